From an optimization exercise on the open Yosys and OpenROAD flow, aimed at small area, a short achievable clock period and few clock cycles per item; shortcuts taken in it are not production practice.
Where RTL was checked, it was by simulation tests only, not by an equivalence proof against the original.
Order is by start time. A run may have started before the one above it ended, and the first run may already hold edits.
The series may have gaps, and a smaller design here may also do less where the tests do not look.
No functional check of the RTL was part of runs 2 and 3.
Power figures rest on the tool's default switching activity, not on a simulated workload.

--- flow/run.sh ---
#!/bin/bash
# synth_recipe.tcl (not shown) runs the flow's synth.tcl, then flattens the netlist and writes it again
# the make line also repeats each setting of config.mk as NAME=value (left out here)
make -C /OpenROAD-flow-scripts/flow DESIGN_CONFIG=/design/flow/config.mk WORK_HOME=/design/flow/orfs CLKGATE_MAP_FILE= SYNTH_SCRIPT=/design/flow/synth_recipe.tcl finish
--- flow/config.mk ---
export PLATFORM = sky130hd
export DESIGN_NAME = cle_loop
export DESIGN_NICKNAME = cle_loop
export VERILOG_FILES = /design/flow/design.v
export SDC_FILE = /design/flow/constraint.sdc
export NUM_CORES = 8
export LEC_CHECK = 0
export CAP_MARGIN = 20
export CORE_MARGIN = 2
export CORE_UTILIZATION = 30
export SLEW_MARGIN = 20
--- flow/constraint.sdc ---
create_clock -name core_clock -period 30.0 [get_ports {clk}]
set_input_delay 6.0000 -clock core_clock [delete_from_list [all_inputs] [get_ports {clk}]]
set_output_delay 6.0000 -clock core_clock [all_outputs]
set_load 0.01 [all_outputs]
--- flow/design.v ---
module cle_loop (
    input  wire        clk,
    input  wire        rst,          
    input  wire        cfg_we,
    input  wire [6:0]  cfg_addr,
    input  wire [31:0] cfg_wdata,
    input  wire        ev_start,
    input  wire [31:0] ev_y,
    input  wire        ev_y_valid,
    output wire        ready,
    output reg         res_valid,
    output reg  [31:0] res_u,
    output reg  [31:0] res_rw,
    output reg         res_clamped,
    output reg         res_input_bad,
    output reg         res_ramping,
    output reg         res_int,
    output reg         res_limit
);
    localparam signed [39:0] SMAX = 40'sh7F_FFFF_FFFF;    
    localparam signed [39:0] SMIN = -40'sh7F_FFFF_FFFF;   
    function automatic signed [39:0] sat40(input signed [55:0] v);
        if (v > $signed({{16{1'b0}}, SMAX}))
            sat40 = SMAX;
        else if (v < $signed({{16{1'b1}}, SMIN}))
            sat40 = SMIN;
        else
            sat40 = v[39:0];
    endfunction
    function automatic signed [39:0] rnd_prod(input signed [71:0] p);
        reg signed [71:0] r;
        begin
            r = (p + 72'sd536870912) >>> 30;
            rnd_prod = sat40(r[55:0]);
        end
    endfunction
    function automatic signed [31:0] clamp32(input signed [31:0] v,
                                             input signed [31:0] lo,
                                             input signed [31:0] hi);
        if (v < lo)
            clamp32 = lo;
        else if (v > hi)
            clamp32 = hi;
        else
            clamp32 = v;
    endfunction
    reg signed [31:0] coef [0:39];     
    reg        [3:0]  sh   [0:7];
    reg        [3:0]  nsec;
    reg               soft_en, invert;
    reg signed [31:0] out_min, out_max;
    reg        [31:0] slew, ramp;
    reg        [15:0] lim_n;
    reg signed [31:0] setpoint;
    reg               mode_auto;
    reg signed [31:0] man_m;
    reg signed [39:0] s1 [0:7];
    reg signed [39:0] s2 [0:7];
    reg signed [31:0] u_prev;
    reg signed [31:0] rw;
    reg               soft_pending;
    reg        [15:0] lim_cnt;
    reg               lim_armed;
    localparam [2:0] S_IDLE = 3'd0, S_PREP = 3'd1, S_B0 = 3'd2, S_B1 = 3'd3,
                     S_B2 = 3'd4, S_A1 = 3'd5, S_A2 = 3'd6, S_FIN = 3'd7;
    reg        [2:0]  state;
    reg        [2:0]  sec;
    reg signed [31:0] y;
    reg               y_ok;
    reg signed [39:0] x;         
    reg signed [39:0] pre;
    reg signed [39:0] t1, t2;
    reg signed [39:0] s1_new;    
    reg signed [39:0] s1_old;    
    assign ready = (state == S_IDLE);
    wire       last    = (sec == nsec - 4'd1);
    wire [5:0] cbase   = {3'b000, sec} * 6'd5;
    wire [5:0] lbase   = (nsec - 4'd1) * 6'd5;
    wire       is_int  = (nsec != 4'd0) &&
                         (coef[lbase + 3] == 32'hC000_0000) &&
                         (coef[lbase + 4] == 32'd0) &&
                         (coef[lbase + 2] == 32'd0);
    reg  signed [31:0] mul_c;
    reg  signed [39:0] mul_v;
    always @(*) begin
        case (state)
            S_B0:    begin mul_c = coef[cbase + 0]; mul_v = x;   end
            S_B1:    begin mul_c = coef[cbase + 1]; mul_v = x;   end
            S_B2:    begin mul_c = coef[cbase + 2]; mul_v = x;   end
            S_A1:    begin mul_c = coef[cbase + 3]; mul_v = pre; end
            default: begin mul_c = coef[cbase + 4]; mul_v = pre; end
        endcase
    end
    wire signed [71:0] prod  = mul_c * mul_v;
    wire signed [39:0] prodr = rnd_prod(prod);
    wire signed [31:0] m_c     = clamp32(man_m, out_min, out_max);
    wire signed [39:0] m_wide  = {m_c, 8'd0};
    wire signed [39:0] m_shift = m_wide >>> sh[sec];
    wire signed [39:0] s1_trk  = sat40({{16{m_shift[39]}}, m_shift} - {{16{prodr[39]}}, prodr});
    wire signed [32:0] r_diff  = {setpoint[31], setpoint} - {rw[31], rw};
    wire signed [32:0] ramp_s  = {1'b0, ramp};
    reg  signed [31:0] rw_next;
    always @(*) begin
        if (!mode_auto || (soft_en && soft_pending))
            rw_next = y;                  
        else if (ramp == 32'd0)
            rw_next = setpoint;
        else if (r_diff > ramp_s)
            rw_next = rw + ramp;
        else if (r_diff < -ramp_s)
            rw_next = rw - ramp;
        else
            rw_next = setpoint;
    end
    wire signed [32:0] err = invert ? ({y[31], y} - {rw_next[31], rw_next})
                                    : ({rw_next[31], rw_next} - {y[31], y});
    wire signed [39:0] x0  = sat40({{15{err[32]}}, err, 8'd0});
    wire signed [31:0] u_raw = x[39:8];
    wire signed [31:0] u_c   = clamp32(u_raw, out_min, out_max);
    wire signed [33:0] up_w  = {{2{u_prev[31]}}, u_prev};
    wire signed [33:0] sl_w  = {2'b00, slew};
    wire signed [33:0] uc_w  = {{2{u_c[31]}}, u_c};
    wire signed [33:0] slo   = up_w - sl_w;
    wire signed [33:0] shi   = up_w + sl_w;
    reg  signed [31:0] u_auto;
    always @(*) begin
        if (slew == 32'd0)
            u_auto = u_c;
        else if (uc_w < slo)
            u_auto = slo[31:0];
        else if (uc_w > shi)
            u_auto = shi[31:0];
        else
            u_auto = u_c;
    end
    wire signed [31:0] u_new   = mode_auto ? u_auto : m_c;
    wire               clamped = (u_new != u_raw);
    integer i;
    always @(posedge clk) begin
        if (rst) begin
            for (i = 0; i < 40; i = i + 1)
                coef[i] <= 32'd0;
            for (i = 0; i < 8; i = i + 1) begin
                sh[i] <= 4'd0;
                s1[i] <= 40'd0;
                s2[i] <= 40'd0;
            end
            nsec          <= 4'd0;
            soft_en          <= 1'b0;
            invert        <= 1'b0;
            out_min       <= 32'd0;
            out_max       <= 32'd0;
            slew          <= 32'd0;
            ramp          <= 32'd0;
            lim_n         <= 16'd0;
            setpoint      <= 32'd0;
            mode_auto     <= 1'b0;
            man_m         <= 32'd0;
            u_prev        <= 32'd0;
            rw            <= 32'd0;
            soft_pending  <= 1'b1;
            lim_cnt       <= 16'd0;
            lim_armed     <= 1'b1;
            state         <= S_IDLE;
            sec           <= 3'd0;
            y             <= 32'd0;
            y_ok          <= 1'b0;
            x             <= 40'd0;
            pre           <= 40'd0;
            t1            <= 40'd0;
            t2            <= 40'd0;
            s1_new        <= 40'd0;
            s1_old        <= 40'd0;
            res_valid     <= 1'b0;
            res_u         <= 32'd0;
            res_rw        <= 32'd0;
            res_clamped   <= 1'b0;
            res_input_bad <= 1'b0;
            res_ramping   <= 1'b0;
            res_int       <= 1'b0;
            res_limit     <= 1'b0;
        end else begin
            res_valid <= 1'b0;
            case (state)
                S_IDLE: begin
                    if (cfg_we) begin
                        if (cfg_addr[6] == 1'b0) begin
                            if (cfg_addr[2:0] < 3'd5)
                                coef[cfg_addr[5:3] * 5 + cfg_addr[2:0]] <= cfg_wdata;
                            else if (cfg_addr[2:0] == 3'd5)
                                sh[cfg_addr[5:3]] <= cfg_wdata[3:0];
                        end else begin
                            case (cfg_addr[5:0])
                                6'h00: nsec     <= cfg_wdata[3:0];
                                6'h01: begin
                                    soft_en   <= cfg_wdata[0];
                                    invert <= cfg_wdata[1];
                                end
                                6'h02: out_min  <= cfg_wdata;
                                6'h03: out_max  <= cfg_wdata;
                                6'h04: slew     <= cfg_wdata;
                                6'h05: ramp     <= cfg_wdata;
                                6'h06: lim_n    <= cfg_wdata[15:0];
                                6'h07: setpoint <= cfg_wdata;
                                6'h08: begin
                                    mode_auto <= cfg_wdata[0];
                                    if (!cfg_wdata[0])
                                        soft_pending <= 1'b1;
                                end
                                6'h09: man_m    <= cfg_wdata;
                                6'h0A: begin
                                    for (i = 0; i < 8; i = i + 1) begin
                                        s1[i] <= 40'd0;
                                        s2[i] <= 40'd0;
                                    end
                                    u_prev       <= 32'd0;
                                    rw           <= 32'd0;
                                    soft_pending <= 1'b1;
                                    lim_cnt      <= 16'd0;
                                    lim_armed    <= 1'b1;
                                end
                                default: ;
                            endcase
                        end
                    end else if (ev_start) begin
                        y     <= ev_y;
                        y_ok  <= ev_y_valid;
                        state <= S_PREP;
                    end
                end
                S_PREP: begin
                    if (!y_ok) begin
                        res_valid     <= 1'b1;
                        res_u         <= u_prev;
                        res_rw        <= rw;
                        res_clamped   <= 1'b0;
                        res_input_bad <= 1'b1;
                        res_ramping   <= (rw != setpoint);
                        res_int       <= is_int;
                        res_limit     <= 1'b0;
                        state         <= S_IDLE;
                    end else begin
                        rw  <= rw_next;
                        if (mode_auto)
                            soft_pending <= 1'b0;
                        x   <= x0;
                        sec <= 3'd0;
                        state <= (nsec == 4'd0) ? S_FIN : S_B0;
                    end
                end
                S_B0: begin
                    if (!mode_auto && last && is_int) begin
                        s1_old <= s1_trk;
                        pre    <= sat40({{16{prodr[39]}}, prodr} + {{16{s1_trk[39]}}, s1_trk});
                    end else begin
                        s1_old <= s1[sec];
                        pre    <= sat40({{16{prodr[39]}}, prodr} + {{16{s1[sec][39]}}, s1[sec]});
                    end
                    state <= S_B1;
                end
                S_B1: begin
                    t1    <= prodr;
                    state <= S_B2;
                end
                S_B2: begin
                    t2    <= prodr;
                    state <= S_A1;
                end
                S_A1: begin
                    s1_new <= sat40({{16{t1[39]}}, t1} - {{16{prodr[39]}}, prodr});
                    state  <= S_A2;
                end
                S_A2: begin
                    s1[sec] <= sat40({{16{s1_new[39]}}, s1_new} + {{16{s2[sec][39]}}, s2[sec]});
                    s2[sec] <= sat40({{16{t2[39]}}, t2} - {{16{prodr[39]}}, prodr});
                    x       <= sat40({{16{pre[39]}}, pre} <<< sh[sec]);
                    if (last) begin
                        s1_new <= sat40({{16{s1_new[39]}}, s1_new} + {{16{s2[sec][39]}}, s2[sec]});
                        state  <= S_FIN;
                    end else begin
                        sec   <= sec + 3'd1;
                        state <= S_B0;
                    end
                end
                S_FIN: begin
                    if (mode_auto && is_int &&
                        (((u_new < u_raw) && (s1_new > s1_old)) ||
                         ((u_new > u_raw) && (s1_new < s1_old))))
                        s1[nsec - 4'd1] <= s1_old;
                    u_prev <= u_new;
                    res_limit <= 1'b0;
                    if (clamped) begin
                        if (lim_cnt != 16'hFFFF)
                            lim_cnt <= lim_cnt + 16'd1;
                        if (lim_n != 16'd0 && lim_armed && (lim_cnt + 16'd1 == lim_n)) begin
                            res_limit <= 1'b1;
                            lim_armed <= 1'b0;
                        end
                    end else begin
                        lim_cnt   <= 16'd0;
                        lim_armed <= 1'b1;
                    end
                    res_valid     <= 1'b1;
                    res_u         <= u_new;
                    res_rw        <= rw;
                    res_clamped   <= clamped;
                    res_input_bad <= 1'b0;
                    res_ramping   <= (rw != setpoint);
                    res_int       <= is_int;
                    state         <= S_IDLE;
                end
                default: state <= S_IDLE;
            endcase
        end
    end
endmodule
==> out/qor.yml, run 1 <==
grt_use_met1_pct: 44.8
cp.required_ps: 30840
final_layout_size_suffix_gt1_share_pct: 18.2
die_x_um: 999
synth_cells: 28062
rsz0062_at_grt: "false"
drc: 0
detail-route-antenna-nets: 0
ys.flop_type: "edfxtp_1"
antenna_found_initial: 344
portBuffers: 146
area_delta_synth_final_pct: 12.1
place_area_sq_um: 318000
routed_wirelength_mm: 1780
period_minus_slack_ps: 28350
ir_drop_mv: 0.0532
power_leakage_nw: 118
cts_resized: 0
path_max_fanout: 32
boundaryPins: 147
worst_path_max_delay_cell: "a311oi_1"
async_reset_ff_share_pct: 0
placed_cells: 40261
fin_ws_ps: 1650
crit_buf_inv: 11
finalHoldViolCount: 0
root_buffer: "clkbuf_16"
slew_viol_final: 0
postLayoutCellArea_sq_um: 333000
synth_top_area_share_pct: 27.5
grt_max_degree: 177
yosys.cell_types.count: 104
critical-path-max-stage-delay_ps: 1330
fin_tns_setup_ps: 0
clk_path_buf_depth: 4
cap_violations: 0
drtPass1Iterations: 9
grt_pass1_vias: 250699
hold_buffers: 0
setup_violations: 0
wl_per_cell_um: 42.9
syn_area_sq_um: 297000
critPathCaptureType: "register"
drtIter0Drc: 46690
drt-vias-per-instance: 6.54
powerDensity_nw_per_um2: 41.4
overflow: 0
postCtsSetupRepairBufs: 0
die_y_um: 999
max_freq_mhz: 35.3
start_kind: "register"
cts_inserted_buffers: 412
synth.area.top_cells: "edfxtp_1 27%, mux4_2 20%, fa_1 9.0%"
grtUsageMet2_pct: 47.6
clk_pin_slew_ps: 70
cts_tree: "built"
place_ws_ps: 2730
grt_usage_pct: 34.3
core_area_sq_um: 988000
place.gp.congestion: 1.10
synth_warnings: 1
max_slew_margin_pct: 3.33
hold_path_class: "register to register"
synth_top_area_cell: "edfxtp_1"
period_share_pct: 94.5
synth_most_common_cell: "nand2_1"
vias: 270737
final_util_pct: 33.8
ys_top_cells_by_count: "3208 x nand2_1, 2720 x edfxtp_1, 2686 x mux4_2"
grt_busiest_layer: "met2"
skew_ps: 227
cp.arrival_ps: 29200
cts.sinks: 3369
postSynthAreaPerCell_sq_um: 10.6
worst_pin_slew_ps: 1450
crit_top_cell: "fa_1"
finalNetCount: 29892
rows: 365
hpwl_mm: 1330
worst_path_dominant_cell_family: "compound AO/OA/AOI/OAI gates"
seq_area_frac_synth_pct: 31.8
fin_cells: 41389
die-area_sq_um: 999000
path_class: "register to register"
htree_levels: 5
insertion_delay_ps: 1170
grt_pass1_wl_mm: 2350
ys_ff_latch: 3369
status: "timing/DRC/antenna clean"
synth_edf_count: 2720
use_met3_pct: 15.1
initial_core_util_pct: 30.1
stage by stage:
step / power [mW] / hold WS, ps
4_1_cts: 13.7 / 456
5_1_grt: 14.1 / 477
3_3_place_gp: 8.41 / 446
6_report: 13.8 / 455
3_5_place_dp: 8.39 / 446
2_1_floorplan: 6.93 / 425
flip-flops by register name (all words and copies together) (netlist names), 40 cells and up, named ones only:
register,cells
s1_old,40
pre,40
s1_new,40
x,40
s1,320
coef,2048
t2,40
s2,320
t1,40
placed cells by master, fill, tap and decap left out, types with 103 or more instances in the layout:
master	netlist	final
nand2_1	3208	3184
and2_1	1550	1545
mux2i_1	417	407
clkbuf_16	0	414
mux2_2	125	122
clkdlybuf4s50_1	0	113
nor2_1	1810	1723
nor3_1	894	887
a31oi_1	226	221
a21o_1	337	337
xnor2_1	341	325
xor2_1	153	141
buf_4	8	961
a211oi_1	290	288
a311oi_1	257	184
nand2b_1	181	181
mux4_2	2686	2686
or3_1	104	103
ha_1	1012	1003
o21ai_0	763	708
nor2b_1	145	144
fa_1	1338	1338
dfxtp_1	649	639
nor4_1	502	493
inv_1	1846	1844
and3_1	224	224
edfxtp_1	2720	2720
nand3_1	509	506
a21oi_1	1941	1909
o21bai_1	110	110
or2_2	110	110
diode_2	0	358
nand4_1	227	227
or4_1	116	116
tightest hold or removal path, stage by stage, from the launching register on:
cell and delay (ps):
dfxtp_1 310, nand2_1 50, a21oi_1 50
path summary, 6_finish.rpt:
| kind | from | to | slack, ps | cells after the start |
|---|---|---|---|---|
| setup / recovery | sec[0]$_SDFFE_PP0P_ | pre[11]$_SDFFE_PP0P_ | 1650 | 94 |
| hold / removal | res_rw[27]$_SDFFE_PP0P_ | res_rw[27]$_SDFFE_PP0P_ | 450 | 2 |
| setup reg to reg | sec[0]$_SDFFE_PP0P_ | pre[11]$_SDFFE_PP0P_ | 1650 | 94 |
| hold reg to reg | res_rw[27]$_SDFFE_PP0P_ | res_rw[27]$_SDFFE_PP0P_ | 450 | 2 |
report_power, final:
group          total, mW  switching, mW  internal (mW)
Clock               5.40           2.38           3.02
Sequential          5.33          0.180           5.15
Combinational       3.09           2.13          0.965
Total               13.8           4.69           9.13
cells by family after synthesis:
kind of cell / Yosys count / share of synthesized area (%)
compound gates: 4851 / 10.2
mux: 3231 / 22.2
buf+inv: 4030 / 5.14
xor+xnor: 495 / 1.46
fa+ha+maj: 2380 / 13.4
simple gates: 9706 / 15.8
flops: 3369 / 31.8
area by class of cell:
type | count | area (sq um)
Timing Repair Buffer | 1166 | 10200
Inverter | 1854 | 6970
Multi-Input combinational cell | 20663 | 190000
Tap cell | 13212 | 16500
Clock inverter | 290 | 3340
Sequential cell | 3369 | 94700
Antenna cell | 358 | 896
Clock buffer | 477 | 10700
Fill cell | 98726 | 654000
layer usage:
metal  vias to the layer above  wire length [um]
li1                     103410                 -
met1                    140380            683000
met2                     22491            715000
met3                      4326            262000
met5                         -              2630
met4                       130            114000
Testbench counts, summed over its fixed seeds: cycles 56,915, evals 2,304.
==> inputs of run 2 (changes only) <==
==> flow/design.v (replaced) <==
module cle_loop (
    input  wire        clk,
    input  wire        rst,
    input  wire        cfg_we,
    input  wire [6:0]  cfg_addr,
    input  wire [31:0] cfg_wdata,
    input  wire        ev_start,
    input  wire [31:0] ev_y,
    input  wire        ev_y_valid,
    output wire        ready,
    output reg         res_valid,
    output reg  [31:0] res_u,
    output wire [31:0] res_rw,
    output reg         res_clamped,
    output wire        res_input_bad,
    output wire        res_ramping,
    output wire        res_int,
    output reg         res_limit
);
    localparam signed [39:0] SMAX = 40'sh7F_FFFF_FFFF;
    localparam signed [39:0] SMIN = -40'sh7F_FFFF_FFFF;
    function automatic signed [39:0] sat40(input signed [55:0] v);
        if (v > $signed({{16{1'b0}}, SMAX}))
            sat40 = SMAX;
        else if (v < $signed({{16{1'b1}}, SMIN}))
            sat40 = SMIN;
        else
            sat40 = v[39:0];
    endfunction
    function automatic signed [39:0] rnd_prod(input signed [71:0] p);
        reg signed [71:0] r;
        begin
            r = (p + 72'sd536870912) >>> 30;
            rnd_prod = sat40(r[55:0]);
        end
    endfunction
    function automatic signed [31:0] clamp32(input signed [31:0] v,
                                             input signed [31:0] lo,
                                             input signed [31:0] hi);
        if (v < lo)
            clamp32 = lo;
        else if (v > hi)
            clamp32 = hi;
        else
            clamp32 = v;
    endfunction
    reg signed [31:0] cb0 [0:7];
    reg signed [31:0] cb1 [0:7];
    reg signed [31:0] cb2 [0:7];
    reg signed [31:0] ca1 [0:7];
    reg signed [31:0] ca2 [0:7];
    reg        [3:0]  csh [0:7];
    reg        [3:0]  nsec;
    reg               soft_en, invert;
    reg signed [31:0] out_min, out_max;
    reg        [31:0] slew, ramp;
    reg        [15:0] lim_n;
    reg signed [31:0] setpoint;
    reg               mode_auto;
    reg signed [31:0] man_m;
    reg signed [39:0] s1 [0:7];
    reg signed [39:0] s2 [0:7];
    reg signed [31:0] u_prev;
    reg signed [31:0] rw;
    reg               soft_pending;
    reg        [15:0] lim_cnt;
    reg               lim_armed;
    reg               busy;          
    reg               wait1;         
    reg        [2:0]  sec;           
    reg signed [39:0] x;             
    reg               bad;           
    reg               ramping_r, int_r;
    reg signed [39:0] trk_t;         
    reg signed [31:0] m_c_r;
    reg signed [33:0] slo_r, shi_r;
    reg               lim_hit_r;
    reg               bg_v, bg_last;
    reg        [2:0]  bg_sec;
    reg signed [39:0] pre_r, s1e_r, t1_r, t2_r;
    reg ready_r;
    assign ready = ready_r;
    wire [3:0] last_idx = nsec - 4'd1;
    wire       is_int   = (nsec != 4'd0) &&
                          (ca1[last_idx[2:0]] == 32'hC000_0000) &&
                          (ca2[last_idx[2:0]] == 32'd0) &&
                          (cb2[last_idx[2:0]] == 32'd0);
    wire       ch_last  = ({1'b0, sec} == last_idx);
    wire signed [32:0] r_diff  = {setpoint[31], setpoint} - {rw[31], rw};
    wire signed [32:0] ramp_s  = {1'b0, ramp};
    wire               rw_is_y = !mode_auto || (soft_en && soft_pending);
    reg  signed [31:0] rw_tgt;
    always @(*) begin
        if (ramp == 32'd0)
            rw_tgt = setpoint;
        else if (r_diff > ramp_s)
            rw_tgt = rw + ramp;
        else if (r_diff < -ramp_s)
            rw_tgt = rw - ramp;
        else
            rw_tgt = setpoint;
    end
    wire signed [31:0] rw_next = rw_is_y ? ev_y : rw_tgt;
    wire signed [32:0] err = invert ? ({ev_y[31], ev_y} - {rw_tgt[31], rw_tgt})
                                    : ({rw_tgt[31], rw_tgt} - {ev_y[31], ev_y});
    wire signed [39:0] x0  = rw_is_y ? 40'sd0 : sat40({{15{err[32]}}, err, 8'd0});
    wire signed [39:0] b    = rnd_prod(cb0[sec] * x);
    wire signed [39:0] s1c  = s1[sec];
    wire               trk  = !mode_auto && int_r && ch_last;
    wire signed [40:0] tdif = {trk_t[39], trk_t} - {b[39], b};
    reg  signed [39:0] pre;
    always @(*) begin
        if (trk) begin
            if (tdif > $signed({1'b0, SMAX}))
                pre = sat40({{16{b[39]}}, b} + {{16{1'b0}}, SMAX});
            else if (tdif < $signed({1'b1, SMIN}))
                pre = sat40({{16{b[39]}}, b} + {{16{1'b1}}, SMIN});
            else
                pre = sat40({{16{trk_t[39]}}, trk_t});
        end else
            pre = sat40({{16{b[39]}}, b} + {{16{s1c[39]}}, s1c});
    end
    wire signed [39:0] xn   = sat40({{16{pre[39]}}, pre} <<< csh[sec]);
    wire signed [39:0] t1   = rnd_prod(cb1[sec] * x);
    wire signed [39:0] t2   = rnd_prod(cb2[sec] * x);
    wire signed [39:0] p1   = rnd_prod(ca1[bg_sec] * pre_r);
    wire signed [39:0] p2   = rnd_prod(ca2[bg_sec] * pre_r);
    wire signed [39:0] d1   = sat40({{16{t1_r[39]}}, t1_r} - {{16{p1[39]}}, p1});
    wire signed [39:0] s2o  = s2[bg_sec];
    wire signed [39:0] s1n  = sat40({{16{d1[39]}}, d1} + {{16{s2o[39]}}, s2o});
    wire signed [39:0] s2n  = sat40({{16{t2_r[39]}}, t2_r} - {{16{p2[39]}}, p2});
    wire signed [31:0] u_raw = x[39:8];
    wire signed [31:0] u_c   = clamp32(u_raw, out_min, out_max);
    wire signed [33:0] uc_w  = {{2{u_c[31]}}, u_c};
    reg  signed [31:0] u_auto;
    always @(*) begin
        if (slew == 32'd0)
            u_auto = u_c;
        else if (uc_w < slo_r)
            u_auto = slo_r[31:0];
        else if (uc_w > shi_r)
            u_auto = shi_r[31:0];
        else
            u_auto = u_c;
    end
    wire signed [31:0] u_new   = mode_auto ? u_auto : m_c_r;
    wire               clamped = (u_new != u_raw);
    wire               aw      = bg_last && mode_auto && int_r &&
                                 (((u_new < u_raw) && (s1n > s1e_r)) ||
                                  ((u_new > u_raw) && (s1n < s1e_r)));
    always @(*) begin
        if (bad) begin
            res_u       = u_prev;
            res_clamped = 1'b0;
            res_limit   = 1'b0;
        end else begin
            res_u       = u_new;
            res_clamped = clamped;
            res_limit   = clamped && lim_hit_r;
        end
    end
    assign res_rw        = rw;
    assign res_input_bad = bad;
    assign res_ramping   = ramping_r;
    assign res_int       = int_r;
    wire signed [31:0] m_c     = clamp32(man_m, out_min, out_max);
    wire signed [39:0] m_wide  = {m_c, 8'd0};
    wire clear = cfg_we && (cfg_addr == 7'h4A);
    integer i;
    always @(posedge clk) begin
        if (rst) begin
            for (i = 0; i < 8; i = i + 1) begin
                cb0[i] <= 32'd0; cb1[i] <= 32'd0; cb2[i] <= 32'd0;
                ca1[i] <= 32'd0; ca2[i] <= 32'd0; csh[i] <= 4'd0;
                s1[i]  <= 40'd0; s2[i]  <= 40'd0;
            end
            nsec <= 4'd0; soft_en <= 1'b0; invert <= 1'b0;
            out_min <= 32'd0; out_max <= 32'd0; slew <= 32'd0; ramp <= 32'd0;
            lim_n <= 16'd0; setpoint <= 32'd0; mode_auto <= 1'b0; man_m <= 32'd0;
            u_prev <= 32'd0; rw <= 32'd0; soft_pending <= 1'b1;
            lim_cnt <= 16'd0; lim_armed <= 1'b1;
            busy <= 1'b0; wait1 <= 1'b0; sec <= 3'd0; x <= 40'd0; bad <= 1'b0;
            ramping_r <= 1'b0; int_r <= 1'b0; trk_t <= 40'd0; m_c_r <= 32'd0;
            slo_r <= 34'd0; shi_r <= 34'd0; lim_hit_r <= 1'b0;
            bg_v <= 1'b0; bg_last <= 1'b0; bg_sec <= 3'd0;
            pre_r <= 40'd0; s1e_r <= 40'd0; t1_r <= 40'd0; t2_r <= 40'd0;
            ready_r <= 1'b1; res_valid <= 1'b0;
        end else begin
            res_valid <= 1'b0;
            bg_v      <= 1'b0;
            bg_last   <= 1'b0;
            wait1     <= 1'b0;
            if (wait1) begin
                ready_r   <= 1'b1;
                res_valid <= 1'b1;
            end
            ramping_r <= (rw != setpoint);
            int_r     <= is_int;
            m_c_r     <= m_c;
            trk_t     <= m_wide >>> csh[last_idx[2:0]];
            slo_r     <= {{2{u_prev[31]}}, u_prev} - {2'b00, slew};
            shi_r     <= {{2{u_prev[31]}}, u_prev} + {2'b00, slew};
            lim_hit_r <= (lim_n != 16'd0) && lim_armed && (lim_cnt + 16'd1 == lim_n);
            if (res_valid && !bad) begin
                u_prev <= u_new;
                if (clamped) begin
                    if (lim_cnt != 16'hFFFF)
                        lim_cnt <= lim_cnt + 16'd1;
                    if (lim_hit_r)
                        lim_armed <= 1'b0;
                end else begin
                    lim_cnt   <= 16'd0;
                    lim_armed <= 1'b1;
                end
            end
            if (bg_v) begin
                s1[bg_sec] <= aw ? s1e_r : s1n;
                s2[bg_sec] <= s2n;
            end
            if (busy) begin
                x       <= xn;
                pre_r   <= pre;
                s1e_r   <= s1c;
                t1_r    <= t1;
                t2_r    <= t2;
                bg_v    <= 1'b1;
                bg_sec  <= sec;
                bg_last <= ch_last;
                if (ch_last) begin
                    busy      <= 1'b0;
                    ready_r   <= 1'b1;
                    res_valid <= 1'b1;
                end else
                    sec <= sec + 3'd1;
            end
            if (ready_r && cfg_we) begin
                if (cfg_addr[6] == 1'b0) begin
                    case (cfg_addr[2:0])
                        3'd0: cb0[cfg_addr[5:3]] <= cfg_wdata;
                        3'd1: cb1[cfg_addr[5:3]] <= cfg_wdata;
                        3'd2: cb2[cfg_addr[5:3]] <= cfg_wdata;
                        3'd3: ca1[cfg_addr[5:3]] <= cfg_wdata;
                        3'd4: ca2[cfg_addr[5:3]] <= cfg_wdata;
                        3'd5: csh[cfg_addr[5:3]] <= cfg_wdata[3:0];
                        default: ;
                    endcase
                end else begin
                    case (cfg_addr[5:0])
                        6'h00: nsec <= cfg_wdata[3:0];
                        6'h01: begin soft_en <= cfg_wdata[0]; invert <= cfg_wdata[1]; end
                        6'h02: out_min  <= cfg_wdata;
                        6'h03: out_max  <= cfg_wdata;
                        6'h04: slew     <= cfg_wdata;
                        6'h05: ramp     <= cfg_wdata;
                        6'h06: lim_n    <= cfg_wdata[15:0];
                        6'h07: setpoint <= cfg_wdata;
                        6'h08: begin
                            mode_auto <= cfg_wdata[0];
                            if (!cfg_wdata[0])
                                soft_pending <= 1'b1;
                        end
                        6'h09: man_m    <= cfg_wdata;
                        6'h0A: begin
                            for (i = 0; i < 8; i = i + 1) begin
                                s1[i] <= 40'd0;
                                s2[i] <= 40'd0;
                            end
                            u_prev       <= 32'd0;
                            rw           <= 32'd0;
                            soft_pending <= 1'b1;
                            lim_cnt      <= 16'd0;
                            lim_armed    <= 1'b1;
                        end
                        default: ;
                    endcase
                end
            end else if (ready_r && ev_start) begin
                ready_r <= 1'b0;
                bad     <= !ev_y_valid;
                if (ev_y_valid) begin
                    rw  <= rw_next;
                    if (mode_auto)
                        soft_pending <= 1'b0;
                    x   <= x0;
                    sec <= 3'd0;
                end
                if (!ev_y_valid || nsec == 4'd0)
                    wait1 <= 1'b1;
                else
                    busy  <= 1'b1;
            end
        end
    end
endmodule
==> out/qor.yml, run 2 <==
syn_area_sq_um: 369000
synth_warnings: 1
die-area_sq_um: 1240000
cp.required_ps: 30690
synthMuxAreaShare_pct: 4.67
insertion_delay_ps: 1040
grt_max_degree: 100
area_delta_synth_final_pct: 8.28
core_area_sq_um: 1230000
hold_buffers: 0
synth-adder-area-share_pct: 41.8
start_kind: "register"
synth_compound_area_share_pct: 7.04
drc: 0
setup_violations: 0
seq_area_frac_synth_pct: 19.4
rsz0062_at_grt: "false"
skew_ps: 130
period_share_pct: 92.7
die_y_mm: 1.11
synth.area.top_cells: "fa_1 36%, edfxtp_1 16%, inv_1 7.4%"
status: "timing/DRC/antenna clean"
path_max_fanout: 23
max_freq_mhz: 35.9
ys_ff_latch: 2606
cts_inserted_buffers: 293
vias: 284323
synth_most_common_cell: "inv_1"
grt_pass1_wl_mm: 2070
ys.flop_type: "edfxtp_1"
place_area_sq_um: 390000
hold_path_class: "register to register"
overflow: 0
cts_tree: "built"
hold_start: "lim_cnt[15]$_SDFF_PP0_"
initial_core_util_pct: 30.1
cts.sinks: 2606
drt-vias-per-instance: 5.23
synth_top_area_cell: "fa_1"
worst_pin_slew_ps: 1290
hpwl_mm: 1080
drtIter0Drc: 28495
synth_comb_area_leader: "adder cells"
slew_viol_final: 0
root_buffer: "clkbuf_16"
finalNetCount: 46038
cp.arrival_ps: 28500
synthSimpleGateAreaFrac_pct: 15.9
clk_path_buf_depth: 5
wl_per_cell_um: 26.1
synth_edf_count: 1952
ys_top_cells_by_count: "7250 x inv_1, 6622 x fa_1, 5806 x nand2_1"
critPathCaptureType: "register"
portBuffers: 146
cap_violations: 0
synth-xor-area-share_pct: 1.35
routed_wirelength_mm: 1420
critical-path-max-stage-delay_ps: 590
antenna_found_initial: 165
htree_levels: 5
max_slew_margin_pct: 13.9
synth_cells: 38739
grt_usage_pct: 22.7
period_minus_slack_ps: 27820
place.gp.congestion: 0.987
yosys.cell_types.count: 126
grt_pass1_vias: 295063
postSynthAreaPerCell_sq_um: 9.53
path_class: "register to register"
async_reset_ff_share_pct: 0
mostFrequentLayoutCell: "inv_1"
clk_pin_slew_ps: 60
boundaryPins: 147
synth_top_area_share_pct: 35.9
detail-route-antenna-nets: 0
fin_tns_setup_ps: 0
finalHoldViolCount: 0
nFillCells: 125886
crit_top_cell: "a21oi_1"
final_cell_mix: "7229 x inv_1, 6621 x fa_1, 5791 x nand2_1"
largestRegisters: "s1: 320 flops, s2: 320 flops"
rows: 407
drtPass1Iterations: 6
postLayoutCellArea_sq_um: 400000
final_layout_size_suffix_gt1_share_pct: 7.38
worst_path_max_delay_cell: "or4b_2"
die_x_mm: 1.11
run 2: changes by cell type after synthesis, moves of 720 or more:
cell      change
inv_1      +5404
fa_1       +5284
nand2_1    +2598
mux4_2     -2179
a21oi_1     -811
edfxtp_1    -768
ha_1        +720
run 2: worst max-delay path, delay by kind of cell, from the launching register on:
kind	cells	cell delay (ps)
flops	1	430
fa+ha+maj	14	6070
compound gates	57	11910
mux	2	1030
xor+xnor	1	150
simple gates	27	5690
buf+inv	15	2190
run 2: final timing paths:
| path | endpoint | slack (ps) | cells past startpoint |
|---|---|---|---|
| setup reg to reg | s1[2][6]$_SDFFCE_PN0P_ | 2180 | 116 |
| hold reg to reg | lim_cnt[15]$_SDFF_PP0_ | 450 | 2 |
| setup / recovery | s1[2][6]$_SDFFCE_PN0P_ | 2180 | 116 |
| hold / removal | lim_cnt[15]$_SDFF_PP0_ | 450 | 2 |
run 2: per-stage QoR:
step / instances / util [%] / hold WS [ps] / setup slack, ps
4_1_cts: 54164 / 32.5 / 457 / 1000
3_5_place_dp: 53663 / 31.8 / 449 / 1080
2_1_floorplan: 38739 / - / 419 / 4460
6_report: 54316 / 32.6 / 453 / 2180
3_3_place_gp: 53661 / 31.8 / 445 / 924
5_1_grt: 54225 / 32.5 / 483 / 117
run 2: cell families (layout without fill, tap and decap cells):
| kind of cell | after synthesis | count (layout) |
|---|---|---|
| AND/OR/NAND/NOR | 12491 | 12491 |
| buffers and inverters | 9638 | 8713 |
| adder cells (fa/ha/maj) | 8367 | 8367 |
| AO/OA/AOI/OAI | 4023 | 4023 |
| flip-flops | 2606 | 2606 |
| multiplexers | 1049 | 1049 |
| XOR/XNOR | 565 | 565 |
| other | 0 | 142 |
run 2: routing by layer:
metal  up-vias  routed length [um]  track usage (%)
li1     119199                   -                -
met1    146777              533000             27.9
met2     14551              637000             36.0
met3      3722              138000             5.24
met4        74              109000             14.3
met5         -                 754                0
run 2: timing repair:
action,4_1_cts,5_1_grt
setup buffers,0,6
resized for setup,0,30
setup endpoints to repair,0,320
run 2: cell type report:
type | count | area [sq um] | area share (%)
antenna | 142 | 355 | 0.0889
timing repair buffer | 956 | 7620 | 1.90
multi-input combinational | 26495 | 263000 | 65.8
clock inverter | 138 | 1320 | 0.330
clock buffer | 363 | 7850 | 1.96
inverter | 7256 | 27200 | 6.81
tap | 16360 | 20500 | 5.12
sequential | 2606 | 72000 | 18.0
Power of run 2 is left out: the tool's default activity adds up to more than one toggle a clock period on the data nets, which glitch-free logic cannot reach.
## Run 3: large edit since run 2, in outline
flow/design.v: 294 -> 5541 lines; modules unchanged: 0
  cle_loop: edited, 294 -> 393 lines
  cle_mul_ch: new, 2619 lines, shown in part
  cle_mul: new, 2529 lines, not shown
==> module cle_loop as of run 3 <==
module cle_loop (
    input  wire        clk,
    input  wire        rst,
    input  wire        cfg_we,
    input  wire [6:0]  cfg_addr,
    input  wire [31:0] cfg_wdata,
    input  wire        ev_start,
    input  wire [31:0] ev_y,
    input  wire        ev_y_valid,
    output wire        ready,
    output wire        res_valid,
    output reg  [31:0] res_u,
    output wire [31:0] res_rw,
    output reg         res_clamped,
    output wire        res_input_bad,
    output wire        res_ramping,
    output wire        res_int,
    output reg         res_limit
);
    localparam signed [39:0] SMAX = 40'sh7F_FFFF_FFFF;
    localparam signed [39:0] SMIN = -40'sh7F_FFFF_FFFF;
    function automatic signed [39:0] sat42(input signed [41:0] v);
        reg pos, neg;
        begin
            pos   = ~v[41] & (v[40] | v[39]);
            neg   = v[41] & (~(v[40] & v[39]) | ~(|v[38:0]));
            sat42 = pos ? SMAX : (neg ? SMIN : v[39:0]);
        end
    endfunction
    function automatic signed [39:0] sat41(input signed [40:0] v);
        reg pos, neg;
        begin
            pos   = ~v[40] & v[39];
            neg   = v[40] & (~v[39] | ~(|v[38:0]));
            sat41 = pos ? SMAX : (neg ? SMIN : v[39:0]);
        end
    endfunction
    function automatic signed [39:0] shsat(input signed [40:0] v, input [3:0] sh);
        reg signed [55:0] w;
        reg        [15:0] anyh, allh, zl;
        reg               pos, neg;
        integer           m, k;
        begin
            w = {{15{v[40]}}, v} <<< sh;
            for (m = 0; m < 16; m = m + 1) begin
                anyh[m] = 1'b0;              
                allh[m] = 1'b1;
                zl[m]   = 1'b1;              
                for (k = 0; k < 40; k = k + 1) begin
                    if (k >= 39 - m) begin
                        anyh[m] = anyh[m] | v[k];
                        allh[m] = allh[m] & v[k];
                    end else
                        zl[m] = zl[m] & ~v[k];
                end
            end
            pos   = ~v[40] & anyh[sh];              
            neg   = v[40] & ~(allh[sh] & ~zl[sh]);  
            shsat = pos ? SMAX : (neg ? SMIN : w[39:0]);
        end
    endfunction
    function automatic [47:0] benc(input [31:0] c);
        integer j;
        reg hi, md, lo;
        begin
            for (j = 0; j < 16; j = j + 1) begin
                hi = c[2*j+1];
                md = c[2*j];
                lo = (j == 0) ? 1'b0 : c[2*j-1];
                benc[j]      = md ^ lo;
                benc[16 + j] = (hi & ~md & ~lo) | (~hi & md & lo);
                benc[32 + j] = hi;
            end
        end
    endfunction
    function automatic signed [31:0] clamp32(input signed [31:0] v,
                                             input signed [31:0] lo,
                                             input signed [31:0] hi);
        if (v < lo)
            clamp32 = lo;
        else if (v > hi)
            clamp32 = hi;
        else
            clamp32 = v;
    endfunction
    reg signed [31:0] cb0 [0:7];
    reg signed [31:0] cb1 [0:7];
    reg signed [31:0] cb2 [0:7];
    reg signed [31:0] ca1 [0:7];
    reg signed [31:0] ca2 [0:7];
    reg        [3:0]  csh [0:7];
    reg        [3:0]  nsec;
    reg               soft_en, invert;
    reg signed [31:0] out_min, out_max;
    reg        [31:0] slew, ramp;
    reg        [15:0] lim_n;
    reg signed [31:0] setpoint;
    reg               mode_auto;
    reg signed [31:0] man_m;
    reg signed [39:0] s1 [0:7];
    reg signed [39:0] s2 [0:7];
    reg signed [31:0] u_prev;
    reg signed [31:0] rw;
    reg               soft_pending;
    reg        [15:0] lim_cnt;
    reg               lim_armed;
    reg               ready_r;
    reg               busy;          
    reg               slow2;         
    reg               wait1;         
    reg               stall1;        
    reg               rvalid;
    reg               bad;           
    reg               clr_d;         
    reg        [2:0]  sec;           
    reg               last_r;        
    reg               trk_r;         
    reg signed [39:0] x;             
    reg signed [41:0] r_r;           
    reg        [47:0] bctl;          
    reg               b0_eq3, b0_eq2;
    reg               ramping_r, int_r, slew_nz, lim_hit_r;
    reg signed [39:0] trk_t;         
    reg signed [31:0] m_c_r;
    reg signed [33:0] slo_r, shi_r;
    reg               min_lo, min_hi, max_lo, max_hi;
    reg               bg1_v, bg1_last, bg2_v, bg2_last;
    reg        [2:0]  bg1_sec, bg2_sec;
    reg signed [31:0] c1_r, c2_r, c3_r, c4_r;
    reg signed [39:0] xb, pb, s1e_b, s1e_c;
    reg signed [39:0] t1_r, t2_r, p1_r, p2_r;
    reg               aw_en_r, aw_lt_r, aw_gt_r;
    assign ready     = ready_r;
    assign res_valid = rvalid;
    wire [3:0] last_idx = nsec - 4'd1;
    wire       is_int   = (nsec != 4'd0) &&
                          (ca1[last_idx[2:0]] == 32'hC000_0000) &&
                          (ca2[last_idx[2:0]] == 32'd0) &&
                          (cb2[last_idx[2:0]] == 32'd0);
    wire signed [32:0] r_diff  = {setpoint[31], setpoint} - {rw[31], rw};
    wire signed [32:0] ramp_s  = {1'b0, ramp};
    wire               rw_is_y = !mode_auto || (soft_en && soft_pending);
    reg  signed [31:0] rw_tgt;
    always @(*) begin
        if (ramp == 32'd0)
            rw_tgt = setpoint;
        else if (r_diff > ramp_s)
            rw_tgt = rw + ramp;
        else if (r_diff < -ramp_s)
            rw_tgt = rw - ramp;
        else
            rw_tgt = setpoint;
    end
    wire signed [31:0] rw_next = rw_is_y ? ev_y : rw_tgt;
    wire signed [32:0] err_n   = {rw_tgt[31], rw_tgt} - {ev_y[31], ev_y};
    wire signed [32:0] err_i   = {ev_y[31], ev_y} - {rw_tgt[31], rw_tgt};
    wire signed [32:0] err     = invert ? err_i : err_n;
    wire               x0_pos  = ~err[32] & err[31];
    wire               x0_neg  = err[32] & (~err[31] | ~(|err[30:0]));
    wire signed [39:0] x0      = rw_is_y ? 40'sd0 :
                                 (x0_pos ? SMAX : (x0_neg ? SMIN : {err[31:0], 8'd0}));
    wire               x_eq3  = (x[39:37] == 3'b000) || (x[39:37] == 3'b111);
    wire               x_eq2  = (x[39] == x[38]);
    wire               safe   = b0_eq3 || x_eq3 || (b0_eq2 && x_eq2);
    wire               slow   = !safe || trk_r;
    wire               commit = busy && (slow2 || !slow);
    wire signed [39:0] s1c    = s1[sec];
    wire        [3:0]  shc    = csh[sec];
    wire signed [39:0] e_in   = slow ? 40'sd0 : s1c;
    wire [71:0] ch_s, ch_k;
    cle_mul_ch u_mch (.bone(bctl[15:0]), .btwo(bctl[31:16]), .bneg(bctl[47:32]),
                      .x(x), .e(e_in), .s(ch_s), .k(ch_k));
    wire [71:0]        ch_q  = ch_s + ch_k;
    wire signed [41:0] v     = ch_q[71:30];        
    wire signed [39:0] b_s   = sat42(r_r);
    wire signed [40:0] d_s   = {trk_t[39], trk_t} - {b_s[39], b_s};
    wire signed [39:0] t_s   = sat41(d_s);
    wire signed [39:0] a_s   = trk_r ? t_s : s1c;
    wire signed [40:0] v_s   = {b_s[39], b_s} + {a_s[39], a_s};
    wire signed [39:0] pre_s = sat41(v_s);
    wire signed [39:0] pre_new = slow2 ? pre_s : sat42(v);
    wire signed [39:0] x_new   = slow2 ? shsat({pre_s[39], pre_s}, shc) : shsat(v[40:0], shc);
    wire [2:0] nsel = (!busy || (commit && last_r)) ? 3'd0 : (commit ? sec + 3'd1 : sec);
    wire signed [31:0] b0n = cb0[nsel];
    wire       last_n = ({1'b0, nsel} == last_idx);
    wire [71:0] m1s, m1k, m2s, m2k, m3s, m3k, m4s, m4k;
    cle_mul u_m1 (.c(c1_r), .x(xb), .s(m1s), .k(m1k));
    cle_mul u_m2 (.c(c2_r), .x(xb), .s(m2s), .k(m2k));
    cle_mul u_m3 (.c(c3_r), .x(pb), .s(m3s), .k(m3k));
    cle_mul u_m4 (.c(c4_r), .x(pb), .s(m4s), .k(m4k));
    wire [71:0] m1q = m1s + m1k;
    wire [71:0] m2q = m2s + m2k;
    wire [71:0] m3q = m3s + m3k;
    wire [71:0] m4q = m4s + m4k;
    wire signed [39:0] s2o = s2[bg2_sec];
    wire signed [39:0] d1  = sat41({t1_r[39], t1_r} - {p1_r[39], p1_r});
    wire signed [39:0] s1n = sat41({d1[39], d1} + {s2o[39], s2o});
    wire signed [39:0] s2n = sat41({t2_r[39], t2_r} - {p2_r[39], p2_r});
    wire               aw  = bg2_last && aw_en_r &&
                             ((aw_lt_r && (s1n > s1e_c)) || (aw_gt_r && (s1n < s1e_c)));
    wire signed [39:0] s1w = aw ? s1e_c : s1n;
    wire signed [31:0] u_raw  = x[39:8];
    wire signed [33:0] ur_w   = {{2{u_raw[31]}}, u_raw};
    wire               lt_min = (u_raw < out_min);
    wire               gt_max = (u_raw > out_max);
    wire               raw_lo = (ur_w < slo_r);
    wire               raw_hi = (ur_w > shi_r);
    wire               lo_sel = slew_nz && (lt_min ? min_lo : (gt_max ? max_lo : raw_lo));
    wire               hi_sel = slew_nz && (lt_min ? min_hi : (gt_max ? max_hi : raw_hi));
    wire signed [31:0] u_c    = lt_min ? out_min : (gt_max ? out_max : u_raw);
    wire signed [31:0] u_auto = lo_sel ? slo_r[31:0] : (hi_sel ? shi_r[31:0] : u_c);
    wire signed [31:0] u_new  = mode_auto ? u_auto : m_c_r;
    wire               clamped = mode_auto ?
                                 (lo_sel ? (slo_r[31:0] != u_raw) :
                                  hi_sel ? (shi_r[31:0] != u_raw) : (lt_min || gt_max)) :
                                 (m_c_r != u_raw);
    always @(*) begin
        if (bad) begin
            res_u       = u_prev;
            res_clamped = 1'b0;
            res_limit   = 1'b0;
        end else begin
            res_u       = u_new;
            res_clamped = clamped;
            res_limit   = clamped && lim_hit_r;
        end
    end
    assign res_rw        = rw;
    assign res_input_bad = bad;
    assign res_ramping   = ramping_r;
    assign res_int       = int_r;
    wire signed [31:0] m_c    = clamp32(man_m, out_min, out_max);
    wire signed [39:0] m_wide = {m_c, 8'd0};
    wire signed [33:0] slo_w  = {{2{u_prev[31]}}, u_prev} - {2'b00, slew};
    wire signed [33:0] shi_w  = {{2{u_prev[31]}}, u_prev} + {2'b00, slew};
    wire signed [33:0] omin_w = {{2{out_min[31]}}, out_min};
    wire signed [33:0] omax_w = {{2{out_max[31]}}, out_max};
    wire        cfg_ok = ready_r && cfg_we;
    wire [31:0] wd     = rst ? 32'd0 : cfg_wdata;
    wire        sec_wr = rst || (cfg_ok && !cfg_addr[6]);
    wire        glb_wr = rst || (cfg_ok && cfg_addr[6]);
    wire        clear  = cfg_ok && (cfg_addr == 7'h4A);
    wire        st_clr = rst || clr_d;
    wire signed [39:0] s1d = st_clr ? 40'sd0 : s1w;
    wire signed [39:0] s2d = st_clr ? 40'sd0 : s2n;
    integer i;
    always @(posedge clk) begin
        for (i = 0; i < 8; i = i + 1) begin
            if (sec_wr && (rst || cfg_addr[5:3] == i)) begin
                if (rst || cfg_addr[2:0] == 3'd0) cb0[i] <= wd;
                if (rst || cfg_addr[2:0] == 3'd1) cb1[i] <= wd;
                if (rst || cfg_addr[2:0] == 3'd2) cb2[i] <= wd;
                if (rst || cfg_addr[2:0] == 3'd3) ca1[i] <= wd;
                if (rst || cfg_addr[2:0] == 3'd4) ca2[i] <= wd;
                if (rst || cfg_addr[2:0] == 3'd5) csh[i] <= wd[3:0];
            end
            if (st_clr || (bg2_v && bg2_sec == i)) begin
                s1[i] <= s1d;
                s2[i] <= s2d;
            end
        end
        if (glb_wr) begin
            if (rst || cfg_addr[5:0] == 6'h00) nsec     <= wd[3:0];
            if (rst || cfg_addr[5:0] == 6'h01) begin soft_en <= wd[0]; invert <= wd[1]; end
            if (rst || cfg_addr[5:0] == 6'h02) out_min  <= wd;
            if (rst || cfg_addr[5:0] == 6'h03) out_max  <= wd;
            if (rst || cfg_addr[5:0] == 6'h04) slew     <= wd;
            if (rst || cfg_addr[5:0] == 6'h05) ramp     <= wd;
            if (rst || cfg_addr[5:0] == 6'h06) lim_n    <= wd[15:0];
            if (rst || cfg_addr[5:0] == 6'h07) setpoint <= wd;
            if (rst || cfg_addr[5:0] == 6'h08) mode_auto <= wd[0];
            if (rst || cfg_addr[5:0] == 6'h09) man_m    <= wd;
        end
    end
    always @(posedge clk) begin
        ramping_r <= (rw != setpoint);
        int_r     <= is_int;
        slew_nz   <= (slew != 32'd0);
        m_c_r     <= m_c;
        trk_t     <= m_wide >>> csh[last_idx[2:0]];
        slo_r     <= slo_w;
        shi_r     <= shi_w;
        min_lo    <= (omin_w < slo_w);
        min_hi    <= (omin_w > shi_w);
        max_lo    <= (omax_w < slo_w);
        max_hi    <= (omax_w > shi_w);
        lim_hit_r <= (lim_n != 16'd0) && lim_armed && (lim_cnt + 16'd1 == lim_n);
        bctl      <= benc(b0n);
        b0_eq3    <= (b0n[31:29] == 3'b000) || (b0n[31:29] == 3'b111);
        b0_eq2    <= (b0n[31] == b0n[30]);
        last_r    <= last_n;
        trk_r     <= !mode_auto && is_int && last_n;
        aw_en_r   <= mode_auto && int_r;
        aw_lt_r   <= (u_new < u_raw);
        aw_gt_r   <= (u_new > u_raw);
        c1_r      <= cb1[sec];
        c2_r      <= cb2[sec];
        c3_r      <= ca1[sec];
        c4_r      <= ca2[sec];
        t1_r      <= sat42(m1q[71:30]);
        t2_r      <= sat42(m2q[71:30]);
        p1_r      <= sat42(m3q[71:30]);
        p2_r      <= sat42(m4q[71:30]);
        s1e_c     <= s1e_b;
        bg2_sec   <= bg1_sec;
        bg2_last  <= bg1_last;
        if (commit) begin
            x        <= x_new;
            xb       <= x;
            pb       <= pre_new;
            s1e_b    <= s1c;
            bg1_sec  <= sec;
            bg1_last <= last_r;
        end else if (busy)
            r_r <= v;
        if (ready_r && ev_start && ev_y_valid)
            x <= x0;
    end
    always @(posedge clk) begin
        if (rst) begin
            u_prev <= 32'd0; rw <= 32'd0; soft_pending <= 1'b1;
            lim_cnt <= 16'd0; lim_armed <= 1'b1;
            ready_r <= 1'b1; busy <= 1'b0; slow2 <= 1'b0; wait1 <= 1'b0;
            stall1 <= 1'b0; rvalid <= 1'b0; bad <= 1'b0; clr_d <= 1'b0; sec <= 3'd0;
            bg1_v <= 1'b0; bg2_v <= 1'b0;
        end else begin
            rvalid <= 1'b0;
            wait1  <= 1'b0;
            stall1 <= 1'b0;
            clr_d  <= clear;
            if (wait1) begin
                ready_r <= 1'b1;
                rvalid  <= 1'b1;
            end
            if (stall1)
                ready_r <= 1'b1;
            if (rvalid && !bad) begin
                u_prev <= u_new;
                if (clamped) begin
                    if (lim_cnt != 16'hFFFF)
                        lim_cnt <= lim_cnt + 16'd1;
                    if (lim_hit_r)
                        lim_armed <= 1'b0;
                end else begin
                    lim_cnt   <= 16'd0;
                    lim_armed <= 1'b1;
                end
            end
            bg1_v <= 1'b0;
            if (busy) begin
                if (commit) begin
                    slow2 <= 1'b0;
                    bg1_v <= 1'b1;
                    if (last_r) begin
                        busy   <= 1'b0;
                        rvalid <= 1'b1;
                        if (nsec == 4'd1)
                            stall1  <= 1'b1;
                        else
                            ready_r <= 1'b1;
                    end else
                        sec <= sec + 3'd1;
                end else
                    slow2 <= 1'b1;
            end
            bg2_v <= bg1_v && !clear;
            if (cfg_ok) begin
                if (cfg_addr == 7'h48 && !cfg_wdata[0])
                    soft_pending <= 1'b1;
                if (clear) begin
                    u_prev       <= 32'd0;
                    rw           <= 32'd0;
                    soft_pending <= 1'b1;
                    lim_cnt      <= 16'd0;
                    lim_armed    <= 1'b1;
                end
            end else if (ready_r && ev_start) begin
                ready_r <= 1'b0;
                bad     <= !ev_y_valid;
                if (ev_y_valid) begin
                    rw  <= rw_next;
                    if (mode_auto)
                        soft_pending <= 1'b0;
                    sec <= 3'd0;
                end
                if (!ev_y_valid || nsec == 4'd0)
                    wait1 <= 1'b1;
                else
                    busy  <= 1'b1;
            end
        end
    end
endmodule
==> module cle_mul_ch as of run 3, first 117 of 2619 lines <==
module cle_mul_ch (
    input [15:0] bone,
    input [15:0] btwo,
    input [15:0] bneg,
    input [39:0] x,
    input [39:0] e,
    output [71:0] s,
    output [71:0] k
);
    wire hs1;
    wire hc2;
    wire hs3;
    wire hc4;
    wire fs5;
    wire fc6;
    wire hs7;
    wire hc8;
    wire fs9;
    wire fc10;
    wire hs11;
    wire hc12;
    wire fs13;
    wire fc14;
    wire fs15;
    wire fc16;
    wire hs17;
    wire hc18;
    wire fs19;
    wire fc20;
    wire fs21;
    wire fc22;
    wire fs23;
    wire fc24;
    wire fs25;
    wire fc26;
    wire fs27;
    wire fc28;
    wire fs29;
    wire fc30;
    wire fs31;
    wire fc32;
    wire fs33;
    wire fc34;
    wire fs35;
    wire fc36;
    wire fs37;
    wire fc38;
    wire fs39;
    wire fc40;
    wire fs41;
    wire fc42;
    wire fs43;
    wire fc44;
    wire fs45;
    wire fc46;
    wire fs47;
    wire fc48;
    wire fs49;
    wire fc50;
    wire fs51;
    wire fc52;
    wire fs53;
    wire fc54;
    wire fs55;
    wire fc56;
    wire fs57;
    wire fc58;
    wire fs59;
    wire fc60;
    wire fs61;
    wire fc62;
    wire fs63;
    wire fc64;
    wire fs65;
    wire fc66;
    wire fs67;
    wire fc68;
    wire fs69;
    wire fc70;
    wire fs71;
    wire fc72;
    wire fs73;
    wire fc74;
    wire fs75;
    wire fc76;
    wire fs77;
    wire fc78;
    wire fs79;
    wire fc80;
    wire fs81;
    wire fc82;
    wire fs83;
    wire fc84;
    wire fs85;
    wire fc86;
    wire fs87;
    wire fc88;
    wire fs89;
    wire fc90;
    wire fs91;
    wire fc92;
    wire fs93;
    wire fc94;
    wire fs95;
    wire fc96;
    wire fs97;
    wire fc98;
    wire fs99;
    wire fc100;
    wire fs101;
    wire fc102;
    wire fs103;
    wire fc104;
    wire fs105;
    wire fc106;
    wire fs107;
    wire fc108;
--- a/flow/config.mk
+++ b/flow/config.mk
@@ -6,6 +6,7 @@
 export NUM_CORES = 8
 export LEC_CHECK = 0
+export ABC_AREA = 1
 export CAP_MARGIN = 20
 export CORE_MARGIN = 2
-export CORE_UTILIZATION = 30
+export CORE_UTILIZATION = 45
 export SLEW_MARGIN = 20
==> out/qor.yml, run 3 <==
status: "timing/DRC/antenna clean"
drt-vias-per-instance: 6.41
ys_ff_latch: 3001
grt_pass1_wl_mm: 1790
detail-route-antenna-nets: 0
root_buffer: "clkbuf_16"
crit_buf_inv: 11
worst_path_max_delay_cell: "inv_1"
core_area_sq_um: 640000
ys_top_cells_by_count: "3880 x inv_1, 3801 x nand2_1, 3562 x xor2_1"
die_y_um: 804
mostFrequentLayoutCell: "inv_1"
boundaryPins: 147
syn_area_sq_um: 288000
place_ws_ps: 13670
period_share_pct: 55.1
grt_pass1_vias: 249228
postCtsSetupRepairBufs: 0
slew_viol_final: 0
hpwl_mm: 881
synth_edf_count: 2373
grt_max_degree: 118
cts_inserted_buffers: 332
finalHoldViolCount: 0
vias: 252411
critical-path-max-stage-delay_ps: 580
r2r_start: "t1_r[0]$_SDFF_PP1_"
cts.sinks: 3001
die_x_um: 804
skew_ps: 194
cp.required_ps: 30700
max_slew_margin_pct: 4.04
ys.flop_type: "edfxtp_1"
synth.area.top_cells: "edfxtp_1 25%, fa_1 19%, xor2_1 11%"
final_cell_mix: "3834 x inv_1, 3786 x nand2_1, 3543 x xor2_1"
antenna_found_initial: 96
hold_depth: 0
synth_most_common_cell: "inv_1"
rsz0062_at_grt: "false"
wl_per_cell_um: 32.0
insertion_delay_ps: 1140
htree_levels: 5
overflow: 0
start_kind: "register"
place.gp.congestion: 1.01
r2r_cells: 93
setup_violations: 0
fin_tns_setup_ps: 0
yosys.cell_types.count: 79
synth_top_area_share_pct: 24.7
area_delta_synth_final_pct: 8.02
clk_path_buf_depth: 4
finalNetCount: 34866
clk_pin_slew_ps: 60
postSynthAreaPerCell_sq_um: 9.15
synth_cells: 31515
path_class: "register to register"
drtIter0Drc: 34050
cts_resized: 0
rows: 294
routed_wirelength_mm: 1260
hold_path_class: "register to register"
cts_tree: "built"
grt_usage_pct: 37.8
r2r_setup_slack_ps: 13460
initial_core_util_pct: 45.1
largestRegisters: "s1: 320 flops, s2: 320 flops"
fin_ws_ps: 13460
r2r-end: "s1[1][37]$_DFFE_PP_"
worst_path_dominant_cell_family: "compound AO/OA/AOI/OAI gates"
synth_top_area_cell: "edfxtp_1"
worst_pin_slew_ps: 1440
cp.arrival_ps: 17240
hold_end: "s1e_c[6]$_DFF_P_"
hold_start: "s1e_b[6]$_DFFE_PP_"
portBuffers: 146
crit_top_cell: "nand2_1"
cap_violations: 0
max_freq_mhz: 60.5
drc: 0
synth_warnings: 9
period_minus_slack_ps: 16540
drtPass1Iterations: 10
hold_buffers: 0
path_max_fanout: 40
critPathCaptureType: "register"
async_reset_ff_share_pct: 0
die-area_sq_um: 647000
seq_area_frac_synth_pct: 29.1
final_layout_size_suffix_gt1_share_pct: 6.18
==> run 3: cell count changes after synthesis, sizes merged, moves of 679 or more <==
cell / delta
xor2: +3397
o22ai: +2955
nand2: -1981
fa: -3937
and2: -2109
inv: -3235
nor2: -679
==> run 3: kinds of logic after synthesis <==
family	Yosys count	share of synthesized area [%]
multiplexers	99	0.344
XOR/XNOR	3746	11.4
flip-flops	3001	29.1
adder cells (fa/ha/maj)	4205	25.2
AND/OR/NAND/NOR	6313	9.06
AO/OA/AOI/OAI	7866	16.7
buffers and inverters	6285	8.22
==> run 3: worst max-delay path by stage <==
stage,start,end,cells after the start,slack (ps)
after detailed placement,t1_r[0]$_SDFF_PP1_,s1[1][37]$_DFFE_PP_,93,13670
final,t1_r[0]$_SDFF_PP1_,s1[1][37]$_DFFE_PP_,93,13460
after CTS,t1_r[0]$_SDFF_PP1_,s1[1][37]$_DFFE_PP_,93,13580
after global placement,t1_r[0]$_SDFF_PP1_,s1[1][37]$_DFFE_PP_,93,13320
after floorplan,t1_r[0]$_SDFF_PP1_,s1[0][10]$_DFFE_PP_,93,17650
after global routing,p1_r[2]$_SDFF_PP1_,s1[2][37]$_DFFE_PP_,93,11880
==> run 3: area by class of cell <==
class	count	area [sq um]
Antenna cell	63	158
Fill cell	60011	328000
Sequential cell	3001	83800
Clock buffer	445	9130
Inverter	4063	15300
Multi-Input combinational cell	22229	183000
Tap cell	8436	10600
Timing Repair Buffer	958	7680
Clock inverter	175	2180
==> run 3: stage by stage <==
| stage | instance area (sq um) | cells | hold WS, ps | util [%] |
|---|---|---|---|---|
| finish | 311000 | 39370 | 315 | 48.7 |
| global route | 311000 | 39315 | 323 | 48.7 |
| CTS | 311000 | 39302 | 310 | 48.6 |
| detailed placement | 300000 | 38682 | 327 | 46.9 |
| global placement | 300000 | 38676 | 323 | 46.9 |
| floorplan | 288000 | 31515 | 323 | - |
==> run 3: layer usage <==
| metal | track usage (%) | vias to the layer above | share of wire, % | wire, um |
|---|---|---|---|---|
| met5 | 0.685 | - | 0.084 | 1060 |
| met4 | 25.2 | 72 | 8.4 | 106000 |
| met3 | 12.6 | 4372 | 13 | 170000 |
| met2 | 54.4 | 18377 | 41 | 515000 |
| met1 | 48.3 | 123657 | 37 | 468000 |
| li1 | - | 105933 | - | - |
Power of run 3 is left out for the same reason.
==> inputs of run 4 (changes only) <==
--- a/flow/design.v
+++ b/flow/design.v
@@ -10,11 +10,11 @@
     output wire        ready,
     output wire        res_valid,
-    output reg  [31:0] res_u,
+    output wire [31:0] res_u,
     output wire [31:0] res_rw,
-    output reg         res_clamped,
+    output wire        res_clamped,
     output wire        res_input_bad,
     output wire        res_ramping,
     output wire        res_int,
-    output reg         res_limit
+    output wire        res_limit
 );
     localparam signed [39:0] SMAX = 40'sh7F_FFFF_FFFF;
@@ -107,22 +107,32 @@
     reg               ready_r;
     reg               busy;          
-    reg               slow2;         
+    reg               slow2, slow3;  
+    reg               strk;          
     reg               wait1;         
     reg               stall1;        
     reg               rvalid;
     reg               bad;           
-    reg               clr_d;         
+    reg               clr_d, rst_d;  
     reg        [2:0]  sec;           
     reg               last_r;        
     reg               trk_r;         
     reg signed [39:0] x;             
+    reg signed [31:0] xo;            
+    reg signed [31:0] xm;            
     reg signed [41:0] r_r;           
     reg        [47:0] bctl;          
+    reg signed [39:0] s1c_r;         
+    reg signed [39:0] s1w_r;         
+    reg               byp_r;         
     reg               b0_eq3, b0_eq2;
     reg               ramping_r, int_r, slew_nz, lim_hit_r;
     reg signed [39:0] trk_t;         
+    reg        [3:0]  sh_l;          
     reg signed [31:0] m_c_r;
     reg signed [33:0] slo_r, shi_r;
-    reg               min_lo, min_hi, max_lo, max_hi;
+    reg signed [31:0] u_lo, u_hi;    
+    reg               lo_slo, lo_shi, hi_slo, hi_shi;  
+    reg signed [31:0] u_st;          
+    reg               st, st_cl;     
     reg               bg1_v, bg1_last, bg2_v, bg2_last;
     reg        [2:0]  bg1_sec, bg2_sec;
@@ -138,92 +148,66 @@
                           (ca2[last_idx[2:0]] == 32'd0) &&
                           (cb2[last_idx[2:0]] == 32'd0);
-    wire signed [32:0] r_diff  = {setpoint[31], setpoint} - {rw[31], rw};
-    wire signed [32:0] ramp_s  = {1'b0, ramp};
-    wire               rw_is_y = !mode_auto || (soft_en && soft_pending);
-    reg  signed [31:0] rw_tgt;
-    always @(*) begin
-        if (ramp == 32'd0)
-            rw_tgt = setpoint;
-        else if (r_diff > ramp_s)
-            rw_tgt = rw + ramp;
-        else if (r_diff < -ramp_s)
-            rw_tgt = rw - ramp;
-        else
-            rw_tgt = setpoint;
-    end
-    wire signed [31:0] rw_next = rw_is_y ? ev_y : rw_tgt;
-    wire signed [32:0] err_n   = {rw_tgt[31], rw_tgt} - {ev_y[31], ev_y};
-    wire signed [32:0] err_i   = {ev_y[31], ev_y} - {rw_tgt[31], rw_tgt};
-    wire signed [32:0] err     = invert ? err_i : err_n;
-    wire               x0_pos  = ~err[32] & err[31];
-    wire               x0_neg  = err[32] & (~err[31] | ~(|err[30:0]));
-    wire signed [39:0] x0      = rw_is_y ? 40'sd0 :
-                                 (x0_pos ? SMAX : (x0_neg ? SMIN : {err[31:0], 8'd0}));
+    wire signed [31:0] rw_tgt;
+    wire               rw_is_y;
+    cle_rwt u_rwt (.setpoint(setpoint), .rw(rw), .ramp(ramp), .auto(mode_auto), .soft_en(soft_en),
+                   .soft_pending(soft_pending), .rwt(rw_tgt), .rwy(rw_is_y));
+    wire signed [39:0] x0;
+    wire signed [31:0] rw_next;
+    cle_x0 u_x0 (.rwt(rw_tgt), .y(ev_y), .inv(invert), .rwy(rw_is_y), .x0(x0), .rw_next(rw_next));
+    wire               st_clr = rst_d || clr_d;
+    wire               x0_ld  = ready_r && ev_start && ev_y_valid;
+    wire               first  = busy && !slow2 && !slow3;
     wire               x_eq3  = (x[39:37] == 3'b000) || (x[39:37] == 3'b111);
     wire               x_eq2  = (x[39] == x[38]);
     wire               safe   = b0_eq3 || x_eq3 || (b0_eq2 && x_eq2);
-    wire               slow   = !safe || trk_r;
-    wire               commit = busy && (slow2 || !slow);
-    wire signed [39:0] s1c    = s1[sec];
+    wire               fast   = safe && !trk_r;
     wire        [3:0]  shc    = csh[sec];
-    wire signed [39:0] e_in   = slow ? 40'sd0 : s1c;
-    wire [71:0] ch_s, ch_k;
-    cle_mul_ch u_mch (.bone(bctl[15:0]), .btwo(bctl[31:16]), .bneg(bctl[47:32]),
-                      .x(x), .e(e_in), .s(ch_s), .k(ch_k));
-    wire [71:0]        ch_q  = ch_s + ch_k;
-    wire signed [41:0] v     = ch_q[71:30];        
+    wire signed [39:0] s1c    = byp_r ? s1w_r : s1c_r;
+    wire signed [39:0] e_in   = fast ? s1c : 40'sd0;
+    wire signed [39:0] t_sat  = sat41({trk_t[39], trk_t});
+    wire signed [41:0] t_lo   = {{2{trk_t[39]}}, trk_t} - {2'b00, SMAX};
+    wire signed [41:0] t_hi   = {{2{trk_t[39]}}, trk_t} + {2'b00, SMAX};
+    wire               t_pos  = !trk_t[39] && (trk_t != 40'sd0);
+    wire               t_neg  = trk_t[39];
+    wire signed [39:0] t_x    = shsat({t_sat[39], t_sat}, sh_l);
+    wire signed [41:0] v;
+    wire signed [39:0] x_d, p_d;
+    wire               done1, toslow;
+    cle_chain u_ch (.bone(bctl[15:0]), .btwo(bctl[31:16]), .bneg(bctl[47:32]),
+                    .x(x), .e(e_in), .sh(shc), .trk(trk_r), .t_x(t_x), .t_sat(t_sat),
+                    .t_lo(t_lo), .t_hi(t_hi), .t_pos(t_pos), .t_neg(t_neg),
+                    .first(first), .safe(safe), .ld0(x0_ld), .x0(x0), .lds(slow3), .x_s(x_s),
+                    .ldp(slow2), .pre_s(pre_s),
+                    .v(v), .x_d(x_d), .p_d(p_d), .done1(done1), .toslow(toslow));
     wire signed [39:0] b_s   = sat42(r_r);
     wire signed [40:0] d_s   = {trk_t[39], trk_t} - {b_s[39], b_s};
     wire signed [39:0] t_s   = sat41(d_s);
-    wire signed [39:0] a_s   = trk_r ? t_s : s1c;
-    wire signed [40:0] v_s   = {b_s[39], b_s} + {a_s[39], a_s};
-    wire signed [39:0] pre_s = sat41(v_s);
-    wire signed [39:0] pre_new = slow2 ? pre_s : sat42(v);
-    wire signed [39:0] x_new   = slow2 ? shsat({pre_s[39], pre_s}, shc) : shsat(v[40:0], shc);
-    wire [2:0] nsel = (!busy || (commit && last_r)) ? 3'd0 : (commit ? sec + 3'd1 : sec);
-    wire signed [31:0] b0n = cb0[nsel];
-    wire       last_n = ({1'b0, nsel} == last_idx);
-    wire [71:0] m1s, m1k, m2s, m2k, m3s, m3k, m4s, m4k;
-    cle_mul u_m1 (.c(c1_r), .x(xb), .s(m1s), .k(m1k));
-    cle_mul u_m2 (.c(c2_r), .x(xb), .s(m2s), .k(m2k));
-    cle_mul u_m3 (.c(c3_r), .x(pb), .s(m3s), .k(m3k));
-    cle_mul u_m4 (.c(c4_r), .x(pb), .s(m4s), .k(m4k));
-    wire [71:0] m1q = m1s + m1k;
-    wire [71:0] m2q = m2s + m2k;
-    wire [71:0] m3q = m3s + m3k;
-    wire [71:0] m4q = m4s + m4k;
-    wire signed [39:0] s2o = s2[bg2_sec];
-    wire signed [39:0] d1  = sat41({t1_r[39], t1_r} - {p1_r[39], p1_r});
-    wire signed [39:0] s1n = sat41({d1[39], d1} + {s2o[39], s2o});
-    wire signed [39:0] s2n = sat41({t2_r[39], t2_r} - {p2_r[39], p2_r});
-    wire               aw  = bg2_last && aw_en_r &&
-                             ((aw_lt_r && (s1n > s1e_c)) || (aw_gt_r && (s1n < s1e_c)));
-    wire signed [39:0] s1w = aw ? s1e_c : s1n;
-    wire signed [31:0] u_raw  = x[39:8];
-    wire signed [33:0] ur_w   = {{2{u_raw[31]}}, u_raw};
-    wire               lt_min = (u_raw < out_min);
-    wire               gt_max = (u_raw > out_max);
-    wire               raw_lo = (ur_w < slo_r);
-    wire               raw_hi = (ur_w > shi_r);
-    wire               lo_sel = slew_nz && (lt_min ? min_lo : (gt_max ? max_lo : raw_lo));
-    wire               hi_sel = slew_nz && (lt_min ? min_hi : (gt_max ? max_hi : raw_hi));
-    wire signed [31:0] u_c    = lt_min ? out_min : (gt_max ? out_max : u_raw);
-    wire signed [31:0] u_auto = lo_sel ? slo_r[31:0] : (hi_sel ? shi_r[31:0] : u_c);
-    wire signed [31:0] u_new  = mode_auto ? u_auto : m_c_r;
-    wire               clamped = mode_auto ?
-                                 (lo_sel ? (slo_r[31:0] != u_raw) :
-                                  hi_sel ? (shi_r[31:0] != u_raw) : (lt_min || gt_max)) :
-                                 (m_c_r != u_raw);
-    always @(*) begin
-        if (bad) begin
-            res_u       = u_prev;
-            res_clamped = 1'b0;
-            res_limit   = 1'b0;
-        end else begin
-            res_u       = u_new;
-            res_clamped = clamped;
-            res_limit   = clamped && lim_hit_r;
-        end
-    end
+    wire signed [39:0] a_s   = strk ? t_s : s1c;
+    wire signed [39:0] pre_s = sat41({b_s[39], b_s} + {a_s[39], a_s});
+    wire signed [39:0] x_s   = shsat({pb[39], pb}, shc);
+    wire               tonext = done1 || slow3;         
+    wire               adv  = ((first && safe) || slow3) && !last_r;
+    wire [2:0]         nsel = (!busy || last_r) ? 3'd0 : (adv ? sec + 3'd1 : sec);
+    wire signed [31:0] b0n  = cb0[nsel];
+    wire [2:0]         ssel = !busy ? 3'd0 : (adv ? sec + 3'd1 : sec);    
+    wire               last_n = ({1'b0, nsel} == last_idx);
+    wire signed [39:0] t1, t2, p1, p2;
+    cle_bgm u_m1 (.c(c1_r), .x(xb), .p(t1));
+    cle_bgm u_m2 (.c(c2_r), .x(xb), .p(t2));
+    cle_bgm u_m3 (.c(c3_r), .x(pb), .p(p1));
+    cle_bgm u_m4 (.c(c4_r), .x(pb), .p(p2));
+    wire signed [39:0] s1w, s2n;
+    cle_bg2 u_bg2 (.t1(t1_r), .p1(p1_r), .t2(t2_r), .p2(p2_r), .s2o(s2[bg2_sec]),
+                   .s1e(s1e_c), .aw_en(bg2_last && aw_en_r), .aw_lt(aw_lt_r), .aw_gt(aw_gt_r),
+                   .s1w(s1w), .s2n(s2n));
+    wire signed [31:0] u_new;
+    wire               clamped, u_lt, u_gt;
+    cle_out u_out (.u_raw(xo), .u_rawm(xm), .out_min(out_min), .out_max(out_max), .slo(slo_r), .shi(shi_r),
+                   .slew_nz(slew_nz), .u_lo(u_lo), .u_hi(u_hi), .lo_slo(lo_slo), .lo_shi(lo_shi),
+                   .hi_slo(hi_slo), .hi_shi(hi_shi), .u_st(u_st), .st(st), .st_cl(st_cl), .m_c(m_c_r),
+                   .u(u_new), .clamped(clamped), .u_lt(u_lt), .u_gt(u_gt));
+    assign res_u         = u_new;
+    assign res_clamped   = clamped;
+    assign res_limit     = clamped && lim_hit_r;
     assign res_rw        = rw;
     assign res_input_bad = bad;
@@ -236,4 +220,9 @@
     wire signed [33:0] omin_w = {{2{out_min[31]}}, out_min};
     wire signed [33:0] omax_w = {{2{out_max[31]}}, out_max};
+    wire               sl_nz  = (slew != 32'd0);
+    wire               mn_lo  = (omin_w < slo_w);
+    wire               mn_hi  = (omin_w > shi_w);
+    wire               mx_lo  = (omax_w < slo_w);
+    wire               mx_hi  = (omax_w > shi_w);
     wire        cfg_ok = ready_r && cfg_we;
     wire [31:0] wd     = rst ? 32'd0 : cfg_wdata;
@@ -241,5 +230,4 @@
     wire        glb_wr = rst || (cfg_ok && cfg_addr[6]);
     wire        clear  = cfg_ok && (cfg_addr == 7'h4A);
-    wire        st_clr = rst || clr_d;
     wire signed [39:0] s1d = st_clr ? 40'sd0 : s1w;
     wire signed [39:0] s2d = st_clr ? 40'sd0 : s2n;
@@ -276,13 +264,19 @@
         ramping_r <= (rw != setpoint);
         int_r     <= is_int;
-        slew_nz   <= (slew != 32'd0);
+        slew_nz   <= sl_nz;
         m_c_r     <= m_c;
+        u_st      <= bad ? u_prev : m_c_r;
+        st        <= bad || !mode_auto;
+        st_cl     <= !bad;
+        lo_slo    <= sl_nz && mn_lo;
+        lo_shi    <= sl_nz && !mn_lo && mn_hi;
+        hi_slo    <= sl_nz && mx_lo;
+        hi_shi    <= sl_nz && !mx_lo && mx_hi;
+        u_lo      <= (sl_nz && mn_lo) ? slo_w[31:0] : ((sl_nz && mn_hi) ? shi_w[31:0] : out_min);
+        u_hi      <= (sl_nz && mx_lo) ? slo_w[31:0] : ((sl_nz && mx_hi) ? shi_w[31:0] : out_max);
         trk_t     <= m_wide >>> csh[last_idx[2:0]];
+        sh_l      <= csh[last_idx[2:0]];
         slo_r     <= slo_w;
         shi_r     <= shi_w;
-        min_lo    <= (omin_w < slo_w);
-        min_hi    <= (omin_w > shi_w);
-        max_lo    <= (omax_w < slo_w);
-        max_hi    <= (omax_w > shi_w);
         lim_hit_r <= (lim_n != 16'd0) && lim_armed && (lim_cnt + 16'd1 == lim_n);
         bctl      <= benc(b0n);
@@ -292,36 +286,45 @@
         trk_r     <= !mode_auto && is_int && last_n;
         aw_en_r   <= mode_auto && int_r;
-        aw_lt_r   <= (u_new < u_raw);
-        aw_gt_r   <= (u_new > u_raw);
+        aw_lt_r   <= u_lt;
+        aw_gt_r   <= u_gt;
         c1_r      <= cb1[sec];
         c2_r      <= cb2[sec];
         c3_r      <= ca1[sec];
         c4_r      <= ca2[sec];
-        t1_r      <= sat42(m1q[71:30]);
-        t2_r      <= sat42(m2q[71:30]);
-        p1_r      <= sat42(m3q[71:30]);
-        p2_r      <= sat42(m4q[71:30]);
+        t1_r      <= t1;
+        t2_r      <= t2;
+        p1_r      <= p1;
+        p2_r      <= p2;
         s1e_c     <= s1e_b;
         bg2_sec   <= bg1_sec;
         bg2_last  <= bg1_last;
-        if (commit) begin
-            x        <= x_new;
+        if (first) begin
             xb       <= x;
-            pb       <= pre_new;
             s1e_b    <= s1c;
             bg1_sec  <= sec;
             bg1_last <= last_r;
-        end else if (busy)
-            r_r <= v;
-        if (ready_r && ev_start && ev_y_valid)
-            x <= x0;
+            r_r      <= v;
+            strk     <= trk_r;
+        end
+        if ((first && safe) || slow3 || x0_ld) begin
+            x  <= x_d;
+            xo <= x_d[39:8];
+        end
+        if ((first && safe && last_r) || slow3 || x0_ld)
+            xm <= x_d[39:8];
+        if ((first && safe) || slow2)
+            pb <= p_d;
+        s1c_r     <= st_clr ? 40'sd0 : s1[ssel];
+        s1w_r     <= s1w;
+        byp_r     <= !st_clr && bg2_v && (bg2_sec == ssel);
     end
     always @(posedge clk) begin
+        rst_d <= rst;
         if (rst) begin
             u_prev <= 32'd0; rw <= 32'd0; soft_pending <= 1'b1;
             lim_cnt <= 16'd0; lim_armed <= 1'b1;
-            ready_r <= 1'b1; busy <= 1'b0; slow2 <= 1'b0; wait1 <= 1'b0;
-            stall1 <= 1'b0; rvalid <= 1'b0; bad <= 1'b0; clr_d <= 1'b0; sec <= 3'd0;
-            bg1_v <= 1'b0; bg2_v <= 1'b0;
+            ready_r <= 1'b1; busy <= 1'b0; slow2 <= 1'b0; slow3 <= 1'b0;
+            wait1 <= 1'b0; stall1 <= 1'b0; rvalid <= 1'b0; bad <= 1'b0; clr_d <= 1'b0;
+            sec <= 3'd0; bg1_v <= 1'b0; bg2_v <= 1'b0;
         end else begin
             rvalid <= 1'b0;
@@ -347,22 +350,29 @@
                 end
             end
-            bg1_v <= 1'b0;
-            if (busy) begin
-                if (commit) begin
-                    slow2 <= 1'b0;
-                    bg1_v <= 1'b1;
-                    if (last_r) begin
-                        busy   <= 1'b0;
-                        rvalid <= 1'b1;
-                        if (nsec == 4'd1)
-                            stall1  <= 1'b1;
-                        else
-                            ready_r <= 1'b1;
-                    end else
-                        sec <= sec + 3'd1;
+            slow2 <= toslow;
+            slow3 <= slow2;
+            bg1_v <= tonext;
+            if (tonext) begin
+                if (last_r) begin
+                    busy   <= 1'b0;
+                    rvalid <= 1'b1;
+                    if (nsec == 4'd1)
+                        stall1  <= 1'b1;
+                    else
+                        ready_r <= 1'b1;
                 end else
-                    slow2 <= 1'b1;
+                    sec <= sec + 3'd1;
             end
             bg2_v <= bg1_v && !clear;
+            if (x0_ld) begin
+                rw  <= rw_next;
+                if (mode_auto)
+                    soft_pending <= 1'b0;
+                sec <= 3'd0;
+                if (nsec == 4'd0)
+                    wait1 <= 1'b1;
+                else
+                    busy  <= 1'b1;
+            end
             if (cfg_ok) begin
                 if (cfg_addr == 7'h48 && !cfg_wdata[0])
@@ -378,18 +388,376 @@
                 ready_r <= 1'b0;
                 bad     <= !ev_y_valid;
-                if (ev_y_valid) begin
-                    rw  <= rw_next;
-                    if (mode_auto)
-                        soft_pending <= 1'b0;
-                    sec <= 3'd0;
-                end
-                if (!ev_y_valid || nsec == 4'd0)
+                if (!ev_y_valid)
                     wait1 <= 1'b1;
-                else
-                    busy  <= 1'b1;
             end
         end
     end
 endmodule
+module cle_rwt (
+    input  wire signed [31:0] setpoint, rw,
+    input  wire        [31:0] ramp,
+    input  wire               auto, soft_en, soft_pending,
+    output reg  signed [31:0] rwt,
+    output wire               rwy
+);
+    wire signed [32:0] r_diff = {setpoint[31], setpoint} - {rw[31], rw};
+    wire signed [32:0] ramp_s = {1'b0, ramp};
+    always @(*) begin
+        if (ramp == 32'd0)
+            rwt = setpoint;
+        else if (r_diff > ramp_s)
+            rwt = rw + ramp;
+        else if (r_diff < -ramp_s)
+            rwt = rw - ramp;
+        else
+            rwt = setpoint;
+    end
+    assign rwy = !auto || (soft_en && soft_pending);
+endmodule
+module cle_x0 (
+    input  wire signed [31:0] rwt,
+    input  wire signed [31:0] y,
+    input  wire               inv,
+    input  wire               rwy,
+    output wire signed [39:0] x0,
+    output wire signed [31:0] rw_next
+);
+    localparam signed [39:0] SMAX = 40'sh7F_FFFF_FFFF;
+    localparam signed [39:0] SMIN = -40'sh7F_FFFF_FFFF;
+    wire signed [32:0] err_n = {rwt[31], rwt} - {y[31], y};
+    wire signed [32:0] err_i = {y[31], y} - {rwt[31], rwt};
+    wire signed [32:0] err   = inv ? err_i : err_n;
+    wire               pos   = ~err[32] & err[31];
+    wire               neg   = err[32] & (~err[31] | ~(|err[30:0]));
+    assign x0      = rwy ? 40'sd0 : (pos ? SMAX : (neg ? SMIN : {err[31:0], 8'd0}));
+    assign rw_next = rwy ? y : rwt;
+endmodule
+module cle_chain (
+    input  wire        [15:0] bone, btwo, bneg,
+    input  wire signed [39:0] x,
+    input  wire signed [39:0] e,
+    input  wire        [3:0]  sh,
+    input  wire               trk,
+    input  wire signed [39:0] t_x, t_sat,
+    input  wire signed [41:0] t_lo, t_hi,
+    input  wire               t_pos, t_neg,
+    input  wire               first, safe,
+    input  wire               ld0, lds, ldp,
+    input  wire signed [39:0] x0, x_s, pre_s,
+    output wire signed [41:0] v,
+    output wire signed [39:0] x_d, p_d,
+    output wire               done1, toslow
+);
+    localparam signed [39:0] SMAX = 40'sh7F_FFFF_FFFF;
+    localparam signed [39:0] SMIN = -40'sh7F_FFFF_FFFF;
+    function automatic signed [39:0] sat42(input signed [41:0] v);
+        reg pos, neg;
+        begin
+            pos   = ~v[41] & (v[40] | v[39]);
+            neg   = v[41] & (~(v[40] & v[39]) | ~(|v[38:0]));
+            sat42 = pos ? SMAX : (neg ? SMIN : v[39:0]);
+        end
+    endfunction
+    function automatic signed [39:0] sat41(input signed [40:0] v);
+        reg pos, neg;
+        begin
+            pos   = ~v[40] & v[39];
+            neg   = v[40] & (~v[39] | ~(|v[38:0]));
+            sat41 = pos ? SMAX : (neg ? SMIN : v[39:0]);
+        end
+    endfunction
+    function automatic signed [39:0] shsat(input signed [40:0] v, input [3:0] sh);
+        reg signed [55:0] w;
+        reg        [15:0] anyh, allh, zl;
+        reg               pos, neg;
+        integer           m, k;
+        begin
+            w = {{15{v[40]}}, v} <<< sh;
+            for (m = 0; m < 16; m = m + 1) begin
+                anyh[m] = 1'b0;              
+                allh[m] = 1'b1;
+                zl[m]   = 1'b1;              
+                for (k = 0; k < 40; k = k + 1) begin
+                    if (k >= 39 - m) begin
+                        anyh[m] = anyh[m] | v[k];
+                        allh[m] = allh[m] & v[k];
+                    end else
+                        zl[m] = zl[m] & ~v[k];
+                end
+            end
+            pos   = ~v[40] & anyh[sh];              
+            neg   = v[40] & ~(allh[sh] & ~zl[sh]);  
+            shsat = pos ? SMAX : (neg ? SMIN : w[39:0]);
+        end
+    endfunction
+    function automatic [47:0] benc(input [31:0] c);
+        integer j;
+        reg hi, md, lo;
+        begin
+            for (j = 0; j < 16; j = j + 1) begin
+                hi = c[2*j+1];
+                md = c[2*j];
+                lo = (j == 0) ? 1'b0 : c[2*j-1];
+                benc[j]      = md ^ lo;
+                benc[16 + j] = (hi & ~md & ~lo) | (~hi & md & lo);
+                benc[32 + j] = hi;
+            end
+        end
+    endfunction
+    function automatic signed [31:0] clamp32(input signed [31:0] v,
+                                             input signed [31:0] lo,
+                                             input signed [31:0] hi);
+        if (v < lo)
+            clamp32 = lo;
+        else if (v > hi)
+            clamp32 = hi;
+        else
+            clamp32 = v;
+    endfunction
+    wire [71:0] s, k;
+    cle_mul_ch u_mul (.bone(bone), .btwo(btwo), .bneg(bneg), .x(x), .e(e), .s(s), .k(k));
+    wire [71:0] q = s + k;
+    assign v = q[71:30];
+    wire miss = trk && ((t_pos && (v < t_lo)) || (t_neg && (v > t_hi)));
+    assign x_d    = ld0 ? x0 : (lds ? x_s : (trk ? t_x : shsat(v[40:0], sh)));
+    assign p_d    = ldp ? pre_s : (trk ? t_sat : sat42(v));
+    assign done1  = first && safe && !miss;
+    assign toslow = first && (!safe || miss);
+endmodule
+module cle_bgm (
+    input  wire signed [31:0] c,
+    input  wire signed [39:0] x,
+    output wire signed [39:0] p
+);
+    localparam signed [39:0] SMAX = 40'sh7F_FFFF_FFFF;
+    localparam signed [39:0] SMIN = -40'sh7F_FFFF_FFFF;
+    function automatic signed [39:0] sat42(input signed [41:0] v);
+        reg pos, neg;
+        begin
+            pos   = ~v[41] & (v[40] | v[39]);
+            neg   = v[41] & (~(v[40] & v[39]) | ~(|v[38:0]));
+            sat42 = pos ? SMAX : (neg ? SMIN : v[39:0]);
+        end
+    endfunction
+    function automatic signed [39:0] sat41(input signed [40:0] v);
+        reg pos, neg;
+        begin
+            pos   = ~v[40] & v[39];
+            neg   = v[40] & (~v[39] | ~(|v[38:0]));
+            sat41 = pos ? SMAX : (neg ? SMIN : v[39:0]);
+        end
+    endfunction
+    function automatic signed [39:0] shsat(input signed [40:0] v, input [3:0] sh);
+        reg signed [55:0] w;
+        reg        [15:0] anyh, allh, zl;
+        reg               pos, neg;
+        integer           m, k;
+        begin
+            w = {{15{v[40]}}, v} <<< sh;
+            for (m = 0; m < 16; m = m + 1) begin
+                anyh[m] = 1'b0;              
+                allh[m] = 1'b1;
+                zl[m]   = 1'b1;              
+                for (k = 0; k < 40; k = k + 1) begin
+                    if (k >= 39 - m) begin
+                        anyh[m] = anyh[m] | v[k];
+                        allh[m] = allh[m] & v[k];
+                    end else
+                        zl[m] = zl[m] & ~v[k];
+                end
+            end
+            pos   = ~v[40] & anyh[sh];              
+            neg   = v[40] & ~(allh[sh] & ~zl[sh]);  
+            shsat = pos ? SMAX : (neg ? SMIN : w[39:0]);
+        end
+    endfunction
+    function automatic [47:0] benc(input [31:0] c);
+        integer j;
+        reg hi, md, lo;
+        begin
+            for (j = 0; j < 16; j = j + 1) begin
+                hi = c[2*j+1];
+                md = c[2*j];
+                lo = (j == 0) ? 1'b0 : c[2*j-1];
+                benc[j]      = md ^ lo;
+                benc[16 + j] = (hi & ~md & ~lo) | (~hi & md & lo);
+                benc[32 + j] = hi;
+            end
+        end
+    endfunction
+    function automatic signed [31:0] clamp32(input signed [31:0] v,
+                                             input signed [31:0] lo,
+                                             input signed [31:0] hi);
+        if (v < lo)
+            clamp32 = lo;
+        else if (v > hi)
+            clamp32 = hi;
+        else
+            clamp32 = v;
+    endfunction
+    function automatic [41:0] cpa_hi(input [71:0] a, input [71:0] b);
+        reg [71:0] g, p;
+        reg [31:0] lg, lp;
+        reg [41:0] ug, up, ng, np;
+        reg        c30;
+        reg [41:0] cy;
+        integer    i, l, w;
+        begin
+            g = a & b;
+            p = a ^ b;
+            lg = {2'b00, g[29:0]};
+            lp = {2'b11, p[29:0]};
+            w  = 32;
+            for (l = 0; l < 5; l = l + 1) begin
+                for (i = 0; i < 16; i = i + 1) begin
+                    if (i < w / 2) begin
+                        lg[i] = lg[2*i+1] | (lp[2*i+1] & lg[2*i]);
+                        lp[i] = lp[2*i+1] & lp[2*i];
+                    end
+                end
+                w = w / 2;
+            end
+            c30 = lg[0];
+            ug = g[71:30];
+            up = p[71:30];
+            for (l = 1; l < 64; l = l * 2) begin
+                ng = ug;
+                np = up;
+                for (i = 0; i < 42; i = i + 1) begin
+                    if (i >= l) begin
+                        ng[i] = ug[i] | (up[i] & ug[i-l]);
+                        np[i] = up[i] & up[i-l];
+                    end
+                end
+                ug = ng;
+                up = np;
+            end
+            for (i = 0; i < 42; i = i + 1)
+                cy[i] = ug[i] | (up[i] & c30);           
+            cpa_hi[0] = p[30] ^ c30;
+            for (i = 1; i < 42; i = i + 1)
+                cpa_hi[i] = p[30+i] ^ cy[i-1];
+        end
+    endfunction
+    wire [71:0] s, k;
+    cle_mul u_mul (.c(c), .x(x), .s(s), .k(k));
+    assign p = sat42(cpa_hi(s, k));
+endmodule
+module cle_bg2 (
+    input  wire signed [39:0] t1, p1, t2, p2, s2o, s1e,
+    input  wire               aw_en, aw_lt, aw_gt,
+    output wire signed [39:0] s1w, s2n
+);
+    localparam signed [39:0] SMAX = 40'sh7F_FFFF_FFFF;
+    localparam signed [39:0] SMIN = -40'sh7F_FFFF_FFFF;
+    function automatic signed [39:0] sat42(input signed [41:0] v);
+        reg pos, neg;
+        begin
+            pos   = ~v[41] & (v[40] | v[39]);
+            neg   = v[41] & (~(v[40] & v[39]) | ~(|v[38:0]));
+            sat42 = pos ? SMAX : (neg ? SMIN : v[39:0]);
+        end
+    endfunction
+    function automatic signed [39:0] sat41(input signed [40:0] v);
+        reg pos, neg;
+        begin
+            pos   = ~v[40] & v[39];
+            neg   = v[40] & (~v[39] | ~(|v[38:0]));
+            sat41 = pos ? SMAX : (neg ? SMIN : v[39:0]);
+        end
+    endfunction
+    function automatic signed [39:0] shsat(input signed [40:0] v, input [3:0] sh);
+        reg signed [55:0] w;
+        reg        [15:0] anyh, allh, zl;
+        reg               pos, neg;
+        integer           m, k;
+        begin
+            w = {{15{v[40]}}, v} <<< sh;
+            for (m = 0; m < 16; m = m + 1) begin
+                anyh[m] = 1'b0;              
+                allh[m] = 1'b1;
+                zl[m]   = 1'b1;              
+                for (k = 0; k < 40; k = k + 1) begin
+                    if (k >= 39 - m) begin
+                        anyh[m] = anyh[m] | v[k];
+                        allh[m] = allh[m] & v[k];
+                    end else
+                        zl[m] = zl[m] & ~v[k];
+                end
+            end
+            pos   = ~v[40] & anyh[sh];              
+            neg   = v[40] & ~(allh[sh] & ~zl[sh]);  
+            shsat = pos ? SMAX : (neg ? SMIN : w[39:0]);
+        end
+    endfunction
+    function automatic [47:0] benc(input [31:0] c);
+        integer j;
+        reg hi, md, lo;
+        begin
+            for (j = 0; j < 16; j = j + 1) begin
+                hi = c[2*j+1];
+                md = c[2*j];
+                lo = (j == 0) ? 1'b0 : c[2*j-1];
+                benc[j]      = md ^ lo;
+                benc[16 + j] = (hi & ~md & ~lo) | (~hi & md & lo);
+                benc[32 + j] = hi;
+            end
+        end
+    endfunction
+    function automatic signed [31:0] clamp32(input signed [31:0] v,
+                                             input signed [31:0] lo,
+                                             input signed [31:0] hi);
+        if (v < lo)
+            clamp32 = lo;
+        else if (v > hi)
+            clamp32 = hi;
+        else
+            clamp32 = v;
+    endfunction
+    wire signed [40:0] dd   = {t1[39], t1} - {p1[39], p1};
+    wire               dpos = ~dd[40] & dd[39];
+    wire               dneg = dd[40] & (~dd[39] | ~(|dd[38:0]));
+    wire signed [41:0] c0   = {{2{t1[39]}}, t1} - {{2{p1[39]}}, p1} + {{2{s2o[39]}}, s2o};
+    wire signed [40:0] c1   = {s2o[39], s2o} + {1'b0, SMAX};
+    wire signed [40:0] c2   = {s2o[39], s2o} + {1'b1, SMIN};
+    wire signed [39:0] s1n  = dpos ? sat41(c1) : (dneg ? sat41(c2) : sat42(c0));
+    wire               aw   = aw_en && ((aw_lt && (s1n > s1e)) || (aw_gt && (s1n < s1e)));
+    assign s1w = aw ? s1e : s1n;
+    assign s2n = sat41({t2[39], t2} - {p2[39], p2});
+endmodule
+module cle_out (
+    input  wire signed [31:0] u_raw, u_rawm, out_min, out_max,
+    input  wire signed [33:0] slo, shi,
+    input  wire               slew_nz,
+    input  wire signed [31:0] u_lo, u_hi,
+    input  wire               lo_slo, lo_shi, hi_slo, hi_shi,
+    input  wire signed [31:0] u_st,
+    input  wire               st, st_cl,
+    input  wire signed [31:0] m_c,
+    output wire signed [31:0] u,
+    output wire               clamped, u_lt, u_gt
+);
+    wire signed [33:0] ur_w   = {{2{u_raw[31]}}, u_raw};
+    wire               lt_min = (u_raw < out_min);
+    wire               gt_max = (u_raw > out_max);
+    wire               raw_lo = slew_nz && (ur_w < slo);
+    wire               raw_hi = slew_nz && (ur_w > shi);
+    wire               eq_slo = (u_raw == slo[31:0]);
+    wire               eq_shi = (u_raw == shi[31:0]);
+    wire               eq_mc  = (u_raw == m_c);
+    wire               o_lo   = !st && lt_min;
+    wire               o_hi   = !st && !lt_min && gt_max;
+    wire               o_slo  = !st && !lt_min && !gt_max && raw_lo;
+    wire               o_shi  = !st && !lt_min && !gt_max && !raw_lo && raw_hi;
+    wire               o_raw  = !st && !lt_min && !gt_max && !raw_lo && !raw_hi;
+    assign u       = ({32{st}} & u_st) | ({32{o_lo}} & u_lo) | ({32{o_hi}} & u_hi) |
+                     ({32{o_slo}} & slo[31:0]) | ({32{o_shi}} & shi[31:0]) | ({32{o_raw}} & u_rawm);
+    assign clamped = (st && st_cl && !eq_mc) ||
+                     (o_lo && (lo_slo ? !eq_slo : (lo_shi ? !eq_shi : 1'b1))) ||
+                     (o_hi && (hi_slo ? !eq_slo : (hi_shi ? !eq_shi : 1'b1))) ||
+                     (o_slo && !eq_slo) || (o_shi && !eq_shi);
+    assign u_lt    = (u < u_raw);
+    assign u_gt    = (u > u_raw);
+endmodule
 module cle_mul_ch (
     input [15:0] bone,
==> flow/flow/run.sh (new file) <==
#!/bin/bash
# The standard layout (standard synthesis, floorplan, placement, CTS, routing) with ORFS's
# repair_timing asked for more setup slack than the 30 ns clock needs, so that it sizes and
# buffers the design's critical paths.  The clock, SDC and everything else are the standard flow's.
set -euo pipefail
bash standard.sh SETUP_SLACK_MARGIN=21 TNS_END_PERCENT=10 finish > flow_make.log 2>&1
==> flow/standard.sh (new file) <==
#!/bin/bash
# synth_recipe.tcl (not shown) runs the flow's synth.tcl, then flattens the netlist and writes it again
# the make line also repeats each setting of config.mk as NAME=value (left out here)
make -C /OpenROAD-flow-scripts/flow DESIGN_CONFIG=/design/flow/config.mk WORK_HOME=/design/flow/orfs CLKGATE_MAP_FILE= SYNTH_SCRIPT=/design/flow/synth_recipe.tcl "${@:-finish}"
--- a/flow/config.mk
+++ b/flow/config.mk
@@ -9,4 +9,5 @@
 export CAP_MARGIN = 20
 export CORE_MARGIN = 2
-export CORE_UTILIZATION = 45
+export CORE_UTILIZATION = 46
 export SLEW_MARGIN = 20
+export SYNTH_HIERARCHICAL = 1
removed: flow/run.sh
==> out/qor.yml, run 4 <==
grt_pass1_wl_mm: 2180
cp.required_ps: 24000
routed_wirelength_mm: 1550
synth.area.top_cells: "edfxtp_1 22%, fa_1 16%, xor2_1 9.4%"
placed_cells: 48453
mostFrequentLayoutCell: "nand2_1"
grt_usage_pct: 40.9
path_class: "register to output port"
place.gp.congestion: 1.04
crit_top_cell: "buf_12"
path_max_fanout: 7
r2r_setup_slack_ps: 20010
fin_cells: 49460
period_share_pct: 34.1
finalNetCount: 43941
r2r_start: "c3_r[1]$_DFF_P_"
worst_pin_slew_ps: 1270
worst_path_max_delay_cell: "edfxtp_1"
r2r-end: "p1_r[12]$_DFF_P_"
clk_pin_slew_ps: 60
skew_ps: 148
overflow: 0
cp.arrival_ps: 4230
ys.flop_type: "edfxtp_1"
synth_warnings: 27
async_reset_ff_share_pct: 0
portBuffers: 146
root_buffer: "clkbuf_16"
die_y_um: 855
drtPass1Iterations: 10
critical-path-max-stage-delay_ps: 440
rsz0062_at_grt: "true"
crit_start: "x[19]$_DFFE_PP_"
die-area_sq_um: 732000
final_util_pct: 50.0
final_cell_mix: "8088 x nand2_1, 5300 x inv_1, 3568 x xor2_1"
ys_top_cells_by_count: "8216 x nand2_1, 5353 x inv_1, 3569 x xor2_1"
max_freq_mhz: 97.7
htree_levels: 5
synth_top_area_cell: "edfxtp_1"
nFillCells: 69537
core_area_sq_um: 722000
clk_path_buf_depth: 4
slew_viol_final: 0
endpoint: "res_u[13]"
ys_ff_latch: 3219
insertion_delay_ps: 1130
postSynthAreaPerCell_sq_um: 8.28
wl_per_cell_um: 31.2
synth_cells: 40267
rows: 312
cap_violations: 0
largestRegisters: "s1: 320 flops, s2: 320 flops"
vias: 307745
synth_edf_count: 2406
seq_area_frac_synth_pct: 26.6
detail-route-antenna-nets: 0
cts_inserted_buffers: 361
synth_top_area_share_pct: 21.7
syn_area_sq_um: 333000
grt_pass1_vias: 302097
hold_buffers: 0
die_x_um: 855
path_cells: "buf_12 > buf_12 > ha_1 > nand3_1 > nor3_2 > nand3b_1 > nand3_1 > nand2_1 > nand3b_1 > nand2_2 > nand2_4 > inv_4 > nor2_4 > buf_12 > buf_16 > nand2_4 > nand3_4 > buf_6"
drtIter0Drc: 41667
yosys.cell_types.count: 87
setup_violations: 0
cts.sinks: 3219
initial_core_util_pct: 46.2
critPathCaptureType: "output port"
finalHoldViolCount: 0
fin_tns_setup_ps: 0
period_minus_slack_ps: 10230
hpwl_mm: 1100
cts_tree: "built"
hold_path_class: "register to register"
r2r_cells: 33
area_delta_synth_final_pct: 8.29
boundaryPins: 147
status: "timing/DRC/antenna clean"
drc: 0
start_kind: "register"
antenna_found_initial: 120
drt-vias-per-instance: 6.22
synth_most_common_cell: "nand2_1"
grt_max_degree: 98
max_slew_margin_pct: 15.1
final_layout_size_suffix_gt1_share_pct: 8.72
[run 4: cell types whose count changed after synthesis, moves of 336 or more]
cell / previous run / this run
nor2_1: 1213 / 2238
buf_2: 18 / 602
o22ai_1: 3042 / 2305
o22ai_2: 0 / 336
o21ai_1: 30 / 421
nand3_1: 587 / 1300
inv_1: 3880 / 5353
nand2_1: 3801 / 8216
clkbuf_1: 1869 / 1069
[run 4: modules after synthesis (local to each module, per instance)]
module      times used  cell area [sq um]
cle_loop             1             135000
cle_mul_ch           1              27400
cle_mul              4              25200
cle_bg2              1              17000
cle_chain            1              13200
cle_rwt              1               8560
cle_out              1               6450
cle_x0               1               6090
cle_bgm              4               4760
[run 4: timing repair]
action | 4_1_cts | 5_1_grt
endpoints found under the hold margin | 0 | 0
pin swaps | 105 | 52
gates resized for setup | 748 | 245
endpoints found under the setup margin | 731 | 701
setup buffers | 168 | 54
gates cloned | 26 | 14
[run 4: worst max-delay path: cells and delay by family, from the launching register on]
family | cells | cell delay [ps]
AND/OR/NAND/NOR | 11 | 1560
flip-flops | 1 | 440
adder cells (fa/ha/maj) | 1 | 300
buffers and inverters | 6 | 810
[run 4: cell families after synthesis]
| group | share of synthesized area [%] |
|---|---|
| and+or+nand+nor | 16.6 |
| buffers and inverters | 10.0 |
| AOI/OAI and AO/OA | 14.3 |
| adders and majority gates | 22.5 |
| xor gates and xnor gates | 9.69 |
| DFF | 26.6 |
| muxes | 0.300 |
| other | 0.0113 |
[run 4: how the worst min path moves through the flow]
stage               cells after the start           startpoint                end  slack, ps
floorplan                               0   bg1_last$_DFFE_PP_   bg2_last$_DFF_P_        320
global placement                        0   bg1_last$_DFFE_PP_   bg2_last$_DFF_P_        320
CTS                                     0  s1e_b[17]$_DFFE_PP_  s1e_c[17]$_DFF_P_        300
detailed placement                      0  s1e_b[31]$_DFFE_PP_  s1e_c[31]$_DFF_P_        330
global route                            0  s1e_b[17]$_DFFE_PP_  s1e_c[17]$_DFF_P_        310
finish                                  0  s1e_b[17]$_DFFE_PP_  s1e_c[17]$_DFF_P_        290
[run 4: per-stage QoR]
step	worst slack (ps)	hold slack [ps]	cell area, sq um
6_report	19770	289	361000
5_1_grt	19740	311	361000
4_1_cts	19880	296	359000
3_5_place_dp	18370	327	342000
3_3_place_gp	18320	324	342000
2_1_floorplan	19810	323	333000
[run 4: final cells by class]
class / count / area, sq um / share of cell area, %
clock buffers: 470 / 9930 / 2.75
repair buffers: 1290 / 11700 / 3.25
diodes: 65 / 163 / 0.0451
flip-flops and latches: 3219 / 88500 / 24.5
well taps: 9577 / 12000 / 3.32
clock inverters: 200 / 2230 / 0.618
inverters: 5622 / 21500 / 5.94
repair inverters: 2 / 16.3 / 0.00451
multi-input cells: 29015 / 215000 / 59.5
[run 4: per-layer routing]
layer,track usage [%],share of wire [%],wire (um)
met3,14.0,13,203000
met2,60.6,42,646000
met1,51.0,37,571000
met5,0.649,0.065,998
met4,25.8,8.0,124000
Testbench counts for the RTL of run 4, summed over its fixed seeds: cycles 15,146, evals 2,304.
Power of run 4 is left out for the same reason.
==> inputs of run 5 (changes only) <==
==> flow/run.sh (new file) <==
#!/bin/bash
# synth_recipe.tcl (not shown) runs the flow's synth.tcl, then flattens the netlist and writes it again
# the make line also repeats each setting of config.mk as NAME=value (left out here)
make -C /OpenROAD-flow-scripts/flow DESIGN_CONFIG=/design/flow/config.mk WORK_HOME=/design/flow/orfs CLKGATE_MAP_FILE= SYNTH_SCRIPT=/design/flow/synth_recipe.tcl finish
removed: flow/flow/run.sh
removed: flow/standard.sh
==> out/qor.yml, run 5 <==
hpwl_mm: 1110
ys_top_cells_by_count: "8216 x nand2_1, 5353 x inv_1, 3569 x xor2_1"
r2r_cells: 43
ys.flop_type: "edfxtp_1"
synth_top_area_share_pct: 21.7
postSynthAreaPerCell_sq_um: 8.28
core_area_sq_um: 722000
max_freq_mhz: 76.9
start_kind: "register"
period_share_pct: 43.3
drtPass1Iterations: 10
worst_pin_slew_ps: 1390
fin_tns_setup_ps: 0
wl_per_cell_um: 31.1
cp.required_ps: 24000
yosys.cell_types.count: 87
status: "timing/DRC/antenna clean"
cp.arrival_ps: 7000
die-area_sq_um: 732000
mostFrequentLayoutCell: "nand2_1"
largestRegisters: "s1: 320 flops, s2: 320 flops"
die_x_um: 855
hold_buffers: 0
fin_cells: 49224
synth_compound_area_share_pct: 14.3
grt_busiest_layer: "met2"
synth_most_common_cell: "nand2_1"
area_delta_synth_final_pct: 6.47
detail-route-antenna-nets: 0
seq_area_frac_synth_pct: 26.6
boundaryPins: 147
final_cell_mix: "8195 x nand2_1, 5326 x inv_1, 3568 x xor2_1"
ys_ff_latch: 3219
grtUsageMet2_pct: 60.0
die_y_um: 855
skew_ps: 185
cts_tree: "built"
root_buffer: "clkbuf_16"
nFillCells: 69815
period_minus_slack_ps: 13000
critPathCaptureType: "output port"
vias: 303697
final_layout_size_suffix_gt1_share_pct: 7.03
grt_usage_pct: 40.6
synth-xor-area-share_pct: 9.69
insertion_delay_ps: 1160
path_max_fanout: 34
max_slew_margin_pct: 7.46
htree_levels: 5
cap_violations: 0
grt_use_met1_pct: 52.6
synth-adder-area-share_pct: 22.5
hold_depth: 0
finalHoldViolCount: 0
overflow: 0
synth_cells: 40267
drc: 0
hold_path_class: "register to register"
syn_area_sq_um: 333000
place.gp.congestion: 1.03
portBuffers: 146
setup_violations: 0
cts_resized: 0
synth_comb_area_leader: "adder cells"
hold_ws_ps: 317
cts.sinks: 3219
slew_viol_final: 0
clk_pin_slew_ps: 60
use_met3_pct: 12.4
grt_pass1_wl_mm: 2160
cts_inserted_buffers: 358
rows: 312
grt_max_degree: 99
drtIter0Drc: 39324
rsz0062_at_grt: "false"
antenna_found_initial: 123
postCtsSetupRepairBufs: 0
path_class: "register to output port"
synth_edf_count: 2406
routed_wirelength_mm: 1530
synthMuxAreaShare_pct: 0.300
synth_top_area_cell: "edfxtp_1"
grt_pass1_vias: 297986
clk_path_buf_depth: 4
drt-vias-per-instance: 6.17
placed_cells: 48481
async_reset_ff_share_pct: 0
initial_core_util_pct: 46.2
finalNetCount: 43707
synth_warnings: 27
synth.area.top_cells: "edfxtp_1 22%, fa_1 16%, xor2_1 9.4%"
synthSimpleGateAreaFrac_pct: 16.6
run 5: kinds of logic (layout without fill, tap and decap cells):
logic type               Yosys count  after routing
multiplexers                     100            100
flip-flops                      3219           3219
other                             10             76
adder cells (fa/ha/maj)         4354           4354
AO/OA/AOI/OAI                   7587           7587
AND/OR/NAND/NOR                13265          13265
buffers and inverters           8047           7361
XOR/XNOR                        3685           3685
run 5: Yosys stat by module (local to each module, per instance):
module      flip-flops and latches  area (sq um)  cells inside
cle_bg2                          0         17000          3426
cle_mul_ch                       0         27400          3368
cle_loop                      3219        135000         11954
cle_rwt                          0          8560          1507
cle_chain                        0         13200          2799
cle_x0                           0          6090          1328
cle_bgm                          0          4760           947
cle_out                          0          6450          1109
cle_mul                          0         25200          2747
run 5: critical path, cell delays in order (launching register included):
cell	delay, ps
edfxtp_1	320
buf_4	490
ha_1	350
a21oi_1	170
nor2_1	60
nor3_1	170
nand2_1	110
nand2_1	70
nand2_1	150
nand2_1	160
nand2_1	80
nand2_1	100
nand2_2	620
nor2_2	1040
buf_4	470
nand3_1	110
nand2_1	90
nor2_1	40
nand3_1	170
buf_4	230
nand2_1	210
inv_1	120
clkdlybuf4s50_1	530
run 5: layout make-up:
class / count / area [sq um] / share of cell area, %
diodes: 61 / 153 / 0.0430
clock buffers: 514 / 10100 / 2.84
clock inverters: 155 / 1860 / 0.525
inverters: 5622 / 21200 / 5.97
multi-input cells: 29006 / 213000 / 59.9
flip-flops and latches: 3219 / 88500 / 24.9
well taps: 9577 / 12000 / 3.38
repair buffers: 1070 / 8540 / 2.41
run 5: per-layer routing:
layer  part of all wire [%]  vias up
met1                     39   147967
met4                    7.3      106
met2                     42    20091
met3                     12     4914
met5                  0.066        -
li1                       -   130619
run 5: worst paths after layout:
kind / from / to / slack, ps
max: x[13]$_DFFE_PP_ / res_limit / 17000
min: s1e_b[21]$_DFFE_PP_ / s1e_c[21]$_DFF_P_ / 320
max reg2reg: x[30]$_DFFE_PP_ / ready_r$_SDFF_PP1_ / 18890
min reg2reg: s1e_b[21]$_DFFE_PP_ / s1e_c[21]$_DFF_P_ / 320
run 5: through the flow:
| stage | setup WS [ps] | util, % | cell area (sq um) |
|---|---|---|---|
| after global routing | 16890 | 49.1 | 355000 |
| final | 17000 | 49.2 | 355000 |
| after CTS | 17100 | 49.1 | 355000 |
| after global placement | 18080 | 47.4 | 343000 |
| after detailed placement | 18260 | 47.4 | 343000 |
| after floorplan | 16930 | - | 333000 |
Power of run 5 is left out for the same reason.
==> inputs of run 6 (changes only) <==
--- a/flow/design.v
+++ b/flow/design.v
@@ -90,4 +90,5 @@
     reg signed [31:0] ca2 [0:7];
     reg        [3:0]  csh [0:7];
+    reg        [7:0]  a1_i, a2_z, b2_z;  
     reg        [3:0]  nsec;
     reg               soft_en, invert;
@@ -144,8 +145,6 @@
     assign res_valid = rvalid;
     wire [3:0] last_idx = nsec - 4'd1;
-    wire       is_int   = (nsec != 4'd0) &&
-                          (ca1[last_idx[2:0]] == 32'hC000_0000) &&
-                          (ca2[last_idx[2:0]] == 32'd0) &&
-                          (cb2[last_idx[2:0]] == 32'd0);
+    wire       is_int   = (nsec != 4'd0) && a1_i[last_idx[2:0]] && a2_z[last_idx[2:0]] &&
+                          b2_z[last_idx[2:0]];
     wire signed [31:0] rw_tgt;
     wire               rw_is_y;
@@ -170,5 +169,6 @@
     wire               t_pos  = !trk_t[39] && (trk_t != 40'sd0);
     wire               t_neg  = trk_t[39];
-    wire signed [39:0] t_x    = shsat({t_sat[39], t_sat}, sh_l);
+    wire [39:0]        t_msk  = ~((40'd1 << sh_l) - 40'd1);
+    wire signed [39:0] t_x    = (m_c_r == 32'sh8000_0000) ? SMIN : ({m_c_r, 8'd0} & t_msk);
     wire signed [41:0] v;
     wire signed [39:0] x_d, p_d;
@@ -238,7 +238,7 @@
                 if (rst || cfg_addr[2:0] == 3'd0) cb0[i] <= wd;
                 if (rst || cfg_addr[2:0] == 3'd1) cb1[i] <= wd;
-                if (rst || cfg_addr[2:0] == 3'd2) cb2[i] <= wd;
-                if (rst || cfg_addr[2:0] == 3'd3) ca1[i] <= wd;
-                if (rst || cfg_addr[2:0] == 3'd4) ca2[i] <= wd;
+                if (rst || cfg_addr[2:0] == 3'd2) begin cb2[i] <= wd; b2_z[i] <= (wd == 32'd0); end
+                if (rst || cfg_addr[2:0] == 3'd3) begin ca1[i] <= wd; a1_i[i] <= (wd == 32'hC000_0000); end
+                if (rst || cfg_addr[2:0] == 3'd4) begin ca2[i] <= wd; a2_z[i] <= (wd == 32'd0); end
                 if (rst || cfg_addr[2:0] == 3'd5) csh[i] <= wd[3:0];
             end
==> flow/flow/run.sh (new file) <==
#!/bin/bash
# The standard layout (standard synthesis, floorplan, placement, CTS, routing) with ORFS's
# repair_timing asked for more setup slack than the 30 ns clock needs, so that it sizes and
# buffers the design's critical paths.  The clock, SDC and everything else are the standard flow's.
set -euo pipefail
bash standard.sh SETUP_SLACK_MARGIN=21 TNS_END_PERCENT=10 finish > flow_make.log 2>&1
==> flow/standard.sh (new file) <==
#!/bin/bash
# synth_recipe.tcl (not shown) runs the flow's synth.tcl, then flattens the netlist and writes it again
# the make line also repeats each setting of config.mk as NAME=value (left out here)
make -C /OpenROAD-flow-scripts/flow DESIGN_CONFIG=/design/flow/config.mk WORK_HOME=/design/flow/orfs CLKGATE_MAP_FILE= SYNTH_SCRIPT=/design/flow/synth_recipe.tcl "${@:-finish}"
removed: flow/run.sh
==> out/qor.yml, run 6 <==
status: "timing/DRC/antenna clean"
ys_ff_latch: 3243
crit_cells: 21
die-area_sq_um: 726000
core_area_sq_um: 717000
wl_per_cell_um: 31.1
detail-route-antenna-nets: 0
hold_depth: 0
path_max_fanout: 6
critical-path-max-stage-delay_ps: 430
postSynthAreaPerCell_sq_um: 8.35
overflow: 0
ys_top_cells_by_count: "8338 x nand2_1, 5302 x inv_1, 3565 x xor2_1"
cp.arrival_ps: 4260
cts_inserted_buffers: 362
period_minus_slack_ps: 10260
final_util_pct: 50.2
grt_usage_pct: 40.5
grt_pass1_vias: 292388
critPathCaptureType: "output port"
drtPass1Iterations: 10
crit_buf_inv: 7
insertion_delay_ps: 1140
path_class: "register to output port"
synth_top_area_share_pct: 22.1
syn_area_sq_um: 331000
clk_path_buf_depth: 4
drc: 0
synth_cells: 39614
r2r_cells: 70
drt-vias-per-instance: 6.12
grt_pass1_wl_mm: 2140
worst_path_max_delay_cell: "edfxtp_1"
boundaryPins: 147
synth_warnings: 27
final_cell_mix: "8211 x nand2_1, 5226 x inv_1, 3559 x xor2_1"
area_delta_synth_final_pct: 8.90
die_x_um: 852
worst_path_dominant_cell_family: "simple AND/OR/NAND/NOR gates"
drtIter0Drc: 37956
seq_area_frac_synth_pct: 27.0
cts_tree: "built"
synth.area.top_cells: "edfxtp_1 22%, fa_1 17%, nand2_1 9.5%"
initial_core_util_pct: 46.1
start_kind: "register"
nFillCells: 68986
path_cells: "buf_6 > ha_4 > a21oi_2 > nor2_1 > nor3_2 > nand2_2 > nand2_2 > nand2_4 > nand2_4 > nand3_4 > buf_12 > nand2_8 > buf_12 > nand3_4 > buf_16 > buf_12 > buf_6 > nor3_4 > nor2_4 > nand3_4 > buf_6"
root_buffer: "clkbuf_16"
htree_levels: 5
finalNetCount: 43403
die_y_um: 852
rsz0062_at_grt: "true"
portBuffers: 146
hpwl_mm: 1080
max_freq_mhz: 97.5
final_layout_size_suffix_gt1_share_pct: 9.53
period_share_pct: 34.2
hold_path_class: "register to register"
antenna_found_initial: 107
rows: 311
worst_pin_slew_ps: 1310
synth_top_area_cell: "edfxtp_1"
async_reset_ff_share_pct: 0
place.gp.congestion: 1.01
grt_max_degree: 98
synth_most_common_cell: "nand2_1"
fin_tns_setup_ps: 0
skew_ps: 203
routed_wirelength_mm: 1520
clk_pin_slew_ps: 60
max_slew_margin_pct: 12.4
synth_edf_count: 2430
finalHoldViolCount: 0
cp.required_ps: 24000
ys.flop_type: "edfxtp_1"
mostFrequentLayoutCell: "nand2_1"
yosys.cell_types.count: 94
cap_violations: 0
largestRegisters: "s1: 320 flops, s2: 320 flops"
vias: 299070
slew_viol_final: 0
cts.sinks: 3243
setup_violations: 0
==> run 6: cell types whose count changed in the layout (fill, tap and decap cells not counted), moves of 88 or more <==
cell	change
nor3_1	-88
buf_4	+137
o21ai_0	-345
inv_1	-100
buf_6	+95
o21ai_2	+100
nor2_1	-187
==> run 6: per-layer routing <==
metal	routed length, um	share of wire (%)	vias up	global-route usage [%]
met5	375	0.025	-	0.387
li1	-	-	128719	-
met2	638000	42	19076	60.5
met3	178000	12	4582	11.5
met1	589000	39	146641	52.6
met4	113000	7.5	52	23.9
==> run 6: area by class of cell <==
type                    instances  area, sq um  share of cell area (%)
diodes                         64          160                  0.0445
clock buffers                 520        10500                    2.91
clock inverters               159         2170                   0.603
inverters                    5562        21400                    5.95
multi-input cells           28429       212000                    58.9
flip-flops and latches       3243        89300                    24.8
well taps                    9546        11900                    3.32
repair buffers               1380        12700                    3.52
repair inverters                1         8.76                 0.00243
==> run 6: per-module statistics from Yosys, one instance, submodules excluded, a selection <==
module | cells | copies in the design | cell area [sq um] | flops+latches
cle_out | 1176 | 1 | 6830 | 0
cle_bgm | 947 | 4 | 4760 | 0
cle_loop | 11234 | 1 | 131000 | 3243
cle_mul_ch | 3368 | 1 | 27900 | 0
cle_x0 | 1328 | 1 | 6090 | 0
cle_bg2 | 3426 | 1 | 17000 | 0
cle_rwt | 1507 | 1 | 8560 | 0
==> run 6: logic make-up after synthesis <==
kind of cell	count (synthesis)	synth area share [%]
mux	84	0.254
other cells	11	0.0125
flops	3243	27.0
compound gates	7033	13.5
fa+ha+maj	4348	22.6
buf+inv	7956	10.0
xor+xnor	3692	9.78
simple gates	13247	16.8
==> run 6: path summary, 6_finish.rpt <==
kind / startpoint / endpoint / slack [ps]
min reg2reg: s1e_b[29]$_DFFE_PP_ / s1e_c[29]$_DFF_P_ / 300
max reg2reg: x[13]$_DFFE_PP_ / aw_gt_r$_DFF_P_ / 20080
min: s1e_b[29]$_DFFE_PP_ / s1e_c[29]$_DFF_P_ / 300
max: x[13]$_DFFE_PP_ / res_u[30] / 19740
==> run 6: repair_timing <==
item,4_1_cts,5_1_grt
resized for setup,974,229
setup buffers,336,37
hold buffers,0,0
gates cloned,28,3
endpoints found under the hold margin,0,0
pin swaps,151,54
setup endpoints to repair,670,641
==> run 6: stage by stage <==
step | hold WS, ps | instances | worst slack [ps] | instance area (sq um)
global route | 297 | 48850 | 19680 | 360000
global placement | 324 | 47753 | 18520 | 339000
detailed placement | 327 | 47756 | 19050 | 339000
floorplan | 323 | 39625 | 20790 | 331000
finish | 303 | 48904 | 19740 | 360000
CTS | 307 | 48799 | 19730 | 359000
Testbench counts for the RTL of run 6, summed over its fixed seeds: cycles 15,146, evals 2,304.
Power of run 6 is left out for the same reason.
==> inputs of run 7 (changes only) <==
--- a/flow/design.v
+++ b/flow/design.v
@@ -141,5 +141,6 @@
     reg signed [39:0] xb, pb, s1e_b, s1e_c;
     reg signed [39:0] t1_r, t2_r, p1_r, p2_r;
-    reg               aw_en_r, aw_lt_r, aw_gt_r;
+    reg               aw_en_r;
+    reg signed [31:0] ur_r;          
     assign ready     = ready_r;
     assign res_valid = rvalid;
@@ -199,12 +200,12 @@
     wire signed [39:0] s1w, s2n;
     cle_bg2 u_bg2 (.t1(t1_r), .p1(p1_r), .t2(t2_r), .p2(p2_r), .s2o(s2[bg2_sec]),
-                   .s1e(s1e_c), .aw_en(bg2_last && aw_en_r), .aw_lt(aw_lt_r), .aw_gt(aw_gt_r),
+                   .s1e(s1e_c), .aw_en(bg2_last && aw_en_r), .u(u_prev), .u_raw(ur_r),
                    .s1w(s1w), .s2n(s2n));
     wire signed [31:0] u_new;
-    wire               clamped, u_lt, u_gt;
+    wire               clamped;
     cle_out u_out (.u_raw(xo), .u_rawm(xm), .out_min(out_min), .out_max(out_max), .slo(slo_r), .shi(shi_r),
                    .slew_nz(slew_nz), .u_lo(u_lo), .u_hi(u_hi), .lo_slo(lo_slo), .lo_shi(lo_shi),
                    .hi_slo(hi_slo), .hi_shi(hi_shi), .u_st(u_st), .st(st), .st_cl(st_cl), .m_c(m_c_r),
-                   .u(u_new), .clamped(clamped), .u_lt(u_lt), .u_gt(u_gt));
+                   .u(u_new), .clamped(clamped));
     assign res_u         = u_new;
     assign res_clamped   = clamped;
@@ -286,6 +287,5 @@
         trk_r     <= !mode_auto && is_int && last_n;
         aw_en_r   <= mode_auto && int_r;
-        aw_lt_r   <= u_lt;
-        aw_gt_r   <= u_gt;
+        ur_r      <= xm;
         c1_r      <= cb1[sec];
         c2_r      <= cb2[sec];
@@ -646,5 +646,6 @@
 module cle_bg2 (
     input  wire signed [39:0] t1, p1, t2, p2, s2o, s1e,
-    input  wire               aw_en, aw_lt, aw_gt,
+    input  wire               aw_en,
+    input  wire signed [31:0] u, u_raw,
     output wire signed [39:0] s1w, s2n
 );
@@ -722,5 +723,5 @@
     wire signed [40:0] c2   = {s2o[39], s2o} + {1'b1, SMIN};
     wire signed [39:0] s1n  = dpos ? sat41(c1) : (dneg ? sat41(c2) : sat42(c0));
-    wire               aw   = aw_en && ((aw_lt && (s1n > s1e)) || (aw_gt && (s1n < s1e)));
+    wire               aw   = aw_en && (((u < u_raw) && (s1n > s1e)) || ((u > u_raw) && (s1n < s1e)));
     assign s1w = aw ? s1e : s1n;
     assign s2n = sat41({t2[39], t2} - {p2[39], p2});
@@ -736,5 +737,5 @@
     input  wire signed [31:0] m_c,
     output wire signed [31:0] u,
-    output wire               clamped, u_lt, u_gt
+    output wire               clamped
 );
     wire signed [33:0] ur_w   = {{2{u_raw[31]}}, u_raw};
@@ -757,6 +758,4 @@
                      (o_hi && (hi_slo ? !eq_slo : (hi_shi ? !eq_shi : 1'b1))) ||
                      (o_slo && !eq_slo) || (o_shi && !eq_shi);
-    assign u_lt    = (u < u_raw);
-    assign u_gt    = (u > u_raw);
 endmodule
 module cle_mul_ch (
==> out/qor.yml, run 7 <==
path_cells: "buf_6 > ha_4 > a21oi_2 > o21ai_2 > a21oi_2 > nand2_2 > nand2_4 > buf_6 > nand3_4 > nand2_8 > nand2_4 > nor2_4 > buf_12 > nand4_1 > nand3_4 > buf_12 > nand2_8 > inv_4 > buf_6"
synth_comb_area_leader: "adder cells"
ys.flop_type: "edfxtp_1"
grt_usage_pct: 40.9
rows: 311
cap_violations: 0
max_slew_margin_pct: 4.83
routed_wirelength_mm: 1530
period_minus_slack_ps: 10150
critPathCaptureType: "output port"
largestRegisters: "s1: 320 flops, s2: 320 flops"
r2r_cells: 36
crit_top_cell: "buf_6"
crit_cells: 19
cp.required_ps: 24000
vias: 297787
die_y_um: 851
synth.area.top_cells: "edfxtp_1 22%, fa_1 17%, nand2_1 9.5%"
drc: 0
ys_top_cells_by_count: "8339 x nand2_1, 5126 x inv_1, 3560 x xor2_1"
grt_pass1_wl_mm: 2160
final_cell_mix: "8244 x nand2_1, 5043 x inv_1, 3556 x xor2_1"
antenna_found_initial: 100
max_freq_mhz: 98.5
start_kind: "register"
htree_levels: 5
insertion_delay_ps: 1120
path_max_fanout: 4
cp.arrival_ps: 4150
setup_violations: 0
hold_depth: 0
clk_path_buf_depth: 4
core_area_sq_um: 716000
period_share_pct: 33.8
synthMuxAreaShare_pct: 0.258
yosys.cell_types.count: 93
synthSimpleGateAreaFrac_pct: 16.6
grt_pass1_vias: 294697
drtPass1Iterations: 11
boundaryPins: 147
overflow: 0
postSynthAreaPerCell_sq_um: 8.38
synth_warnings: 27
path_class: "register to output port"
nFillCells: 69009
die-area_sq_um: 724000
synth_top_area_cell: "edfxtp_1"
cts_inserted_buffers: 371
die_x_um: 851
synth-xor-area-share_pct: 9.75
worst_pin_slew_ps: 1420
synth_most_common_cell: "nand2_1"
synth_top_area_share_pct: 22.1
wl_per_cell_um: 31.6
synth_cells: 39403
fin_tns_setup_ps: 0
hpwl_mm: 1090
drt-vias-per-instance: 6.13
finalNetCount: 43075
skew_ps: 153
area.sequential_sq_um: 89900
synth_edf_count: 2430
hold_buffers: 0
clk_pin_slew_ps: 60
hold_path_class: "register to register"
cts_tree: "built"
rsz0062_at_grt: "true"
area_delta_synth_final_pct: 8.48
place.gp.congestion: 0.996
portBuffers: 146
initial_core_util_pct: 46.1
crit_buf_inv: 6
finalHoldViolCount: 0
worst_path_max_delay_cell: "edfxtp_1"
syn_area_sq_um: 330000
worst_path_dominant_cell_family: "simple AND/OR/NAND/NOR gates"
synth_compound_area_share_pct: 13.6
mostFrequentLayoutCell: "nand2_1"
seq_area_frac_synth_pct: 27.2
root_buffer: "clkbuf_16"
final_layout_size_suffix_gt1_share_pct: 8.91
grt_max_degree: 95
drtIter0Drc: 36143
ys_ff_latch: 3273
slew_viol_final: 0
status: "timing/DRC/antenna clean"
synth-adder-area-share_pct: 22.7
multiInputGateArea_sq_um: 211000
critical-path-max-stage-delay_ps: 540
detail-route-antenna-nets: 0
cts.sinks: 3273
async_reset_ff_share_pct: 0
## run 7: cell types whose count changed after synthesis, sizes merged, moves of 30 or more
| cell | before | now |
|---|---|---|
| a21oi | 1522 | 1565 |
| a22o | 178 | 272 |
| dfxtp | 813 | 843 |
| inv | 5521 | 5371 |
| nand3 | 1380 | 1262 |
| nand4 | 359 | 415 |
| nor3 | 277 | 242 |
| o21ai | 1819 | 1768 |
| o221ai | 77 | 30 |
## run 7: layout make-up
class | count | share of cell area [%]
Timing Repair Buffer | 1237 | 3.19
Antenna cell | 62 | 0.0433
Multi-Input combinational cell | 28354 | 59.0
Inverter | 5410 | 5.78
Clock buffer | 479 | 2.84
Tap cell | 9546 | 3.34
Clock inverter | 217 | 0.674
Timing Repair inverter | 4 | 0.00943
Sequential cell | 3273 | 25.1
## run 7: worst paths after layout
check | end | slack (ps) | start
setup / recovery | res_limit | 19850 | x[19]$_DFFE_PP_
hold / removal | s1e_c[10]$_DFF_P_ | 310 | s1e_b[10]$_DFFE_PP_
setup reg to reg | p1_r[9]$_DFF_P_ | 20190 | c3_r[3]$_DFF_P_
hold reg to reg | s1e_c[10]$_DFF_P_ | 310 | s1e_b[10]$_DFFE_PP_
## run 7: timing repair
item,CTS,global route
setup endpoints to repair,693,1191
setup buffers,129,62
gates resized for setup,766,324
gates cloned,24,15
pin swaps,98,79
## run 7: layer usage
| layer | part of all wire [%] | track usage [%] | up-vias |
|---|---|---|---|
| li1 | - | - | 128140 |
| met1 | 39 | 52.6 | 146205 |
| met2 | 42 | 61.7 | 18692 |
| met3 | 11 | 11.2 | 4712 |
| met4 | 7.6 | 24.3 | 38 |
| met5 | 0.040 | 0.354 | - |
## run 7: cells by family (layout without fill, tap and decap cells)
logic type      count (synthesis)  after routing
simple gates                13125          13134
buf+inv                      7796           7347
compound gates               7094           7094
flops                        3273           3273
fa+ha+maj                    4348           4348
xor+xnor                     3671           3671
mux                            85             85
other cells                    11             84
## run 7: worst register-to-register path: cells and delay by family, from the launching register on
family	cells	cell delay, ps
flip-flops	1	290
AND/OR/NAND/NOR	16	2700
buffers and inverters	9	2310
AO/OA/AOI/OAI	1	140
adder cells (fa/ha/maj)	8	3520
XOR/XNOR	2	760
## run 7: Yosys stat by module (local to each module, per instance)
module | times used | cells inside | flip-flops and latches
cle_bg2 | 1 | 3533 | 0
cle_out | 1 | 1089 | 0
cle_chain | 1 | 2799 | 0
cle_mul | 4 | 2747 | 0
cle_bgm | 4 | 947 | 0
cle_loop | 1 | 11002 | 3273
cle_x0 | 1 | 1328 | 0
cle_mul_ch | 1 | 3369 | 0
cle_rwt | 1 | 1507 | 0
## run 7: stage by stage
stage	util [%]	hold slack, ps	cell area [sq um]	setup WS, ps	instances
3_3_place_gp	47.4	324	339000	18020	47588
5_1_grt	50.0	301	358000	19780	48530
6_report	50.0	315	358000	19850	48582
2_1_floorplan	-	323	330000	20850	39414
4_1_cts	49.7	299	356000	19860	48442
3_5_place_dp	47.4	327	339000	18060	47593
Testbench counts for the RTL of run 7, summed over its fixed seeds: cycles 15,146, evals 2,304.
Power of run 7 is left out for the same reason.
==> inputs of run 8 (changes only) <==
--- a/flow/design.v
+++ b/flow/design.v
@@ -179,5 +179,5 @@
                     .t_lo(t_lo), .t_hi(t_hi), .t_pos(t_pos), .t_neg(t_neg),
                     .first(first), .safe(safe), .ld0(x0_ld), .x0(x0), .lds(slow3), .x_s(x_s),
-                    .ldp(slow2), .pre_s(pre_s),
+                    .ldp(slow2), .pre_s(pre_s), .hold(!busy),
                     .v(v), .x_d(x_d), .p_d(p_d), .done1(done1), .toslow(toslow));
     wire signed [39:0] b_s   = sat42(r_r);
@@ -307,8 +307,7 @@
             strk     <= trk_r;
         end
-        if ((first && safe) || slow3 || x0_ld) begin
+        if ((first && safe) || slow3 || x0_ld)
             x  <= x_d;
-            xo <= x_d[39:8];
-        end
+        xo        <= x_d[39:8];           
         if ((first && safe && last_r) || slow3 || x0_ld)
             xm <= x_d[39:8];
@@ -443,5 +442,5 @@
     input  wire               t_pos, t_neg,
     input  wire               first, safe,
-    input  wire               ld0, lds, ldp,
+    input  wire               ld0, lds, ldp, hold,
     input  wire signed [39:0] x0, x_s, pre_s,
     output wire signed [41:0] v,
@@ -520,5 +519,5 @@
     assign v = q[71:30];
     wire miss = trk && ((t_pos && (v < t_lo)) || (t_neg && (v > t_hi)));
-    assign x_d    = ld0 ? x0 : (lds ? x_s : (trk ? t_x : shsat(v[40:0], sh)));
+    assign x_d    = ld0 ? x0 : (lds ? x_s : (hold ? x : (trk ? t_x : shsat(v[40:0], sh))));
     assign p_d    = ldp ? pre_s : (trk ? t_sat : sat42(v));
     assign done1  = first && safe && !miss;
==> out/qor.yml, run 8 <==
status: "timing/DRC/antenna clean"
finalNetCount: 43267
ys.flop_type: "edfxtp_1"
r2r_start: "c3_r[3]$_DFF_P_"
drt-vias-per-instance: 6.19
rows: 311
die_y_um: 853
cts.sinks: 3305
grt_use_met1_pct: 52.3
finalHoldViolCount: 0
place.gp.congestion: 1.04
rsz0062_at_grt: "true"
synth_warnings: 27
hold_depth: 0
max_slew_margin_pct: 3.35
period_share_pct: 33.9
yosys.cell_types.count: 88
period_minus_slack_ps: 10170
crit_buf_inv: 7
start_kind: "register"
grt_busiest_layer: "met2"
nFillCells: 68765
insertion_delay_ps: 1160
hold_start: "s1e_b[16]$_DFFE_PP_"
worst_pin_slew_ps: 1450
setup_violations: 0
detail-route-antenna-nets: 0
portBuffers: 146
worst_path_max_delay_cell: "edfxtp_1"
routed_wirelength_mm: 1550
synth_top_area_share_pct: 22.0
grt_pass1_vias: 294995
path_class: "register to output port"
cts_inserted_buffers: 363
wl_per_cell_um: 31.8
seq_area_frac_synth_pct: 27.3
crit_start: "out_min[30]$_DFFE_PP_"
synth.area.top_cells: "edfxtp_1 22%, fa_1 16%, xor2_1 9.4%"
initial_core_util_pct: 46.2
hpwl_mm: 1100
clk_pin_slew_ps: 60
cap_violations: 0
crit_top_cell: "buf_4"
critPathCaptureType: "output port"
clk_path_buf_depth: 4
grt_max_degree: 110
final_layout_size_suffix_gt1_share_pct: 8.63
async_reset_ff_share_pct: 0
final_cell_mix: "8229 x nand2_1, 5157 x inv_1, 3560 x xor2_1"
root_buffer: "clkbuf_16"
max_freq_mhz: 98.3
area_delta_synth_final_pct: 8.34
placed_cells: 47794
syn_area_sq_um: 331000
slew_viol_final: 0
htree_levels: 5
cts_tree: "built"
ys_ff_latch: 3305
use_met3_pct: 13.6
crit_cells: 20
mostFrequentLayoutCell: "nand2_1"
synth_top_area_cell: "edfxtp_1"
synth_most_common_cell: "nand2_1"
die-area_sq_um: 727000
hold_path_class: "register to register"
cp.required_ps: 24000
skew_ps: 203
r2r_cells: 34
cp.arrival_ps: 4170
drtIter0Drc: 40451
antenna_found_initial: 105
worst_path_dominant_cell_family: "simple AND/OR/NAND/NOR gates"
grtUsageMet2_pct: 61.0
area.sequential_sq_um: 90600
place_ws_ps: 18730
path_max_fanout: 5
grt_usage_pct: 41.3
critical-path-max-stage-delay_ps: 430
largestRegisters: "s1: 320 flops, s2: 320 flops"
overflow: 0
fin_cells: 48804
core_area_sq_um: 718000
grt_pass1_wl_mm: 2180
vias: 302298
drtPass1Iterations: 9
boundaryPins: 147
synth_edf_count: 2430
die_x_um: 853
postSynthAreaPerCell_sq_um: 8.37
fin_tns_setup_ps: 0
drc: 0
synth_cells: 39603
path_cells: "inv_1 > ha_1 > nand2_2 > nor2_4 > nand4_1 > buf_4 > a21oi_4 > nor2_4 > nand2_4 > nand2_8 > nand2_8 > nand4_1 > buf_4 > buf_12 > buf_12 > buf_4 > nor2_1 > nor2_2 > nand3_4 > buf_6"
ys_top_cells_by_count: "8314 x nand2_1, 5229 x inv_1, 3570 x xor2_1"
multiInputGateArea_sq_um: 211000
fin_ws_ps: 19830
-- run 8: per-module statistics from Yosys, one instance, submodules excluded --
| module | area (sq um) | cells | flops+latches | copies in the design |
|---|---|---|---|---|
| cle_chain | 13900 | 2992 | 0 | 1 |
| cle_out | 6080 | 1089 | 0 | 1 |
| cle_rwt | 8560 | 1507 | 0 | 1 |
| cle_mul | 25200 | 2747 | 0 | 4 |
| cle_bg2 | 17700 | 3533 | 0 | 1 |
| cle_mul_ch | 27500 | 3372 | 0 | 1 |
| cle_loop | 132000 | 11006 | 3305 | 1 |
| cle_bgm | 4760 | 947 | 0 | 4 |
| cle_x0 | 6090 | 1328 | 0 | 1 |
-- run 8: final cells by class --
type	count	share of cell area (%)
multi-input cells	28392	58.8
flip-flops and latches	3305	25.2
diodes	106	0.0739
repair buffers	1259	3.28
clock inverters	184	0.567
inverters	5521	5.91
clock buffers	490	2.82
repair inverters	1	0.00244
well taps	9546	3.33
-- run 8: metrics by stage --
stage	utilization, %	hold WS [ps]	cell area [sq um]
after floorplan	-	323	331000
after global placement	47.5	324	341000
after detailed placement	47.5	327	341000
after CTS	49.8	326	357000
after global routing	50.0	343	359000
final	50.0	326	359000
-- run 8: cell families after synthesis --
kind of cell               synth area share (%)
xor gates and xnor gates                   9.75
muxes                                     0.230
buffers and inverters                      9.92
other                                    0.0125
and+or+nand+nor                            16.5
AOI/OAI and AO/OA                          13.7
DFF                                        27.3
adders and majority gates                  22.6
-- run 8: final timing paths --
path / to / slack, ps
max: res_u[5] / 19830
min: s1e_c[16]$_DFF_P_ / 330
max reg2reg: p1_r[2]$_DFF_P_ / 20100
min reg2reg: s1e_c[16]$_DFF_P_ / 330
-- run 8: what timing repair did --
action                                  4_1_cts  5_1_grt
pin swaps                                    85       23
resized for setup                           868      223
setup buffers                               157       47
gates cloned                                 18        5
endpoints found under the setup margin      782      785
hold buffers                                  0        0
-- run 8: metal layers --
layer,share of wire [%],vias up,wire [um]
li1,-,128673,-
met1,38,147702,585000
met2,42,20686,648000
met3,13,5165,198000
met4,7.8,72,121000
met5,0.046,-,716
Testbench counts for the RTL of run 8, summed over its fixed seeds: cycles 15,146, evals 2,304.
Power of run 8 is left out for the same reason.
==> inputs of run 9 (changes only) <==
--- a/flow/design.v
+++ b/flow/design.v
@@ -179,5 +179,5 @@
                     .t_lo(t_lo), .t_hi(t_hi), .t_pos(t_pos), .t_neg(t_neg),
                     .first(first), .safe(safe), .ld0(x0_ld), .x0(x0), .lds(slow3), .x_s(x_s),
-                    .ldp(slow2), .pre_s(pre_s), .hold(!busy),
+                    .ldp(slow2), .pre_s(pre_s),
                     .v(v), .x_d(x_d), .p_d(p_d), .done1(done1), .toslow(toslow));
     wire signed [39:0] b_s   = sat42(r_r);
@@ -307,7 +307,8 @@
             strk     <= trk_r;
         end
-        if ((first && safe) || slow3 || x0_ld)
+        if ((first && safe) || slow3 || x0_ld) begin
             x  <= x_d;
-        xo        <= x_d[39:8];           
+            xo <= x_d[39:8];
+        end
         if ((first && safe && last_r) || slow3 || x0_ld)
             xm <= x_d[39:8];
@@ -442,5 +443,5 @@
     input  wire               t_pos, t_neg,
     input  wire               first, safe,
-    input  wire               ld0, lds, ldp, hold,
+    input  wire               ld0, lds, ldp,
     input  wire signed [39:0] x0, x_s, pre_s,
     output wire signed [41:0] v,
@@ -519,5 +520,5 @@
     assign v = q[71:30];
     wire miss = trk && ((t_pos && (v < t_lo)) || (t_neg && (v > t_hi)));
-    assign x_d    = ld0 ? x0 : (lds ? x_s : (hold ? x : (trk ? t_x : shsat(v[40:0], sh))));
+    assign x_d    = ld0 ? x0 : (lds ? x_s : (trk ? t_x : shsat(v[40:0], sh)));
     assign p_d    = ldp ? pre_s : (trk ? t_sat : sat42(v));
     assign done1  = first && safe && !miss;
--- a/flow/config.mk
+++ b/flow/config.mk
@@ -9,5 +9,5 @@
 export CAP_MARGIN = 20
 export CORE_MARGIN = 2
-export CORE_UTILIZATION = 46
+export CORE_UTILIZATION = 50
 export SLEW_MARGIN = 20
 export SYNTH_HIERARCHICAL = 1
==> out/qor.yml, run 9 <==
boundaryPins: 147
r2r_setup_slack_ps: 20180
r2r-end: "t1_r[28]$_DFF_P_"
place.gp.congestion: 1.01
routed_wirelength_mm: 1510
synth_edf_count: 2430
drt-vias-per-instance: 6.30
syn_area_sq_um: 330000
vias: 300657
drtIter0Drc: 40620
max_freq_mhz: 98.1
grt_busiest_layer: "met2"
rsz0062_at_grt: "true"
core_area_sq_um: 658000
area_delta_synth_final_pct: 8.00
skew_ps: 140
start_kind: "register"
hold_ws_ps: 339
period_share_pct: 34.0
fin_tns_setup_ps: 0
synth_warnings: 27
portBuffers: 146
postSynthAreaPerCell_sq_um: 8.38
final_cell_mix: "8229 x nand2_1, 5062 x inv_1, 3557 x xor2_1"
finalHoldViolCount: 0
cp.arrival_ps: 4190
critPathCaptureType: "output port"
cp.required_ps: 24000
worst_pin_slew_ps: 1230
ys_top_cells_by_count: "8339 x nand2_1, 5126 x inv_1, 3560 x xor2_1"
cap_violations: 0
slew_viol_final: 0
overflow: 0
ys_ff_latch: 3273
setup_violations: 0
seq_area_frac_synth_pct: 27.2
status: "timing/DRC/antenna clean"
mostFrequentLayoutCell: "nand2_1"
r2r_start: "c1_r[13]$_DFF_P_"
grt_max_degree: 108
cts.sinks: 3273
detail-route-antenna-nets: 0
hold_start: "s1e_b[24]$_DFFE_PP_"
r2r_cells: 33
initial_core_util_pct: 50.2
antenna_found_initial: 111
use_met3_pct: 13.9
grt_pass1_vias: 294848
synth_cells: 39403
synth.area.top_cells: "edfxtp_1 22%, fa_1 17%, nand2_1 9.5%"
hpwl_mm: 1060
path_max_fanout: 8
endpoint: "res_limit"
grtUsageMet2_pct: 64.5
synth_top_area_cell: "edfxtp_1"
grt_use_met1_pct: 54.8
die_y_um: 817
grt_pass1_wl_mm: 2120
final_layout_size_suffix_gt1_share_pct: 8.86
cts_inserted_buffers: 355
grt_usage_pct: 43.7
path_class: "register to output port"
synth_top_area_share_pct: 22.1
ys.flop_type: "edfxtp_1"
die-area_sq_um: 667000
max_slew_margin_pct: 17.4
wl_per_cell_um: 31.7
insertion_delay_ps: 1120
die_x_um: 817
rows: 298
htree_levels: 5
clk_pin_slew_ps: 70
postLayoutCellArea_sq_um: 357000
drtPass1Iterations: 8
finalNetCount: 43049
synth_most_common_cell: "nand2_1"
place_area_sq_um: 338000
yosys.cell_types.count: 93
cts_tree: "built"
root_buffer: "clkbuf_16"
hold_path_class: "register to register"
async_reset_ff_share_pct: 0
clk_path_buf_depth: 4
crit_start: "x[17]$_DFFE_PP_"
period_minus_slack_ps: 10190
largestRegisters: "s1: 320 flops, s2: 320 flops"
hold_buffers: 0
drc: 0
## run 9: cell count changes after synthesis, moves of 25 or more
| cell | previous run | this run |
|---|---|---|
| nor2_1 | 2182 | 2106 |
| clkbuf_1 | 1058 | 1026 |
| o21ai_0 | 1305 | 1275 |
| o221ai_1 | 61 | 30 |
| or2_2 | 69 | 94 |
| nand2_1 | 8314 | 8339 |
| inv_1 | 5229 | 5126 |
| dfxtp_1 | 875 | 843 |
| o22ai_1 | 2210 | 2238 |
## run 9: per-stage QoR
stage               setup WS (ps)  std cells  utilization (%)
CTS                         19870      47508             53.7
floorplan                   20850      39414                -
detailed placement          18730      46690             51.3
global route                19800      47634             54.2
finish                      19810      47688             54.2
global placement            18680      46688             51.3
## run 9: worst min path at each step
stage | to | cells after the start
after global placement | s1e_c[39]$_DFF_P_ | 0
after global routing | bg2_sec[1]$_DFF_P_ | 0
after detailed placement | s1e_c[18]$_DFF_P_ | 0
final | s1e_c[24]$_DFF_P_ | 0
after floorplan | bg2_last$_DFF_P_ | 0
after CTS | s1e_c[35]$_DFF_P_ | 0
## run 9: Yosys stat by module (local to each module, per instance)
module | cells | cell area [sq um] | copies in the design
cle_mul | 2747 | 25200 | 4
cle_chain | 2799 | 13200 | 1
cle_mul_ch | 3369 | 27500 | 1
cle_out | 1089 | 6080 | 1
cle_bgm | 947 | 4760 | 4
cle_loop | 11002 | 131000 | 1
cle_x0 | 1328 | 6090 | 1
cle_bg2 | 3533 | 17700 | 1
cle_rwt | 1507 | 8560 | 1
## run 9: timing repair
action                                  4_1_cts  5_1_grt
resized for setup                           553      524
setup buffers                               129      103
cloned                                       34       11
pin swaps                                    83       93
endpoints found under the setup margin      701      706
## run 9: cell families after synthesis
kind of cell    Yosys count  synth area share [%]
buf+inv                7796                  9.82
mux                      85                 0.258
other cells              11                0.0125
compound gates         7094                  13.6
flops                  3273                  27.2
xor+xnor               3671                  9.75
simple gates          13125                  16.6
fa+ha+maj              4348                  22.7
## run 9: area by class of cell
class / instances / area [sq um]
diodes: 65 / 163
clock inverters: 161 / 2060
clock buffers: 494 / 9980
flip-flops and latches: 3273 / 89900
well taps: 8700 / 10900
multi-input cells: 28353 / 211000
repair inverters: 3 / 25.0
inverters: 5410 / 20600
fillers: 61569 / 302000
repair buffers: 1229 / 11400
## run 9: critical path: stages (launching register included)
cell and delay (ps):
edfxtp_1 460, buf_12 210, buf_4 160, ha_1 290, nand2_1 60, inv_1 80, nand3_2 150, a21oi_2 250
o21ai_2 100, nand2_1 80, nand2_1 60, nand4_1 110, nand2_1 100, nor2_4 160, buf_12 120, nand4_1 160
nand3_4 240, nand2_4 120, inv_2 70, buf_6 100
## run 9: layer usage
| metal | vias up | part of all wire [%] |
|---|---|---|
| met5 | - | 0.042 |
| met4 | 48 | 8.6 |
| met3 | 5758 | 13 |
| met2 | 20965 | 42 |
| met1 | 145896 | 37 |
| li1 | 127990 | - |
Testbench counts for the RTL of run 9, summed over its fixed seeds: cycles 15,146, evals 2,304.
Power of run 9 is left out for the same reason.
==> inputs of run 10 (changes only) <==
==> flow/flow/run.sh (replaced) <==
#!/bin/bash
# The standard layout (standard synthesis, floorplan, placement, CTS, routing) with ORFS's
# repair_timing asked for more setup slack than the 30 ns clock needs, so that it sizes and
# buffers the design's critical paths; worst path only (no total-negative-slack repair).
# The clock, SDC and everything else are the standard flow's.
set -euo pipefail
bash standard.sh SETUP_SLACK_MARGIN=21 TNS_END_PERCENT=0 finish > flow_make.log 2>&1
--- a/flow/config.mk
+++ b/flow/config.mk
@@ -9,5 +9,5 @@
 export CAP_MARGIN = 20
 export CORE_MARGIN = 2
-export CORE_UTILIZATION = 50
+export CORE_UTILIZATION = 46
 export SLEW_MARGIN = 20
 export SYNTH_HIERARCHICAL = 1
==> out/qor.yml, run 10 <==
status: "timing/DRC/antenna clean"
grt_usage_pct: 38.4
synth_top_area_cell: "edfxtp_1"
setup_violations: 0
syn_area_sq_um: 330000
die_y_um: 851
grt_pass1_vias: 291132
cp.arrival_ps: 4130
skew_ps: 153
cap_violations: 0
synth-adder-area-share_pct: 22.7
routed_wirelength_mm: 1440
hold_path_class: "register to register"
rows: 311
largestRegisters: "s1: 320 flops, s2: 320 flops"
place.gp.congestion: 1.03
finalHoldViolCount: 0
clk_path_buf_depth: 4
period_share_pct: 33.8
cp.required_ps: 24000
antenna_found_initial: 83
mostFrequentLayoutCell: "nand2_1"
drt-vias-per-instance: 6.12
wl_per_cell_um: 29.8
detail-route-antenna-nets: 0
synthSimpleGateAreaFrac_pct: 16.6
seq_area_frac_synth_pct: 27.2
boundaryPins: 147
start_kind: "register"
clk_pin_slew_ps: 60
synthMuxAreaShare_pct: 0.258
drtIter0Drc: 37383
synth_comb_area_leader: "adder cells"
area_delta_synth_final_pct: 7.46
ys_top_cells_by_count: "8339 x nand2_1, 5126 x inv_1, 3560 x xor2_1"
grt_busiest_layer: "met2"
vias: 296161
synth_warnings: 27
synth_cells: 39403
grt_use_met1_pct: 49.1
root_buffer: "clkbuf_16"
grt_max_degree: 129
finalNetCount: 42932
synth_edf_count: 2430
path_max_fanout: 16
insertion_delay_ps: 1100
hpwl_mm: 1010
critical-path-max-stage-delay_ps: 430
htree_levels: 5
rsz0062_at_grt: "true"
initial_core_util_pct: 46.1
final_layout_size_suffix_gt1_share_pct: 8.01
cts.sinks: 3273
max_slew_margin_pct: 16.4
fin_tns_setup_ps: 0
yosys.cell_types.count: 93
grt_pass1_wl_mm: 2050
portBuffers: 146
path_class: "register to output port"
synth-xor-area-share_pct: 9.75
path_cells: "buf_12 > buf_12 > ha_1 > nand2_1 > nor2_1 > nand2_1 > nor4_1 > nand3b_1 > o21ai_0 > inv_1 > nand2_2 > nor2_4 > buf_4 > clkbuf_16 > nand4_1 > nand3_2 > buf_6"
max_freq_mhz: 98.7
hold_buffers: 0
slew_viol_final: 0
synth_compound_area_share_pct: 13.6
die-area_sq_um: 724000
ys_ff_latch: 3273
use_met3_pct: 11.4
final_cell_mix: "8269 x nand2_1, 5070 x inv_1, 3559 x xor2_1"
critPathCaptureType: "output port"
drc: 0
grtUsageMet2_pct: 56.4
async_reset_ff_share_pct: 0
drtPass1Iterations: 9
ys.flop_type: "edfxtp_1"
synth_top_area_share_pct: 22.1
synth.area.top_cells: "edfxtp_1 22%, fa_1 17%, nand2_1 9.5%"
period_minus_slack_ps: 10130
worst_path_max_delay_cell: "edfxtp_1"
cts_inserted_buffers: 354
hold_ws_ps: 334
die_x_um: 851
overflow: 0
cts_tree: "built"
postSynthAreaPerCell_sq_um: 8.38
worst_pin_slew_ps: 1250
synth_most_common_cell: "nand2_1"
core_area_sq_um: 716000
[run 10: worst paths after layout]
kind	slack [ps]	to	from	depth (start not counted)
worst max-delay path	19870	res_u[7]	x[22]$_DFFE_PP_	17
worst min-delay path	330	s1e_c[27]$_DFF_P_	s1e_b[27]$_DFFE_PP_	0
worst max register to register	20070	ready_r$_SDFF_PP1_	bctl[35]$_DFF_P_	42
worst min register to register	330	s1e_c[27]$_DFF_P_	s1e_b[27]$_DFFE_PP_	0
[run 10: layout make-up]
class	count	area [sq um]
flip-flops and latches	3273	89900
repair inverters	2	17.5
repair buffers	1121	10100
clock buffers	467	9820
well taps	9546	11900
fillers	68835	361000
diodes	62	155
clock inverters	191	2200
multi-input cells	28346	210000
inverters	5410	20600
[run 10: logic make-up after synthesis]
group	after synthesis
other	11
adders and majority gates	4348
muxes	85
AOI/OAI and AO/OA	7094
buffers and inverters	7796
xor gates and xnor gates	3671
DFF	3273
and+or+nand+nor	13125
[run 10: per-module statistics from Yosys (local to each module, per instance)]
module	times used	cell area (sq um)
cle_bg2	1	17700
cle_bgm	4	4760
cle_chain	1	13200
cle_loop	1	131000
cle_mul	4	25200
cle_mul_ch	1	27500
cle_out	1	6080
cle_rwt	1	8560
cle_x0	1	6090
[run 10: stage by stage]
step,cell area [sq um],setup WS (ps),std cells,utilization [%]
final,355000,19870,48418,49.5
after global routing,355000,19720,48369,49.5
after CTS,352000,19870,48272,49.2
after detailed placement,339000,18630,47534,47.3
after global placement,339000,18660,47533,47.3
after floorplan,330000,20850,39414,-
[run 10: critical path, delay by kind of cell, from the launching register on]
kind	cells	cell delay, ps
AO/OA/AOI/OAI	1	200
buffers and inverters	6	890
adder cells (fa/ha/maj)	1	280
flip-flops	1	430
AND/OR/NAND/NOR	9	1240
[run 10: layer usage]
metal  up-vias  wire length [um]
met4        44            124000
met5         -               556
met1    143667            546000
met2     19682            596000
li1     127724                 -
met3      5044            178000
[run 10: what timing repair did]
action / in CTS / in global routing
endpoints found under the setup margin: 823 / 1213
pin swaps: 39 / 60
gates resized for setup: 320 / 350
cloned: 14 / 17
setup buffers: 66 / 63
Power of run 10 is left out for the same reason.

==> separate check: timing with driven ports <==
How much do the figures lean on ideal ports? The routed layouts below were timed once more, with nothing changed but the port constraints. Step 1 (the two cells are an assumption about what drives the block):
set clk [get_ports {clk}]
set_driving_cell -lib_cell sky130_fd_sc_hd__clkbuf_16 $clk
set_driving_cell -lib_cell sky130_fd_sc_hd__buf_2 [delete_from_list [all_inputs] $clk]
Step 2 also shifts input and output timing later by t, the mid clock arrival at the registers, as if the neighbouring blocks saw the same clock. a / b / c = no drivers / after step 1 / after step 2; a / b = the first two.
| run | t (ns) | setup WS [ns] | worst setup path at the end | latest minus earliest clock arrival (ns) | worst data-port slew with drivers (ns) |
|---|---|---|---|---|---|
| run 1 | 1.227 | 1.648 / 1.648 / 1.648 | register to register | 0.226 / 0.226 | 0.22 |
| run 2 | 1.094 | 2.183 / 2.183 / 2.183 | register to register | 0.133 / 0.132 | 0.21 |
| run 3 | 1.185 | 13.462 / 13.462 / 13.462 | register to register | 0.200 / 0.200 | 0.25 |
| run 4 | 1.219 | 19.768 / 19.610 / 19.858 | input to register | 0.159 / 0.160 | 0.25 |
| run 5 | 1.220 | 16.996 / 16.844 / 18.064 | register to output | 0.187 / 0.187 | 0.28 |
| run 6 | 1.200 | 19.740 / 19.584 / 20.047 | input to register | 0.206 / 0.205 | 0.19 |
| run 7 | 1.212 | 19.846 / 19.681 / 19.579 | input to register | 0.153 / 0.154 | 0.19 |
| run 8 | 1.206 | 19.826 / 19.682 / 19.764 | input to register | 0.218 / 0.217 | 0.05 |
| run 9 | 1.200 | 19.809 / 19.657 / 19.970 | input to register | 0.141 / 0.141 | 0.27 |
| run 10 | 1.178 | 19.871 / 19.722 / 19.628 | input to register | 0.168 / 0.168 | 0.20 |
After both steps every run listed still meets setup and hold. For run 7, which loses most, drivers alone change the setup slack by -0.165 ns; drivers and shift together by -0.267 ns.
